Background: an optimization exercise with open tools, aiming at small area, a short achievable clock period and few clock cycles per item. Do not read the settings as production practice. RTL that was checked went through simulation tests only; none was proved equivalent to the original. The runs stand in the order in which they began. Some may have run side by side, so a run need not build on the results above it, and the first need not be the original design. The series may have gaps, and a smaller design here may also do less where the tests do not look. Only the layout flow was run in runs 2, 3, 5 to 8 and 17 to 19; the RTL was not checked for function there.

## flow/config.mk

```make
export PLATFORM = sky130hd
export DESIGN_NAME = cc_group_enc
export DESIGN_NICKNAME = cc_group_enc
export VERILOG_FILES = /design/flow/design.v
export SDC_FILE = /design/flow/constraint.sdc
export NUM_CORES = 4
export LEC_CHECK = 0
export CAP_MARGIN = 20
export CORE_MARGIN = 2
export CORE_UTILIZATION = 40
export SLEW_MARGIN = 20
```

## flow/constraint.sdc

```tcl
create_clock -name core_clock -period 32.0 [get_ports {clk}]
set_input_delay 6.4000 -clock core_clock [delete_from_list [all_inputs] [get_ports {clk}]]
set_output_delay 6.4000 -clock core_clock [all_outputs]
set_load 0.01 [all_outputs]
```

## flow/design.v

```verilog
module cc_group_enc (
    input  wire        clk,
    input  wire        rst,
    input  wire        in_valid,
    output wire        in_ready,
    input  wire [15:0] in_res,
    input  wire        in_last,
    output wire        out_valid,
    input  wire        out_ready,
    output reg  [31:0] out_data,
    output reg  [5:0]  out_len,
    output wire        out_last
);
    localparam [1:0] S_COLLECT = 2'd0,
                     S_CHOOSE  = 2'd1,
                     S_EMIT    = 2'd2;
    reg [1:0]  state;
    reg [15:0] ubuf [0:15];    
    reg [4:0]  cnt;            
    reg [4:0]  idx;            
    reg [9:0]  cost [0:14];    
    reg [3:0]  k_sel;
    wire [15:0] u_in = in_res[15] ? ~{in_res[14:0], 1'b0} : {in_res[14:0], 1'b0};
    reg [5:0] len_k [0:14];
    integer k;
    always @(*) begin
        for (k = 0; k < 15; k = k + 1) begin
            if ((u_in >> k) < 16)
                len_k[k] = (u_in >> k) + 1 + k;
            else
                len_k[k] = 6'd32;
        end
    end
    reg [9:0] best_cost;
    reg [3:0] best_k;
    always @(*) begin
        best_cost = cost[0];
        best_k    = 4'd0;
        for (k = 1; k < 15; k = k + 1) begin
            if (cost[k] < best_cost) begin
                best_cost = cost[k];
                best_k    = k[3:0];
            end
        end
        if ({1'b0, cnt, 4'b0} < best_cost) begin
            best_cost = {1'b0, cnt, 4'b0};
            best_k    = 4'd15;
        end
    end
    wire in_fire  = in_valid && in_ready;
    wire out_fire = out_valid && out_ready;
    assign in_ready  = (state == S_COLLECT);
    assign out_valid = (state == S_EMIT);
    assign out_last  = (state == S_EMIT) && (idx == cnt);
    integer i;
    always @(posedge clk) begin
        if (rst) begin
            state <= S_COLLECT;
            cnt   <= 5'd0;
            idx   <= 5'd0;
            k_sel <= 4'd0;
            for (i = 0; i < 15; i = i + 1)
                cost[i] <= 10'd0;
        end else begin
            case (state)
                S_COLLECT: begin
                    if (in_fire) begin
                        ubuf[cnt[3:0]] <= u_in;
                        cnt <= cnt + 5'd1;
                        for (i = 0; i < 15; i = i + 1)
                            cost[i] <= cost[i] + len_k[i];
                        if (in_last)
                            state <= S_CHOOSE;
                    end
                end
                S_CHOOSE: begin
                    k_sel <= best_k;
                    idx   <= 5'd0;
                    state <= S_EMIT;
                end
                S_EMIT: begin
                    if (out_fire) begin
                        if (idx == cnt) begin
                            state <= S_COLLECT;
                            cnt   <= 5'd0;
                            for (i = 0; i < 15; i = i + 1)
                                cost[i] <= 10'd0;
                        end
                        idx <= idx + 5'd1;
                    end
                end
                default: state <= S_COLLECT;
            endcase
        end
    end
    wire [15:0] u_out = ubuf[idx[3:0] - 4'd1];
    wire [15:0] q_out = u_out >> k_sel;
    reg  [31:0] code;
    always @(*) begin
        out_data = 32'd0;
        out_len  = 6'd0;
        code     = 32'd0;
        if (idx == 5'd0) begin
            out_data = {k_sel, 28'd0};
            out_len  = 6'd4;
        end else if (k_sel == 4'd15) begin
            out_data = {u_out, 16'd0};
            out_len  = 6'd16;
        end else if (q_out < 16) begin
            code     = (((32'd1 << q_out[3:0]) - 32'd1) << (k_sel + 1))
                     | ({16'd0, u_out} & ((32'd1 << k_sel) - 32'd1));
            out_len  = q_out[5:0] + 6'd1 + {2'd0, k_sel};
            out_data = code << (6'd32 - out_len);
        end else begin
            out_data = {16'hFFFF, u_out};
            out_len  = 6'd32;
        end
    end
endmodule
```

## flow/run.sh

```bash
#!/bin/bash
# synth_recipe.tcl (not shown) runs the flow's synth.tcl, then flattens the netlist and writes it again
# the make line also repeats each setting of config.mk as NAME=value (left out here)
make -C /OpenROAD-flow-scripts/flow DESIGN_CONFIG=/design/flow/config.mk WORK_HOME=/design/flow/orfs CLKGATE_MAP_FILE= SYNTH_SCRIPT=/design/flow/synth_recipe.tcl finish
```

==> results of run 1 <==
-- flip-flops by register name, indices dropped and copies added, names as in the netlist --
register,flops
cnt,5
ubuf,256
cost,150
state,2
k_sel,4
idx,5
-- worst max-delay path, delay by kind of cell, from the launching register on --
kind                     cells  cell delay, ns
AO/OA/AOI/OAI               67           13.77
adder cells (fa/ha/maj)     15            4.18
flip-flops                   1            0.38
multiplexers                 9            2.89
AND/OR/NAND/NOR             45            7.02
buffers and inverters       11            1.08
-- cells in the mapped netlist, types with 37 or more instances --
cell type,count,share of area
o21ai_0,191,0.031
mux4_2,93,0.068
xor2_1,76,0.022
nand2b_1,41,0.0084
a21oi_1,222,0.036
nor2_1,378,0.046
mux2_2,51,0.019
inv_1,175,0.021
clkbuf_1,129,0.016
a22oi_1,72,0.018
dfxtp_1,166,0.11
edfxtp_1,256,0.25
nand2_1,196,0.024
a21o_1,104,0.025
ha_1,252,0.10
nor2b_1,38,0.0078
xnor2_1,111,0.032
nor3_1,37,0.0060
mux2i_1,97,0.032
nand3_1,78,0.013
-- timing repair --
action | CTS | global route
resized for setup | 2 | 25
hold buffers | 0 | 0
setup buffers | 0 | 11
setup endpoints to repair | 4 | 4
pin swaps | 0 | 5
gates cloned | 0 | 1
-- worst max path at each step --
stage / end / slack (ns) / cells past startpoint
final: k_sel[2]$_SDFFE_PP0P_ / 2.48 / 147
after global routing: k_sel[3]$_SDFFE_PP0P_ / -0.08 / 153
after CTS: k_sel[2]$_SDFFE_PP0P_ / 0.18 / 143
after detailed placement: k_sel[2]$_SDFFE_PP0P_ / -0.16 / 143
after global placement: k_sel[2]$_SDFFE_PP0P_ / 0.78 / 144
after floorplan: k_sel[1]$_SDFFE_PP0P_ / 2.68 / 160
-- cell type report --
type | instances | area, µm² | share of cell area
clock inverters | 34 | 354.1 | 0.01030
diodes | 1 | 2.502 | 0.00007282
well taps | 1030 | 1289 | 0.03750
inverters | 185 | 694.4 | 0.02021
flip-flops and latches | 422 | 11010 | 0.3205
repair buffers | 132 | 1134 | 0.03299
multi-input cells | 2435 | 18630 | 0.5422
clock buffers | 54 | 1244 | 0.03619
-- metrics by stage --
stage	instance area [µm²]	utilization	setup TNS [ns]
floorplan	30660	-	0
global placement	32560	0.4287	0
detailed placement	32560	0.4287	-0.4516
CTS	34170	0.4498	0
global route	34360	0.4524	-0.2067
finish	34370	0.4525	0
-- cells by family after synthesis --
| group | share of synthesized area |
|---|---|
| and+or+nand+nor | 0.1323 |
| AOI/OAI and AO/OA | 0.1781 |
| adders and majority gates | 0.1146 |
| xor gates and xnor gates | 0.05342 |
| DFF | 0.3591 |
| buffers and inverters | 0.04232 |
| muxes | 0.1202 |
-- per-layer routing --
metal | global-route usage | vias to the layer above | wire, µm
met1 | 0.3060 | 11780 | 40630
met4 | 0.06157 | 0 | 2285
met5 | 0 | - | 0
met3 | 0.02045 | 127 | 4030
met2 | 0.3574 | 682 | 40080
li1 | - | 11810 | -
==> key figures, run 1 <==
Finish
  • Most common cell after layout, fill and taps aside: nor2_1
  • Share of layout cells above drive strength 1: 0.1134
  • Fillers: 7,247
  • Non-filler cells, final: 4,293
  • Most frequent cells in the layout: nor2_1 (361), edfxtp_1 (256), ha_1 (251)
  • Post-layout nets: 3,513
  • Area growth syn-to-layout: 12.08%

Timing
  • Clock skew: about 0.040 ns
  • FMAX: 0.03388 GHz
  • Slew HR: 0.2891
  • Period utilization: 0.9224
  • Setup WS post-layout: 2.484 ns
  • Setup violations, final: 0
  • Fin. Hold Viols: 0
  • Min Hold Slack: 0.5184 ns
  • Post-route minimum period: just under 30 ns
  • Worst-Margin Slew: 1.057 ns
  • Final slew viol count: 0

Clocking
  • CTS clk-pin slew, worst paths: 0.07 ns
  • Clk latency of the worst-skew pair: 0.61 ns
  • Root Buffer: clkbuf_16
  • Clock sink count: 422
  • CTS tree: built
  • Total CTS buffers: 48
  • CTS Buffer Depth: 3
  • CTS H-tree depth: 2

Job
  • Max_cap viols: 0

Synthesis
  • Syn Inst Count: 3,197
  • Seq/Total Area, Yosys: 0.3591
  • Cell Area, Synth: 30,660 µm²
  • Mean Syn Cell Area: 9.591 µm²
  • Mapped Nets: 3,486
  • #FFs+latches synth: 422
  • EDFF count, synth: 256
  • Asr flop ratio synth: 0
  • Main flop type after synthesis: edfxtp_1
  • Post-synth cell types: 91
  • Synth warn: 3

Placement
  • Port-buffer cells: 61
  • DP Cell Count: around 4,200
  • Pre-CTS setup slack: -0.1570 ns
  • Placer Congestion: 0.9341
  • DP HPWL: 61,420 µm

Critical path
  • CP startpoint kind: register
  • Slowest stage delay, CP: 0.46 ns
  • Crit Path Max Fanout: 17
  • WS Path Type: reg -> reg
  • FF-to-FF path depth: 147
  • Worst r2r dst: k_sel[2]$_SDFFE_PP0P_
  • Required time of the critical path: 32.49 ns
  • Crit path capture type: register
  • CP arrival: 30.01 ns
  • R2r setup slk: 2.48 ns
  • Reg2reg start: cost[0][7]$_SDFFE_PP0P_
  • Slowest cell on the critical path: a311o_2
  • Worst path most repeated cell: ha_1
  • Crit path from: cost[0][7]$_SDFFE_PP0P_

Min path
  • Hold Path End: cost[4][9]$_SDFFE_PP0P_
  • Hold wc startpoint: cost[4][9]$_SDFFE_PP0P_
  • Worst hold path class: reg -> reg
  • WHS Path Cells: 2

Global route
  • Tot GR Track Use: 0.2179
  • Initial antenna violation count: 1
  • Total gr overflow: 0
  • Largest net degree at the start of global routing: 67
  • Vias in the first global route: roughly 23,000
  • First-pass GRT wire length: 135,300 µm

Route
  • Drt drc: 0
  • Post-Route WL: approximately 87,000 µm
  • WL/cell: just over 20 µm
  • DR pass1 iterations: 5
  • Via Count: 24,400
  • Vias per Instance: 5.685
  • Antenna Nets Post-Route: 0
  • DRT iter0 DRCs: about 1,900

Floorplanning
  • DIE HEIGHT: around 280 µm
  • Core area: 75,950 µm²
  • Die area: approximately 80,000 µm²
  • I/O pins: between 60 and 70
  • Site row count: 101
  • Starting Density: 0.4037
  • Die width: ~280 µm

Status
  • Outcome: complete, no violations
Testbench counts, summed over its fixed seeds: cycles 102,260, items 3,200.
Power of run 1 is not shown: the default activity estimate is doubtful for this run.
==> run 2, diff against run 1 <==
==> flow/design.v (replaced) <==
module cc_group_enc (
    input  wire        clk,
    input  wire        rst,
    input  wire        in_valid,
    output wire        in_ready,
    input  wire [15:0] in_res,
    input  wire        in_last,
    output wire        out_valid,
    input  wire        out_ready,
    output reg  [31:0] out_data,
    output reg  [5:0]  out_len,
    output reg         out_last
);
    localparam integer NS = 19;    
    localparam integer GQ = 3;     
    reg        rdy_q;
    reg        iv;
    reg [15:0] ires;
    reg        ilast;
    assign in_ready = rdy_q;
    always @(posedge clk) begin
        ires  <= in_res;
        ilast <= in_last;
        iv    <= in_valid & rdy_q & ~rst;
    end
    wire [15:0] u = ires[15] ? ~{ires[14:0], 1'b0} : {ires[14:0], 1'b0};
    reg [15:0] ring [0:NS-1];
    reg [4:0]  wr;
    reg [4:0]  rd;
    reg [4:0]  occ;            
    reg [9:0]  cost [0:14];
    reg [4:0]  gn;             
    reg        gfirst;         
    reg        fin;            
    wire [18:0] sor;
    genvar gj;
    generate
        for (gj = 0; gj < 19; gj = gj + 1) begin : g_sor
            if (gj > 15) assign sor[gj] = 1'b0;
            else         assign sor[gj] = |u[15:gj];
        end
    endgenerate
    wire [19:0] uext = {4'd0, u};
    reg  [5:0]  len_k [0:14];
    integer k;
    always @(*) begin
        for (k = 0; k < 15; k = k + 1) begin
            if (sor[k + 4])
                len_k[k] = 6'd32;
            else
                len_k[k] = {2'd0, uext[k +: 4]} + k + 1;
        end
    end
    always @(posedge clk) begin
        if (rst) begin
            gfirst <= 1'b1;
            fin    <= 1'b0;
        end else begin
            fin <= iv & ilast;
            if (iv) gfirst <= ilast;
        end
        for (k = 0; k < 15; k = k + 1)
            cost[k] <= (gfirst ? 10'd0 : cost[k]) + (iv ? {4'd0, len_k[k]} : 10'd0);
        gn <= (gfirst ? 5'd0 : gn) + {4'd0, iv};
        if (iv) ring[wr] <= u;
    end
    wire [9:0] c15 = {1'b0, gn, 4'd0};
    reg  [9:0] lv1c [0:7];
    reg  [3:0] lv1k [0:7];
    reg  [9:0] lv2c [0:3];
    reg  [3:0] lv2k [0:3];
    reg  [9:0] lv3c [0:1];
    reg  [3:0] lv3k [0:1];
    reg  [3:0] kbest;
    reg  [9:0] ca, cb;
    integer m;
    always @(*) begin
        for (m = 0; m < 8; m = m + 1) begin
            ca = cost[2*m];
            cb = (m == 7) ? c15 : cost[2*m+1];
            if (cb < ca) begin lv1c[m] = cb; lv1k[m] = 2*m+1; end
            else         begin lv1c[m] = ca; lv1k[m] = 2*m;   end
        end
        for (m = 0; m < 4; m = m + 1) begin
            if (lv1c[2*m+1] < lv1c[2*m]) begin lv2c[m] = lv1c[2*m+1]; lv2k[m] = lv1k[2*m+1]; end
            else                         begin lv2c[m] = lv1c[2*m];   lv2k[m] = lv1k[2*m];   end
        end
        for (m = 0; m < 2; m = m + 1) begin
            if (lv2c[2*m+1] < lv2c[2*m]) begin lv3c[m] = lv2c[2*m+1]; lv3k[m] = lv2k[2*m+1]; end
            else                         begin lv3c[m] = lv2c[2*m];   lv3k[m] = lv2k[2*m];   end
        end
        kbest = (lv3c[1] < lv3c[0]) ? lv3k[1] : lv3k[0];
    end
    reg [3:0] qk [0:GQ-1];
    reg [3:0] qn [0:GQ-1];
    reg [1:0] qh, qt;
    reg [1:0] gq;              
    reg        ov;
    reg [3:0]  idx;            
    reg        hdone;          
    assign out_valid = ov;
    wire [15:0] hu = ring[rd];
    wire [3:0]  hk = qk[qh];
    wire [3:0]  hn = qn[qh];
    wire        first = (idx == 4'd0) & ~hdone;
    wire [19:0] hx  = {4'd0, hu} >> hk;
    wire [3:0]  q   = hx[3:0];
    wire        k15 = (hk == 4'd15);
    wire        esc = ~k15 & (|hx[19:4]);
    wire [4:0]  cQ = k15 ? 5'd0 : esc ? 5'd16 : {1'b0, q};
    wire        cz = ~k15 & ~esc;
    wire [4:0]  cW = (k15 | esc) ? 5'd16 : {1'b0, hk};
    wire [5:0]  clen = {1'b0, cQ} + {5'd0, cz} + {1'b0, cW};
    wire        honly = first & (clen > 6'd28);    
    wire        hin   = first & ~honly;            
    wire [5:0]  pQ = honly ? 6'd0 : {1'b0, cQ};
    wire        pz = honly ? 1'b0 : cz;
    wire [5:0]  pW = honly ? 6'd0 : {1'b0, cW};
    wire [5:0]  pP = first ? 6'd4 : 6'd0;
    wire [5:0]  blen = pP + pQ + {5'd0, pz} + pW;
    wire [5:0]  bB = 6'd32 - pP;                   
    wire [5:0]  bC = bB - pQ;                      
    wire [5:0]  bA = bC - {5'd0, pz};              
    wire [4:0]  sh = bA[4:0] - pW[4:0];            
    wire [31:0] ush = {16'd0, hu} << sh;
    reg  [31:0] beat;
    integer b;
    always @(*) begin
        for (b = 0; b < 32; b = b + 1) begin
            if (b >= bB)      beat[b] = hk[b - 28];
            else if (b >= bC) beat[b] = 1'b1;
            else if (b >= bA) beat[b] = 1'b0;
            else              beat[b] = ush[b];
        end
    end
    wire adv  = ~ov | out_ready;
    wire emit = adv & (gq != 2'd0);
    wire take = emit & ~honly;                     
    wire glast = take & (idx == hn);
    always @(posedge clk) begin
        if (emit) begin
            out_data <= beat;
            out_len  <= blen;
            out_last <= glast;
        end
    end
    wire [4:0] wr1 = (wr == NS - 1) ? 5'd0 : wr + 5'd1;
    wire [4:0] rd1 = (rd == NS - 1) ? 5'd0 : rd + 5'd1;
    wire [1:0] qt1 = (qt == GQ - 1) ? 2'd0 : qt + 2'd1;
    wire [1:0] qh1 = (qh == GQ - 1) ? 2'd0 : qh + 2'd1;
    wire [5:0] tot  = {1'b0, occ} + {5'd0, iv} + {5'd0, rdy_q};
    wire       s_nf = (tot + 6'd1 <= NS);           
    wire       s_f  = (tot <= NS);                  
    wire [2:0] gc   = {1'b0, gq} + {2'd0, fin} + {2'd0, iv & ilast};
    wire       g_a  = (gc + 3'd1 <= GQ);
    wire       g_b  = (gc + 3'd2 <= GQ);
    wire       tl   = in_valid & rdy_q & in_last;
    wire       rdy_n = (take ? s_f : s_nf) & (tl ? g_b : g_a);
    always @(posedge clk) begin
        if (rst) begin
            rdy_q <= 1'b0;
            wr    <= 5'd0;
            rd    <= 5'd0;
            occ   <= 5'd0;
            qh    <= 2'd0;
            qt    <= 2'd0;
            gq    <= 2'd0;
            ov    <= 1'b0;
            idx   <= 4'd0;
            hdone <= 1'b0;
        end else begin
            rdy_q <= rdy_n;
            if (iv) wr <= wr1;
            if (take) rd <= rd1;
            occ <= occ + {4'd0, iv} - {4'd0, take};
            if (fin) begin
                qk[qt] <= kbest;
                qn[qt] <= gn[3:0] - 4'd1;
                qt     <= qt1;
            end
            if (glast) qh <= qh1;
            gq <= gq + {1'b0, fin} - {1'b0, glast};
            if (adv) ov <= emit;
            if (emit) begin
                if (honly) hdone <= 1'b1;
                if (take) begin
                    if (glast) begin
                        idx   <= 4'd0;
                        hdone <= 1'b0;
                    end else begin
                        idx   <= idx + 4'd1;
                        hdone <= 1'b0;
                    end
                end
            end
        end
    end
endmodule
==> run 2 against run 1 <==
Still clean on timing, DRC and antenna. Worst setup slack better by 18 ns. Synthesized cell count fell by 0.13%. Register-to-register slack better by 18 ns. Flip-flop and latch count increased by 155. Die area grew 10%. Cell count increased by 3.8%. Worst hold slack got worse by 0.028 ns. Core utilization is 0.44 points higher. Synthesized area up 11%. Non-clock buffer count shrank 13. Largest cell class unchanged.
==> key figures, run 2 <==
Finish
  • Area growth syn-to-layout: 12.96%
  • Footprint of the multi-input gates: 17,250 µm² (-7.4%)
  • Post-layout nets: 3,605 (+2.6%)
  • Most common cell after layout, fill and taps aside: edfxtp_1
  • Fillers: 7,918 (+9.3%)
  • Diodes inserted: 0 (-1)
  • Most frequent cells in the layout: edfxtp_1 (367), ha_1 (292), inv_1 (288)
  • Register area: 15,230 µm² (+38%)
  • Max FFs per register: 304 (+19%)
  • Share of layout cells above drive strength 1: 0.09452 (-0.01891)

Global route
  • Total gr overflow: 0 (unchanged)
  • Largest net degree at the start of global routing: 75 (+12%)
  • First-pass GRT wire length: 131,400 µm (-2.9%)
  • Initial antenna violation count: 0 (-1)
  • Tot GR Track Use: 0.1940 (-0.02389)
  • Vias in the first global route: 23,160 (-0.50%)

Placement
  • Port-buffer cells: 61 (unchanged)
  • DP HPWL: 59,360 µm (-3.3%)
  • Placer Congestion: 0.9064 (-3.0%)

Synthesis
  • Top cell type's share of synthesized area: 0.3251 (+0.07435)
  • Mean Syn Cell Area: 10.62 µm² (+11%)
  • Mapped Nets: 3,530 (+1.3%)
  • Syn Inst Count: 3,193 (-0.13%)
  • Post-synth cell types: 87 (-4.4%)
  • Area leader, netlist: edfxtp_1
  • Synth top cells by count: edfxtp_1 (367), ha_1 (292), inv_1 (288), nor2_1 (235), dfxtp_1 (210)
  • Seq/Total Area, Yosys: 0.4491 (+0.08997)
  • Top-count cell post-synth: edfxtp_1
  • Most area-consuming cells after synthesis: edfxtp_1 (33%), dfxtp_1 (12%), ha_1 (11%), mux2i_1 (4.2%), xnor2_1 (3.2%)
  • EDFF count, synth: 367 (+43%)
  • #FFs+latches synth: 577 (+37%)
  • Main flop type after synthesis: edfxtp_1
  • Cell Area, Synth: 33,900 µm² (+11%)
  • Asr flop ratio synth: 0 (unchanged)
  • Synth warn: 37 (+34)

Route
  • WL/cell: 18.78 µm (-7.4%)
  • Drt drc: 0 (unchanged)
  • DR pass1 iterations: 6 (+1)
  • Antenna Nets Post-Route: 0 (unchanged)
  • DRT iter0 DRCs: 1,582 (-17%)
  • Via Count: 23,460 (-3.9%)
  • Post-Route WL: 83,680 µm (-3.9%)
  • Vias per Instance: 5.265 (-7.4%)

Status
  • Outcome: complete, no violations

Timing
  • Setup violations, final: 0 (unchanged)
  • Period utilization: 0.3539 (-0.5684)
  • Worst-Margin Slew: 1.125 ns (+0.06738 ns)
  • Fin. Hold Viols: 0 (unchanged)
  • RSZ-0062 raised after global routing: no
  • Final slew viol count: 0 (unchanged)
  • Slew HR: 0.2502 (-0.03889)
  • Final setup TNS: 0 ns (unchanged)
  • Post-route minimum period: 11.33 ns (-18.19 ns)
  • FMAX: 0.08829 GHz (+160%)
  • Clock skew: 0.01967 ns (-0.01986 ns)

Floorplanning
  • Die width: 295.1 µm (+5.1%)
  • Core area: 83,820 µm² (+10%)
  • Die area: 87,100 µm² (+10%)
  • Site row count: 106 (+5.0%)
  • I/O pins: 62 (unchanged)
  • DIE HEIGHT: 295.1 µm (+5.1%)
  • Starting Density: 0.4045 (+0.0007496)

Clocking
  • Root Buffer: clkbuf_16
  • Hold buffer count at cts: 0 (unchanged)
  • Clock sink count: 577 (+37%)
  • CTS Buffer Depth: 3 (unchanged)
  • Clk latency of the worst-skew pair: 0.61 ns (about the same)
  • CTS tree: built
  • CTS H-tree depth: 3 (+1)
  • Post_cts resized: 0 (-2)
  • CTS clk-pin slew, worst paths: 0.06 ns (about the same)
  • Total CTS buffers: 68 (+42%)
  • Post-CTS Setup Inserts: 0 (unchanged)

Critical path
  • Crit Path Max Fanout: 74 (+57)
  • Required time of the critical path: 32.35 ns (-0.14 ns)
  • R2r setup slk: 20.67 ns (+18.19 ns)
  • Worst r2r dst: out_data[17]$_DFFE_PP_
  • WP buf/inv: 7 (-4)
  • Slowest stage delay, CP: 0.88 ns (+0.42 ns)
  • Crit path capture type: register
  • CP startpoint kind: register
  • WS Path Type: reg -> reg
  • Slowest cell on the critical path: buf_4
  • FF-to-FF path depth: 37 (-75%)
  • Family with the most delay on the worst path: compound AO/OA/AOI/OAI gates
  • CP arrival: 11.68 ns (-18.33 ns)

Min path
  • WHS Path Cells: 2 (unchanged)
  • Worst hold path class: reg -> reg
  • Hold wc startpoint: hdone$_SDFFE_PP0P_
  • Hold Path End: hdone$_SDFFE_PP0P_

Job
  • Max_cap viols: 0 (unchanged)
run 2: metal layers:
metal,GRT usage,vias up,share of wire
li1,-,11560,-
met1,0.2514,11220,0.44
met2,0.3321,515,0.48
met3,0.02812,162,0.040
met4,0.06512,0,0.035
met5,0,-,0
run 2: area by class of cell:
| cell class | count | area share |
|---|---|---|
| Clock buffer | 85 | 0.04875 |
| Clock inverter | 39 | 0.01003 |
| Inverter | 292 | 0.02862 |
| Multi-Input combinational cell | 2210 | 0.4504 |
| Sequential cell | 577 | 0.3978 |
| Tap cell | 1134 | 0.03705 |
| Timing Repair Buffer | 119 | 0.02731 |
run 2: how the worst max path moves through the flow:
stage	end	slack, ns	depth (start not counted)
finish	out_data[17]$_DFFE_PP_	20.67	37
detailed placement	out_data[17]$_DFFE_PP_	20.87	37
CTS	out_data[17]$_DFFE_PP_	20.83	37
floorplan	occ[4]$_SDFF_PP0_	21.79	15
global route	out_data[3]$_DFFE_PP_	19.56	38
global placement	out_data[13]$_DFFE_PP_	21.03	35
run 2: per-stage QoR:
stage	cell area (µm²)	std cells	utilization	hold slack (ns)	setup WS (ns)
3_3_place_gp	35990	4331	0.4294	0.4755	21.03
5_1_grt	38300	4456	0.4569	0.5236	19.56
4_1_cts	38260	4455	0.4565	0.4952	20.83
6_report	38300	4456	0.4569	0.4901	20.67
3_5_place_dp	36010	4331	0.4296	0.4818	20.87
2_1_floorplan	33900	3193	-	0.4521	21.79
run 2: logic make-up (layout without fill, tap and decap cells):
group,Yosys count,count (layout),synth area share
AO/OA/AOI/OAI,628,628,0.1208
XOR/XNOR,191,191,0.04956
adder cells (fa/ha/maj),316,316,0.1219
buffers and inverters,406,535,0.04776
flip-flops,577,577,0.4491
multiplexers,268,268,0.09610
other,1,1,0.0001106
AND/OR/NAND/NOR,806,806,0.1147
run 2: tightest hold or removal path: stages (launching register included):
cell and delay (ns):
dfxtp_1 0.32, mux2i_1 0.06, nor2_1 0.07
Power of run 2 is not shown: the default activity estimate is doubtful for this run.
==> run 3, diff against run 2 <==
==> flow/design.v (replaced) <==
module cc_group_enc (
    input  wire        clk,
    input  wire        rst,
    input  wire        in_valid,
    output wire        in_ready,
    input  wire [15:0] in_res,
    input  wire        in_last,
    output wire        out_valid,
    input  wire        out_ready,
    output reg  [31:0] out_data,
    output reg  [5:0]  out_len,
    output reg         out_last
);
    localparam integer NR = 18;    
    localparam integer NT = NR+1;  
    localparam integer GQ = 3;     
    function automatic lt9(input [8:0] a, input [8:0] b);
        reg [8:0] g, e;
        reg [2:0] gl, el;
        integer t;
        begin
            g = ~a & b;
            e = ~(a ^ b);
            for (t = 0; t < 3; t = t + 1) begin
                gl[t] = g[3*t+2] | (e[3*t+2] & g[3*t+1]) | (e[3*t+2] & e[3*t+1] & g[3*t]);
                el[t] = e[3*t+2] & e[3*t+1] & e[3*t];
            end
            lt9 = gl[2] | (el[2] & gl[1]) | (el[2] & el[1] & gl[0]);
        end
    endfunction
    reg        rdy_q;
    reg        iv;
    reg [15:0] ires;
    reg        ilast;
    assign in_ready = rdy_q;
    always @(posedge clk) begin
        ires  <= in_res;
        ilast <= in_last;
        iv    <= in_valid & rdy_q & ~rst;
    end
    wire [15:0] u = ires[15] ? ~{ires[14:0], 1'b0} : {ires[14:0], 1'b0};
    reg [15:0] ring [0:NR-1];
    reg [4:0]  wr;
    reg [4:0]  rd;
    reg [4:0]  occ;            
    reg [8:0]  cost [0:14];
    reg [4:0]  gn;             
    reg        gfirst;         
    reg        fin;            
    wire [19:0] uext = {4'd0, u};
    reg  [5:0]  len_k [0:14];
    reg  [9:0]  csum;
    integer k;
    always @(*) begin
        for (k = 0; k < 15; k = k + 1) begin
            if ((uext >> (k + 4)) != 20'd0)
                len_k[k] = 6'd32;
            else
                len_k[k] = {2'd0, uext[k +: 4]} + k + 1;
        end
    end
    always @(posedge clk) begin
        if (rst) begin
            gfirst <= 1'b1;
            fin    <= 1'b0;
        end else begin
            fin <= iv & ilast;
            if (iv) gfirst <= ilast;
        end
        for (k = 0; k < 15; k = k + 1) begin
            csum = {1'b0, (gfirst ? 9'd0 : cost[k])} + (iv ? {4'd0, len_k[k]} : 10'd0);
            cost[k] <= csum[9] ? 9'd511 : csum[8:0];
        end
        gn <= (gfirst ? 5'd0 : gn) + {4'd0, iv};
        if (iv) ring[wr] <= u;
    end
    reg [8:0] cc [0:15];
    reg [1:0] w  [0:3];
    reg [8:0] wc [0:3];
    reg [1:0] fw;
    reg [3:0] kbest;
    reg [8:0] a0, a1, a2, a3;
    reg       l01, l02, l03, l12, l13, l23;
    integer gg;
    always @(*) begin
        for (gg = 0; gg < 15; gg = gg + 1) cc[gg] = cost[gg];
        cc[15] = {gn, 4'd0};
        for (gg = 0; gg < 4; gg = gg + 1) begin
            a0 = cc[4*gg]; a1 = cc[4*gg+1]; a2 = cc[4*gg+2]; a3 = cc[4*gg+3];
            l01 = ~lt9(a1, a0); l02 = ~lt9(a2, a0); l03 = ~lt9(a3, a0);
            l12 = ~lt9(a2, a1); l13 = ~lt9(a3, a1); l23 = ~lt9(a3, a2);
            if (l01 & l02 & l03)        w[gg] = 2'd0;
            else if (~l01 & l12 & l13)  w[gg] = 2'd1;
            else if (~l02 & ~l12 & l23) w[gg] = 2'd2;
            else                        w[gg] = 2'd3;
            wc[gg] = cc[4*gg + w[gg]];
        end
        a0 = wc[0]; a1 = wc[1]; a2 = wc[2]; a3 = wc[3];
        l01 = ~lt9(a1, a0); l02 = ~lt9(a2, a0); l03 = ~lt9(a3, a0);
        l12 = ~lt9(a2, a1); l13 = ~lt9(a3, a1); l23 = ~lt9(a3, a2);
        if (l01 & l02 & l03)        fw = 2'd0;
        else if (~l01 & l12 & l13)  fw = 2'd1;
        else if (~l02 & ~l12 & l23) fw = 2'd2;
        else                        fw = 2'd3;
        kbest = {fw, w[fw]};
    end
    reg [3:0] qk [0:GQ-1];
    reg [3:0] qn [0:GQ-1];
    reg [1:0] gq;              
    reg        pv;
    reg [15:0] pu;
    reg        ov;
    reg [3:0]  idx;            
    reg        first;          
    assign out_valid = ov;
    wire [3:0]  kh  = qk[0];
    wire [3:0]  nh  = qn[0];
    wire        k15 = (kh == 4'd15);
    wire [31:0] sr  = {pu, 16'd0} >> kh;            
    wire [15:0] hi  = sr[31:16];
    wire [15:0] lo  = sr[15:0];
    wire [3:0]  q   = hi[3:0];
    wire        esc = ~k15 & (|hi[15:4]);
    wire [47:0] rv  = {16'hFFFF, 1'b0, lo, 15'd0};
    wire [31:0] rc  = rv[47:0] >> q;                
    wire [4:0]  qk1 = {1'b0, q} + {1'b0, kh} + 5'd1;
    wire        honly = first & esc;
    reg  [31:0] beat;
    reg  [5:0]  blen;
    always @(*) begin
        if (honly) begin
            beat = {kh, 28'd0};
            blen = 6'd4;
        end else if (esc) begin
            beat = {16'hFFFF, pu};
            blen = 6'd32;
        end else if (k15) begin
            beat = first ? {4'hF, pu, 12'd0} : {pu, 16'd0};
            blen = first ? 6'd20 : 6'd16;
        end else begin
            beat = first ? {kh, rc[31:4]} : rc;
            blen = {1'b0, qk1} + (first ? 6'd4 : 6'd0);
        end
    end
    wire can    = pv & (gq != 2'd0);                
    wire send_a = can & ~honly;                     
    wire last_a = send_a & (idx == nh);             
    wire ne     = (occ != 5'd0);
    wire pl_a   = ne & (~pv | send_a);              
    wire pl_b   = ne & ~pv;                         
    wire adv   = ~ov | out_ready;
    wire emit  = adv & can;
    wire take  = adv & send_a;
    wire glast = adv & last_a;
    wire pload = adv ? pl_a : pl_b;
    always @(posedge clk) begin
        if (emit) begin
            out_data <= beat;
            out_len  <= blen;
            out_last <= last_a;
        end
        if (pload) pu <= ring[rd];
    end
    wire [4:0] wr1 = (wr == NR - 1) ? 5'd0 : wr + 5'd1;
    wire [4:0] rd1 = (rd == NR - 1) ? 5'd0 : rd + 5'd1;
    wire [5:0] tot  = {1'b0, occ} + {5'd0, pv} + {5'd0, iv} + {5'd0, rdy_q};
    wire       s_nf = (tot + 6'd1 <= NT);           
    wire       s_f  = (tot <= NT);                  
    wire [2:0] gc   = {1'b0, gq} + {2'd0, fin} + {2'd0, iv & ilast};
    wire       g_a  = (gc + 3'd1 <= GQ);
    wire       g_b  = (gc + 3'd2 <= GQ);
    wire       tl   = in_valid & rdy_q & in_last;
    wire       rdy_s = send_a ? s_f : s_nf;
    wire       rdy_n = (adv ? rdy_s : s_nf) & (tl ? g_b : g_a);
    wire [4:0] occ_i = occ + {4'd0, iv};
    wire [4:0] occ_a = pl_a ? occ_i - 5'd1 : occ_i;
    wire [4:0] occ_b = pl_b ? occ_i - 5'd1 : occ_i;
    wire [1:0] gq_i  = gq + {1'b0, fin};
    wire [1:0] gq_a  = last_a ? gq_i - 2'd1 : gq_i;
    wire [3:0] nnew = gn[3:0] - 4'd1;
    reg  [3:0] qk_s [0:GQ-1];
    reg  [3:0] qn_s [0:GQ-1];
    reg  [3:0] qk_p [0:GQ-1];
    reg  [3:0] qn_p [0:GQ-1];
    integer e;
    always @(*) begin
        for (e = 0; e < GQ; e = e + 1) begin
            if (fin && gq == e) begin qk_s[e] = kbest; qn_s[e] = nnew; end
            else                begin qk_s[e] = qk[e]; qn_s[e] = qn[e]; end
            if (fin && gq == e + 1)   begin qk_p[e] = kbest;   qn_p[e] = nnew; end
            else if (e + 1 < GQ)      begin qk_p[e] = qk[e+1]; qn_p[e] = qn[e+1]; end
            else                      begin qk_p[e] = qk[e];   qn_p[e] = qn[e]; end
        end
    end
    always @(posedge clk) begin
        if (rst) begin
            rdy_q <= 1'b0;
            wr    <= 5'd0;
            rd    <= 5'd0;
            occ   <= 5'd0;
            gq    <= 2'd0;
            pv    <= 1'b0;
            ov    <= 1'b0;
            idx   <= 4'd0;
            first <= 1'b1;
        end else begin
            rdy_q <= rdy_n;
            if (iv) wr <= wr1;
            if (pload) rd <= rd1;
            occ <= adv ? occ_a : occ_b;
            pv  <= adv ? (pl_a | (pv & ~send_a)) : (pl_b | pv);
            gq  <= adv ? gq_a : gq_i;
            if (adv) ov <= can;
            if (emit) begin
                if (honly) first <= 1'b0;
                if (take) begin
                    first <= last_a;
                    idx   <= last_a ? 4'd0 : idx + 4'd1;
                end
            end
        end
        for (e = 0; e < GQ; e = e + 1) begin
            qk[e] <= glast ? qk_p[e] : qk_s[e];
            qn[e] <= glast ? qn_p[e] : qn_s[e];
        end
    end
endmodule
==> run 3 against run 2 <==
Sequential share of layout area shrank 0.62 points. Worst hold slack worse by 0.0070 ns. Synthesized cell count shrank 2.9%. First-iteration DRC count up 2.0%. Fmax is 27% higher. Highest routed layer unchanged.
==> key figures, run 3 <==
Global route
  • Initial antenna violation count: 1 (+1)
  • Vias in the first global route: 23,350 (+0.85%)
  • First-pass GRT wire length: 132,800 µm (+1.1%)
  • Busiest layer in global routing: met2
  • Tot GR Track Use: 0.1956 (+0.001578)
  • Met1 usage: 0.2566 (+0.005265)
  • Grt met3 use: 0.02621 (-0.001908)
  • Total gr overflow: 0 (unchanged)
  • Grt met2 use: 0.3374 (+0.005376)
  • Largest net degree at the start of global routing: 69 (-8.0%)

Synthesis
  • Mean Syn Cell Area: 10.83 µm² (+2.0%)
  • EDFF count, synth: 359 (-2.2%)
  • Most area-consuming cells after synthesis: edfxtp_1 (32%), ha_1 (14%), dfxtp_1 (12%), mux4_2 (6.2%), a21oi_1 (3.3%)
  • Syn Inst Count: 3,099 (-2.9%)
  • Seq/Total Area, Yosys: 0.4363 (-0.01276)
  • Top cell type's share of synthesized area: 0.3212 (-0.003874)
  • Area leader, netlist: edfxtp_1
  • Top-count cell post-synth: ha_1
  • Asr flop ratio synth: 0 (unchanged)
  • Main flop type after synthesis: edfxtp_1
  • #FFs+latches synth: 552 (-4.3%)
  • Synth warn: 12 (-68%)
  • Synth top cells by count: ha_1 (367), edfxtp_1 (359), nor2_1 (230), inv_1 (223), a21oi_1 (221)
  • Cell Area, Synth: 33,560 µm² (-1.0%)
  • Post-synth cell types: 95 (+9.2%)
  • Mapped Nets: 3,507 (-0.65%)

Min path
  • Worst hold path class: reg -> reg

Finish
  • Diodes inserted: 0 (unchanged)
  • Share of layout cells above drive strength 1: 0.09185 (-0.002675)
  • Max FFs per register: 288 (-5.3%)
  • Most common cell after layout, fill and taps aside: ha_1
  • Post-layout nets: 3,565 (-1.1%)
  • Most frequent cells in the layout: ha_1 (367), edfxtp_1 (359), nor2_1 (229)
  • Fillers: 7,719 (-2.5%)
  • Area growth syn-to-layout: 11.50%

Floorplanning
  • I/O pins: 62 (unchanged)
  • Site row count: 106 (unchanged)
  • Die area: 86,240 µm² (-0.99%)
  • Die width: 293.7 µm (-0.49%)
  • Starting Density: 0.4023 (-0.002135)
  • Core area: 83,420 µm² (-0.47%)
  • DIE HEIGHT: 293.7 µm (-0.49%)

Timing
  • Slew HR: 0.2157 (-0.03455)
  • Worst-Margin Slew: 1.176 ns (+0.05183 ns)
  • Post-route minimum period: 8.928 ns (-2.398 ns)
  • Final slew viol count: 0 (unchanged)
  • Period utilization: 0.2790 (-0.07493)
  • RSZ-0062 raised after global routing: no
  • Setup violations, final: 0 (unchanged)
  • Min Hold Slack: 0.4831 ns (-0.007036 ns)
  • Fin. Hold Viols: 0 (unchanged)
  • Final setup TNS: 0 ns (unchanged)
  • Clock skew: 0.05228 ns (+0.03261 ns)
  • FMAX: 0.1120 GHz (+27%)

Route
  • DRT iter0 DRCs: 1,614 (+2.0%)
  • Drt drc: 0 (unchanged)
  • Via Count: 23,780 (+1.3%)
  • DR pass1 iterations: 6 (unchanged)
  • Vias per Instance: 5.554 (+5.5%)
  • Post-Route WL: 84,710 µm (+1.2%)
  • Antenna Nets Post-Route: 0 (unchanged)
  • WL/cell: 19.79 µm (+5.4%)

Placement
  • Placer Congestion: 0.8853 (-2.3%)
  • DP HPWL: 59,930 µm (+0.95%)
  • Port-buffer cells: 61 (unchanged)

Clocking
  • Clock sink count: 552 (-4.3%)
  • Total CTS buffers: 60 (-12%)
  • Root Buffer: clkbuf_16
  • CTS Buffer Depth: 3 (unchanged)
  • Post_cts resized: 0 (unchanged)
  • Post-CTS Setup Inserts: 0 (unchanged)
  • CTS clk-pin slew, worst paths: 0.06 ns (about the same)
  • Hold buffer count at cts: 0 (unchanged)
  • Clk latency of the worst-skew pair: 0.66 ns (+0.05 ns)
  • CTS tree: built
  • CTS H-tree depth: 2 (-1)

Critical path
  • CP startpoint kind: primary input
  • Required time of the critical path: 32.38 ns (+0.03 ns)
  • Crit Path Max Fanout: 41 (-45%)
  • CP arrival: 9.31 ns (-2.37 ns)
  • Crit path capture type: register
  • WS Path Type: in -> reg

Status
  • Outcome: complete, no violations

Job
  • Max_cap viols: 0 (unchanged)
## run 3: final timing paths
check / start / slack (ns) / cells after the start / to
min: qk[1][3]$_DFF_P_ / 0.48 / 2 / qk[1][3]$_DFF_P_
max: out_ready / 23.07 / 9 / qk[0][2]$_DFFE_PP_
min reg2reg: qk[1][3]$_DFF_P_ / 0.48 / 2 / qk[1][3]$_DFF_P_
max reg2reg: cost[6][8]$_SDFF_PP1_ / 25.55 / 21 / qk[2][1]$_DFFE_PP_
## run 3: cell families (layout without fill, tap and decap cells)
| group | after synthesis | count (layout) | share of synthesized area |
|---|---|---|---|
| AND/OR/NAND/NOR | 857 | 857 | 0.1277 |
| AO/OA/AOI/OAI | 686 | 686 | 0.1333 |
| flip-flops | 552 | 552 | 0.4363 |
| adder cells (fa/ha/maj) | 387 | 387 | 0.1487 |
| buffers and inverters | 338 | 440 | 0.03918 |
| multiplexers | 169 | 169 | 0.08611 |
| XOR/XNOR | 110 | 110 | 0.02870 |
## run 3: stage by stage
stage | std cells | utilization | instance area (µm²) | worst slack [ns]
finish | 4281 | 0.4486 | 37420 | 23.07
global route | 4281 | 0.4486 | 37420 | 22.82
CTS | 4281 | 0.4486 | 37420 | 23.07
detailed placement | 4175 | 0.4255 | 35500 | 22.41
global placement | 4175 | 0.4255 | 35500 | 22.46
floorplan | 3099 | - | 33560 | 21.79
## run 3: final cells by class
type	instances	area (µm²)	area share
Timing Repair Buffer	108	963.4	0.02574
Clock inverter	27	301.5	0.008057
Sequential cell	552	14660	0.3916
Clock buffer	79	1623	0.04336
Multi-Input combinational cell	2209	17680	0.4725
Tap cell	1080	1351	0.03611
Inverter	226	848.3	0.02267
## run 3: routing by layer
| metal | share of wire | vias to the layer above |
|---|---|---|
| met5 | 0 | - |
| met4 | 0.026 | 0 |
| met3 | 0.045 | 142 |
| met2 | 0.48 | 519 |
| met1 | 0.44 | 11540 |
| li1 | - | 11570 |
## run 3: worst max-delay path, stage by stage
cell	delay [ns]
clkdlybuf4s50_1	0.45
nand2b_1	0.12
nor2b_4	0.13
buf_4	0.44
o21ai_1	0.14
buf_4	0.20
nand2b_1	0.51
nand2b_1	0.54
mux2_2	0.37
Power of run 3 is not shown: the default activity estimate is doubtful for this run.
==> run 4, diff against run 3 <==
--- a/flow/design.v
+++ b/flow/design.v
@@ -41,7 +41,9 @@
     wire [15:0] u = ires[15] ? ~{ires[14:0], 1'b0} : {ires[14:0], 1'b0};
     reg [15:0] ring [0:NR-1];
-    reg [4:0]  wr;
-    reg [4:0]  rd;
-    reg [4:0]  occ;            
+    reg [4:0]  wr;             
+    reg [4:0]  rd;             
+    reg [4:0]  wcnt;           
+    reg [4:0]  rcnt;           
+    wire [4:0] occ = wcnt - rcnt;    
     reg [8:0]  cost [0:14];
     reg [4:0]  gn;             
@@ -105,7 +107,9 @@
         kbest = {fw, w[fw]};
     end
-    reg [3:0] qk [0:GQ-1];
-    reg [3:0] qn [0:GQ-1];
-    reg [1:0] gq;              
+    reg [3:0] qk [0:3];
+    reg [3:0] qn [0:3];
+    reg [1:0] qh;              
+    reg [1:0] qt;              
+    wire [1:0] gq = qt - qh;   
     reg        pv;
     reg [15:0] pu;
@@ -114,6 +118,6 @@
     reg        first;          
     assign out_valid = ov;
-    wire [3:0]  kh  = qk[0];
-    wire [3:0]  nh  = qn[0];
+    wire [3:0]  kh  = qk[qh];
+    wire [3:0]  nh  = qn[qh];
     wire        k15 = (kh == 4'd15);
     wire [31:0] sr  = {pu, 16'd0} >> kh;            
@@ -173,24 +177,4 @@
     wire       rdy_s = send_a ? s_f : s_nf;
     wire       rdy_n = (adv ? rdy_s : s_nf) & (tl ? g_b : g_a);
-    wire [4:0] occ_i = occ + {4'd0, iv};
-    wire [4:0] occ_a = pl_a ? occ_i - 5'd1 : occ_i;
-    wire [4:0] occ_b = pl_b ? occ_i - 5'd1 : occ_i;
-    wire [1:0] gq_i  = gq + {1'b0, fin};
-    wire [1:0] gq_a  = last_a ? gq_i - 2'd1 : gq_i;
-    wire [3:0] nnew = gn[3:0] - 4'd1;
-    reg  [3:0] qk_s [0:GQ-1];
-    reg  [3:0] qn_s [0:GQ-1];
-    reg  [3:0] qk_p [0:GQ-1];
-    reg  [3:0] qn_p [0:GQ-1];
-    integer e;
-    always @(*) begin
-        for (e = 0; e < GQ; e = e + 1) begin
-            if (fin && gq == e) begin qk_s[e] = kbest; qn_s[e] = nnew; end
-            else                begin qk_s[e] = qk[e]; qn_s[e] = qn[e]; end
-            if (fin && gq == e + 1)   begin qk_p[e] = kbest;   qn_p[e] = nnew; end
-            else if (e + 1 < GQ)      begin qk_p[e] = qk[e+1]; qn_p[e] = qn[e+1]; end
-            else                      begin qk_p[e] = qk[e];   qn_p[e] = qn[e]; end
-        end
-    end
     always @(posedge clk) begin
         if (rst) begin
@@ -198,6 +182,8 @@
             wr    <= 5'd0;
             rd    <= 5'd0;
-            occ   <= 5'd0;
-            gq    <= 2'd0;
+            wcnt  <= 5'd0;
+            rcnt  <= 5'd0;
+            qh    <= 2'd0;
+            qt    <= 2'd0;
             pv    <= 1'b0;
             ov    <= 1'b0;
@@ -206,21 +192,22 @@
         end else begin
             rdy_q <= rdy_n;
-            if (iv) wr <= wr1;
-            if (pload) rd <= rd1;
-            occ <= adv ? occ_a : occ_b;
-            pv  <= adv ? (pl_a | (pv & ~send_a)) : (pl_b | pv);
-            gq  <= adv ? gq_a : gq_i;
+            if (iv) begin
+                wr   <= wr1;
+                wcnt <= wcnt + 5'd1;
+            end
+            if (pload) begin
+                rd   <= rd1;
+                rcnt <= rcnt + 5'd1;
+            end
+            pv <= adv ? (pl_a | (pv & ~send_a)) : (pl_b | pv);
+            if (fin) qt <= qt + 2'd1;
+            if (glast) qh <= qh + 2'd1;
             if (adv) ov <= can;
-            if (emit) begin
-                if (honly) first <= 1'b0;
-                if (take) begin
-                    first <= last_a;
-                    idx   <= last_a ? 4'd0 : idx + 4'd1;
-                end
-            end
-        end
-        for (e = 0; e < GQ; e = e + 1) begin
-            qk[e] <= glast ? qk_p[e] : qk_s[e];
-            qn[e] <= glast ? qn_p[e] : qn_s[e];
+            if (emit) first <= ~honly & last_a;
+            if (take) idx <= last_a ? 4'd0 : idx + 4'd1;
+        end
+        if (fin) begin
+            qk[qt] <= kbest;
+            qn[qt] <= gn[3:0] - 4'd1;
         end
     end
==> run 4 against run 3 <==
First-iteration DRC count increased by 1.1%. Still clean. Synthesized area rose by 3.0%. Fmax grew 7.0%. Via count rose by 2.6%. Synthesized cell count grew 2.9%. Sequential share of layout area is essentially flat.
==> key figures, run 4 <==
Status
  • Outcome: complete, no violations

Timing
  • FMAX: 0.1199 GHz (+7.0%)
  • Post-route minimum period: 8.340 ns (-0.5880 ns)
  • Slew HR: 0.2331 (+0.01745)
  • Period utilization: 0.2606 (-0.01838)
  • Worst-Margin Slew: 1.150 ns (-0.02618 ns)
  • Final setup TNS: 0 ns (unchanged)
  • Final slew viol count: 0 (unchanged)
  • RSZ-0062 raised after global routing: no
  • Clock skew: 0.03793 ns (-0.01435 ns)
  • Setup violations, final: 0 (unchanged)
  • Fin. Hold Viols: 0 (unchanged)

Clocking
  • Root Buffer: clkbuf_16
  • Clock sink count: 569 (+3.1%)
  • CTS tree: built
  • Post-CTS Setup Inserts: 0 (unchanged)
  • CTS clk-pin slew, worst paths: 0.05 ns (about the same)
  • CTS H-tree depth: 3 (+1)
  • CTS Buffer Depth: 3 (unchanged)
  • Total CTS buffers: 67 (+12%)
  • Hold buffer count at cts: 0 (unchanged)
  • Post_cts resized: 0 (unchanged)
  • Clk latency of the worst-skew pair: 0.62 ns (-0.04 ns)

Job
  • Max_cap viols: 0 (unchanged)

Synthesis
  • Area leader, netlist: edfxtp_1
  • Most area-consuming cells after synthesis: edfxtp_1 (33%), ha_1 (14%), dfxtp_1 (11%), mux4_2 (6.0%), a21oi_1 (2.9%)
  • Mux contribution to synthesized area: 0.08674 (+0.0006256)
  • Synth warn: 6 (-6)
  • Cell Area, Synth: 34,560 µm² (+3.0%)
  • Top-count cell post-synth: edfxtp_1
  • Main flop type after synthesis: edfxtp_1
  • EDFF count, synth: 375 (+4.5%)
  • Syn Inst Count: 3,190 (+2.9%)
  • Post-synthesis compound-gate area fraction: 0.1338 (+0.0005303)
  • Mean Syn Cell Area: 10.83 µm² (about the same)
  • Mapped Nets: 3,605 (+2.8%)
  • #FFs+latches synth: 569 (+3.1%)
  • Seq/Total Area, Yosys: 0.4382 (+0.001876)
  • Top cell type's share of synthesized area: 0.3258 (+0.004623)
  • Post-synth cell types: 93 (-2.1%)
  • Asr flop ratio synth: 0 (unchanged)
  • Simple-Gate Fraction of Synth Area: 0.1220 (-0.005680)
  • Synth top cells by count: edfxtp_1 (375), ha_1 (373), inv_1 (253), nor2_1 (246), nand2_1 (212)
  • Xor-xnor portion of the synthesized cell area: 0.02838 (-0.0003224)
  • Largest family of logic cells by synthesized area: adder cells
  • Synthesized-area fraction occupied by adder cells: 0.1478 (-0.0009664)

Floorplanning
  • Die width: 297.9 µm (+1.5%)
  • DIE HEIGHT: 297.9 µm (+1.5%)
  • Site row count: 107 (+0.94%)
  • Core area: 85,410 µm² (+2.4%)
  • Die area: 88,770 µm² (+2.9%)
  • Starting Density: 0.4046 (+0.002307)
  • I/O pins: 62 (unchanged)

Min path
  • Hold wc startpoint: cost[7][8]$_SDFF_PP1_
  • Hold Path End: cost[7][8]$_SDFF_PP1_
  • WHS Path Cells: 1 (-1)
  • Worst hold path class: reg -> reg

Critical path
  • Critical path, cell by cell: clkdlybuf4s50_1 -> nand2b_1 -> nand3_1 -> a21o_1 -> a21oi_4 -> a31oi_1 -> a311oi_2
  • Required time of the critical path: 32.51 ns (+0.13 ns)
  • Crit path capture type: register
  • Slowest stage delay, CP: 0.79 ns (+0.25 ns)
  • Worst r2r dst: qk[0][1]$_DFFE_PP_
  • CP startpoint kind: primary input
  • FF-to-FF path depth: 20 (-4.8%)
  • WS Path Type: in -> reg
  • Reg2reg start: cost[5][8]$_SDFF_PP1_
  • CP arrival: 8.85 ns (-0.46 ns)
  • Crit Path Max Fanout: 28 (-32%)
  • Slowest cell on the critical path: a21oi_4
  • R2r setup slk: 26.20 ns (+0.65 ns)

Global route
  • Initial antenna violation count: 0 (-1)
  • Largest net degree at the start of global routing: 60 (-13%)
  • Vias in the first global route: 24,260 (+3.9%)
  • First-pass GRT wire length: 137,500 µm (+3.6%)
  • Total gr overflow: 0 (unchanged)
  • Tot GR Track Use: 0.1951 (-0.0004378)

Placement
  • Port-buffer cells: 61 (unchanged)
  • DP HPWL: 61,470 µm (+2.6%)
  • Placer Congestion: 0.8856 (about the same)

Route
  • WL/cell: 19.50 µm (-1.4%)
  • Post-Route WL: 86,490 µm (+2.1%)
  • Antenna Nets Post-Route: 0 (unchanged)
  • Vias per Instance: 5.501 (-0.95%)
  • DR pass1 iterations: 5 (-1)
  • Via Count: 24,400 (+2.6%)
  • DRT iter0 DRCs: 1,631 (+1.1%)
  • Drt drc: 0 (unchanged)

Finish
  • Post-layout nets: 3,652 (+2.4%)
  • Most common cell after layout, fill and taps aside: edfxtp_1
  • Diodes inserted: 0 (unchanged)
  • Share of layout cells above drive strength 1: 0.09055 (-0.001296)
  • Most frequent cells in the layout: edfxtp_1 (375), ha_1 (373), inv_1 (252)
  • Max FFs per register: 288 (unchanged)
  • Area growth syn-to-layout: 12.08%
==> run 4: worst max path at each step <==
| stage | endpoint | cells after the start | slack [ns] | from |
|---|---|---|---|---|
| after floorplan | out_data[0]$_SDFFCE_PP0P_ | 3 | 24.20 | out_ready |
| after global placement | rd[3]$_SDFFE_PP0P_ | 8 | 23.10 | out_ready |
| after detailed placement | rd[2]$_SDFFE_PP0P_ | 7 | 23.06 | out_ready |
| after CTS | rd[2]$_SDFFE_PP0P_ | 7 | 23.63 | out_ready |
| after global routing | rd[2]$_SDFFE_PP0P_ | 7 | 23.49 | out_ready |
| final | rd[2]$_SDFFE_PP0P_ | 7 | 23.66 | out_ready |
==> run 4: area by class of cell <==
| class | count | area, µm² |
|---|---|---|
| Inverter | 256 | 960.9 |
| Sequential cell | 569 | 15160 |
| Clock buffer | 87 | 1812 |
| Tap cell | 1144 | 1431 |
| Clock inverter | 36 | 457.9 |
| Timing Repair Buffer | 98 | 883.3 |
| Fill cell | 7995 | 46680 |
| Multi-Input combinational cell | 2245 | 18030 |
==> run 4: per-layer routing <==
layer / GRT usage / vias to the layer above / part of all wire
li1: - / 11880 / -
met1: 0.2681 / 11790 / 0.46
met2: 0.3209 / 591 / 0.47
met3: 0.02625 / 144 / 0.049
met4: 0.05803 / 0 / 0.029
met5: 0 / - / 0
==> run 4: worst max-delay path: cells and delay by family <==
family	cells	cell delay, ns
AOI/OAI and AO/OA	4	1.68
buffers and inverters	1	0.45
and+or+nand+nor	2	0.29
==> run 4: logic make-up after synthesis <==
logic type      count (synthesis)
simple gates                  858
compound gates                698
flops                         569
fa+ha+maj                     396
buf+inv                       376
mux                           181
xor+xnor                      112
==> run 4: per-stage QoR <==
step / util / area [µm²] / hold WS (ns) / instances / worst slack, ns
CTS: 0.4535 / 38740 / 0.5113 / 4435 / 23.63
floorplan: - / 34560 / 0.4607 / 3190 / 24.20
global route: 0.4535 / 38740 / 0.5279 / 4435 / 23.49
detailed placement: 0.4269 / 36470 / 0.4937 / 4312 / 23.06
finish: 0.4535 / 38740 / 0.5033 / 4435 / 23.66
global placement: 0.4269 / 36470 / 0.4958 / 4312 / 23.10
Testbench counts for the RTL of run 4, summed over its fixed seeds: cycles 48,346, items 3,200.
Power of run 4 is not shown: the default activity estimate is doubtful for this run.
==> run 5, diff against run 4 <==
--- a/flow/design.v
+++ b/flow/design.v
@@ -12,6 +12,6 @@
     output reg         out_last
 );
-    localparam integer NR = 18;    
-    localparam integer NT = NR+1;  
+    localparam integer NR = 17;    
+    localparam integer NT = NR+2;  
     localparam integer GQ = 3;     
     function automatic lt9(input [8:0] a, input [8:0] b);
@@ -47,17 +47,17 @@
     wire [4:0] occ = wcnt - rcnt;    
     reg [8:0]  cost [0:14];
+    reg [8:0]  c15;            
     reg [4:0]  gn;             
     reg        gfirst;         
     reg        fin;            
     wire [19:0] uext = {4'd0, u};
-    reg  [5:0]  len_k [0:14];
-    reg  [9:0]  csum;
+    reg  [4:0]  len_k [0:14];
     integer k;
     always @(*) begin
         for (k = 0; k < 15; k = k + 1) begin
             if ((uext >> (k + 4)) != 20'd0)
-                len_k[k] = 6'd32;
+                len_k[k] = 5'd31;
             else
-                len_k[k] = {2'd0, uext[k +: 4]} + k + 1;
+                len_k[k] = {1'b0, uext[k +: 4]} + k;
         end
     end
@@ -70,15 +70,16 @@
             if (iv) gfirst <= ilast;
         end
-        for (k = 0; k < 15; k = k + 1) begin
-            csum = {1'b0, (gfirst ? 9'd0 : cost[k])} + (iv ? {4'd0, len_k[k]} : 10'd0);
-            cost[k] <= csum[9] ? 9'd511 : csum[8:0];
-        end
+        for (k = 0; k < 15; k = k + 1)
+            cost[k] <= (gfirst ? 9'd0 : cost[k]) + (iv ? {4'd0, len_k[k]} : 9'd0);
+        c15 <= (gfirst ? 9'd0 : c15) + (iv ? 9'd15 : 9'd0);
         gn <= (gfirst ? 5'd0 : gn) + {4'd0, iv};
         if (iv) ring[wr] <= u;
     end
     reg [8:0] cc [0:15];
-    reg [1:0] w  [0:3];
-    reg [8:0] wc [0:3];
-    reg [1:0] fw;
+    reg [8:0] v1 [0:7];
+    reg [3:0] k1 [0:7];
+    reg [1:0] w2 [0:1];
+    reg [8:0] c2 [0:1];
+    reg [3:0] k2 [0:1];
     reg [3:0] kbest;
     reg [8:0] a0, a1, a2, a3;
@@ -87,23 +88,21 @@
     always @(*) begin
         for (gg = 0; gg < 15; gg = gg + 1) cc[gg] = cost[gg];
-        cc[15] = {gn, 4'd0};
-        for (gg = 0; gg < 4; gg = gg + 1) begin
-            a0 = cc[4*gg]; a1 = cc[4*gg+1]; a2 = cc[4*gg+2]; a3 = cc[4*gg+3];
+        cc[15] = c15;
+        for (gg = 0; gg < 8; gg = gg + 1) begin
+            if (lt9(cc[2*gg+1], cc[2*gg])) begin v1[gg] = cc[2*gg+1]; k1[gg] = 2*gg+1; end
+            else                           begin v1[gg] = cc[2*gg];   k1[gg] = 2*gg;   end
+        end
+        for (gg = 0; gg < 2; gg = gg + 1) begin
+            a0 = v1[4*gg]; a1 = v1[4*gg+1]; a2 = v1[4*gg+2]; a3 = v1[4*gg+3];
             l01 = ~lt9(a1, a0); l02 = ~lt9(a2, a0); l03 = ~lt9(a3, a0);
             l12 = ~lt9(a2, a1); l13 = ~lt9(a3, a1); l23 = ~lt9(a3, a2);
-            if (l01 & l02 & l03)        w[gg] = 2'd0;
-            else if (~l01 & l12 & l13)  w[gg] = 2'd1;
-            else if (~l02 & ~l12 & l23) w[gg] = 2'd2;
-            else                        w[gg] = 2'd3;
-            wc[gg] = cc[4*gg + w[gg]];
-        end
-        a0 = wc[0]; a1 = wc[1]; a2 = wc[2]; a3 = wc[3];
-        l01 = ~lt9(a1, a0); l02 = ~lt9(a2, a0); l03 = ~lt9(a3, a0);
-        l12 = ~lt9(a2, a1); l13 = ~lt9(a3, a1); l23 = ~lt9(a3, a2);
-        if (l01 & l02 & l03)        fw = 2'd0;
-        else if (~l01 & l12 & l13)  fw = 2'd1;
-        else if (~l02 & ~l12 & l23) fw = 2'd2;
-        else                        fw = 2'd3;
-        kbest = {fw, w[fw]};
+            if (l01 & l02 & l03)        w2[gg] = 2'd0;
+            else if (~l01 & l12 & l13)  w2[gg] = 2'd1;
+            else if (~l02 & ~l12 & l23) w2[gg] = 2'd2;
+            else                        w2[gg] = 2'd3;
+            c2[gg] = v1[4*gg + w2[gg]];
+            k2[gg] = k1[4*gg + w2[gg]];
+        end
+        kbest = lt9(c2[1], c2[0]) ? k2[1] : k2[0];
     end
     reg [3:0] qk [0:3];
@@ -112,6 +111,8 @@
     reg [1:0] qt;              
     wire [1:0] gq = qt - qh;   
-    reg        pv;
-    reg [15:0] pu;
+    reg [1:0]  pc;             
+    reg [15:0] pu;             
+    reg [15:0] pb;             
+    wire       pv = (pc != 2'd0);
     reg        ov;
     reg [3:0]  idx;            
@@ -150,12 +151,10 @@
     wire send_a = can & ~honly;                     
     wire last_a = send_a & (idx == nh);             
-    wire ne     = (occ != 5'd0);
-    wire pl_a   = ne & (~pv | send_a);              
-    wire pl_b   = ne & ~pv;                         
+    wire ld     = (occ != 5'd0) & (pc != 2'd2);
+    wire [15:0] rdat = ring[rd];
     wire adv   = ~ov | out_ready;
     wire emit  = adv & can;
     wire take  = adv & send_a;
     wire glast = adv & last_a;
-    wire pload = adv ? pl_a : pl_b;
     always @(posedge clk) begin
         if (emit) begin
@@ -164,9 +163,12 @@
             out_last <= last_a;
         end
-        if (pload) pu <= ring[rd];
+        if (take | (pc == 2'd0))
+            pu <= (pc == 2'd2) ? pb : rdat;
+        if (~take & (pc == 2'd1))
+            pb <= rdat;
     end
     wire [4:0] wr1 = (wr == NR - 1) ? 5'd0 : wr + 5'd1;
     wire [4:0] rd1 = (rd == NR - 1) ? 5'd0 : rd + 5'd1;
-    wire [5:0] tot  = {1'b0, occ} + {5'd0, pv} + {5'd0, iv} + {5'd0, rdy_q};
+    wire [5:0] tot  = {1'b0, occ} + {4'd0, pc} + {5'd0, iv} + {5'd0, rdy_q};
     wire       s_nf = (tot + 6'd1 <= NT);           
     wire       s_f  = (tot <= NT);                  
@@ -186,5 +188,5 @@
             qh    <= 2'd0;
             qt    <= 2'd0;
-            pv    <= 1'b0;
+            pc    <= 2'd0;
             ov    <= 1'b0;
             idx   <= 4'd0;
@@ -196,9 +198,9 @@
                 wcnt <= wcnt + 5'd1;
             end
-            if (pload) begin
+            if (ld) begin
                 rd   <= rd1;
                 rcnt <= rcnt + 5'd1;
             end
-            pv <= adv ? (pl_a | (pv & ~send_a)) : (pl_b | pv);
+            pc <= pc + {1'b0, ld} - {1'b0, take};
             if (fin) qt <= qt + 2'd1;
             if (glast) qh <= qh + 2'd1;
==> run 5 against run 4 <==
Clock-buffer cell count increased by 3. Routed wire length decreased by 7.1%. Highest routed layer unchanged. Largest cell class unchanged. Sequential share of layout area increased by 1.8 points. Non-clock buffer count increased by 5. Cell count decreased by 6.3%. Via count decreased by 7.1%. Critical path depth decreased by 6. Clock skew about the same. Register-to-register slack got worse by 1.8 ns.
==> key figures, run 5 <==
Status
  • Outcome: complete, no violations

Synthesis
  • Asr flop ratio synth: 0 (unchanged)
  • Post-synth cell types: 84 (-9.7%)
  • Mean Syn Cell Area: 11.26 µm² (+3.9%)
  • Top cell type's share of synthesized area: 0.3352 (+0.009405)
  • Main flop type after synthesis: edfxtp_1
  • Mapped Nets: 3,332 (-7.6%)
  • Synth top cells by count: edfxtp_1 (375), ha_1 (305), nor2_1 (236), inv_1 (233), dfxtp_1 (208)
  • Syn Inst Count: 2,984 (-6.5%)
  • #FFs+latches synth: 583 (+2.5%)
  • Synth warn: 9 (+3)
  • Top-count cell post-synth: edfxtp_1
  • Area leader, netlist: edfxtp_1
  • Cell Area, Synth: 33,590 µm² (-2.8%)
  • Seq/Total Area, Yosys: 0.4592 (+0.02099)
  • EDFF count, synth: 375 (unchanged)
  • Most area-consuming cells after synthesis: edfxtp_1 (34%), dfxtp_1 (12%), ha_1 (11%), mux4_2 (6.0%), mux2i_1 (3.3%)

Finish
  • Fillers: 7,707 (-3.6%)
  • Diodes inserted: 0 (unchanged)
  • Register area: 15,440 µm² (+1.8%)
  • Most common cell after layout, fill and taps aside: edfxtp_1
  • Share of layout cells above drive strength 1: 0.1150 (+0.02450)
  • Area growth syn-to-layout: 12.25%
  • Post-layout nets: 3,382 (-7.4%)
  • Footprint of the multi-input gates: 16,950 µm² (-6.0%)
  • Final Util: 0.4520 (-0.001530)
  • Max FFs per register: 272 (-5.6%)
  • Most frequent cells in the layout: edfxtp_1 (375), ha_1 (305), inv_1 (232)

Floorplanning
  • Die width: 293.8 µm (-1.4%)
  • Core area: 83,420 µm² (-2.3%)
  • DIE HEIGHT: 293.8 µm (-1.4%)
  • Starting Density: 0.4027 (-0.001962)
  • Site row count: 106 (-0.93%)
  • Die area: 86,320 µm² (-2.8%)
  • I/O pins: 62 (unchanged)

Route
  • DR pass1 iterations: 7 (+2)
  • WL/cell: 19.34 µm (-0.84%)
  • Via Count: 22,660 (-7.1%)
  • DRT iter0 DRCs: 1,639 (+0.49%)
  • Antenna Nets Post-Route: 0 (unchanged)
  • Post-Route WL: 80,390 µm (-7.1%)
  • Drt drc: 0 (unchanged)
  • Vias per Instance: 5.451 (-0.90%)

Critical path
  • R2r setup slk: 24.40 ns (-1.80 ns)
  • Critical path, cell by cell: clkdlybuf4s50_1
  • CP startpoint kind: register
  • Slowest stage delay, CP: 0.66 ns (-0.13 ns)
  • CP arrival: 1.87 ns (-6.98 ns)
  • Worst r2r dst: qk[3][1]$_DFFE_PP_
  • WP buf/inv: 1 (unchanged)
  • Crit path from: rdy_q$_SDFF_PP0_
  • Crit Path Max Fanout: 4 (-86%)
  • Reg2reg start: cost[13][7]$_DFF_P_
  • Crit path capture type: output port
  • Required time of the critical path: 25.60 ns (-6.91 ns)
  • WS Path Type: reg -> out
  • FF-to-FF path depth: 23 (+15%)
  • Family with the most delay on the worst path: buffers and inverters
  • Slowest cell on the critical path: clkdlybuf4s50_1

Min path
  • Hold Path End: idx[1]$_SDFFE_PP0P_
  • Worst hold path class: reg -> reg
  • WHS Path Cells: 2 (+1)
  • Hold wc startpoint: idx[1]$_SDFFE_PP0P_

Global route
  • Tot GR Track Use: 0.1872 (-0.007889)
  • Largest net degree at the start of global routing: 73 (+22%)
  • Initial antenna violation count: 1 (+1)
  • Vias in the first global route: 22,360 (-7.8%)
  • Total gr overflow: 0 (unchanged)
  • First-pass GRT wire length: 126,900 µm (-7.7%)

Placement
  • Placer Congestion: 0.9063 (+2.3%)
  • DP HPWL: 56,240 µm (-8.5%)
  • Port-buffer cells: 61 (unchanged)
  • Pre-CTS setup slack: 23.44 ns (+0.3776 ns)

Timing
  • Period utilization: 0.2585 (-0.002162)
  • Worst-Margin Slew: 1.108 ns (-0.04246 ns)
  • Setup violations, final: 0 (unchanged)
  • Final setup TNS: 0 ns (unchanged)
  • Post-route minimum period: 8.271 ns (-0.06920 ns)
  • FMAX: 0.1209 GHz (+0.84%)
  • Setup WS post-layout: 23.73 ns (+0.06920 ns)
  • Clock skew: 0.03787 ns (-0.00005950 ns)
  • RSZ-0062 raised after global routing: no
  • Final slew viol count: 0 (unchanged)
  • Slew HR: 0.2607 (+0.02751)
  • Fin. Hold Viols: 0 (unchanged)

Job
  • Max_cap viols: 0 (unchanged)

Clocking
  • Root Buffer: clkbuf_16
  • Total CTS buffers: 66 (-1.5%)
  • Post-CTS Setup Inserts: 0 (unchanged)
  • CTS H-tree depth: 3 (unchanged)
  • Clk latency of the worst-skew pair: 0.63 ns (about the same)
  • Clock sink count: 583 (+2.5%)
  • Hold buffer count at cts: 0 (unchanged)
  • CTS Buffer Depth: 3 (unchanged)
  • CTS tree: built
  • Post_cts resized: 0 (unchanged)
  • CTS clk-pin slew, worst paths: 0.06 ns (about the same)
-- run 5: cell count changes after synthesis, moves of 35 or more --
cell     before  now
ha_1        373  305
o21ai_0     134   86
nand2_1     212  131
mux2_2       18   63
mux2i_1      70  112
xor2_1       32   67
-- run 5: layout make-up --
type / instances / area share
Inverter: 237 / 0.02359
Clock inverter: 21 / 0.007698
Timing Repair Buffer: 103 / 0.02465
Multi-Input combinational cell: 2043 / 0.4496
Tap cell: 1080 / 0.03584
Clock buffer: 90 / 0.04921
Sequential cell: 583 / 0.4094
-- run 5: worst max-delay path by stage --
stage | end | slack [ns] | cells past startpoint
6_report | in_ready | 23.73 | 1
3_5_place_dp | pc[1]$_SDFF_PP0_ | 23.44 | 11
4_1_cts | in_ready | 23.65 | 1
2_1_floorplan | pb[0]$_DFFE_PP_ | 23.40 | 5
5_1_grt | in_ready | 23.64 | 1
3_3_place_gp | pc[1]$_SDFF_PP0_ | 23.44 | 11
-- run 5: logic make-up after synthesis --
logic type      share of synthesized area
flops                              0.4592
compound gates                     0.1129
simple gates                      0.09721
xor+xnor                          0.04641
fa+ha+maj                          0.1270
mux                                0.1159
buf+inv                           0.04134
-- run 5: per-layer routing --
metal  vias up  wire, µm  global-route usage
li1      10990         -                   -
met1     10950     36960              0.2581
met2       586     37030              0.3042
met3       136      4350             0.02953
met4         0      2051             0.05475
met5         -         0                   0
-- run 5: metrics by stage --
step	cells	hold WS, ns	cell area, µm²
floorplan	2984	0.4499	33590
global placement	4044	0.4981	35510
detailed placement	4045	0.5115	35520
CTS	4156	0.5196	37670
global route	4157	0.5359	37710
finish	4157	0.5182	37710
Power of run 5 is not shown: the default activity estimate is doubtful for this run.
==> run 6, diff against run 5 <==
==> flow/flow/run.sh (new file) <==
#!/bin/bash
# Standard layout, with port buffers sized for speed and setup repair
# aimed at a tighter slack margin. Each tool's output goes to its own log.
set -e
export BUFFER_PORTS_ARGS="-buffer_cell sky130_fd_sc_hd__buf_4"
export SETUP_SLACK_MARGIN=24
bash standard.sh synth > synth.log 2>&1
bash standard.sh floorplan place cts route finish > layout.log 2>&1
==> flow/standard.sh (new file) <==
#!/bin/bash
# synth_recipe.tcl (not shown) runs the flow's synth.tcl, then flattens the netlist and writes it again
# the make line also repeats each setting of config.mk as NAME=value (left out here)
make -C /OpenROAD-flow-scripts/flow DESIGN_CONFIG=/design/flow/config.mk WORK_HOME=/design/flow/orfs CLKGATE_MAP_FILE= SYNTH_SCRIPT=/design/flow/synth_recipe.tcl "${@:-finish}"
removed: flow/run.sh
==> run 6 against run 5 <==
Still clean. Clock skew decreased by 0.00083 ns. Sequential share of layout area increased by 0.17 points. Flip-flop and latch count unchanged. Synthesized cell count unchanged. Fmax increased by 6.7%. Worst hold slack got worse by 0.0072 ns. Largest cell class unchanged.
==> key figures, run 6 <==
Status
  • Outcome: complete, no violations

Finish
  • Most frequent cells in the layout: edfxtp_1 (375), ha_1 (305), inv_1 (232)
  • Diodes inserted: 0 (unchanged)
  • Most common cell after layout, fill and taps aside: edfxtp_1
  • Share of layout cells above drive strength 1: 0.1396 (+0.02453)
  • Max FFs per register: 272 (unchanged)
  • Non-filler cells, final: 4,168 (+0.26%)
  • Fillers: 7,663 (-0.57%)
  • Post-layout nets: 3,386 (+0.12%)
  • Area growth syn-to-layout: 11.80%

Global route
  • First-pass GRT wire length: 127,400 µm (+0.39%)
  • Total gr overflow: 0 (unchanged)
  • Largest net degree at the start of global routing: 65 (-11%)
  • Initial antenna violation count: 0 (-1)
  • Vias in the first global route: 22,300 (-0.28%)
  • Tot GR Track Use: 0.1868 (-0.0004434)

Route
  • WL/cell: 19.37 µm (+0.15%)
  • Post-Route WL: 80,720 µm (+0.41%)
  • DR pass1 iterations: 6 (-1)
  • DRT iter0 DRCs: 1,588 (-3.1%)
  • Vias per Instance: 5.428 (-0.43%)
  • Via Count: 22,620 (-0.17%)
  • Antenna Nets Post-Route: 0 (unchanged)
  • Drt drc: 0 (unchanged)

Timing
  • FMAX: 0.1290 GHz (+6.7%)
  • RSZ-0062 raised after global routing: no
  • Final slew viol count: 0 (unchanged)
  • Final setup TNS: 0 ns (unchanged)
  • Setup violations, final: 0 (unchanged)
  • Fin. Hold Viols: 0 (unchanged)
  • Setup WS post-layout: 24.25 ns (+0.5165 ns)
  • Post-route minimum period: 7.755 ns (-0.5165 ns)
  • Slew HR: 0.2802 (+0.01954)
  • Clock skew: 0.03703 ns (-0.0008332 ns)
  • Worst-Margin Slew: 1.079 ns (-0.02903 ns)
  • Period utilization: 0.2423 (-0.01614)

Critical path
  • Crit path capture type: output port
  • Family with the most delay on the worst path: flip-flops
  • Crit Path Max Fanout: 4 (unchanged)
  • Slowest cell on the critical path: dfxtp_1
  • WS Path Type: reg -> out
  • CP arrival: 1.35 ns (-0.52 ns)
  • Required time of the critical path: 25.60 ns (about the same)
  • FF-to-FF path depth: 24 (+4.3%)
  • WP buf/inv: 1 (unchanged)
  • CP Depth: 1 (unchanged)
  • Critical path, cell by cell: buf_4
  • CP startpoint kind: register
  • Slowest stage delay, CP: 0.51 ns (-0.15 ns)

Synthesis
  • Asr flop ratio synth: 0 (unchanged)
  • Post-synth cell types: 84 (unchanged)
  • Simple-Gate Fraction of Synth Area: 0.09721 (unchanged)
  • Most area-consuming cells after synthesis: edfxtp_1 (34%), dfxtp_1 (12%), ha_1 (11%), mux4_2 (6.0%), mux2i_1 (3.3%)
  • Mapped Nets: 3,332 (unchanged)
  • EDFF count, synth: 375 (unchanged)
  • Largest family of logic cells by synthesized area: adder cells
  • Seq/Total Area, Yosys: 0.4592 (unchanged)
  • Cell Area, Synth: 33,590 µm² (unchanged)
  • #FFs+latches synth: 583 (unchanged)
  • Main flop type after synthesis: edfxtp_1
  • Mux contribution to synthesized area: 0.1159 (unchanged)
  • Top cell type's share of synthesized area: 0.3352 (unchanged)
  • Syn Inst Count: 2,984 (unchanged)
  • Xor-xnor portion of the synthesized cell area: 0.04641 (unchanged)
  • Mean Syn Cell Area: 11.26 µm² (unchanged)
  • Post-synthesis compound-gate area fraction: 0.1129 (unchanged)
  • Synth warn: 9 (unchanged)
  • Top-count cell post-synth: edfxtp_1
  • Area leader, netlist: edfxtp_1
  • Synthesized-area fraction occupied by adder cells: 0.1270 (unchanged)
  • Synth top cells by count: edfxtp_1 (375), ha_1 (305), nor2_1 (236), inv_1 (233), dfxtp_1 (208)

Placement
  • Placer Congestion: 0.9079 (+0.18%)
  • DP HPWL: 56,210 µm (about the same)
  • DP Cell Count: 4,053 (+0.20%)
  • Port-buffer cells: 61 (unchanged)
  • Pre-CTS setup slack: 23.63 ns (+0.1876 ns)

Min path
  • WHS Path Cells: 2 (unchanged)
  • Worst hold path class: reg -> reg

Floorplanning
  • Starting Density: 0.4027 (unchanged)
  • I/O pins: 62 (unchanged)
  • Die width: 293.8 µm (unchanged)
  • Die area: 86,320 µm² (unchanged)
  • Site row count: 106 (unchanged)
  • Core area: 83,420 µm² (unchanged)
  • DIE HEIGHT: 293.8 µm (unchanged)

Clocking
  • Hold buffer count at cts: 0 (unchanged)
  • CTS tree: built
  • Total CTS buffers: 61 (-7.6%)
  • CTS H-tree depth: 2 (-1)
  • CTS Buffer Depth: 3 (unchanged)
  • Clk latency of the worst-skew pair: 0.65 ns (+0.02 ns)
  • CTS clk-pin slew, worst paths: 0.06 ns (about the same)
  • Root Buffer: clkbuf_16
  • Clock sink count: 583 (unchanged)

Job
  • Max_cap viols: 0 (unchanged)
[run 6: cell counts after synthesis]
Identical to the previous run, type by type.
[run 6: layer usage]
layer | routed length [µm] | up-vias | share of wire | track usage
li1 | - | 11000 | - | -
met1 | 37670 | 10970 | 0.47 | 0.2610
met2 | 37540 | 530 | 0.47 | 0.3069
met3 | 3519 | 123 | 0.044 | 0.02122
met4 | 1985 | 0 | 0.025 | 0.05152
met5 | 0 | - | 0 | 0
[run 6: layout make-up]
| cell class | instances | area (µm²) | share of cell area |
|---|---|---|---|
| multi-input combinational | 2043 | 16960 | 0.4517 |
| sequential | 583 | 15440 | 0.4111 |
| clock buffer | 83 | 1714 | 0.04564 |
| tap | 1080 | 1351 | 0.03598 |
| inverter | 237 | 889.6 | 0.02369 |
| timing repair buffer | 112 | 852.1 | 0.02269 |
| clock inverter | 30 | 346.6 | 0.009229 |
[run 6: cells by family after synthesis]
group,Yosys count
buffers and inverters,358
muxes,269
xor gates and xnor gates,178
and+or+nand+nor,681
DFF,583
adders and majority gates,328
AOI/OAI and AO/OA,587
[run 6: path summary, 6_finish.rpt]
| path | from | to | slack, ns |
|---|---|---|---|
| worst max-delay path | rdy_q$_SDFF_PP0_ | in_ready | 24.25 |
| worst min-delay path | idx[1]$_SDFFE_PP0P_ | idx[1]$_SDFFE_PP0P_ | 0.51 |
| worst max register to register | cost[3][5]$_DFF_P_ | qk[1][1]$_DFFE_PP_ | 24.61 |
| worst min register to register | idx[1]$_SDFFE_PP0P_ | idx[1]$_SDFFE_PP0P_ | 0.51 |
[run 6: timing repair]
action                     4_1_cts  5_1_grt
setup buffers                    0        2
resized for setup                0        3
setup endpoints to repair        0       12
[run 6: through the flow]
step,area (µm²),utilization,hold WS (ns)
6_report,37550,0.4502,0.5110
4_1_cts,37510,0.4496,0.5122
2_1_floorplan,33600,-,0.4499
3_5_place_dp,35450,0.4249,0.5003
5_1_grt,37550,0.4502,0.5484
3_3_place_gp,35420,0.4246,0.5046
Power of run 6 is not shown: the default activity estimate is doubtful for this run.
==> run 7, diff against run 6 <==
--- a/flow/design.v
+++ b/flow/design.v
@@ -15,16 +15,45 @@
     localparam integer NT = NR+2;  
     localparam integer GQ = 3;     
-    function automatic lt9(input [8:0] a, input [8:0] b);
-        reg [8:0] g, e;
-        reg [2:0] gl, el;
+    function automatic lt8(input [7:0] a, input [7:0] b);
+        reg [7:0] g, e;
+        reg [3:0] gl, el;
         integer t;
         begin
             g = ~a & b;
             e = ~(a ^ b);
-            for (t = 0; t < 3; t = t + 1) begin
-                gl[t] = g[3*t+2] | (e[3*t+2] & g[3*t+1]) | (e[3*t+2] & e[3*t+1] & g[3*t]);
-                el[t] = e[3*t+2] & e[3*t+1] & e[3*t];
-            end
-            lt9 = gl[2] | (el[2] & gl[1]) | (el[2] & el[1] & gl[0]);
+            for (t = 0; t < 4; t = t + 1) begin
+                gl[t] = g[2*t+1] | (e[2*t+1] & g[2*t]);
+                el[t] = e[2*t+1] & e[2*t];
+            end
+            lt8 = gl[3] | (el[3] & gl[2]) | (el[3] & el[2] & gl[1]) | (el[3] & el[2] & el[1] & gl[0]);
+        end
+    endfunction
+    function automatic [7:0] add8s(input [7:0] a, input [4:0] b);
+        reg c;
+        integer t;
+        begin
+            c = 1'b0;
+            for (t = 0; t < 8; t = t + 1) begin
+                if (t < 5) begin
+                    add8s[t] = a[t] ^ b[t] ^ c;
+                    c = (a[t] & b[t]) | (c & (a[t] ^ b[t]));
+                end else begin
+                    add8s[t] = a[t] ^ c;
+                    c = a[t] & c;
+                end
+            end
+            add8s = add8s | {8{c}};
+        end
+    endfunction
+    function automatic [4:0] addk(input [3:0] q, input [3:0] c);
+        reg cy;
+        integer t;
+        begin
+            cy = 1'b0;
+            for (t = 0; t < 4; t = t + 1) begin
+                addk[t] = q[t] ^ c[t] ^ cy;
+                cy = (q[t] & c[t]) | (cy & (q[t] ^ c[t]));
+            end
+            addk[4] = cy;
         end
     endfunction
@@ -46,6 +75,6 @@
     reg [4:0]  rcnt;           
     wire [4:0] occ = wcnt - rcnt;    
-    reg [8:0]  cost [0:14];
-    reg [8:0]  c15;            
+    reg [7:0]  cost [0:14];
+    reg [7:0]  c15;            
     reg [4:0]  gn;             
     reg        gfirst;         
@@ -56,8 +85,5 @@
     always @(*) begin
         for (k = 0; k < 15; k = k + 1) begin
-            if ((uext >> (k + 4)) != 20'd0)
-                len_k[k] = 5'd31;
-            else
-                len_k[k] = {1'b0, uext[k +: 4]} + k;
+            len_k[k] = addk(uext[k +: 4], k) | {5{(uext >> (k + 4)) != 20'd0}};
         end
     end
@@ -71,17 +97,17 @@
         end
         for (k = 0; k < 15; k = k + 1)
-            cost[k] <= (gfirst ? 9'd0 : cost[k]) + (iv ? {4'd0, len_k[k]} : 9'd0);
-        c15 <= (gfirst ? 9'd0 : c15) + (iv ? 9'd15 : 9'd0);
+            cost[k] <= add8s(gfirst ? 8'd0 : cost[k], iv ? len_k[k] : 5'd0);
+        c15 <= add8s(gfirst ? 8'd0 : c15, iv ? 5'd15 : 5'd0);
         gn <= (gfirst ? 5'd0 : gn) + {4'd0, iv};
         if (iv) ring[wr] <= u;
     end
-    reg [8:0] cc [0:15];
-    reg [8:0] v1 [0:7];
+    reg [7:0] cc [0:15];
+    reg [7:0] v1 [0:7];
     reg [3:0] k1 [0:7];
     reg [1:0] w2 [0:1];
-    reg [8:0] c2 [0:1];
+    reg [7:0] c2 [0:1];
     reg [3:0] k2 [0:1];
     reg [3:0] kbest;
-    reg [8:0] a0, a1, a2, a3;
+    reg [7:0] a0, a1, a2, a3;
     reg       l01, l02, l03, l12, l13, l23;
     integer gg;
@@ -90,11 +116,11 @@
         cc[15] = c15;
         for (gg = 0; gg < 8; gg = gg + 1) begin
-            if (lt9(cc[2*gg+1], cc[2*gg])) begin v1[gg] = cc[2*gg+1]; k1[gg] = 2*gg+1; end
+            if (lt8(cc[2*gg+1], cc[2*gg])) begin v1[gg] = cc[2*gg+1]; k1[gg] = 2*gg+1; end
             else                           begin v1[gg] = cc[2*gg];   k1[gg] = 2*gg;   end
         end
         for (gg = 0; gg < 2; gg = gg + 1) begin
             a0 = v1[4*gg]; a1 = v1[4*gg+1]; a2 = v1[4*gg+2]; a3 = v1[4*gg+3];
-            l01 = ~lt9(a1, a0); l02 = ~lt9(a2, a0); l03 = ~lt9(a3, a0);
-            l12 = ~lt9(a2, a1); l13 = ~lt9(a3, a1); l23 = ~lt9(a3, a2);
+            l01 = ~lt8(a1, a0); l02 = ~lt8(a2, a0); l03 = ~lt8(a3, a0);
+            l12 = ~lt8(a2, a1); l13 = ~lt8(a3, a1); l23 = ~lt8(a3, a2);
             if (l01 & l02 & l03)        w2[gg] = 2'd0;
             else if (~l01 & l12 & l13)  w2[gg] = 2'd1;
@@ -104,5 +130,5 @@
             k2[gg] = k1[4*gg + w2[gg]];
         end
-        kbest = lt9(c2[1], c2[0]) ? k2[1] : k2[0];
+        kbest = lt8(c2[1], c2[0]) ? k2[1] : k2[0];
     end
     reg [3:0] qk [0:3];
==> flow/run.sh (new file) <==
#!/bin/bash
# synth_recipe.tcl (not shown) runs the flow's synth.tcl, then flattens the netlist and writes it again
# the make line also repeats each setting of config.mk as NAME=value (left out here)
make -C /OpenROAD-flow-scripts/flow DESIGN_CONFIG=/design/flow/config.mk WORK_HOME=/design/flow/orfs CLKGATE_MAP_FILE= SYNTH_SCRIPT=/design/flow/synth_recipe.tcl finish
removed: flow/flow/run.sh
removed: flow/standard.sh
==> run 7 against run 6 <==
Synthesized cell count shrank 6.6%. Routed wire length is 0.70% higher. Critical endpoint is now pc[1]$_SDFF_PP0_. Core utilization is 0.30 points higher. Flip-flop and latch count is 16 lower.
==> key figures, run 7 <==
Status
  • Outcome: complete, no violations

Floorplanning
  • Site row count: 103 (-2.8%)
  • Starting Density: 0.4042 (+0.001502)
  • Die area: 82,230 µm² (-4.7%)
  • DIE HEIGHT: 286.8 µm (-2.4%)
  • I/O pins: 62 (unchanged)
  • Core area: 79,130 µm² (-5.1%)
  • Die width: 286.8 µm (-2.4%)

Placement
  • Port-buffer cells: 61 (unchanged)
  • DP HPWL: 56,010 µm (-0.34%)
  • Placer Congestion: 0.9193 (+1.3%)
  • Pre-CTS setup slack: 22.94 ns (-0.6932 ns)
  • Post-DP Area: 33,760 µm² (-4.8%)

Clocking
  • CTS H-tree depth: 2 (unchanged)
  • CTS clk-pin slew, worst paths: 0.06 ns (about the same)
  • Clock sink count: 567 (-2.7%)
  • Post_cts resized: 0 (unchanged)
  • CTS tree: built
  • Post-CTS Setup Inserts: 0 (unchanged)
  • Total CTS buffers: 60 (-1.6%)
  • Root Buffer: clkbuf_16
  • CTS Buffer Depth: 3 (unchanged)
  • Hold buffer count at cts: 0 (unchanged)
  • Clk latency of the worst-skew pair: 0.66 ns (about the same)

Finish
  • Most frequent cells in the layout: edfxtp_1 (375), ha_1 (266), inv_1 (226)
  • Max FFs per register: 272 (unchanged)
  • Footprint of the multi-input gates: 15,640 µm² (-7.8%)
  • Fillers: 7,241 (-5.5%)
  • Final Util: 0.4532 (+0.003021)
  • Share of layout cells above drive strength 1: 0.1083 (-0.03131)
  • Diodes inserted: 0 (unchanged)
  • Area growth syn-to-layout: 12.13%
  • Post-route design area: 35,860 µm² (-4.5%)
  • Post-layout nets: 3,195 (-5.6%)
  • Most common cell after layout, fill and taps aside: edfxtp_1
  • Register area: 15,110 µm² (-2.1%)

Route
  • Vias per Instance: 5.521 (+1.7%)
  • Max layer used: met4
  • WL met2: 40,250 µm (+7.2%)
  • Antenna Nets Post-Route: 0 (unchanged)
  • Drt drc: 0 (unchanged)
  • Via Count: 21,760 (-3.8%)
  • Met3 wire length: 3715 µm (+5.6%)
  • Post-Route WL: 81,290 µm (+0.70%)
  • Metal-1 WL: 35,080 µm (-6.9%)
  • DRT iter0 DRCs: 1,493 (-6.0%)
  • WL/cell: 20.63 µm (+6.5%)
  • DR pass1 iterations: 7 (+1)

Timing
  • Post-route minimum period: 8.222 ns (+0.4670 ns)
  • Setup WS post-layout: 23.78 ns (-0.4670 ns)
  • Setup violations, final: 0 (unchanged)
  • Clock skew: 0.02979 ns (-0.007244 ns)
  • RSZ-0062 raised after global routing: no
  • Period utilization: 0.2569 (+0.01459)
  • FMAX: 0.1216 GHz (-5.7%)
  • Fin. Hold Viols: 0 (unchanged)
  • Final setup TNS: 0 ns (unchanged)
  • Slew HR: 0.2341 (-0.04613)
  • Worst-Margin Slew: 1.149 ns (+0.07010 ns)
  • Final slew viol count: 0 (unchanged)

Synthesis
  • Top cell type's share of synthesized area: 0.3521 (+0.01688)
  • Mean Syn Cell Area: 11.48 µm² (+2.0%)
  • Post-synth cell types: 91 (+8.3%)
  • Synth top cells by count: edfxtp_1 (375), ha_1 (266), inv_1 (227), nor2_1 (220), nand2_1 (219)
  • Syn Inst Count: 2,786 (-6.6%)
  • Mapped Nets: 3,142 (-5.7%)
  • Main flop type after synthesis: edfxtp_1
  • #FFs+latches synth: 567 (-2.7%)
  • Top-count cell post-synth: edfxtp_1
  • Seq/Total Area, Yosys: 0.4723 (+0.01310)
  • Cell Area, Synth: 31,980 µm² (-4.8%)
  • Area leader, netlist: edfxtp_1
  • Most area-consuming cells after synthesis: edfxtp_1 (35%), dfxtp_1 (12%), ha_1 (10%), mux4_2 (6.2%), fa_1 (4.3%)
  • Synth warn: 9 (unchanged)
  • EDFF count, synth: 375 (unchanged)
  • Asr flop ratio synth: 0 (unchanged)

Job
  • Max_cap viols: 0 (unchanged)

Critical path
  • WS Path Type: in -> reg
  • Crit Path Max Fanout: 40 (+36)
  • Required time of the critical path: 32.53 ns (+6.93 ns)
  • CP startpoint kind: primary input
  • CP arrival: 8.76 ns (+7.41 ns)
  • Crit path capture type: register

Global route
  • First-pass GRT wire length: 127,500 µm (about the same)
  • Total gr overflow: 0 (unchanged)
  • Largest net degree at the start of global routing: 66 (+1.5%)
  • Tot GR Track Use: 0.1985 (+0.01167)
  • Initial antenna violation count: 2 (+2)
  • Vias in the first global route: 22,320 (+0.10%)

Min path
  • Worst hold path class: reg -> reg
==> run 7: cell count changes in the layout (fill, tap and decap cells not counted), moves of 28 or more <==
cell | before | now
nand2b_1 | 32 | 100
mux2i_1 | 108 | 78
xor2_1 | 57 | 25
ha_1 | 305 | 266
xnor2_1 | 110 | 21
buf_4 | 110 | 31
o21bai_1 | 33 | 5
nand2_1 | 131 | 219
fa_1 | 22 | 69
clkdlybuf4s50_1 | 0 | 61
a21oi_1 | 193 | 113
==> run 7: worst max-delay path, stage by stage <==
cell	delay (ns)
clkdlybuf4s50_1	0.44
nand2b_1	0.12
nand2b_1	0.07
inv_1	0.05
buf_4	0.41
nand2_2	0.19
inv_2	0.22
ha_1	0.26
inv_1	0.06
ha_1	0.15
xor2_1	0.19
xnor2_1	0.14
nor2_1	0.05
==> run 7: cells by family (layout without fill, tap and decap cells) <==
kind of cell    count (synthesis)  count (layout)  synth area share
buf+inv                       337             442           0.04147
simple gates                  793             793            0.1197
fa+ha+maj                     335             335            0.1473
flops                         567             567            0.4723
mux                           214             214            0.1038
compound gates                488             488            0.1013
xor+xnor                       52              52           0.01424
==> run 7: path summary, 6_finish.rpt <==
| kind | start | end | slack (ns) | cells after the start |
|---|---|---|---|---|
| max reg2reg | c15[5]$_DFF_P_ | qk[1][0]$_DFFE_PP_ | 24.39 | 26 |
| min reg2reg | cost[5][7]$_DFF_P_ | cost[5][7]$_DFF_P_ | 0.49 | 1 |
| max | out_ready | pc[1]$_SDFF_PP0_ | 23.78 | 13 |
| min | cost[5][7]$_DFF_P_ | cost[5][7]$_DFF_P_ | 0.49 | 1 |
==> run 7: final cells by class <==
type | count | share of cell area
clock buffers | 70 | 0.04347
multi-input cells | 1882 | 0.4362
clock inverters | 44 | 0.01347
flip-flops and latches | 567 | 0.4214
inverters | 233 | 0.02439
well taps | 1050 | 0.03664
repair buffers | 95 | 0.02439
==> run 7: through the flow <==
stage / hold WS [ns] / cells
2_1_floorplan: 0.4528 / 2786
3_3_place_gp: 0.4673 / 3824
3_5_place_dp: 0.4803 / 3824
4_1_cts: 0.4953 / 3938
5_1_grt: 0.5066 / 3941
6_report: 0.4944 / 3941
==> run 7: layer usage <==
metal,up-vias,track usage
met5,-,0
met2,576,0.3475
met3,137,0.02385
li1,10180,-
met4,0,0.06029
met1,10870,0.2570
Power of run 7 is not shown: the default activity estimate is doubtful for this run.
==> run 8, diff against run 7 <==
==> flow/flow/run.sh (new file) <==
#!/bin/bash
# Standard layout, with port buffers sized for speed and setup repair
# aimed at a tighter slack margin. Each tool's output goes to its own log.
set -e
export BUFFER_PORTS_ARGS="-buffer_cell sky130_fd_sc_hd__buf_4"
export SETUP_SLACK_MARGIN=25
bash standard.sh synth > synth.log 2>&1
bash standard.sh floorplan place cts route finish > layout.log 2>&1
==> flow/standard.sh (new file) <==
#!/bin/bash
# synth_recipe.tcl (not shown) runs the flow's synth.tcl, then flattens the netlist and writes it again
# the make line also repeats each setting of config.mk as NAME=value (left out here)
make -C /OpenROAD-flow-scripts/flow DESIGN_CONFIG=/design/flow/config.mk WORK_HOME=/design/flow/orfs CLKGATE_MAP_FILE= SYNTH_SCRIPT=/design/flow/synth_recipe.tcl "${@:-finish}"
removed: flow/run.sh
==> run 8 against run 7 <==
Critical endpoint is now out_data[4]. Cell count rose by 0.84%. Sequential share of layout area fell by 0.72 points. Cell area rose by 1.8%. Global-route usage rose by 0.53 points. First-iteration DRC count rose by 11%. Critical path depth fell by 12.
==> key figures, run 8 <==
Critical path
  • Crit path capture type: output port
  • Crit Path Max Fanout: 1 (-98%)
  • Slowest cell on the critical path: edfxtp_1
  • R2r setup slk: 25.32 ns (+0.93 ns)
  • Required time of the critical path: 25.60 ns (-6.93 ns)
  • CP arrival: 1.23 ns (-7.53 ns)
  • FF-to-FF path depth: 24 (-7.7%)
  • Slowest stage delay, CP: 0.42 ns (-0.02 ns)
  • CP Depth: 1 (-12)
  • Critical path, cell by cell: buf_6
  • CP startpoint kind: register
  • WS Path Type: reg -> out
  • WP buf/inv: 1 (-4)
  • Family with the most delay on the worst path: flip-flops

Timing
  • Worst-Margin Slew: 1.104 ns (-0.04537 ns)
  • Setup WS post-layout: 24.37 ns (+0.5920 ns)
  • FMAX: 0.1311 GHz (+7.8%)
  • Slew HR: 0.2643 (+0.03024)
  • Period utilization: 0.2384 (-0.01850)
  • Setup violations, final: 0 (unchanged)
  • Final setup TNS: 0 ns (unchanged)
  • Post-route minimum period: 7.630 ns (-0.5920 ns)
  • RSZ-0062 raised after global routing: yes
  • Clock skew: 0.04972 ns (+0.01993 ns)
  • Fin. Hold Viols: 0 (unchanged)
  • Final slew viol count: 0 (unchanged)

Clocking
  • CTS tree: built
  • Total CTS buffers: 61 (+1.7%)
  • Root Buffer: clkbuf_16
  • Clk latency of the worst-skew pair: 0.67 ns (about the same)
  • CTS clk-pin slew, worst paths: 0.06 ns (about the same)
  • Clock sink count: 567 (unchanged)
  • CTS Buffer Depth: 3 (unchanged)
  • Hold buffer count at cts: 0 (unchanged)
  • CTS H-tree depth: 2 (unchanged)

Global route
  • First-pass GRT wire length: 130,900 µm (+2.6%)
  • Initial antenna violation count: 0 (-2)
  • Largest net degree at the start of global routing: 65 (-1.5%)
  • Total gr overflow: 0 (unchanged)
  • Tot GR Track Use: 0.2037 (+0.005286)
  • Vias in the first global route: 22,780 (+2.0%)

Route
  • WL met2: 41,260 µm (+2.5%)
  • DRT iter0 DRCs: 1,652 (+11%)
  • Max layer used: met4
  • Via Count: 22,090 (+1.5%)
  • Met3 wire length: 4175 µm (+12%)
  • DR pass1 iterations: 7 (unchanged)
  • WL/cell: 20.95 µm (+1.6%)
  • Drt drc: 0 (unchanged)
  • Post-Route WL: 83,250 µm (+2.4%)
  • Metal-1 WL: 35,520 µm (+1.3%)
  • Antenna Nets Post-Route: 0 (unchanged)
  • Vias per Instance: 5.559 (+0.68%)

Synthesis
  • Asr flop ratio synth: 0 (unchanged)
  • Top-count cell post-synth: edfxtp_1
  • Top cell type's share of synthesized area: 0.3521 (unchanged)
  • Mapped Nets: 3,142 (unchanged)
  • #FFs+latches synth: 567 (unchanged)
  • Area leader, netlist: edfxtp_1
  • EDFF count, synth: 375 (unchanged)
  • Most area-consuming cells after synthesis: edfxtp_1 (35%), dfxtp_1 (12%), ha_1 (10%), mux4_2 (6.2%), fa_1 (4.3%)
  • Syn Inst Count: 2,786 (unchanged)
  • Synth warn: 9 (unchanged)
  • Mean Syn Cell Area: 11.48 µm² (unchanged)
  • Post-synth cell types: 91 (unchanged)
  • Seq/Total Area, Yosys: 0.4723 (unchanged)
  • Main flop type after synthesis: edfxtp_1
  • Synth top cells by count: edfxtp_1 (375), ha_1 (266), inv_1 (227), nor2_1 (220), nand2_1 (219)
  • Cell Area, Synth: 31,980 µm² (unchanged)

Floorplanning
  • Die width: 286.8 µm (unchanged)
  • DIE HEIGHT: 286.8 µm (unchanged)
  • Core area: 79,130 µm² (unchanged)
  • Site row count: 103 (unchanged)
  • I/O pins: 62 (unchanged)
  • Starting Density: 0.4042 (unchanged)
  • Die area: 82,230 µm² (unchanged)

Placement
  • Placer Congestion: 0.9010 (-2.0%)
  • DP HPWL: 56,640 µm (+1.1%)
  • Post-DP Area: 33,680 µm² (-0.22%)
  • Pre-CTS setup slack: 22.91 ns (-0.02700 ns)
  • Port-buffer cells: 61 (unchanged)

Finish
  • Max FFs per register: 272 (unchanged)
  • Most frequent cells in the layout: edfxtp_1 (375), ha_1 (264), inv_1 (224)
  • Most common cell after layout, fill and taps aside: edfxtp_1
  • Share of layout cells above drive strength 1: 0.1525 (+0.04426)
  • Fillers: 7,273 (+0.44%)
  • Post-layout nets: 3,230 (+1.1%)
  • Diodes inserted: 0 (unchanged)
  • Area growth syn-to-layout: 14.10%
  • Post-route design area: 36,490 µm² (+1.8%)

Min path
  • WHS Path Cells: 1 (unchanged)
  • Worst hold path class: reg -> reg

Status
  • Outcome: complete, no violations

Job
  • Max_cap viols: 0 (unchanged)
==> run 8: metrics by stage <==
step	hold slack, ns	instances	utilization
CTS	0.4854	3956	0.4558
global placement	0.4677	3825	0.4257
global route	0.5134	3974	0.4612
finish	0.4792	3974	0.4612
floorplan	0.4528	2786	-
detailed placement	0.4709	3825	0.4257
==> run 8: timing repair <==
action / CTS / global route
setup buffers: 15 / 17
endpoints found under the hold margin: 0 / 0
setup endpoints to repair: 140 / 129
gates resized for setup: 46 / 69
pin swaps: 5 / 9
cloned: 3 / 1
==> run 8: final timing paths <==
check | endpoint | start
worst min register to register | cost[3][7]$_DFF_P_ | cost[3][7]$_DFF_P_
worst max register to register | qk[2][2]$_DFFE_PP_ | cost[1][7]$_DFF_P_
worst max-delay path | out_data[4] | out_data[4]$_SDFFCE_PP0P_
worst min-delay path | cost[3][7]$_DFF_P_ | cost[3][7]$_DFF_P_
==> run 8: layout make-up <==
| cell class | count | area (µm²) | share of cell area |
|---|---|---|---|
| clock inverters | 39 | 496.7 | 0.01361 |
| inverters | 233 | 885.9 | 0.02427 |
| well taps | 1050 | 1314 | 0.03600 |
| flip-flops and latches | 567 | 15120 | 0.4143 |
| multi-input cells | 1882 | 15950 | 0.4370 |
| clock buffers | 74 | 1575 | 0.04317 |
| repair inverters | 3 | 22.52 | 0.0006172 |
| repair buffers | 126 | 1132 | 0.03103 |
==> run 8: kinds of logic (layout without fill, tap and decap cells) <==
group           count (synthesis)  after routing  share of synthesized area
buf+inv                       337            475                    0.04147
flops                         567            567                     0.4723
xor+xnor                       52             52                    0.01424
mux                           214            214                     0.1038
compound gates                488            488                     0.1013
simple gates                  793            793                     0.1197
fa+ha+maj                     335            335                     0.1473
==> run 8: routing by layer <==
layer | vias to the layer above | track usage
li1 | 10260 | -
met1 | 11040 | 0.2631
met2 | 645 | 0.3571
met3 | 145 | 0.02369
met4 | 0 | 0.06419
met5 | - | 0
Power of run 8 is not shown: the default activity estimate is doubtful for this run.
==> run 9, diff against run 8 <==
--- a/flow/design.v
+++ b/flow/design.v
@@ -14,5 +14,5 @@
     localparam integer NR = 17;    
     localparam integer NT = NR+2;  
-    localparam integer GQ = 3;     
+    localparam integer GQ = 4;     
     function automatic lt8(input [7:0] a, input [7:0] b);
         reg [7:0] g, e;
@@ -134,7 +134,7 @@
     reg [3:0] qk [0:3];
     reg [3:0] qn [0:3];
-    reg [1:0] qh;              
-    reg [1:0] qt;              
-    wire [1:0] gq = qt - qh;   
+    reg [2:0] qh;              
+    reg [2:0] qt;              
+    wire [2:0] gq = qt - qh;   
     reg [1:0]  pc;             
     reg [15:0] pu;             
@@ -145,6 +145,6 @@
     reg        first;          
     assign out_valid = ov;
-    wire [3:0]  kh  = qk[qh];
-    wire [3:0]  nh  = qn[qh];
+    wire [3:0]  kh  = qk[qh[1:0]];
+    wire [3:0]  nh  = qn[qh[1:0]];
     wire        k15 = (kh == 4'd15);
     wire [31:0] sr  = {pu, 16'd0} >> kh;            
@@ -174,5 +174,5 @@
         end
     end
-    wire can    = pv & (gq != 2'd0);                
+    wire can    = pv & (gq != 3'd0);                
     wire send_a = can & ~honly;                     
     wire last_a = send_a & (idx == nh);             
@@ -199,7 +199,7 @@
     wire       s_nf = (tot + 6'd1 <= NT);           
     wire       s_f  = (tot <= NT);                  
-    wire [2:0] gc   = {1'b0, gq} + {2'd0, fin} + {2'd0, iv & ilast};
-    wire       g_a  = (gc + 3'd1 <= GQ);
-    wire       g_b  = (gc + 3'd2 <= GQ);
+    wire [3:0] gc   = {1'b0, gq} + {3'd0, fin} + {3'd0, iv & ilast};
+    wire       g_a  = (gc + 4'd1 <= GQ);
+    wire       g_b  = (gc + 4'd2 <= GQ);
     wire       tl   = in_valid & rdy_q & in_last;
     wire       rdy_s = send_a ? s_f : s_nf;
@@ -207,11 +207,11 @@
     always @(posedge clk) begin
         if (rst) begin
-            rdy_q <= 1'b0;
+            rdy_q <= 1'b1;
             wr    <= 5'd0;
             rd    <= 5'd0;
             wcnt  <= 5'd0;
             rcnt  <= 5'd0;
-            qh    <= 2'd0;
-            qt    <= 2'd0;
+            qh    <= 3'd0;
+            qt    <= 3'd0;
             pc    <= 2'd0;
             ov    <= 1'b0;
@@ -229,6 +229,6 @@
             end
             pc <= pc + {1'b0, ld} - {1'b0, take};
-            if (fin) qt <= qt + 2'd1;
-            if (glast) qh <= qh + 2'd1;
+            if (fin) qt <= qt + 3'd1;
+            if (glast) qh <= qh + 3'd1;
             if (adv) ov <= can;
             if (emit) first <= ~honly & last_a;
@@ -236,6 +236,6 @@
         end
         if (fin) begin
-            qk[qt] <= kbest;
-            qn[qt] <= gn[3:0] - 4'd1;
+            qk[qt[1:0]] <= kbest;
+            qn[qt[1:0]] <= gn[3:0] - 4'd1;
         end
     end
==> run 9 against run 8 <==
Register-to-register slack better by 0.05 ns. Global-route usage is 0.11 points lower. Cell area is essentially flat. Core utilization shrank 0.058 points. Clock-buffer cell count grew 8. Synthesized area rose by 0.59%. Fmax grew 1.0%. Highest routed layer unchanged. Non-clock buffer count shrank 14. Cell count decreased by 0.58%. First-iteration DRC count grew 7.9%. Die area rose by 0.58%. Flip-flop and latch count grew 2. Still clean on timing, DRC and antenna.
==> key figures, run 9 <==
Finish
  • Diodes inserted: 0 (unchanged)
  • Max FFs per register: 272 (unchanged)
  • Post-layout nets: 3,210 (-0.62%)
  • Share of layout cells above drive strength 1: 0.1503 (-0.002238)
  • Most frequent cells in the layout: edfxtp_1 (375), ha_1 (265), inv_1 (225)
  • Most common cell after layout, fill and taps aside: edfxtp_1
  • Area growth syn-to-layout: 13.48%

Timing
  • Fin. Hold Viols: 0 (unchanged)
  • Period utilization: 0.2360 (-0.002419)
  • Clock skew: 0.02546 ns (-0.02426 ns)
  • Worst-Margin Slew: 1.152 ns (+0.04889 ns)
  • Final slew viol count: 0 (unchanged)
  • Post-route minimum period: 7.552 ns (-0.07740 ns)
  • Final setup TNS: 0 ns (unchanged)
  • Slew HR: 0.2311 (-0.03324)
  • Setup violations, final: 0 (unchanged)
  • FMAX: 0.1324 GHz (+1.0%)
  • RSZ-0062 raised after global routing: yes

Synthesis
  • Most area-consuming cells after synthesis: edfxtp_1 (35%), dfxtp_1 (12%), ha_1 (10%), mux4_2 (6.3%), fa_1 (4.4%)
  • Mux contribution to synthesized area: 0.1031 (-0.0006053)
  • Mapped Nets: 3,136 (-0.19%)
  • Post-synthesis compound-gate area fraction: 0.1061 (+0.004776)
  • Synth top cells by count: edfxtp_1 (375), ha_1 (267), inv_1 (228), nand2_1 (198), dfxtp_1 (194)
  • Xor-xnor portion of the synthesized cell area: 0.01579 (+0.001550)
  • Area leader, netlist: edfxtp_1
  • Top-count cell post-synth: edfxtp_1
  • Top cell type's share of synthesized area: 0.3500 (-0.002054)
  • Synth warn: 9 (unchanged)
  • EDFF count, synth: 375 (unchanged)
  • Largest family of logic cells by synthesized area: adder cells
  • Cell Area, Synth: 32,170 µm² (+0.59%)
  • Asr flop ratio synth: 0 (unchanged)
  • Synthesized-area fraction occupied by adder cells: 0.1474 (+0.0001521)
  • Main flop type after synthesis: edfxtp_1
  • Simple-Gate Fraction of Synth Area: 0.1152 (-0.004510)
  • Seq/Total Area, Yosys: 0.4708 (-0.001511)
  • #FFs+latches synth: 569 (+0.35%)
  • Post-synth cell types: 95 (+4.4%)
  • Mean Syn Cell Area: 11.58 µm² (+0.88%)
  • Syn Inst Count: 2,778 (-0.29%)

Floorplanning
  • Die area: 82,710 µm² (+0.58%)
  • Starting Density: 0.4059 (+0.001711)
  • Core area: 79,260 µm² (+0.16%)
  • Site row count: 103 (unchanged)
  • DIE HEIGHT: 287.6 µm (+0.29%)
  • I/O pins: 62 (unchanged)
  • Die width: 287.6 µm (+0.29%)

Clocking
  • Clk latency of the worst-skew pair: 0.62 ns (-0.05 ns)
  • Clock sink count: 569 (+0.35%)
  • CTS Buffer Depth: 3 (unchanged)
  • Hold buffer count at cts: 0 (unchanged)
  • Total CTS buffers: 66 (+8.2%)
  • CTS tree: built
  • Root Buffer: clkbuf_16
  • CTS H-tree depth: 3 (+1)
  • CTS clk-pin slew, worst paths: 0.06 ns (about the same)

Global route
  • Vias in the first global route: 22,770 (-0.031%)
  • First-pass GRT wire length: 130,100 µm (-0.60%)
  • Initial antenna violation count: 0 (unchanged)
  • Tot GR Track Use: 0.2027 (-0.001072)
  • Largest net degree at the start of global routing: 65 (unchanged)
  • Total gr overflow: 0 (unchanged)

Route
  • Antenna Nets Post-Route: 0 (unchanged)
  • DRT iter0 DRCs: 1,783 (+7.9%)
  • Vias per Instance: 5.599 (+0.73%)
  • WL/cell: 21.18 µm (+1.1%)
  • DR pass1 iterations: 5 (-2)
  • Via Count: 22,120 (+0.15%)
  • Post-Route WL: 83,680 µm (+0.53%)
  • Drt drc: 0 (unchanged)

Critical path
  • CP startpoint kind: register
  • Slowest cell on the critical path: edfxtp_1
  • Family with the most delay on the worst path: flip-flops
  • Crit Path Max Fanout: 1 (unchanged)
  • CP arrival: 1.15 ns (-0.08 ns)
  • Critical path, cell by cell: buf_6
  • WS Path Type: reg -> out
  • Required time of the critical path: 25.60 ns (about the same)
  • Slowest stage delay, CP: 0.40 ns (-0.02 ns)
  • Crit path capture type: output port
  • WP buf/inv: 1 (unchanged)

Status
  • Outcome: complete, no violations

Job
  • Max_cap viols: 0 (unchanged)

Placement
  • Port-buffer cells: 61 (unchanged)
  • Placer Congestion: 0.8967 (-0.48%)
  • DP HPWL: 57,150 µm (+0.90%)

Min path
  • Worst hold path class: reg -> reg
[run 9: changes by cell type in the layout (fill, tap and decap cells not counted), sizes merged, moves of 8 or more]
| cell | previous run | this run |
|---|---|---|
| a22oi | 31 | 22 |
| a31oi | 5 | 19 |
| and2 | 35 | 26 |
| nor2 | 221 | 194 |
| mux2i | 79 | 57 |
| o211ai | 12 | 21 |
| clkbuf | 74 | 82 |
| nand2 | 222 | 198 |
| buf | 126 | 112 |
| nand4 | 22 | 32 |
| mux2 | 47 | 64 |
| a21oi | 114 | 104 |
[run 9: layout make-up]
type | count | area, µm²
Timing Repair inverter | 4 | 30.03
Clock buffer | 82 | 1753
Timing Repair Buffer | 112 | 1072
Clock inverter | 35 | 406.6
Tap cell | 1050 | 1314
Multi-Input combinational cell | 1866 | 15890
Sequential cell | 569 | 15160
Inverter | 233 | 880.8
Fill cell | 7149 | 42750
[run 9: logic make-up (layout without fill, tap and decap cells)]
family | Yosys count | count (layout)
AND/OR/NAND/NOR | 757 | 757
flip-flops | 569 | 569
AO/OA/AOI/OAI | 503 | 503
buffers and inverters | 343 | 466
adder cells (fa/ha/maj) | 337 | 337
multiplexers | 211 | 211
XOR/XNOR | 58 | 58
[run 9: stage by stage]
| stage | area [µm²] | instances | hold WS, ns | worst slack [ns] | util |
|---|---|---|---|---|---|
| CTS | 36220 | 3939 | 0.4874 | 24.41 | 0.4571 |
| detailed placement | 33820 | 3810 | 0.4747 | 23.94 | 0.4267 |
| global placement | 33820 | 3810 | 0.4662 | 23.99 | 0.4267 |
| floorplan | 32210 | 2778 | 0.4528 | 24.28 | - |
| global route | 36510 | 3951 | 0.5088 | 24.40 | 0.4606 |
| finish | 36510 | 3951 | 0.4880 | 24.45 | 0.4606 |
[run 9: metal layers]
metal  track usage  share of wire  up-vias
li1              -              -    10270
met1        0.2609           0.43    11070
met2        0.3478           0.49      632
met3       0.02884          0.050      149
met4       0.07188          0.030        0
met5             0              0        -
[run 9: path summary, 6_finish.rpt]
path	slack [ns]	endpoint	cells after the start	from
worst max register to register	25.37	qk[3][1]$_DFFE_PP_	24	cost[13][2]$_DFF_P_
worst min register to register	0.49	cost[1][7]$_DFF_P_	1	cost[1][7]$_DFF_P_
worst max-delay path	24.45	out_data[29]	1	out_data[29]$_DFFE_PP_
worst min-delay path	0.49	cost[1][7]$_DFF_P_	1	cost[1][7]$_DFF_P_
[run 9: what timing repair did]
| item | in CTS | in global routing |
|---|---|---|
| pin swaps | 6 | 8 |
| setup endpoints to repair | 115 | 120 |
| resized for setup | 27 | 44 |
| cloned | 3 | 2 |
| setup buffers | 9 | 10 |
Testbench counts for the RTL of run 9, summed over its fixed seeds: cycles 48,146, items 3,200.
Power of run 9 is not shown: the default activity estimate is doubtful for this run.
==> run 10, diff against run 9 <==
--- a/flow/config.mk
+++ b/flow/config.mk
@@ -9,3 +9,4 @@
 export CORE_MARGIN = 2
 export CORE_UTILIZATION = 40
+export CTS_BUF_LIST = sky130_fd_sc_hd__clkbuf_4 sky130_fd_sc_hd__clkbuf_8
 export SLEW_MARGIN = 20
==> run 10 against run 9 <==
Clock-buffer cell count increased by 58. Fmax shrank 1.2%. Cell area is 0.47% lower. Die area stayed put. Critical path type unchanged. Worst hold slack is essentially flat. Core utilization is 0.22 points lower. Clock skew is 0.013 ns higher.
==> key figures, run 10 <==
Placement
  • Placer Congestion: 0.8967 (unchanged)
  • DP HPWL: 57,150 µm (unchanged)
  • Port-buffer cells: 61 (unchanged)

Clocking
  • CTS tree: built
  • Root Buffer: clkbuf_8
  • Clock sink count: 569 (unchanged)
  • CTS clk-pin slew, worst paths: 0.06 ns (about the same)
  • Hold buffer count at cts: 0 (unchanged)
  • Clk latency of the worst-skew pair: 0.72 ns (+0.10 ns)
  • CTS Buffer Depth: 3 (unchanged)
  • Total CTS buffers: 98 (+48%)
  • CTS H-tree depth: 3 (unchanged)

Synthesis
  • #FFs+latches synth: 569 (unchanged)
  • EDFF count, synth: 375 (unchanged)
  • Most area-consuming cells after synthesis: edfxtp_1 (35%), dfxtp_1 (12%), ha_1 (10%), mux4_2 (6.3%), fa_1 (4.4%)
  • Seq/Total Area, Yosys: 0.4708 (unchanged)
  • Syn Inst Count: 2,778 (unchanged)
  • Top cell type's share of synthesized area: 0.3500 (unchanged)
  • Main flop type after synthesis: edfxtp_1
  • Area leader, netlist: edfxtp_1
  • Asr flop ratio synth: 0 (unchanged)
  • Top-count cell post-synth: edfxtp_1
  • Post-synth cell types: 95 (unchanged)
  • Cell Area, Synth: 32,170 µm² (unchanged)
  • Mean Syn Cell Area: 11.58 µm² (unchanged)
  • Synth warn: 9 (unchanged)
  • Synth top cells by count: edfxtp_1 (375), ha_1 (267), inv_1 (228), nand2_1 (198), dfxtp_1 (194)
  • Mapped Nets: 3,136 (unchanged)

Floorplanning
  • Starting Density: 0.4059 (unchanged)
  • Site row count: 103 (unchanged)
  • Die area: 82,710 µm² (unchanged)
  • Core area: 79,260 µm² (unchanged)
  • DIE HEIGHT: 287.6 µm (unchanged)
  • I/O pins: 62 (unchanged)
  • Die width: 287.6 µm (unchanged)

Finish
  • Most frequent cells in the layout: edfxtp_1 (375), ha_1 (265), inv_1 (225)
  • Area growth syn-to-layout: 12.95%
  • Max FFs per register: 272 (unchanged)
  • Post-layout nets: 3,237 (+0.84%)
  • Most common cell after layout, fill and taps aside: edfxtp_1
  • Share of layout cells above drive strength 1: 0.1676 (+0.01727)

Timing
  • Slew HR: 0.2503 (+0.01928)
  • FMAX: 0.1308 GHz (-1.2%)
  • Post-route minimum period: 7.646 ns (+0.09390 ns)
  • Setup violations, final: 0 (unchanged)
  • RSZ-0062 raised after global routing: yes
  • Final setup TNS: 0 ns (unchanged)
  • Clock skew: 0.03847 ns (+0.01301 ns)
  • Worst-Margin Slew: 1.124 ns (-0.02794 ns)
  • Fin. Hold Viols: 0 (unchanged)
  • Final slew viol count: 0 (unchanged)
  • Period utilization: 0.2389 (+0.002934)

Global route
  • First-pass GRT wire length: 130,600 µm (+0.39%)
  • Initial antenna violation count: 1 (+1)
  • Grt met2 use: 0.3483 (+0.0004808)
  • Tot GR Track Use: 0.2035 (+0.0008505)
  • Total gr overflow: 0 (unchanged)
  • Grt met3 use: 0.03059 (+0.001743)
  • Largest net degree at the start of global routing: 65 (unchanged)
  • Met1 usage: 0.2603 (-0.0005907)
  • Vias in the first global route: 22,980 (+0.93%)
  • Busiest layer in global routing: met2

Status
  • Outcome: complete, no violations

Critical path
  • CP arrival: 1.25 ns (+0.10 ns)
  • Critical path, cell by cell: buf_6
  • Required time of the critical path: 25.60 ns (about the same)
  • WS Path Type: reg -> out
  • Crit path capture type: output port
  • Crit Path Max Fanout: 1 (unchanged)
  • Slowest stage delay, CP: 0.40 ns (about the same)
  • WP buf/inv: 1 (unchanged)
  • CP startpoint kind: register
  • Slowest cell on the critical path: edfxtp_1
  • Family with the most delay on the worst path: flip-flops

Job
  • Max_cap viols: 0 (unchanged)

Min path
  • Worst hold path class: reg -> reg

Route
  • DR pass1 iterations: 6 (+1)
  • Post-Route WL: 84,130 µm (+0.53%)
  • Via Count: 22,280 (+0.71%)
  • DRT iter0 DRCs: 1,764 (-1.1%)
  • Drt drc: 0 (unchanged)
  • Vias per Instance: 5.554 (-0.80%)
  • Antenna Nets Post-Route: 0 (unchanged)
  • WL/cell: 20.97 µm (-0.97%)
==> run 10: kinds of logic (layout without fill, tap and decap cells) <==
kind of cell	count (synthesis)	count (layout)	share of synthesized area
and+or+nand+nor	757	757	0.1152
other	0	1	0
xor gates and xnor gates	58	58	0.01579
muxes	211	211	0.1031
adders and majority gates	337	337	0.1474
buffers and inverters	343	525	0.04162
DFF	569	569	0.4708
AOI/OAI and AO/OA	503	503	0.1061
==> run 10: final timing paths <==
check,start,to,slack (ns),cells after the start
setup reg to reg,cost[13][2]$_DFF_P_,qk[3][1]$_DFFE_PP_,25.42,24
hold reg to reg,cost[1][7]$_DFF_P_,cost[1][7]$_DFF_P_,0.49,1
hold / removal,cost[1][7]$_DFF_P_,cost[1][7]$_DFF_P_,0.49,1
setup / recovery,out_data[29]$_DFFE_PP_,out_data[29],24.35,1
==> run 10: cell type report <==
cell class / count / area [µm²]
antenna: 1 / 2.502
clock buffer: 140 / 1702
clock inverter: 41 / 345.3
fill: 7177 / 42920
inverter: 233 / 880.8
multi-input combinational: 1866 / 15900
sequential: 569 / 15160
tap: 1050 / 1314
timing repair buffer: 108 / 1007
timing repair inverter: 3 / 22.52
==> run 10: routing by layer <==
layer,routed length (µm),up-vias
met2,41170,688
met1,35750,11060
li1,-,10350
met4,2638,0
met3,4571,173
met5,0,-
==> run 10: what timing repair did <==
item | 4_1_cts | 5_1_grt
pin swaps | 5 | 7
setup endpoints to repair | 99 | 130
setup buffers | 4 | 10
cloned | 1 | 3
resized for setup | 26 | 39
==> run 10: per-stage QoR <==
step / area, µm² / utilization / setup slack (ns) / hold WS (ns) / std cells
floorplan: 32210 / - / 24.28 / 0.4528 / 2778
global placement: 33820 / 0.4267 / 23.99 / 0.4662 / 3810
detailed placement: 33820 / 0.4267 / 23.94 / 0.4747 / 3810
CTS: 36020 / 0.4545 / 24.29 / 0.4875 / 3996
global route: 36330 / 0.4584 / 24.29 / 0.5097 / 4011
finish: 36330 / 0.4584 / 24.35 / 0.4878 / 4011
Power of run 10 is not shown: the default activity estimate is doubtful for this run.
==> run 11, diff against run 10 <==
==> flow/flow/run.sh (replaced) <==
#!/bin/bash
# Standard layout, with port buffers sized for speed, setup repair aimed at
# a tighter slack margin, and a clock tree without dummy balancing loads.
# Each tool's output goes to its own log.
set -e
export BUFFER_PORTS_ARGS="-buffer_cell sky130_fd_sc_hd__buf_4"
export SETUP_SLACK_MARGIN=25
export CTS_ARGS="-sink_clustering_enable -repair_clock_nets -dont_use_dummy_load"
bash standard.sh synth > synth.log 2>&1
bash standard.sh floorplan place cts route finish > layout.log 2>&1
--- a/flow/config.mk
+++ b/flow/config.mk
@@ -9,4 +9,3 @@
 export CORE_MARGIN = 2
 export CORE_UTILIZATION = 40
-export CTS_BUF_LIST = sky130_fd_sc_hd__clkbuf_4 sky130_fd_sc_hd__clkbuf_8
 export SLEW_MARGIN = 20
==> run 11 against run 10 <==
Synthesized cell count did not move. Clock skew grew 0.027 ns. Sequential share of layout area grew 0.27 points. Register-to-register slack gained 0.05 ns. Die area unchanged. Worst hold slack got worse by 0.0025 ns. Non-clock buffer count is 10 higher. Fmax up 1.6%. Via count down 0.75%. Cell area fell by 0.65%.
==> key figures, run 11 <==
Min path
  • Hold wc startpoint: cost[1][7]$_DFF_P_
  • WHS Path Cells: 1 (unchanged)
  • Hold Path End: cost[1][7]$_DFF_P_
  • Worst hold path class: reg -> reg

Critical path
  • R2r setup slk: 25.47 ns (+0.05 ns)
  • Crit path capture type: output port
  • Crit Path Max Fanout: 1 (unchanged)
  • Slowest cell on the critical path: edfxtp_1
  • WS Path Type: reg -> out
  • Slowest stage delay, CP: 0.40 ns (about the same)
  • WP buf/inv: 1 (unchanged)
  • Family with the most delay on the worst path: flip-flops
  • Required time of the critical path: 25.60 ns (about the same)
  • Critical path, cell by cell: buf_6
  • CP startpoint kind: register
  • Worst r2r dst: qk[2][1]$_DFFE_PP_
  • Reg2reg start: cost[13][2]$_DFF_P_
  • CP arrival: 1.12 ns (-0.13 ns)
  • FF-to-FF path depth: 24 (unchanged)

Job
  • Max_cap viols: 0 (unchanged)

Timing
  • Fin. Hold Viols: 0 (unchanged)
  • Post-route minimum period: 7.523 ns (-0.1235 ns)
  • Period utilization: 0.2351 (-0.003859)
  • RSZ-0062 raised after global routing: yes
  • Final setup TNS: 0 ns (unchanged)
  • FMAX: 0.1329 GHz (+1.6%)
  • Slew HR: 0.2291 (-0.02127)
  • Setup violations, final: 0 (unchanged)
  • Clock skew: 0.06523 ns (+0.02676 ns)
  • Worst-Margin Slew: 1.156 ns (+0.03190 ns)
  • Final slew viol count: 0 (unchanged)
  • Min Hold Slack: 0.4853 ns (-0.002463 ns)

Placement
  • Placer Congestion: 0.8967 (unchanged)
  • DP HPWL: 57,150 µm (unchanged)
  • Port-buffer cells: 61 (unchanged)

Synthesis
  • Largest family of logic cells by synthesized area: adder cells
  • Synthesized-area fraction occupied by adder cells: 0.1474 (unchanged)
  • Mapped Nets: 3,136 (unchanged)
  • Top cell type's share of synthesized area: 0.3500 (unchanged)
  • Main flop type after synthesis: edfxtp_1
  • Xor-xnor portion of the synthesized cell area: 0.01579 (unchanged)
  • Syn Inst Count: 2,778 (unchanged)
  • Most area-consuming cells after synthesis: edfxtp_1 (35%), dfxtp_1 (12%), ha_1 (10%), mux4_2 (6.3%), fa_1 (4.4%)
  • Seq/Total Area, Yosys: 0.4708 (unchanged)
  • Post-synth cell types: 95 (unchanged)
  • Area leader, netlist: edfxtp_1
  • Mux contribution to synthesized area: 0.1031 (unchanged)
  • EDFF count, synth: 375 (unchanged)
  • Asr flop ratio synth: 0 (unchanged)
  • Post-synthesis compound-gate area fraction: 0.1061 (unchanged)
  • Cell Area, Synth: 32,170 µm² (unchanged)
  • Top-count cell post-synth: edfxtp_1
  • #FFs+latches synth: 569 (unchanged)
  • Simple-Gate Fraction of Synth Area: 0.1152 (unchanged)
  • Synth top cells by count: edfxtp_1 (375), ha_1 (267), inv_1 (228), nand2_1 (198), dfxtp_1 (194)
  • Synth warn: 9 (unchanged)
  • Mean Syn Cell Area: 11.58 µm² (unchanged)

Clocking
  • Clk latency of the worst-skew pair: 0.61 ns (-0.11 ns)
  • CTS tree: built
  • Clock sink count: 569 (unchanged)
  • CTS clk-pin slew, worst paths: 0.05 ns (about the same)
  • Total CTS buffers: 66 (-33%)
  • CTS H-tree depth: 3 (unchanged)
  • Root Buffer: clkbuf_16
  • CTS Buffer Depth: 3 (unchanged)

Floorplanning
  • Core area: 79,260 µm² (unchanged)
  • DIE HEIGHT: 287.6 µm (unchanged)
  • Starting Density: 0.4059 (unchanged)
  • Die area: 82,710 µm² (unchanged)
  • Site row count: 103 (unchanged)
  • I/O pins: 62 (unchanged)
  • Die width: 287.6 µm (unchanged)

Route
  • DR pass1 iterations: 6 (unchanged)
  • WL/cell: 21.38 µm (+1.9%)
  • DRT iter0 DRCs: 1,762 (-0.11%)
  • Post-Route WL: 83,540 µm (-0.70%)
  • Drt drc: 0 (unchanged)
  • Antenna Nets Post-Route: 0 (unchanged)
  • Vias per Instance: 5.659 (+1.9%)
  • Via Count: 22,110 (-0.75%)

Finish
  • Post-layout nets: 3,217 (-0.62%)
  • Share of layout cells above drive strength 1: 0.1456 (-0.02196)
  • Area growth syn-to-layout: 12.21%
  • Max FFs per register: 272 (unchanged)
  • Most common cell after layout, fill and taps aside: edfxtp_1
  • Diodes inserted: 0 (-1)
  • Most frequent cells in the layout: edfxtp_1 (375), ha_1 (265), inv_1 (225)

Global route
  • Total gr overflow: 0 (unchanged)
  • Largest net degree at the start of global routing: 65 (unchanged)
  • Vias in the first global route: 22,700 (-1.2%)
  • Initial antenna violation count: 0 (-1)
  • First-pass GRT wire length: 129,400 µm (-0.93%)
  • Tot GR Track Use: 0.2017 (-0.001770)

Status
  • Outcome: complete, no violations
## run 11: cell count changes in the layout (fill, tap and decap cells not counted), moves of 2 or more
| cell | before | now |
|---|---|---|
| clkbuf_8 | 104 | 0 |
| clkbuf_16 | 1 | 67 |
| clkbuf_4 | 36 | 0 |
| clkinv_1 | 22 | 3 |
| clkinv_2 | 11 | 0 |
| buf_6 | 39 | 46 |
| bufinv_16 | 4 | 0 |
| buf_12 | 2 | 5 |
| clkinv_8 | 3 | 0 |
| inv_12 | 2 | 0 |
| o21ai_1 | 10 | 8 |
## run 11: repair_timing
| item | 4_1_cts | 5_1_grt |
|---|---|---|
| pin swaps | 5 | 12 |
| hold buffers | 0 | 0 |
| gates resized for setup | 24 | 57 |
| setup buffers | 9 | 16 |
| gates cloned | 2 | 4 |
| endpoints found under the setup margin | 115 | 123 |
## run 11: through the flow
step / instance area, µm² / std cells / worst slack, ns / utilization
after floorplan: 32210 / 2778 / 24.28 / -
after global placement: 33820 / 3810 / 23.99 / 0.4267
after detailed placement: 33820 / 3810 / 23.94 / 0.4267
after CTS: 35670 / 3887 / 24.44 / 0.4501
after global routing: 36100 / 3907 / 24.43 / 0.4555
final: 36100 / 3907 / 24.48 / 0.4555
## run 11: how the worst max path moves through the flow
| stage | from | end | slack [ns] | cells past startpoint |
|---|---|---|---|---|
| after global placement | out_ready | pc[1]$_SDFF_PP0_ | 23.99 | 10 |
| after global routing | out_data[2]$_SDFFCE_PP0P_ | out_data[2] | 24.43 | 1 |
| after floorplan | out_ready | pc[1]$_SDFF_PP0_ | 24.28 | 9 |
| final | out_len[2]$_SDFFCE_PP1P_ | out_len[2] | 24.48 | 1 |
| after detailed placement | out_ready | out_data[2]$_SDFFCE_PP0P_ | 23.94 | 4 |
| after CTS | out_data[2]$_SDFFCE_PP0P_ | out_data[2] | 24.44 | 1 |
## run 11: logic make-up (layout without fill, tap and decap cells)
family,after synthesis,after routing
flip-flops,569,569
XOR/XNOR,58,58
buffers and inverters,343,422
adder cells (fa/ha/maj),337,337
AND/OR/NAND/NOR,757,757
multiplexers,211,211
AO/OA/AOI/OAI,503,503
## run 11: layout make-up
| cell class | count | area, µm² |
|---|---|---|
| well taps | 1050 | 1314 |
| clock buffers | 66 | 1652 |
| repair buffers | 118 | 1146 |
| inverters | 233 | 880.8 |
| repair inverters | 5 | 35.03 |
| multi-input cells | 1866 | 15910 |
| flip-flops and latches | 569 | 15160 |
| fillers | 7169 | 43160 |
## run 11: layer usage
metal  GRT usage  share of wire  vias to the layer above
li1            -              -                    10230
met1      0.2599           0.43                    11060
met2      0.3475           0.49                      664
met3     0.02758          0.052                      160
met4     0.07031          0.031                        0
met5           0              0                        -
Power of run 11 is not shown: the default activity estimate is doubtful for this run.
==> run 12, diff against run 11 <==
--- a/flow/flow/run.sh
+++ b/flow/flow/run.sh
@@ -6,5 +6,5 @@
 export BUFFER_PORTS_ARGS="-buffer_cell sky130_fd_sc_hd__buf_4"
 export SETUP_SLACK_MARGIN=25
-export CTS_ARGS="-sink_clustering_enable -repair_clock_nets -dont_use_dummy_load"
+export CTS_ARGS="-sink_clustering_enable -repair_clock_nets -dont_use_dummy_load -sink_clustering_size 16 -sink_clustering_max_diameter 90"
 bash standard.sh synth > synth.log 2>&1
 bash standard.sh floorplan place cts route finish > layout.log 2>&1
==> run 12 against run 11 <==
Register-to-register slack got worse by 0.08 ns. Routed wire length fell by 0.89%. Clock-buffer cell count fell by 23. Worst hold slack improved by 0.0038 ns. Core utilization fell by 0.89 points. Non-clock buffer count fell by 5. Global-route usage fell by 0.18 points. First-iteration DRC count rose by 1.8%. Cell area fell by 1.9%. Die area did not move. Flip-flop and latch count did not move. Sequential share of layout area rose by 0.83 points. Critical endpoint is now out_data[2].
==> key figures, run 12 <==
Route
  • DR pass1 iterations: 8 (+2)
  • Drt drc: 0 (unchanged)
  • Post-Route WL: 82,790 µm (-0.89%)
  • Via Count: 22,030 (-0.35%)
  • WL/cell: 21.35 µm (-0.13%)
  • DRT iter0 DRCs: 1,794 (+1.8%)
  • Antenna Nets Post-Route: 0 (unchanged)
  • Vias per Instance: 5.683 (+0.42%)

Floorplanning
  • Core area: 79,260 µm² (unchanged)
  • DIE HEIGHT: 287.6 µm (unchanged)
  • Starting Density: 0.4059 (unchanged)
  • Site row count: 103 (unchanged)
  • Die width: 287.6 µm (unchanged)
  • I/O pins: 62 (unchanged)
  • Die area: 82,710 µm² (unchanged)

Critical path
  • WP buf/inv: 1 (unchanged)
  • Required time of the critical path: 25.60 ns (about the same)
  • Critical path, cell by cell: buf_6
  • Family with the most delay on the worst path: flip-flops
  • WS Path Type: reg -> out
  • R2r setup slk: 25.39 ns (-0.08 ns)
  • Slowest cell on the critical path: edfxtp_1
  • CP startpoint kind: register
  • CP arrival: 1.14 ns (+0.02 ns)
  • Crit Path Max Fanout: 1 (unchanged)
  • Slowest stage delay, CP: 0.41 ns (about the same)
  • Crit path capture type: output port

Timing
  • Slew HR: 0.2488 (+0.01973)
  • Setup WS post-layout: 24.46 ns (-0.01900 ns)
  • Period utilization: 0.2357 (+0.0005937)
  • Setup violations, final: 0 (unchanged)
  • Worst-Margin Slew: 1.127 ns (-0.02959 ns)
  • Final slew viol count: 0 (unchanged)
  • Final setup TNS: 0 ns (unchanged)
  • Post-route minimum period: 7.542 ns (+0.01900 ns)
  • RSZ-0062 raised after global routing: yes
  • FMAX: 0.1326 GHz (-0.25%)
  • Fin. Hold Viols: 0 (unchanged)
  • Clock skew: 0.05341 ns (-0.01182 ns)

Synthesis
  • Main flop type after synthesis: edfxtp_1
  • Area leader, netlist: edfxtp_1
  • EDFF count, synth: 375 (unchanged)
  • Cell Area, Synth: 32,170 µm² (unchanged)
  • Mapped Nets: 3,136 (unchanged)
  • #FFs+latches synth: 569 (unchanged)
  • Most area-consuming cells after synthesis: edfxtp_1 (35%), dfxtp_1 (12%), ha_1 (10%), mux4_2 (6.3%), fa_1 (4.4%)
  • Synth warn: 9 (unchanged)
  • Mean Syn Cell Area: 11.58 µm² (unchanged)
  • Asr flop ratio synth: 0 (unchanged)
  • Top cell type's share of synthesized area: 0.3500 (unchanged)
  • Syn Inst Count: 2,778 (unchanged)
  • Seq/Total Area, Yosys: 0.4708 (unchanged)
  • Post-synth cell types: 95 (unchanged)
  • Top-count cell post-synth: edfxtp_1
  • Synth top cells by count: edfxtp_1 (375), ha_1 (267), inv_1 (228), nand2_1 (198), dfxtp_1 (194)

Status
  • Outcome: complete, no violations

Finish
  • Share of layout cells above drive strength 1: 0.1351 (-0.01048)
  • Post-layout nets: 3,187 (-0.93%)
  • Footprint of the multi-input gates: 15,890 µm² (-0.13%)
  • Non-filler cells, final: 3,877 (-0.77%)
  • Area growth syn-to-layout: 10.03%
  • Max FFs per register: 272 (unchanged)
  • Register area: 15,160 µm² (unchanged)
  • Post-route design area: 35,400 µm² (-1.9%)
  • Most common cell after layout, fill and taps aside: edfxtp_1
  • Fillers: 7,220 (+0.71%)
  • Most frequent cells in the layout: edfxtp_1 (375), ha_1 (265), inv_1 (225)
  • Diodes inserted: 0 (unchanged)

Clocking
  • Root Buffer: clkbuf_16
  • Clock sink count: 569 (unchanged)
  • CTS Buffer Depth: 3 (unchanged)
  • Clk latency of the worst-skew pair: 0.60 ns (about the same)
  • Total CTS buffers: 43 (-35%)
  • CTS clk-pin slew, worst paths: 0.07 ns (+0.02 ns)
  • CTS tree: built
  • CTS H-tree depth: 2 (-1)

Placement
  • Post-DP Area: 33,820 µm² (unchanged)
  • DP HPWL: 57,150 µm (unchanged)
  • Pre-CTS setup slack: 23.94 ns (unchanged)
  • DP Cell Count: 3,810 (unchanged)
  • Port-buffer cells: 61 (unchanged)
  • Placer Congestion: 0.8967 (unchanged)

Global route
  • Largest net degree at the start of global routing: 65 (unchanged)
  • Initial antenna violation count: 0 (unchanged)
  • Tot GR Track Use: 0.1999 (-0.001849)
  • Vias in the first global route: 22,540 (-0.69%)
  • Total gr overflow: 0 (unchanged)
  • First-pass GRT wire length: 129,100 µm (-0.21%)

Min path
  • Worst hold path class: reg -> reg

Job
  • Max_cap viols: 0 (unchanged)
==> run 12: cell count changes in the layout (fill, tap and decap cells not counted), sizes merged <==
cell | previous run | this run
clkbuf | 67 | 43
buf | 117 | 113
clkinvlp | 6 | 4
==> run 12: final timing paths <==
check	cells after the start	start	endpoint
worst max-delay path	1	out_data[2]$_SDFFCE_PP0P_	out_data[2]
worst min-delay path	1	cost[1][7]$_DFF_P_	cost[1][7]$_DFF_P_
worst max register to register	24	cost[13][2]$_DFF_P_	qk[3][1]$_DFFE_PP_
worst min register to register	1	cost[1][7]$_DFF_P_	cost[1][7]$_DFF_P_
==> run 12: kinds of logic (layout without fill, tap and decap cells) <==
kind of cell,count (synthesis),count (layout),share of synthesized area
AOI/OAI and AO/OA,503,503,0.1061
xor gates and xnor gates,58,58,0.01579
adders and majority gates,337,337,0.1474
buffers and inverters,343,392,0.04162
DFF,569,569,0.4708
muxes,211,211,0.1031
and+or+nand+nor,757,757,0.1152
==> run 12: cell type report <==
type | instances | area share
timing repair buffer | 113 | 0.02973
sequential | 569 | 0.4283
multi-input combinational | 1866 | 0.4489
tap | 1050 | 0.03712
inverter | 233 | 0.02489
timing repair inverter | 3 | 0.0006363
clock buffer | 43 | 0.03040
==> run 12: per-stage QoR <==
step                utilization  hold WS (ns)
floorplan                     -        0.4528
global placement         0.4267        0.4662
detailed placement       0.4267        0.4747
CTS                      0.4425        0.4917
global route             0.4466        0.5135
finish                   0.4466        0.4891
==> run 12: metal layers <==
metal,part of all wire,track usage
met1,0.43,0.2625
met2,0.49,0.3477
met3,0.047,0.02005
met4,0.029,0.06146
met5,0,0
==> run 12: timing repair <==
| action | in CTS | in global routing |
|---|---|---|
| gates resized for setup | 26 | 41 |
| cloned | 2 | 1 |
| pin swaps | 5 | 11 |
| setup endpoints to repair | 115 | 100 |
| hold buffers | 0 | 0 |
| setup buffers | 7 | 14 |
Power of run 12 is not shown: the default activity estimate is doubtful for this run.
==> run 13, diff against run 12 <==
--- a/flow/flow/run.sh
+++ b/flow/flow/run.sh
@@ -6,5 +6,5 @@
 export BUFFER_PORTS_ARGS="-buffer_cell sky130_fd_sc_hd__buf_4"
 export SETUP_SLACK_MARGIN=25
-export CTS_ARGS="-sink_clustering_enable -repair_clock_nets -dont_use_dummy_load -sink_clustering_size 16 -sink_clustering_max_diameter 90"
+export CTS_ARGS="-sink_clustering_enable -repair_clock_nets -dont_use_dummy_load -sink_clustering_size 30 -sink_clustering_max_diameter 130"
 bash standard.sh synth > synth.log 2>&1
 bash standard.sh floorplan place cts route finish > layout.log 2>&1
==> run 13 against run 12 <==
Die area is the same. First-iteration DRC count grew 0.67%. Global-route usage shrank 0.24 points. Critical path type unchanged. Flip-flop and latch count is the same. Routed wire length shrank 0.54%.
==> key figures, run 13 <==
Critical path
  • Reg2reg start: cost[13][2]$_DFF_P_
  • Family with the most delay on the worst path: flip-flops
  • CP startpoint kind: register
  • Slowest stage delay, CP: 0.42 ns (about the same)
  • Worst r2r dst: qk[3][2]$_DFFE_PP_
  • Required time of the critical path: 25.60 ns (about the same)
  • R2r setup slk: 25.42 ns (+0.03 ns)
  • Slowest cell on the critical path: edfxtp_1
  • WP buf/inv: 1 (unchanged)
  • Critical path, cell by cell: buf_6
  • Crit path capture type: output port
  • Crit Path Max Fanout: 1 (unchanged)
  • FF-to-FF path depth: 24 (unchanged)
  • CP Depth: 1 (unchanged)
  • WS Path Type: reg -> out
  • CP arrival: 1.17 ns (+0.03 ns)

Min path
  • Hold Path End: cost[1][7]$_DFF_P_
  • Worst hold path class: reg -> reg
  • Hold wc startpoint: cost[1][7]$_DFF_P_
  • WHS Path Cells: 1 (unchanged)

Timing
  • Worst-Margin Slew: 1.129 ns (+0.001806 ns)
  • Final setup TNS: 0 ns (unchanged)
  • Period utilization: 0.2367 (+0.001016)
  • Clock skew: 0.07091 ns (+0.01750 ns)
  • Slew HR: 0.2476 (-0.001204)
  • Setup violations, final: 0 (unchanged)
  • Final slew viol count: 0 (unchanged)
  • RSZ-0062 raised after global routing: yes
  • Post-route minimum period: 7.574 ns (+0.03250 ns)
  • Fin. Hold Viols: 0 (unchanged)
  • FMAX: 0.1320 GHz (-0.43%)

Route
  • Drt drc: 0 (unchanged)
  • Antenna Nets Post-Route: 0 (unchanged)
  • DR pass1 iterations: 6 (-2)
  • Vias per Instance: 5.681 (about the same)
  • Post-Route WL: 82,340 µm (-0.54%)
  • Via Count: 21,920 (-0.50%)
  • WL/cell: 21.34 µm (about the same)
  • DRT iter0 DRCs: 1,806 (+0.67%)

Placement
  • DP HPWL: 57,150 µm (unchanged)
  • Port-buffer cells: 61 (unchanged)
  • Post-DP Area: 33,820 µm² (unchanged)
  • Placer Congestion: 0.8967 (unchanged)

Floorplanning
  • Core area: 79,260 µm² (unchanged)
  • DIE HEIGHT: 287.6 µm (unchanged)
  • Site row count: 103 (unchanged)
  • I/O pins: 62 (unchanged)
  • Starting Density: 0.4059 (unchanged)
  • Die area: 82,710 µm² (unchanged)
  • Die width: 287.6 µm (unchanged)

Synthesis
  • Mapped Nets: 3,136 (unchanged)
  • Synthesized-area fraction occupied by adder cells: 0.1474 (unchanged)
  • Mean Syn Cell Area: 11.58 µm² (unchanged)
  • Top cell type's share of synthesized area: 0.3500 (unchanged)
  • Seq/Total Area, Yosys: 0.4708 (unchanged)
  • Largest family of logic cells by synthesized area: adder cells
  • #FFs+latches synth: 569 (unchanged)
  • Most area-consuming cells after synthesis: edfxtp_1 (35%), dfxtp_1 (12%), ha_1 (10%), mux4_2 (6.3%), fa_1 (4.4%)
  • Synth warn: 9 (unchanged)
  • Syn Inst Count: 2,778 (unchanged)
  • EDFF count, synth: 375 (unchanged)
  • Top-count cell post-synth: edfxtp_1
  • Simple-Gate Fraction of Synth Area: 0.1152 (unchanged)
  • Cell Area, Synth: 32,170 µm² (unchanged)
  • Asr flop ratio synth: 0 (unchanged)
  • Post-synth cell types: 95 (unchanged)
  • Mux contribution to synthesized area: 0.1031 (unchanged)
  • Synth top cells by count: edfxtp_1 (375), ha_1 (267), inv_1 (228), nand2_1 (198), dfxtp_1 (194)
  • Area leader, netlist: edfxtp_1
  • Main flop type after synthesis: edfxtp_1
  • Xor-xnor portion of the synthesized cell area: 0.01579 (unchanged)
  • Post-synthesis compound-gate area fraction: 0.1061 (unchanged)

Clocking
  • CTS H-tree depth: 1 (-1)
  • Hold buffer count at cts: 0 (unchanged)
  • Clk latency of the worst-skew pair: 0.62 ns (+0.02 ns)
  • CTS tree: built
  • Total CTS buffers: 24 (-44%)
  • Clock sink count: 569 (unchanged)
  • Root Buffer: clkbuf_16
  • CTS Buffer Depth: 3 (unchanged)
  • CTS clk-pin slew, worst paths: 0.11 ns (+0.04 ns)

Status
  • Outcome: complete, no violations

Finish
  • Max FFs per register: 272 (unchanged)
  • Fillers: 7,265 (+0.62%)
  • Diodes inserted: 0 (unchanged)
  • Post-route design area: 34,950 µm² (-1.3%)
  • Final Util: 0.4410 (-0.005588)
  • Share of layout cells above drive strength 1: 0.1296 (-0.005542)
  • Most frequent cells in the layout: edfxtp_1 (375), ha_1 (265), inv_1 (225)
  • Area growth syn-to-layout: 8.650%
  • Most common cell after layout, fill and taps aside: edfxtp_1
  • Post-layout nets: 3,169 (-0.56%)

Global route
  • Tot GR Track Use: 0.1975 (-0.002444)
  • Total gr overflow: 0 (unchanged)
  • Initial antenna violation count: 0 (unchanged)
  • First-pass GRT wire length: 127,700 µm (-1.1%)
  • Vias in the first global route: 22,280 (-1.2%)
  • Largest net degree at the start of global routing: 65 (unchanged)

Job
  • Max_cap viols: 0 (unchanged)
run 13: changes by cell type in the layout (fill, tap and decap cells not counted), sizes merged:
cell    previous run  this run
clkbuf            43        25
run 13: layout make-up:
| class | instances | area (µm²) | share of cell area |
|---|---|---|---|
| Inverter | 233 | 880.8 | 0.02520 |
| Timing Repair Buffer | 114 | 1085 | 0.03104 |
| Timing Repair inverter | 3 | 22.52 | 0.0006444 |
| Tap cell | 1050 | 1314 | 0.03759 |
| Clock buffer | 24 | 600.6 | 0.01718 |
| Sequential cell | 569 | 15160 | 0.4337 |
| Multi-Input combinational cell | 1866 | 15890 | 0.4546 |
run 13: worst max path at each step:
stage | start | endpoint | slack (ns)
final | out_data[2]$_SDFFCE_PP0P_ | out_data[2] | 24.43
after CTS | out_data[2]$_SDFFCE_PP0P_ | out_data[2] | 24.37
after floorplan | out_ready | pc[1]$_SDFF_PP0_ | 24.28
after detailed placement | out_ready | out_data[2]$_SDFFCE_PP0P_ | 23.94
after global placement | out_ready | pc[1]$_SDFF_PP0_ | 23.99
after global routing | out_data[2]$_SDFFCE_PP0P_ | out_data[2] | 24.36
run 13: routing by layer:
| metal | track usage | vias to the layer above | wire, µm |
|---|---|---|---|
| li1 | - | 10150 | - |
| met1 | 0.2600 | 11050 | 35870 |
| met2 | 0.3459 | 596 | 40560 |
| met3 | 0.01854 | 130 | 3548 |
| met4 | 0.05573 | 0 | 2366 |
| met5 | 0 | - | 0 |
run 13: through the flow:
step,worst slack [ns],instances,hold WS [ns]
floorplan,24.28,2778,0.4528
global placement,23.99,3810,0.4662
detailed placement,23.94,3810,0.4747
CTS,24.37,3842,0.4896
global route,24.36,3859,0.5217
finish,24.43,3859,0.4990
run 13: kinds of logic (layout without fill, tap and decap cells):
family                   count (synthesis)  after routing
AND/OR/NAND/NOR                        757            757
flip-flops                             569            569
AO/OA/AOI/OAI                          503            503
buffers and inverters                  343            374
adder cells (fa/ha/maj)                337            337
multiplexers                           211            211
XOR/XNOR                                58             58
run 13: repair_timing:
action                                  in CTS  in global routing
cloned                                       2                  2
setup buffers                                6                 15
pin swaps                                    5                 11
endpoints found under the setup margin     115                125
endpoints found under the hold margin        0                  0
gates resized for setup                     28                 43
Power of run 13 is not shown: the default activity estimate is doubtful for this run.
==> run 14, diff against run 13 <==
--- a/flow/flow/run.sh
+++ b/flow/flow/run.sh
@@ -6,5 +6,5 @@
 export BUFFER_PORTS_ARGS="-buffer_cell sky130_fd_sc_hd__buf_4"
 export SETUP_SLACK_MARGIN=25
-export CTS_ARGS="-sink_clustering_enable -repair_clock_nets -dont_use_dummy_load -sink_clustering_size 30 -sink_clustering_max_diameter 130"
+export CTS_ARGS="-sink_clustering_enable -repair_clock_nets -dont_use_dummy_load -sink_clustering_size 24 -sink_clustering_max_diameter 110"
 bash standard.sh synth > synth.log 2>&1
 bash standard.sh floorplan place cts route finish > layout.log 2>&1
--- a/flow/config.mk
+++ b/flow/config.mk
@@ -8,4 +8,4 @@
 export CAP_MARGIN = 20
 export CORE_MARGIN = 2
-export CORE_UTILIZATION = 40
+export CORE_UTILIZATION = 55
 export SLEW_MARGIN = 20
==> run 14 against run 13 <==
Largest cell class unchanged. First-iteration DRC count decreased by 8.1%. Critical path depth unchanged. Die area decreased by 27%. Cell count decreased by 7.2%.
==> key figures, run 14 <==
Status
  • Outcome: complete, no violations

Finish
  • Register area: 15,160 µm² (unchanged)
  • Area growth syn-to-layout: 7.872%
  • Fillers: 4,711 (-35%)
  • Final Util: 0.6003 (+0.1593)
  • Max FFs per register: 272 (unchanged)
  • Footprint of the multi-input gates: 15,880 µm² (about the same)
  • Most common cell after layout, fill and taps aside: edfxtp_1
  • Share of layout cells above drive strength 1: 0.1314 (+0.001855)
  • Post-layout nets: 3,175 (+0.19%)
  • Most frequent cells in the layout: edfxtp_1 (375), ha_1 (265), inv_1 (225)
  • Diodes inserted: 0 (unchanged)

Synthesis
  • Syn Inst Count: 2,778 (unchanged)
  • Cell Area, Synth: 32,170 µm² (unchanged)
  • Top-count cell post-synth: edfxtp_1
  • EDFF count, synth: 375 (unchanged)
  • Seq/Total Area, Yosys: 0.4708 (unchanged)
  • #FFs+latches synth: 569 (unchanged)
  • Synth top cells by count: edfxtp_1 (375), ha_1 (267), inv_1 (228), nand2_1 (198), dfxtp_1 (194)
  • Main flop type after synthesis: edfxtp_1
  • Mapped Nets: 3,136 (unchanged)
  • Most area-consuming cells after synthesis: edfxtp_1 (35%), dfxtp_1 (12%), ha_1 (10%), mux4_2 (6.3%), fa_1 (4.4%)
  • Post-synth cell types: 95 (unchanged)
  • Asr flop ratio synth: 0 (unchanged)
  • Top cell type's share of synthesized area: 0.3500 (unchanged)
  • Mean Syn Cell Area: 11.58 µm² (unchanged)
  • Synth warn: 9 (unchanged)
  • Area leader, netlist: edfxtp_1

Clocking
  • Clock sink count: 569 (unchanged)
  • Root Buffer: clkbuf_16
  • CTS Buffer Depth: 3 (unchanged)
  • CTS clk-pin slew, worst paths: 0.09 ns (-0.02 ns)
  • Hold buffer count at cts: 0 (unchanged)
  • CTS tree: built
  • Total CTS buffers: 28 (+17%)
  • Clk latency of the worst-skew pair: 0.63 ns (about the same)
  • CTS H-tree depth: 1 (unchanged)

Critical path
  • Required time of the critical path: 25.60 ns (about the same)
  • Critical path, cell by cell: buf_6
  • Worst r2r dst: qk[0][0]$_DFFE_PP_
  • Crit Path Max Fanout: 1 (unchanged)
  • WS Path Type: reg -> out
  • Slowest stage delay, CP: 0.41 ns (about the same)
  • R2r setup slk: 25.50 ns (+0.08 ns)
  • WP buf/inv: 1 (unchanged)
  • CP startpoint kind: register
  • Family with the most delay on the worst path: flip-flops
  • Crit path capture type: output port
  • Reg2reg start: cost[11][7]$_DFF_P_
  • Slowest cell on the critical path: edfxtp_1
  • CP arrival: 1.17 ns (about the same)
  • FF-to-FF path depth: 25 (+4.2%)

Placement
  • Pre-CTS setup slack: 23.97 ns (+0.02850 ns)
  • Placer Congestion: 0.9530 (+6.3%)
  • DP HPWL: 55,660 µm (-2.6%)
  • Port-buffer cells: 61 (unchanged)

Timing
  • FMAX: 0.1320 GHz (about the same)
  • Period utilization: 0.2367 (about the same)
  • RSZ-0062 raised after global routing: yes
  • Worst-Margin Slew: 1.138 ns (+0.009345 ns)
  • Setup violations, final: 0 (unchanged)
  • Fin. Hold Viols: 0 (unchanged)
  • Min Hold Slack: 0.4905 ns (-0.008503 ns)
  • Post-route minimum period: 7.575 ns (+0.0006000 ns)
  • Final setup TNS: 0 ns (unchanged)
  • Clock skew: 0.07595 ns (+0.005040 ns)
  • Slew HR: 0.2414 (-0.006230)
  • Setup WS post-layout: 24.43 ns (-0.0006000 ns)
  • Final slew viol count: 0 (unchanged)

Global route
  • Initial antenna violation count: 1 (+1)
  • Vias in the first global route: 21,980 (-1.4%)
  • Tot GR Track Use: 0.2691 (+0.07162)
  • Largest net degree at the start of global routing: 65 (unchanged)
  • Total gr overflow: 0 (unchanged)
  • First-pass GRT wire length: 125,900 µm (-1.4%)

Route
  • Vias per Instance: 6.084 (+7.1%)
  • Post-Route WL: 80,220 µm (-2.6%)
  • DRT iter0 DRCs: 1,660 (-8.1%)
  • Drt drc: 0 (unchanged)
  • WL/cell: 22.41 µm (+5.0%)
  • DR pass1 iterations: 5 (-1)
  • Antenna Nets Post-Route: 0 (unchanged)
  • Via Count: 21,780 (-0.65%)

Floorplanning
  • I/O pins: 62 (unchanged)
  • Core area: 57,810 µm² (-27%)
  • Die width: 245.8 µm (-15%)
  • DIE HEIGHT: 245.8 µm (-15%)
  • Starting Density: 0.5565 (+0.1506)
  • Site row count: 88 (-15%)
  • Die area: 60,440 µm² (-27%)

Min path
  • Hold Path End: cost[7][7]$_DFF_P_
  • WHS Path Cells: 1 (unchanged)
  • Hold wc startpoint: cost[7][7]$_DFF_P_
  • Worst hold path class: reg -> reg

Job
  • Max_cap viols: 0 (unchanged)
-- run 14: changes by cell type in the layout (fill, tap and decap cells not counted), sizes merged --
cell	before	now
clkbuf	25	29
buf	113	115
-- run 14: worst max path at each step --
stage / slack [ns] / from / cells past startpoint / end
after floorplan: 24.28 / out_ready / 9 / pc[1]$_SDFF_PP0_
after global placement: 24.00 / out_ready / 4 / out_data[19]$_SDFFCE_PP0P_
after detailed placement: 23.97 / out_ready / 4 / out_data[15]$_SDFFCE_PP0P_
after CTS: 24.40 / out_data[30]$_DFFE_PP_ / 1 / out_data[30]
after global routing: 24.37 / out_data[22]$_SDFFCE_PP0P_ / 1 / out_data[22]
final: 24.43 / out_data[22]$_SDFFCE_PP0P_ / 1 / out_data[22]
-- run 14: cell type report --
| class | instances | area share |
|---|---|---|
| clock buffer | 28 | 0.02019 |
| inverter | 233 | 0.02538 |
| multi-input combinational | 1866 | 0.4575 |
| sequential | 569 | 0.4368 |
| tap | 765 | 0.02758 |
| timing repair buffer | 116 | 0.03184 |
| timing repair inverter | 3 | 0.0006490 |
-- run 14: cell families (layout without fill, tap and decap cells) --
kind of cell / after synthesis / count (layout) / synth area share
AND/OR/NAND/NOR: 757 / 757 / 0.1152
flip-flops: 569 / 569 / 0.4708
AO/OA/AOI/OAI: 503 / 503 / 0.1061
buffers and inverters: 343 / 380 / 0.04162
adder cells (fa/ha/maj): 337 / 337 / 0.1474
multiplexers: 211 / 211 / 0.1031
XOR/XNOR: 58 / 58 / 0.01579
-- run 14: timing repair --
action,CTS,global route
setup buffers,9,13
gates cloned,2,2
pin swaps,6,12
resized for setup,15,52
setup endpoints to repair,115,126
-- run 14: metal layers --
metal / global-route usage / part of all wire / vias to the layer above / routed length [µm]
met5: 0 / 0 / - / 0
met4: 0.09287 / 0.036 / 0 / 2904
met3: 0.01877 / 0.045 / 141 / 3625
met2: 0.4586 / 0.48 / 621 / 38790
met1: 0.3655 / 0.44 / 10840 / 34900
li1: - / - / 10180 / -
-- run 14: metrics by stage --
stage	area [µm²]	cells
6_report	34700	3580
3_5_place_dp	33440	3525
4_1_cts	34280	3564
3_3_place_gp	33440	3525
2_1_floorplan	32210	2778
5_1_grt	34700	3580
Power of run 14 is not shown: the default activity estimate is doubtful for this run.
==> run 15, diff against run 14 <==
--- a/flow/config.mk
+++ b/flow/config.mk
@@ -8,4 +8,4 @@
 export CAP_MARGIN = 20
 export CORE_MARGIN = 2
-export CORE_UTILIZATION = 55
+export CORE_UTILIZATION = 65
 export SLEW_MARGIN = 20
==> run 15 against run 14 <==
Non-clock buffer count increased by 1. First-iteration DRC count increased by 35%. Synthesized cell count unchanged. Worst hold slack got worse by 0.052 ns. Critical path depth unchanged. Die area decreased by 15%. Clock-buffer cell count unchanged. Sequential share of layout area about the same. Fmax decreased by 0.10%. Critical path type unchanged.
==> key figures, run 15 <==
Status
  • Outcome: complete, no violations

Placement
  • Pre-CTS setup slack: 23.97 ns (+0.001800 ns)
  • Placer Congestion: 0.9663 (+1.4%)
  • Port-buffer cells: 61 (unchanged)
  • DP Cell Count: 3,421 (-3.0%)
  • DP HPWL: 53,880 µm (-3.2%)

Clocking
  • Total CTS buffers: 28 (unchanged)
  • Hold buffer count at cts: 0 (unchanged)
  • CTS tree: built
  • CTS H-tree depth: 1 (unchanged)
  • Root Buffer: clkbuf_16
  • CTS clk-pin slew, worst paths: 0.09 ns (about the same)
  • Clk latency of the worst-skew pair: 0.63 ns (about the same)
  • CTS Buffer Depth: 3 (unchanged)
  • Clock sink count: 569 (unchanged)

Finish
  • Non-filler cells, final: 3,481 (-2.8%)
  • Max FFs per register: 272 (unchanged)
  • Register area: 15,160 µm² (about the same)
  • Most frequent cells in the layout: edfxtp_1 (375), ha_1 (265), inv_1 (226)
  • Area growth syn-to-layout: 7.783% (about the same)
  • Footprint of the multi-input gates: 15,920 µm² (+0.30%)
  • Post-layout nets: 3,177 (+0.063%)
  • Diodes inserted: 0 (unchanged)
  • Most common cell after layout, fill and taps aside: edfxtp_1
  • Fillers: 3,542 (-25%)
  • Share of layout cells above drive strength 1: 0.1331 (+0.001682)

Timing
  • Clock skew: 0.07587 ns (-0.00007590 ns)
  • Final setup TNS: 0 ns (unchanged)
  • Slew HR: 0.2348 (-0.006618)
  • Setup violations, final: 0 (unchanged)
  • RSZ-0062 raised after global routing: yes
  • Setup WS post-layout: 24.42 ns (-0.007800 ns)
  • Final slew viol count: 0 (unchanged)
  • Period utilization: 0.2370 (+0.0002437)
  • Post-route minimum period: 7.583 ns (+0.007800 ns)
  • FMAX: 0.1319 GHz (-0.10%)
  • Worst-Margin Slew: 1.148 ns (+0.009928 ns)
  • Fin. Hold Viols: 0 (unchanged)

Synthesis
  • Simple-Gate Fraction of Synth Area: 0.1152 (unchanged)
  • Main flop type after synthesis: edfxtp_1
  • Mux contribution to synthesized area: 0.1031 (unchanged)
  • Synth warn: 9 (unchanged)
  • Mean Syn Cell Area: 11.58 µm² (unchanged)
  • Most area-consuming cells after synthesis: edfxtp_1 (35%), dfxtp_1 (12%), ha_1 (10%), mux4_2 (6.3%), fa_1 (4.4%)
  • EDFF count, synth: 375 (unchanged)
  • Synth top cells by count: edfxtp_1 (375), ha_1 (267), inv_1 (228), nand2_1 (198), dfxtp_1 (194)
  • #FFs+latches synth: 569 (unchanged)
  • Largest family of logic cells by synthesized area: adder cells
  • Mapped Nets: 3,136 (unchanged)
  • Xor-xnor portion of the synthesized cell area: 0.01579 (unchanged)
  • Area leader, netlist: edfxtp_1
  • Asr flop ratio synth: 0 (unchanged)
  • Synthesized-area fraction occupied by adder cells: 0.1474 (unchanged)
  • Top-count cell post-synth: edfxtp_1
  • Post-synth cell types: 95 (unchanged)
  • Seq/Total Area, Yosys: 0.4708 (unchanged)
  • Syn Inst Count: 2,778 (unchanged)
  • Top cell type's share of synthesized area: 0.3500 (unchanged)
  • Cell Area, Synth: 32,170 µm² (unchanged)
  • Post-synthesis compound-gate area fraction: 0.1061 (unchanged)

Critical path
  • Critical path, cell by cell: buf_6
  • CP arrival: 1.18 ns (about the same)
  • WS Path Type: reg -> out
  • Slowest stage delay, CP: 0.42 ns (about the same)
  • Crit Path Max Fanout: 1 (unchanged)
  • WP buf/inv: 1 (unchanged)
  • Required time of the critical path: 25.60 ns (about the same)
  • Crit path capture type: output port
  • Family with the most delay on the worst path: flip-flops
  • Slowest cell on the critical path: edfxtp_1
  • CP startpoint kind: register

Route
  • DRT iter0 DRCs: 2,249 (+35%)
  • WL/cell: 22.79 µm (+1.7%)
  • Via Count: 22,050 (+1.2%)
  • DR pass1 iterations: 5 (unchanged)
  • Post-Route WL: 79,330 µm (-1.1%)
  • Antenna Nets Post-Route: 0 (unchanged)
  • Drt drc: 0 (unchanged)
  • Vias per Instance: 6.334 (+4.1%)

Floorplanning
  • DIE HEIGHT: 226.5 µm (-7.9%)
  • Core area: 48,850 µm² (-15%)
  • Site row count: 81 (-8.0%)
  • Starting Density: 0.6585 (+0.1020)
  • Die width: 226.5 µm (-7.9%)
  • I/O pins: 62 (unchanged)
  • Die area: 51,290 µm² (-15%)

Global route
  • Total gr overflow: 0 (unchanged)
  • First-pass GRT wire length: 123,800 µm (-1.6%)
  • Vias in the first global route: 22,090 (+0.51%)
  • Largest net degree at the start of global routing: 65 (unchanged)
  • Initial antenna violation count: 1 (unchanged)
  • Tot GR Track Use: 0.3159 (+0.04686)

Min path
  • Worst hold path class: reg -> reg

Job
  • Max_cap viols: 0 (unchanged)
==> run 15: cell count changes in the layout (fill, tap and decap cells not counted), sizes merged <==
| cell | before | now |
|---|---|---|
| clkbuf | 29 | 28 |
| buf | 115 | 117 |
| clkinvlp | 4 | 5 |
==> run 15: cell families (layout without fill, tap and decap cells) <==
kind of cell               after synthesis  after routing
AOI/OAI and AO/OA                      503            503
buffers and inverters                  343            382
xor gates and xnor gates                58             58
and+or+nand+nor                        757            757
muxes                                  211            211
adders and majority gates              337            337
DFF                                    569            569
==> run 15: routing by layer <==
metal | vias to the layer above | GRT usage | share of wire
li1 | 10170 | - | -
met1 | 10870 | 0.4212 | 0.41
met2 | 845 | 0.5501 | 0.50
met3 | 165 | 0.02890 | 0.060
met4 | 0 | 0.09911 | 0.034
met5 | - | 0 | 0
==> run 15: layout make-up <==
class,count,share of cell area
timing repair inverter,4,0.0008660
tap,664,0.02396
inverter,233,0.02540
clock buffer,28,0.02021
timing repair buffer,117,0.03313
multi-input combinational,1866,0.4593
sequential,569,0.4372
==> run 15: per-stage QoR <==
step	util	cell area [µm²]	hold slack, ns
5_1_grt	0.7098	34670	0.4592
3_5_place_dp	0.6811	33270	0.4718
2_1_floorplan	-	32210	0.4528
3_3_place_gp	0.6811	33270	0.4650
6_report	0.7098	34670	0.4381
4_1_cts	0.7006	34220	0.4495
==> run 15: final timing paths <==
check                       end  depth (start not counted)  slack [ns]                   start
max                out_data[28]                          1       24.42  out_data[28]$_DFFE_PP_
min                  iv$_DFF_P_                          2        0.44        rdy_q$_SDFF_PP1_
max reg2reg  qk[1][0]$_DFFE_PP_                         24       25.48      cost[5][3]$_DFF_P_
min reg2reg          iv$_DFF_P_                          2        0.44        rdy_q$_SDFF_PP1_
==> run 15: what timing repair did <==
item / 4_1_cts / 5_1_grt
endpoints found under the setup margin: 127 / 114
setup buffers: 11 / 15
resized for setup: 27 / 70
cloned: 4 / 1
pin swaps: 6 / 10
endpoints found under the hold margin: 0 / 0
Power of run 15 is not shown: the default activity estimate is doubtful for this run.
==> run 16, diff against run 15 <==
--- a/flow/config.mk
+++ b/flow/config.mk
@@ -8,4 +8,4 @@
 export CAP_MARGIN = 20
 export CORE_MARGIN = 2
-export CORE_UTILIZATION = 65
+export CORE_UTILIZATION = 40
 export SLEW_MARGIN = 20
==> run 16 against run 15 <==
Via count down 1.1%. Clock skew up 0.010 ns. Global-route usage down 12 points. Cell area up 1.2%. Non-clock buffer count down 3. Synthesized cell count unchanged. Worst setup slack better by 0.029 ns. Critical path depth unchanged. Register-to-register slack worse by 0.02 ns. Clock-buffer cell count up 2. Worst hold slack better by 0.056 ns. Synthesized area unchanged. Critical path type unchanged. Critical endpoint is now out_len[2].
==> key figures, run 16 <==
Route
  • WL/cell: 21.26 µm (-6.7%)
  • Via Count: 21,820 (-1.1%)
  • Post-Route WL: 82,170 µm (+3.6%)
  • Drt drc: 0 (unchanged)
  • Antenna Nets Post-Route: 0 (unchanged)
  • Vias per Instance: 5.644 (-11%)
  • DRT iter0 DRCs: 1,725 (-23%)
  • DR pass1 iterations: 5 (unchanged)

Critical path
  • Crit Path Max Fanout: 1 (unchanged)
  • Crit path capture type: output port
  • CP arrival: 1.15 ns (-0.03 ns)
  • CP startpoint kind: register
  • Critical path, cell by cell: buf_6
  • Required time of the critical path: 25.60 ns (about the same)
  • Slowest stage delay, CP: 0.42 ns (about the same)
  • Crit path from: out_len[2]$_SDFFCE_PP1P_
  • Slowest cell on the critical path: edfxtp_1
  • WS Path Type: reg -> out
  • Family with the most delay on the worst path: flip-flops
  • Reg2reg start: cost[12][2]$_DFF_P_
  • WP buf/inv: 1 (unchanged)

Finish
  • Max FFs per register: 272 (unchanged)
  • Post-layout nets: 3,175 (-0.063%)
  • Area growth syn-to-layout: 9.039%
  • Non-filler cells, final: 3,865 (+11%)
  • Most frequent cells in the layout: edfxtp_1 (375), ha_1 (265), inv_1 (225)
  • Fillers: 7,239 (+100%)
  • Diodes inserted: 0 (unchanged)
  • Final Util: 0.4426 (-0.2672)
  • Most common cell after layout, fill and taps aside: edfxtp_1
  • Share of layout cells above drive strength 1: 0.1314 (-0.001682)

Timing
  • Final setup TNS: 0 ns (unchanged)
  • Worst-Margin Slew: 1.145 ns (-0.003245 ns)
  • Slew HR: 0.2369 (+0.002163)
  • Clock skew: 0.08615 ns (+0.01028 ns)
  • Fin. Hold Viols: 0 (unchanged)
  • Final slew viol count: 0 (unchanged)
  • RSZ-0062 raised after global routing: yes
  • Setup violations, final: 0 (unchanged)
  • FMAX: 0.1324 GHz (+0.39%)
  • Post-route minimum period: 7.553 ns (-0.02940 ns)
  • Period utilization: 0.2360 (-0.0009187)

Synthesis
  • Seq/Total Area, Yosys: 0.4708 (unchanged)
  • Top cell type's share of synthesized area: 0.3500 (unchanged)
  • Syn Inst Count: 2,778 (unchanged)
  • EDFF count, synth: 375 (unchanged)
  • Synth warn: 9 (unchanged)
  • Synth top cells by count: edfxtp_1 (375), ha_1 (267), inv_1 (228), nand2_1 (198), dfxtp_1 (194)
  • #FFs+latches synth: 569 (unchanged)
  • Post-synth cell types: 95 (unchanged)
  • Mapped Nets: 3,136 (unchanged)
  • Most area-consuming cells after synthesis: edfxtp_1 (35%), dfxtp_1 (12%), ha_1 (10%), mux4_2 (6.3%), fa_1 (4.4%)
  • Cell Area, Synth: 32,170 µm² (unchanged)
  • Mean Syn Cell Area: 11.58 µm² (unchanged)
  • Top-count cell post-synth: edfxtp_1
  • Area leader, netlist: edfxtp_1
  • Main flop type after synthesis: edfxtp_1
  • Asr flop ratio synth: 0 (unchanged)

Clocking
  • Clock sink count: 569 (unchanged)
  • CTS H-tree depth: 1 (unchanged)
  • CTS Buffer Depth: 3 (unchanged)
  • CTS tree: built
  • Total CTS buffers: 30 (+7.1%)
  • CTS clk-pin slew, worst paths: 0.09 ns (about the same)
  • Clk latency of the worst-skew pair: 0.64 ns (about the same)
  • Root Buffer: clkbuf_16

Status
  • Outcome: complete, no violations

Placement
  • Placer Congestion: 0.8967 (-7.2%)
  • DP HPWL: 57,150 µm (+6.1%)
  • DP Cell Count: 3,810 (+11%)
  • Port-buffer cells: 61 (unchanged)

Min path
  • Worst hold path class: reg -> reg
  • Hold wc startpoint: cost[3][7]$_DFF_P_

Global route
  • First-pass GRT wire length: 128,200 µm (+3.5%)
  • Total gr overflow: 0 (unchanged)
  • Initial antenna violation count: 0 (-1)
  • Largest net degree at the start of global routing: 65 (unchanged)
  • Vias in the first global route: 22,430 (+1.5%)
  • Tot GR Track Use: 0.1979 (-0.1180)

Job
  • Max_cap viols: 0 (unchanged)

Floorplanning
  • DIE HEIGHT: 287.6 µm (+27%)
  • Die width: 287.6 µm (+27%)
  • Starting Density: 0.4059 (-0.2527)
  • Die area: 82,710 µm² (+61%)
  • I/O pins: 62 (unchanged)
  • Core area: 79,260 µm² (+62%)
  • Site row count: 103 (+27%)
[run 16: cell counts after synthesis]
No cell type changed its count.
[run 16: per-layer routing]
layer	GRT usage	part of all wire	vias to the layer above
li1	-	-	10160
met1	0.2586	0.43	10920
met2	0.3472	0.49	604
met3	0.02036	0.048	140
met4	0.05703	0.027	0
met5	0	0	-
[run 16: through the flow]
step                      worst slack (ns)  cell area (µm²)  hold slack [ns]
after floorplan                      24.28            32210           0.4528
after global placement               23.99            33820           0.4662
after detailed placement             23.94            33820           0.4747
after CTS                            24.40            34780           0.4968
after global routing                 24.39            35080           0.5173
final                                24.45            35080           0.4936
[run 16: path summary, 6_finish.rpt]
kind,end,slack [ns],depth (start not counted)
max reg2reg,qk[1][1]$_DFFE_PP_,25.46,23
min,cost[3][7]$_DFF_P_,0.49,1
max,out_len[2],24.45,1
min reg2reg,cost[3][7]$_DFF_P_,0.49,1
[run 16: cell type report]
| type | count | area, µm² | share of cell area |
|---|---|---|---|
| multi-input cells | 1866 | 15890 | 0.4530 |
| repair buffers | 114 | 1060 | 0.03021 |
| flip-flops and latches | 569 | 15160 | 0.4322 |
| clock buffers | 30 | 750.7 | 0.02140 |
| well taps | 1050 | 1314 | 0.03745 |
| inverters | 233 | 880.8 | 0.02511 |
| repair inverters | 3 | 22.52 | 0.0006421 |
[run 16: what timing repair did]
item	4_1_cts	5_1_grt
endpoints found under the setup margin	119	105
hold buffers	0	0
gates resized for setup	28	40
pin swaps	7	11
gates cloned	2	1
setup buffers	9	13
[run 16: cell families (layout without fill, tap and decap cells)]
group	Yosys count	after routing	share of synthesized area
XOR/XNOR	58	58	0.01579
multiplexers	211	211	0.1031
adder cells (fa/ha/maj)	337	337	0.1474
AND/OR/NAND/NOR	757	757	0.1152
flip-flops	569	569	0.4708
buffers and inverters	343	380	0.04162
AO/OA/AOI/OAI	503	503	0.1061
Power of run 16 is not shown: the default activity estimate is doubtful for this run.
==> run 17, diff against run 16 <==
--- a/flow/design.v
+++ b/flow/design.v
@@ -102,13 +102,12 @@
         if (iv) ring[wr] <= u;
     end
-    reg [7:0] cc [0:15];
-    reg [7:0] v1 [0:7];
-    reg [3:0] k1 [0:7];
-    reg [1:0] w2 [0:1];
-    reg [7:0] c2 [0:1];
-    reg [3:0] k2 [0:1];
+    reg [7:0] cc  [0:15];
+    reg [7:0] lv1c [0:7];
+    reg [3:0] lv1k [0:7];
+    reg [7:0] lv2c [0:3];
+    reg [3:0] lv2k [0:3];
+    reg [7:0] lv3c [0:1];
+    reg [3:0] lv3k [0:1];
     reg [3:0] kbest;
-    reg [7:0] a0, a1, a2, a3;
-    reg       l01, l02, l03, l12, l13, l23;
     integer gg;
     always @(*) begin
@@ -116,19 +115,16 @@
         cc[15] = c15;
         for (gg = 0; gg < 8; gg = gg + 1) begin
-            if (lt8(cc[2*gg+1], cc[2*gg])) begin v1[gg] = cc[2*gg+1]; k1[gg] = 2*gg+1; end
-            else                           begin v1[gg] = cc[2*gg];   k1[gg] = 2*gg;   end
+            if (lt8(cc[2*gg+1], cc[2*gg])) begin lv1c[gg] = cc[2*gg+1]; lv1k[gg] = 2*gg+1; end
+            else                           begin lv1c[gg] = cc[2*gg];   lv1k[gg] = 2*gg;   end
+        end
+        for (gg = 0; gg < 4; gg = gg + 1) begin
+            if (lt8(lv1c[2*gg+1], lv1c[2*gg])) begin lv2c[gg] = lv1c[2*gg+1]; lv2k[gg] = lv1k[2*gg+1]; end
+            else                               begin lv2c[gg] = lv1c[2*gg];   lv2k[gg] = lv1k[2*gg];   end
         end
         for (gg = 0; gg < 2; gg = gg + 1) begin
-            a0 = v1[4*gg]; a1 = v1[4*gg+1]; a2 = v1[4*gg+2]; a3 = v1[4*gg+3];
-            l01 = ~lt8(a1, a0); l02 = ~lt8(a2, a0); l03 = ~lt8(a3, a0);
-            l12 = ~lt8(a2, a1); l13 = ~lt8(a3, a1); l23 = ~lt8(a3, a2);
-            if (l01 & l02 & l03)        w2[gg] = 2'd0;
-            else if (~l01 & l12 & l13)  w2[gg] = 2'd1;
-            else if (~l02 & ~l12 & l23) w2[gg] = 2'd2;
-            else                        w2[gg] = 2'd3;
-            c2[gg] = v1[4*gg + w2[gg]];
-            k2[gg] = k1[4*gg + w2[gg]];
-        end
-        kbest = lt8(c2[1], c2[0]) ? k2[1] : k2[0];
+            if (lt8(lv2c[2*gg+1], lv2c[2*gg])) begin lv3c[gg] = lv2c[2*gg+1]; lv3k[gg] = lv2k[2*gg+1]; end
+            else                               begin lv3c[gg] = lv2c[2*gg];   lv3k[gg] = lv2k[2*gg];   end
+        end
+        kbest = lt8(lv3c[1], lv3c[0]) ? lv3k[1] : lv3k[0];
     end
     reg [3:0] qk [0:3];
==> flow/flow/run.sh (replaced) <==
#!/bin/bash
# Layout flow: the standard ORFS steps, with the port buffers sized for
# speed, setup repair aimed below the clock period by SETUP_SLACK_MARGIN,
# and a clock tree built from larger sink clusters without dummy loads.
# Each step's full output goes to a log of its own in this folder.
set -e
export BUFFER_PORTS_ARGS="-buffer_cell sky130_fd_sc_hd__buf_4"
export SETUP_SLACK_MARGIN=25
export CTS_ARGS="-sink_clustering_enable -repair_clock_nets -dont_use_dummy_load -sink_clustering_size 24 -sink_clustering_max_diameter 110"
for step in synth floorplan place cts route finish; do
    bash standard.sh $step > $step.log 2>&1
done
==> run 17 against run 16 <==
Non-clock buffer count is 66 higher. Core utilization up 1.0 points. Global-route usage is 0.78 points lower. Critical path type unchanged.
==> key figures, run 17 <==
Synthesis
  • Post-synth cell types: 100 (+5.3%)
  • Top-count cell post-synth: edfxtp_1
  • Synth top cells by count: edfxtp_1 (375), inv_1 (242), ha_1 (225), nor2_1 (208), dfxtp_1 (194)
  • Mapped Nets: 2,980 (-5.0%)
  • Syn Inst Count: 2,664 (-4.1%)
  • Mean Syn Cell Area: 11.88 µm² (+2.6%)
  • Asr flop ratio synth: 0 (unchanged)
  • #FFs+latches synth: 569 (unchanged)
  • Most area-consuming cells after synthesis: edfxtp_1 (36%), dfxtp_1 (12%), ha_1 (8.9%), mux4_2 (6.2%), fa_1 (4.4%)
  • Cell Area, Synth: 31,660 µm² (-1.6%)
  • Main flop type after synthesis: edfxtp_1
  • Seq/Total Area, Yosys: 0.4784 (+0.007610)
  • EDFF count, synth: 375 (unchanged)
  • Area leader, netlist: edfxtp_1
  • Top cell type's share of synthesized area: 0.3557 (+0.005658)
  • Synth warn: 10 (+1)

Placement
  • Port-buffer cells: 61 (unchanged)
  • DP HPWL: 53,450 µm (-6.5%)
  • Post-DP Area: 33,440 µm² (-1.1%)
  • Placer Congestion: 0.9251 (+3.2%)

Clocking
  • CTS clk-pin slew, worst paths: 0.09 ns (about the same)
  • CTS tree: built
  • Hold buffer count at cts: 0 (unchanged)
  • Root Buffer: clkbuf_16
  • Clk latency of the worst-skew pair: 0.64 ns (about the same)
  • Total CTS buffers: 28 (-6.7%)
  • CTS H-tree depth: 1 (unchanged)
  • CTS Buffer Depth: 3 (unchanged)
  • Clock sink count: 569 (unchanged)

Critical path
  • Slowest cell on the critical path: edfxtp_1
  • Required time of the critical path: 25.60 ns (about the same)
  • CP startpoint kind: register
  • Worst r2r dst: qk[1][2]$_DFFE_PP_
  • Family with the most delay on the worst path: flip-flops
  • R2r setup slk: 24.91 ns (-0.55 ns)
  • Crit Path Max Fanout: 1 (unchanged)
  • Reg2reg start: cost[5][1]$_DFF_P_
  • Critical path, cell by cell: buf_6
  • WS Path Type: reg -> out
  • WP buf/inv: 1 (unchanged)
  • Crit path capture type: output port
  • Slowest stage delay, CP: 0.42 ns (about the same)
  • CP arrival: 1.20 ns (+0.05 ns)
  • FF-to-FF path depth: 37 (+61%)

Min path
  • Worst hold path class: reg -> reg
  • WHS Path Cells: 1 (unchanged)
  • Hold Path End: cost[11][7]$_DFF_P_
  • Hold wc startpoint: cost[11][7]$_DFF_P_

Finish
  • Final Util: 0.4530 (+0.01042)
  • Max FFs per register: 272 (unchanged)
  • Most common cell after layout, fill and taps aside: edfxtp_1
  • Area growth syn-to-layout: 12.49%
  • Most frequent cells in the layout: edfxtp_1 (375), inv_1 (235), ha_1 (212)
  • Share of layout cells above drive strength 1: 0.1940 (+0.06254)
  • Fillers: 7,181 (-0.80%)
  • Post-layout nets: 3,076 (-3.1%)
  • Post-route design area: 35,610 µm² (+1.5%)
  • Diodes inserted: 0 (unchanged)

Timing
  • Setup violations, final: 0 (unchanged)
  • RSZ-0062 raised after global routing: yes
  • Worst-Margin Slew: 1.055 ns (-0.08942 ns)
  • Post-route minimum period: 7.598 ns (+0.04510 ns)
  • Fin. Hold Viols: 0 (unchanged)
  • Period utilization: 0.2374 (+0.001409)
  • Final setup TNS: 0 ns (unchanged)
  • Slew HR: 0.2956 (+0.05865)
  • FMAX: 0.1316 GHz (-0.59%)
  • Final slew viol count: 0 (unchanged)
  • Clock skew: 0.09446 ns (+0.008311 ns)

Job
  • Max_cap viols: 0 (unchanged)

Route
  • Antenna Nets Post-Route: 0 (unchanged)
  • Via Count: 20,790 (-4.7%)
  • Post-Route WL: 78,180 µm (-4.9%)
  • DRT iter0 DRCs: 1,450 (-16%)
  • Drt drc: 0 (unchanged)
  • Vias per Instance: 5.460 (-3.3%)
  • DR pass1 iterations: 6 (+1)
  • WL/cell: 20.53 µm (-3.4%)

Global route
  • Vias in the first global route: 21,600 (-3.7%)
  • Total gr overflow: 0 (unchanged)
  • Initial antenna violation count: 0 (unchanged)
  • Tot GR Track Use: 0.1901 (-0.007818)
  • First-pass GRT wire length: 122,200 µm (-4.7%)
  • Largest net degree at the start of global routing: 65 (unchanged)

Status
  • Outcome: complete, no violations

Floorplanning
  • Starting Density: 0.4027 (-0.003183)
  • Site row count: 103 (unchanged)
  • DIE HEIGHT: 285.3 µm (-0.79%)
  • Die width: 285.3 µm (-0.79%)
  • Die area: 81,410 µm² (-1.6%)
  • Core area: 78,610 µm² (-0.81%)
  • I/O pins: 62 (unchanged)
## run 17: cell families (layout without fill, tap and decap cells)
kind of cell / after synthesis / after routing / synth area share
adders and majority gates: 295 / 295 / 0.1332
xor gates and xnor gates: 59 / 59 / 0.01676
and+or+nand+nor: 681 / 681 / 0.1031
muxes: 298 / 298 / 0.1345
DFF: 569 / 569 / 0.4784
AOI/OAI and AO/OA: 398 / 398 / 0.08754
buffers and inverters: 364 / 458 / 0.04660
## run 17: layout make-up
class	count	area (µm²)	share of cell area
flip-flops and latches	569	15170	0.4260
inverters	247	937.1	0.02632
repair buffers	180	1588	0.04459
multi-input cells	1731	15880	0.4459
clock buffers	28	700.7	0.01968
well taps	1050	1314	0.03689
repair inverters	3	22.52	0.0006324
## run 17: worst max path at each step
| stage | startpoint | endpoint | slack [ns] | cells after the start |
|---|---|---|---|---|
| after CTS | out_data[31]$_DFFE_PP_ | out_data[31] | 24.36 | 1 |
| final | out_data[31]$_DFFE_PP_ | out_data[31] | 24.40 | 1 |
| after detailed placement | out_ready | pb[13]$_DFFE_PP_ | 22.96 | 7 |
| after global routing | out_data[31]$_DFFE_PP_ | out_data[31] | 24.36 | 1 |
| after global placement | out_ready | pb[12]$_DFFE_PP_ | 23.05 | 7 |
| after floorplan | out_ready | pb[0]$_DFFE_PP_ | 23.60 | 6 |
## run 17: per-layer routing
| layer | vias up | GRT usage | routed length (µm) |
|---|---|---|---|
| met5 | - | 0 | 0 |
| li1 | 9707 | - | - |
| met1 | 10440 | 0.2463 | 33520 |
| met2 | 539 | 0.3442 | 39580 |
| met3 | 107 | 0.01784 | 3226 |
| met4 | 0 | 0.04149 | 1846 |
## run 17: repair_timing
action,in CTS,in global routing
resized for setup,103,90
pin swaps,21,35
gates cloned,4,1
setup endpoints to repair,135,118
setup buffers,55,17
## run 17: metrics by stage
step | setup WS (ns) | hold slack, ns | cells
final | 24.40 | 0.5083 | 3808
after floorplan | 23.60 | 0.4528 | 2664
after global placement | 23.05 | 0.4784 | 3702
after CTS | 24.36 | 0.5085 | 3790
after detailed placement | 22.96 | 0.4856 | 3703
after global routing | 24.36 | 0.5497 | 3808
Power of run 17 is not shown: the default activity estimate is doubtful for this run.
==> run 18, diff against run 17 <==
--- a/flow/design.v
+++ b/flow/design.v
@@ -16,15 +16,11 @@
     localparam integer GQ = 4;     
     function automatic lt8(input [7:0] a, input [7:0] b);
-        reg [7:0] g, e;
-        reg [3:0] gl, el;
+        reg br;
         integer t;
         begin
-            g = ~a & b;
-            e = ~(a ^ b);
-            for (t = 0; t < 4; t = t + 1) begin
-                gl[t] = g[2*t+1] | (e[2*t+1] & g[2*t]);
-                el[t] = e[2*t+1] & e[2*t];
-            end
-            lt8 = gl[3] | (el[3] & gl[2]) | (el[3] & el[2] & gl[1]) | (el[3] & el[2] & el[1] & gl[0]);
+            br = 1'b0;
+            for (t = 0; t < 8; t = t + 1)
+                br = (~a[t] & b[t]) | (~a[t] & br) | (b[t] & br);
+            lt8 = br;
         end
     endfunction
==> run 18 against run 17 <==
Still clean on timing, DRC and antenna. Highest routed layer is now met5. Sequential share of layout area up 3.4 points. Cell area down 7.4%. Clock-buffer cell count up 1.
==> key figures, run 18 <==
Timing
  • FMAX: 0.1319 GHz (+0.20%)
  • Final setup TNS: 0 ns (unchanged)
  • Clock skew: 0.08062 ns (-0.01385 ns)
  • Period utilization: 0.2370 (-0.0004844)
  • Slew HR: 0.2363 (-0.05927)
  • Worst-Margin Slew: 1.145 ns (+0.08939 ns)
  • Setup violations, final: 0 (unchanged)
  • Final slew viol count: 0 (unchanged)
  • RSZ-0062 raised after global routing: yes
  • Fin. Hold Viols: 0 (unchanged)
  • Post-route minimum period: 7.583 ns (-0.01550 ns)

Clocking
  • CTS clk-pin slew, worst paths: 0.09 ns (about the same)
  • CTS tree: built
  • Root Buffer: clkbuf_16
  • Clock sink count: 569 (unchanged)
  • Hold buffer count at cts: 0 (unchanged)
  • Clk latency of the worst-skew pair: 0.63 ns (about the same)
  • CTS H-tree depth: 1 (unchanged)
  • Total CTS buffers: 29 (+3.6%)
  • CTS Buffer Depth: 3 (unchanged)

Placement
  • Placer Congestion: 0.8955 (-3.2%)
  • DP HPWL: 49,510 µm (-7.4%)
  • Post-DP Area: 31,870 µm² (-4.7%)
  • Port-buffer cells: 61 (unchanged)

Global route
  • Total gr overflow: 0 (unchanged)
  • Tot GR Track Use: 0.1842 (-0.005907)
  • Initial antenna violation count: 2 (+2)
  • Largest net degree at the start of global routing: 65 (unchanged)
  • Vias in the first global route: 19,970 (-7.5%)
  • First-pass GRT wire length: 113,000 µm (-7.5%)

Synthesis
  • Post-synth cell types: 84 (-16%)
  • Synth top cells by count: edfxtp_1 (375), inv_1 (213), nor2_1 (201), dfxtp_1 (194), nand2_1 (181)
  • Top-count cell post-synth: edfxtp_1
  • Asr flop ratio synth: 0 (unchanged)
  • Area leader, netlist: edfxtp_1
  • Cell Area, Synth: 30,180 µm² (-4.7%)
  • Top cell type's share of synthesized area: 0.3731 (+0.01737)
  • Seq/Total Area, Yosys: 0.5017 (+0.02336)
  • #FFs+latches synth: 569 (unchanged)
  • Mapped Nets: 2,760 (-7.4%)
  • Syn Inst Count: 2,549 (-4.3%)
  • Synth warn: 10 (unchanged)
  • EDFF count, synth: 375 (unchanged)
  • Most area-consuming cells after synthesis: edfxtp_1 (37%), dfxtp_1 (13%), mux4_2 (6.6%), ha_1 (5.0%), fa_1 (4.6%)
  • Mean Syn Cell Area: 11.84 µm² (-0.35%)
  • Main flop type after synthesis: edfxtp_1

Critical path
  • Crit Path Max Fanout: 1 (unchanged)
  • Critical path, cell by cell: buf_6
  • Slowest cell on the critical path: edfxtp_1
  • WS Path Type: reg -> out
  • CP arrival: 1.18 ns (-0.02 ns)
  • Family with the most delay on the worst path: flip-flops
  • CP startpoint kind: register
  • Required time of the critical path: 25.60 ns (about the same)
  • Slowest stage delay, CP: 0.42 ns (about the same)
  • Crit path capture type: output port
  • WP buf/inv: 1 (unchanged)

Finish
  • Area growth syn-to-layout: 9.223%
  • Post-route design area: 32,970 µm² (-7.4%)
  • Footprint of the multi-input gates: 14,040 µm² (-12%)
  • Register area: 15,160 µm² (about the same)
  • Most common cell after layout, fill and taps aside: edfxtp_1
  • Post-layout nets: 2,806 (-8.8%)
  • Most frequent cells in the layout: edfxtp_1 (375), inv_1 (209), nor2_1 (200)
  • Share of layout cells above drive strength 1: 0.1469 (-0.04705)
  • Max FFs per register: 272 (unchanged)
  • Diodes inserted: 0 (unchanged)
  • Fillers: 6,876 (-4.2%)

Floorplanning
  • I/O pins: 62 (unchanged)
  • Site row count: 100 (-2.9%)
  • Core area: 74,570 µm² (-5.1%)
  • Starting Density: 0.4048 (+0.002059)
  • Die width: 278.7 µm (-2.3%)
  • Die area: 77,670 µm² (-4.6%)
  • DIE HEIGHT: 278.7 µm (-2.3%)

Route
  • Via Count: 19,650 (-5.5%)
  • Vias per Instance: 5.516 (+1.0%)
  • Post-Route WL: 72,280 µm (-7.5%)
  • DR pass1 iterations: 8 (+2)
  • WL/cell: 20.29 µm (-1.2%)
  • Drt drc: 0 (unchanged)
  • DRT iter0 DRCs: 1,365 (-5.9%)
  • Antenna Nets Post-Route: 0 (unchanged)

Job
  • Max_cap viols: 0 (unchanged)

Min path
  • Worst hold path class: reg -> reg

Status
  • Outcome: complete, no violations
## run 18: cell types whose count changed after synthesis, moves of 15 or more
cell | before | now
a21o_1 | 57 | 29
a21oi_1 | 97 | 114
and2_1 | 12 | 28
ha_1 | 225 | 120
inv_1 | 242 | 213
maj3_1 | 0 | 16
nand2b_1 | 94 | 109
o21ai_0 | 66 | 87
## run 18: area by class of cell
type	instances	share of cell area
sequential	569	0.4598
timing repair inverter	2	0.0004554
multi-input combinational	1666	0.4257
tap	969	0.03678
timing repair buffer	111	0.03040
inverter	216	0.02478
clock buffer	29	0.02201
## run 18: logic make-up after synthesis
kind of cell,after synthesis,synth area share
simple gates,706,0.1132
fa+ha+maj,213,0.1041
mux,289,0.1355
xor+xnor,56,0.01625
compound gates,402,0.08954
buf+inv,314,0.03963
flops,569,0.5017
## run 18: layer usage
metal  vias to the layer above  wire, µm  track usage
met4                         2      1761      0.04163
met1                      9898     31070       0.2388
li1                       9193         -            -
met2                       455     36720       0.3333
met5                         -        12            0
met3                       100      2713      0.01707
## run 18: timing repair
item	in CTS	in global routing
endpoints found under the setup margin	125	82
gates resized for setup	31	27
pin swaps	5	6
hold endpoints to repair	0	0
cloned	3	0
setup buffers	10	5
## run 18: path summary, 6_finish.rpt
check	cells past startpoint	endpoint	slack, ns	startpoint
worst max-delay path	1	out_data[9]	24.42	out_data[9]$_SDFFCE_PP0P_
worst min-delay path	2	wr[4]$_SDFFE_PP0P_	0.52	wr[4]$_SDFFE_PP0P_
worst max register to register	21	qk[2][2]$_DFFE_PP_	25.37	cost[5][5]$_DFF_P_
worst min register to register	2	wr[4]$_SDFFE_PP0P_	0.52	wr[4]$_SDFFE_PP0P_
## run 18: metrics by stage
step	instances	hold slack, ns	worst slack [ns]	util
final	3562	0.5212	24.42	0.4421
after floorplan	2549	0.4608	23.56	-
after detailed placement	3514	0.4928	22.88	0.4274
after global placement	3514	0.4808	23.01	0.4273
after CTS	3556	0.5081	24.39	0.4397
after global routing	3562	0.5525	24.37	0.4421
Power of run 18 is not shown: the default activity estimate is doubtful for this run.
==> run 19, diff against run 18 <==
--- a/flow/design.v
+++ b/flow/design.v
@@ -39,5 +39,5 @@
                 end
             end
-            add8s = add8s | {8{c}};
+            add8s = add8s | {c, c, c, c, 3'd0, c};    
         end
     endfunction
@@ -68,10 +68,8 @@
     reg [4:0]  wr;             
     reg [4:0]  rd;             
-    reg [4:0]  wcnt;           
-    reg [4:0]  rcnt;           
-    wire [4:0] occ = wcnt - rcnt;    
+    reg [4:0]  occ;            
     reg [7:0]  cost [0:14];
     reg [7:0]  c15;            
-    reg [4:0]  gn;             
+    reg [3:0]  gm;             
     reg        gfirst;         
     reg        fin;            
@@ -95,5 +93,5 @@
             cost[k] <= add8s(gfirst ? 8'd0 : cost[k], iv ? len_k[k] : 5'd0);
         c15 <= add8s(gfirst ? 8'd0 : c15, iv ? 5'd15 : 5'd0);
-        gn <= (gfirst ? 5'd0 : gn) + {4'd0, iv};
+        gm <= (gfirst ? 4'hF : gm) + {3'd0, iv};
         if (iv) ring[wr] <= u;
     end
@@ -202,6 +200,5 @@
             wr    <= 5'd0;
             rd    <= 5'd0;
-            wcnt  <= 5'd0;
-            rcnt  <= 5'd0;
+            occ   <= 5'd0;
             qh    <= 3'd0;
             qt    <= 3'd0;
@@ -214,11 +211,10 @@
             if (iv) begin
                 wr   <= wr1;
-                wcnt <= wcnt + 5'd1;
             end
             if (ld) begin
                 rd   <= rd1;
-                rcnt <= rcnt + 5'd1;
             end
             pc <= pc + {1'b0, ld} - {1'b0, take};
+            occ <= occ + {4'd0, iv} - {4'd0, ld};
             if (fin) qt <= qt + 3'd1;
             if (glast) qh <= qh + 3'd1;
@@ -229,5 +225,5 @@
         if (fin) begin
             qk[qt[1:0]] <= kbest;
-            qn[qt[1:0]] <= gn[3:0] - 4'd1;
+            qn[qt[1:0]] <= gm;
         end
     end
==> run 19 against run 18 <==
Core utilization decreased by 0.080 points. Cell count decreased by 0.79%. Global-route usage decreased by 0.25 points. Fmax about the same. Critical path type unchanged.
==> key figures, run 19 <==
Status
  • Outcome: complete, no violations

Global route
  • Grt met2 use: 0.3192 (-0.01405)
  • First-pass GRT wire length: 110,700 µm (-2.0%)
  • Largest net degree at the start of global routing: 65 (unchanged)
  • Busiest layer in global routing: met2
  • Grt met3 use: 0.01957 (+0.002503)
  • Tot GR Track Use: 0.1817 (-0.002535)
  • Initial antenna violation count: 0 (-2)
  • Met1 usage: 0.2413 (+0.002507)
  • Vias in the first global route: 19,600 (-1.9%)
  • Total gr overflow: 0 (unchanged)

Finish
  • Post-layout nets: 2,777 (-1.0%)
  • Most frequent cells in the layout: edfxtp_1 (375), inv_1 (214), nor2_1 (211)
  • Max FFs per register: 272 (unchanged)
  • Share of layout cells above drive strength 1: 0.1431 (-0.003854)
  • Diodes inserted: 0 (unchanged)
  • Fillers: 6,764 (-1.6%)
  • Final Util: 0.4413 (-0.0007990)
  • Area growth syn-to-layout: 9.710%
  • Most common cell after layout, fill and taps aside: edfxtp_1

Floorplanning
  • DIE HEIGHT: 277.2 µm (-0.56%)
  • I/O pins: 62 (unchanged)
  • Starting Density: 0.4022 (-0.002522)
  • Die width: 277.2 µm (-0.56%)
  • Die area: 76,810 µm² (-1.1%)
  • Site row count: 100 (unchanged)
  • Core area: 74,200 µm² (-0.50%)

Synthesis
  • Synth top cells by count: edfxtp_1 (375), inv_1 (217), nor2_1 (214), dfxtp_1 (189), nand2_1 (167)
  • Area leader, netlist: edfxtp_1
  • Mean Syn Cell Area: 11.86 µm² (+0.17%)
  • Top-count cell post-synth: edfxtp_1
  • Top cell type's share of synthesized area: 0.3773 (+0.004239)
  • Seq/Total Area, Yosys: 0.5041 (+0.002347)
  • Most area-consuming cells after synthesis: edfxtp_1 (38%), dfxtp_1 (13%), mux4_2 (6.6%), ha_1 (5.0%), mux2i_1 (4.8%)
  • Syn Inst Count: 2,516 (-1.3%)
  • #FFs+latches synth: 564 (-0.88%)
  • Post-synth cell types: 98 (+17%)
  • EDFF count, synth: 375 (unchanged)
  • Synth warn: 10 (unchanged)
  • Main flop type after synthesis: edfxtp_1
  • Cell Area, Synth: 29,840 µm² (-1.1%)
  • Mapped Nets: 2,726 (-1.2%)
  • Asr flop ratio synth: 0 (unchanged)

Route
  • Drt drc: 0 (unchanged)
  • Antenna Nets Post-Route: 0 (unchanged)
  • Vias per Instance: 5.426 (-1.6%)
  • DRT iter0 DRCs: 1,381 (+1.2%)
  • Post-Route WL: 70,150 µm (-2.9%)
  • Via Count: 19,180 (-2.4%)
  • WL/cell: 19.85 µm (-2.2%)
  • DR pass1 iterations: 5 (-3)

Clocking
  • Clk latency of the worst-skew pair: 0.63 ns (about the same)
  • CTS Buffer Depth: 3 (unchanged)
  • Root Buffer: clkbuf_16
  • Hold buffer count at cts: 0 (unchanged)
  • Total CTS buffers: 29 (unchanged)
  • CTS clk-pin slew, worst paths: 0.09 ns (about the same)
  • Clock sink count: 564 (-0.88%)
  • CTS H-tree depth: 1 (unchanged)
  • CTS tree: built

Timing
  • Clock skew: 0.06452 ns (-0.01610 ns)
  • Worst-Margin Slew: 1.124 ns (-0.02072 ns)
  • Setup violations, final: 0 (unchanged)
  • Fin. Hold Viols: 0 (unchanged)
  • Post-route minimum period: 7.589 ns (+0.005800 ns)
  • Final slew viol count: 0 (unchanged)
  • Period utilization: 0.2371 (about the same)
  • Slew HR: 0.2497 (+0.01343)
  • FMAX: 0.1318 GHz (about the same)
  • Final setup TNS: 0 ns (unchanged)
  • RSZ-0062 raised after global routing: yes

Min path
  • Hold wc startpoint: wr[4]$_SDFFE_PP0P_
  • WHS Path Cells: 2 (unchanged)
  • Hold Path End: wr[4]$_SDFFE_PP0P_
  • Worst hold path class: reg -> reg

Critical path
  • WP buf/inv: 1 (unchanged)
  • Critical path, cell by cell: buf_6
  • Required time of the critical path: 25.60 ns (about the same)
  • Worst r2r dst: qk[1][1]$_DFFE_PP_
  • FF-to-FF path depth: 20 (-4.8%)
  • Crit Path Max Fanout: 1 (unchanged)
  • Slowest stage delay, CP: 0.42 ns (about the same)
  • CP startpoint kind: register
  • Crit path capture type: output port
  • WS Path Type: reg -> out
  • Family with the most delay on the worst path: flip-flops
  • R2r setup slk: 25.48 ns (+0.11 ns)
  • CP arrival: 1.19 ns (about the same)
  • Slowest cell on the critical path: edfxtp_1
  • Reg2reg start: cost[12][0]$_DFF_P_

Placement
  • DP HPWL: 48,560 µm (-1.9%)
  • Placer Congestion: 0.8878 (-0.86%)
  • Port-buffer cells: 61 (unchanged)

Job
  • Max_cap viols: 0 (unchanged)
==> run 19: cell count changes after synthesis, sizes merged, moves of 7 or more <==
cell    previous run  this run
nand2            181       167
nor3              18        26
nand2b           109        76
buf               27        35
clkbuf            71        61
nor2             202       214
a21boi             1         9
a21oi            122       113
mux2              63        56
inv              215       222
a31oi             25        16
==> run 19: logic make-up (layout without fill, tap and decap cells) <==
family / Yosys count / count (layout) / share of synthesized area
flip-flops: 564 / 564 / 0.5041
adder cells (fa/ha/maj): 212 / 212 / 0.1048
multiplexers: 286 / 286 / 0.1354
buffers and inverters: 321 / 370 / 0.04155
AND/OR/NAND/NOR: 692 / 692 / 0.1111
AO/OA/AOI/OAI: 396 / 396 / 0.08980
XOR/XNOR: 45 / 45 / 0.01321
==> run 19: per-stage QoR <==
stage | std cells | hold slack [ns] | setup WS [ns] | area, µm²
global placement | 3485 | 0.4753 | 23.38 | 31520
finish | 3534 | 0.5086 | 24.41 | 32740
CTS | 3528 | 0.5121 | 24.37 | 32600
detailed placement | 3485 | 0.4937 | 23.29 | 31520
floorplan | 2516 | 0.4520 | 23.85 | 29930
global route | 3534 | 0.5255 | 24.36 | 32740
==> run 19: how the worst max path moves through the flow <==
stage	from	endpoint	slack (ns)	cells past startpoint
detailed placement	out_ready	pb[3]$_DFFE_PP_	23.29	7
global placement	out_ready	pb[12]$_DFFE_PP_	23.38	7
global route	out_data[5]$_SDFFCE_PP0P_	out_data[5]	24.36	1
CTS	out_data[5]$_SDFFCE_PP0P_	out_data[5]	24.37	1
finish	out_data[5]$_SDFFCE_PP0P_	out_data[5]	24.41	1
floorplan	out_ready	pc[1]$_SDFF_PP0_	23.85	10
==> run 19: layer usage <==
layer,up-vias,share of wire
met5,-,0
met4,0,0.022
met2,430,0.49
li1,9114,-
met3,93,0.038
met1,9538,0.45
==> run 19: area by class of cell <==
type,instances,area (µm²),area share
Timing Repair Buffer,116,1119,0.03416
Clock buffer,29,725.7,0.02216
Tap cell,969,1212,0.03703
Inverter,225,857.1,0.02618
Sequential cell,564,15060,0.4599
Multi-Input combinational cell,1631,13770,0.4206
==> run 19: timing repair <==
| item | CTS | global route |
|---|---|---|
| cloned | 3 | 0 |
| endpoints found under the setup margin | 78 | 75 |
| setup buffers | 11 | 4 |
| pin swaps | 5 | 4 |
| hold endpoints to repair | 0 | 0 |
| gates resized for setup | 42 | 16 |
Power of run 19 is not shown: the default activity estimate is doubtful for this run.
==> run 20, diff against run 19 <==
--- a/flow/design.v
+++ b/flow/design.v
@@ -54,4 +54,24 @@
         end
     endfunction
+    function automatic [7:0] c15n(input [3:0] m);
+        case (m)
+            4'd0: c15n = 8'd15;
+            4'd1: c15n = 8'd30;
+            4'd2: c15n = 8'd45;
+            4'd3: c15n = 8'd60;
+            4'd4: c15n = 8'd75;
+            4'd5: c15n = 8'd90;
+            4'd6: c15n = 8'd105;
+            4'd7: c15n = 8'd120;
+            4'd8: c15n = 8'd135;
+            4'd9: c15n = 8'd150;
+            4'd10: c15n = 8'd165;
+            4'd11: c15n = 8'd180;
+            4'd12: c15n = 8'd195;
+            4'd13: c15n = 8'd210;
+            4'd14: c15n = 8'd225;
+            4'd15: c15n = 8'd240;
+        endcase
+    endfunction
     reg        rdy_q;
     reg        iv;
@@ -70,5 +90,4 @@
     reg [4:0]  occ;            
     reg [7:0]  cost [0:14];
-    reg [7:0]  c15;            
     reg [3:0]  gm;             
     reg        gfirst;         
@@ -92,5 +111,4 @@
         for (k = 0; k < 15; k = k + 1)
             cost[k] <= add8s(gfirst ? 8'd0 : cost[k], iv ? len_k[k] : 5'd0);
-        c15 <= add8s(gfirst ? 8'd0 : c15, iv ? 5'd15 : 5'd0);
         gm <= (gfirst ? 4'hF : gm) + {3'd0, iv};
         if (iv) ring[wr] <= u;
@@ -107,5 +125,5 @@
     always @(*) begin
         for (gg = 0; gg < 15; gg = gg + 1) cc[gg] = cost[gg];
-        cc[15] = c15;
+        cc[15] = c15n(gm);    
         for (gg = 0; gg < 8; gg = gg + 1) begin
             if (lt8(cc[2*gg+1], cc[2*gg])) begin lv1c[gg] = cc[2*gg+1]; lv1k[gg] = 2*gg+1; end
==> run 20 against run 19 <==
Non-clock buffer count shrank 16. Global-route usage grew 0.62 points. Worst setup slack lost 0.0025 ns. Clock skew grew 0.0090 ns.
==> key figures, run 20 <==
Synthesis
  • Top-count cell post-synth: edfxtp_1
  • Top cell type's share of synthesized area: 0.3750 (-0.002311)
  • Seq/Total Area, Yosys: 0.4983 (-0.005754)
  • Main flop type after synthesis: edfxtp_1
  • Synth warn: 10 (unchanged)
  • Synth top cells by count: edfxtp_1 (375), inv_1 (209), nor2_1 (204), nand2_1 (196), dfxtp_1 (185)
  • Post-synth cell types: 100 (+2.0%)
  • Mean Syn Cell Area: 11.64 µm² (-1.8%)
  • Area leader, netlist: edfxtp_1
  • Cell Area, Synth: 30,030 µm² (+0.62%)
  • EDFF count, synth: 375 (unchanged)
  • Syn Inst Count: 2,579 (+2.5%)
  • Asr flop ratio synth: 0 (unchanged)
  • Mapped Nets: 2,782 (+2.1%)
  • #FFs+latches synth: 560 (-0.71%)
  • Most area-consuming cells after synthesis: edfxtp_1 (38%), dfxtp_1 (12%), mux4_2 (6.6%), ha_1 (4.8%), fa_1 (4.5%)

Critical path
  • Family with the most delay on the worst path: flip-flops
  • Slowest stage delay, CP: 0.43 ns (about the same)
  • Required time of the critical path: 25.60 ns (about the same)
  • CP arrival: 1.19 ns (about the same)
  • Slowest cell on the critical path: edfxtp_1
  • Crit path capture type: output port
  • CP startpoint kind: register
  • WP buf/inv: 1 (unchanged)
  • Critical path, cell by cell: buf_6
  • Crit Path Max Fanout: 1 (unchanged)
  • WS Path Type: reg -> out

Floorplanning
  • Site row count: 100 (unchanged)
  • DIE HEIGHT: 278.0 µm (+0.30%)
  • I/O pins: 62 (unchanged)
  • Die width: 278.0 µm (+0.30%)
  • Core area: 74,320 µm² (+0.17%)
  • Die area: 77,280 µm² (+0.61%)
  • Starting Density: 0.4040 (+0.001798)

Timing
  • FMAX: 0.1317 GHz (about the same)
  • Post-route minimum period: 7.591 ns (+0.002500 ns)
  • RSZ-0062 raised after global routing: yes
  • Fin. Hold Viols: 0 (unchanged)
  • Final slew viol count: 0 (unchanged)
  • Final setup TNS: 0 ns (unchanged)
  • Setup violations, final: 0 (unchanged)
  • Slew HR: 0.2563 (+0.006597)
  • Period utilization: 0.2372 (about the same)
  • Clock skew: 0.07352 ns (+0.009000 ns)
  • Worst-Margin Slew: 1.116 ns (-0.008358 ns)

Finish
  • Most frequent cells in the layout: edfxtp_1 (375), inv_1 (207), nor2_1 (203)
  • Most common cell after layout, fill and taps aside: edfxtp_1
  • Diodes inserted: 0 (unchanged)
  • Share of layout cells above drive strength 1: 0.1372 (-0.005878)
  • Max FFs per register: 272 (unchanged)
  • Area growth syn-to-layout: 8.983%
  • Post-layout nets: 2,807 (+1.1%)

Route
  • Via Count: 19,990 (+4.3%)
  • Antenna Nets Post-Route: 0 (unchanged)
  • DRT iter0 DRCs: 1,594 (+15%)
  • WL/cell: 20.46 µm (+3.1%)
  • Vias per Instance: 5.598 (+3.2%)
  • Post-Route WL: 73,060 µm (+4.1%)
  • DR pass1 iterations: 5 (unchanged)
  • Drt drc: 0 (unchanged)

Placement
  • DP HPWL: 50,300 µm (+3.6%)
  • Port-buffer cells: 61 (unchanged)
  • Placer Congestion: 0.8966 (+0.99%)

Clocking
  • CTS H-tree depth: 1 (unchanged)
  • CTS tree: built
  • Clk latency of the worst-skew pair: 0.63 ns (about the same)
  • CTS Buffer Depth: 3 (unchanged)
  • CTS clk-pin slew, worst paths: 0.09 ns (about the same)
  • Clock sink count: 560 (-0.71%)
  • Total CTS buffers: 28 (-3.4%)
  • Root Buffer: clkbuf_16

Global route
  • Vias in the first global route: 20,290 (+3.5%)
  • Tot GR Track Use: 0.1879 (+0.006230)
  • Grt met3 use: 0.01503 (-0.004546)
  • Grt met2 use: 0.3328 (+0.01353)
  • Met1 usage: 0.2510 (+0.009707)
  • Total gr overflow: 0 (unchanged)
  • First-pass GRT wire length: 115,000 µm (+3.9%)
  • Initial antenna violation count: 1 (+1)
  • Largest net degree at the start of global routing: 65 (unchanged)
  • Busiest layer in global routing: met2

Min path
  • Worst hold path class: reg -> reg

Job
  • Max_cap viols: 0 (unchanged)

Status
  • Outcome: complete, no violations
==> run 20: what timing repair did <==
action / 4_1_cts / 5_1_grt
setup buffers: 8 / 3
gates resized for setup: 43 / 22
pin swaps: 6 / 1
setup endpoints to repair: 133 / 113
gates cloned: 3 / 0
hold buffers: 0 / 0
hold endpoints to repair: 0 / 0
==> run 20: metrics by stage <==
step | util | instance area, µm² | setup WS (ns) | hold slack [ns] | instances
global placement | 0.4256 | 31630 | 23.03 | 0.4935 | 3529
floorplan | - | 30100 | 23.57 | 0.4548 | 2579
global route | 0.4403 | 32730 | 24.36 | 0.5356 | 3571
CTS | 0.4385 | 32590 | 24.37 | 0.5243 | 3568
detailed placement | 0.4256 | 31630 | 22.95 | 0.5094 | 3529
finish | 0.4403 | 32730 | 24.41 | 0.5284 | 3571
==> run 20: cell families (layout without fill, tap and decap cells) <==
kind of cell | count (synthesis) | count (layout) | share of synthesized area
AND/OR/NAND/NOR | 725 | 725 | 0.1155
flip-flops | 560 | 560 | 0.4983
AO/OA/AOI/OAI | 451 | 451 | 0.1028
buffers and inverters | 324 | 347 | 0.04100
multiplexers | 268 | 268 | 0.1283
adder cells (fa/ha/maj) | 206 | 206 | 0.1008
XOR/XNOR | 45 | 45 | 0.01313
==> run 20: layout make-up <==
class,instances,area [µm²]
Clock buffer,28,700.7
Multi-Input combinational cell,1695,14050
Timing Repair inverter,2,15.01
Fill cell,6858,41590
Sequential cell,560,14980
Inverter,217,823.3
Tap cell,969,1212
Timing Repair Buffer,100,940.9
==> run 20: tightest hold or removal path, cell delays in order, from the launching register on <==
cell and delay (ns):
dfxtp_1 0.33, nand2_1 0.11, nand2_1 0.07
==> run 20: layer usage <==
| layer | vias to the layer above | part of all wire |
|---|---|---|
| met3 | 95 | 0.038 |
| met5 | - | 0 |
| li1 | 9348 | - |
| met4 | 0 | 0.022 |
| met1 | 10050 | 0.44 |
| met2 | 498 | 0.50 |
==> run 20: final timing paths <==
kind | start | cells after the start | to | slack [ns]
worst max-delay path | out_data[11]$_SDFFCE_PP0P_ | 1 | out_data[11] | 24.41
worst min-delay path | ilast$_DFF_P_ | 2 | gfirst$_SDFFE_PP1P_ | 0.53
worst max register to register | cost[9][5]$_DFF_P_ | 19 | qk[3][1]$_DFFE_PP_ | 25.43
worst min register to register | ilast$_DFF_P_ | 2 | gfirst$_SDFFE_PP1P_ | 0.53
Testbench counts for the RTL of run 20, summed over its fixed seeds: cycles 48,146, items 3,200.
Power of run 20 is not shown: the default activity estimate is doubtful for this run.
==> run 21, diff against run 20 <==
--- a/flow/design.v
+++ b/flow/design.v
@@ -158,28 +158,14 @@
     wire [31:0] sr  = {pu, 16'd0} >> kh;            
     wire [15:0] hi  = sr[31:16];
-    wire [15:0] lo  = sr[15:0];
-    wire [3:0]  q   = hi[3:0];
     wire        esc = ~k15 & (|hi[15:4]);
-    wire [47:0] rv  = {16'hFFFF, 1'b0, lo, 15'd0};
-    wire [31:0] rc  = rv[47:0] >> q;                
-    wire [4:0]  qk1 = {1'b0, q} + {1'b0, kh} + 5'd1;
+    wire [3:0]  nq  = esc ? 4'd15 : k15 ? 4'd0 : hi[3:0];
+    wire        zb  = esc | (k15 & hi[0]);
+    wire [15:0] lf  = esc ? pu : sr[15:0];
+    wire [47:0] rv  = {16'hFFFF, zb, lf, 15'd0};
+    wire [31:0] rc  = rv[47:0] >> nq;
+    wire [4:0]  qk1 = {1'b0, nq} + {1'b0, kh} + 5'd1;    
     wire        honly = first & esc;
-    reg  [31:0] beat;
-    reg  [5:0]  blen;
-    always @(*) begin
-        if (honly) begin
-            beat = {kh, 28'd0};
-            blen = 6'd4;
-        end else if (esc) begin
-            beat = {16'hFFFF, pu};
-            blen = 6'd32;
-        end else if (k15) begin
-            beat = first ? {4'hF, pu, 12'd0} : {pu, 16'd0};
-            blen = first ? 6'd20 : 6'd16;
-        end else begin
-            beat = first ? {kh, rc[31:4]} : rc;
-            blen = {1'b0, qk1} + (first ? 6'd4 : 6'd0);
-        end
-    end
+    wire [31:0] beat = first ? {kh, rc[31:4]} : rc;
+    wire [5:0]  blen = honly ? 6'd4 : esc ? 6'd32 : {1'b0, qk1} + (first ? 6'd4 : 6'd0);
     wire can    = pv & (gq != 3'd0);                
     wire send_a = can & ~honly;                     
==> run 21 against run 20 <==
Synthesized cell count down 5.3%. Worst hold slack improved by 0.0052 ns. Routed wire length is 9.3% lower. Clock skew is 0.0020 ns higher. Via count decreased by 7.2%. Critical path type unchanged. Largest cell class unchanged.
==> key figures, run 21 <==
Synthesis
  • Top cell type's share of synthesized area: 0.3849 (+0.009911)
  • Mean Syn Cell Area: 11.98 µm² (+2.9%)
  • Most area-consuming cells after synthesis: edfxtp_1 (38%), dfxtp_1 (13%), mux4_2 (6.8%), ha_1 (5.0%), fa_1 (4.6%)
  • Top-count cell post-synth: edfxtp_1
  • Asr flop ratio synth: 0 (unchanged)
  • Seq/Total Area, Yosys: 0.5115 (+0.01317)
  • Synth top cells by count: edfxtp_1 (375), inv_1 (235), nor2_1 (223), dfxtp_1 (185), nand2_1 (170)
  • Mapped Nets: 2,646 (-4.9%)
  • Area leader, netlist: edfxtp_1
  • Post-synth cell types: 96 (-4.0%)
  • #FFs+latches synth: 560 (unchanged)
  • Syn Inst Count: 2,442 (-5.3%)
  • Cell Area, Synth: 29,260 µm² (-2.6%)
  • Main flop type after synthesis: edfxtp_1
  • EDFF count, synth: 375 (unchanged)
  • Synth warn: 10 (unchanged)

Timing
  • Final setup TNS: 0 ns (unchanged)
  • Period utilization: 0.2350 (-0.002241)
  • Fin. Hold Viols: 0 (unchanged)
  • Slew HR: 0.2679 (+0.01156)
  • FMAX: 0.1330 GHz (+0.95%)
  • RSZ-0062 raised after global routing: yes
  • Setup WS post-layout: 24.48 ns (+0.07170 ns)
  • Post-route minimum period: 7.519 ns (-0.07170 ns)
  • Worst-Margin Slew: 1.092 ns (-0.02329 ns)
  • Setup violations, final: 0 (unchanged)
  • Final slew viol count: 0 (unchanged)
  • Clock skew: 0.07547 ns (+0.001956 ns)

Job
  • Max_cap viols: 0 (unchanged)

Floorplanning
  • DIE HEIGHT: 274.4 µm (-1.3%)
  • Die area: 75,320 µm² (-2.5%)
  • Site row count: 99 (-1.0%)
  • Die width: 274.4 µm (-1.3%)
  • Core area: 72,710 µm² (-2.2%)
  • I/O pins: 62 (unchanged)
  • Starting Density: 0.4024 (-0.001686)

Finish
  • Footprint of the multi-input gates: 13,200 µm² (-6.0%)
  • Diodes inserted: 0 (unchanged)
  • Most frequent cells in the layout: edfxtp_1 (375), inv_1 (233), nor2_1 (222)
  • Fillers: 6,627 (-3.4%)
  • Register area: 14,980 µm² (about the same)
  • Area growth syn-to-layout: 9.580%
  • Share of layout cells above drive strength 1: 0.1516 (+0.01439)
  • Post-layout nets: 2,693 (-4.1%)
  • Most common cell after layout, fill and taps aside: edfxtp_1
  • Max FFs per register: 272 (unchanged)

Critical path
  • Crit path capture type: output port
  • CP Depth: 1 (unchanged)
  • Required time of the critical path: 25.60 ns (about the same)
  • Critical path, cell by cell: buf_4
  • WS Path Type: reg -> out
  • Family with the most delay on the worst path: flip-flops
  • CP startpoint kind: register
  • Slowest stage delay, CP: 0.40 ns (-0.03 ns)
  • CP arrival: 1.12 ns (-0.07 ns)
  • FF-to-FF path depth: 19 (unchanged)
  • Crit Path Max Fanout: 1 (unchanged)
  • Slowest cell on the critical path: edfxtp_1
  • WP buf/inv: 1 (unchanged)

Route
  • Post-Route WL: 66,260 µm (-9.3%)
  • DR pass1 iterations: 6 (+1)
  • Via Count: 18,550 (-7.2%)
  • Drt drc: 0 (unchanged)
  • DRT iter0 DRCs: 1,353 (-15%)
  • Vias per Instance: 5.384 (-3.8%)
  • Antenna Nets Post-Route: 0 (unchanged)
  • WL/cell: 19.23 µm (-6.0%)

Placement
  • Port-buffer cells: 61 (unchanged)
  • Pre-CTS setup slack: 22.99 ns (+0.03600 ns)
  • Placer Congestion: 0.8537 (-4.8%)
  • DP HPWL: 45,780 µm (-9.0%)

Clocking
  • Hold buffer count at cts: 0 (unchanged)
  • Clock sink count: 560 (unchanged)
  • Root Buffer: clkbuf_16
  • Clk latency of the worst-skew pair: 0.61 ns (-0.02 ns)
  • CTS tree: built
  • CTS Buffer Depth: 3 (unchanged)
  • CTS clk-pin slew, worst paths: 0.10 ns (about the same)
  • Total CTS buffers: 27 (-3.6%)
  • CTS H-tree depth: 1 (unchanged)

Status
  • Outcome: complete, no violations

Global route
  • Largest net degree at the start of global routing: 65 (unchanged)
  • First-pass GRT wire length: 104,600 µm (-9.1%)
  • Initial antenna violation count: 0 (-1)
  • Total gr overflow: 0 (unchanged)
  • Tot GR Track Use: 0.1757 (-0.01217)
  • Vias in the first global route: 18,570 (-8.4%)

Min path
  • WHS Path Cells: 1 (-1)
  • Worst hold path class: reg -> reg
## run 21: cells by family after synthesis
kind of cell / share of synthesized area
DFF: 0.5115
muxes: 0.1388
AOI/OAI and AO/OA: 0.08374
xor gates and xnor gates: 0.01377
adders and majority gates: 0.1047
and+or+nand+nor: 0.1016
buffers and inverters: 0.04589
## run 21: path summary, 6_finish.rpt
check	from	endpoint	slack (ns)
hold reg to reg	cost[13][7]$_DFF_P_	cost[13][7]$_DFF_P_	0.53
setup / recovery	out_len[2]$_SDFFCE_PP1P_	out_len[2]	24.48
hold / removal	cost[13][7]$_DFF_P_	cost[13][7]$_DFF_P_	0.53
setup reg to reg	cost[10][2]$_DFF_P_	qk[0][2]$_DFFE_PP_	25.49
## run 21: stage by stage
step	hold slack (ns)	util	std cells	cell area, µm²
2_1_floorplan	0.4583	-	2442	29330
3_3_place_gp	0.4899	0.4255	3402	30940
3_5_place_dp	0.5087	0.4255	3402	30940
4_1_cts	0.5230	0.4384	3443	31870
5_1_grt	0.5692	0.4409	3446	32060
6_report	0.5336	0.4409	3446	32060
## run 21: area by class of cell
| type | instances | share of cell area |
|---|---|---|
| Timing Repair inverter | 2 | 0.0004683 |
| Timing Repair Buffer | 116 | 0.03321 |
| Clock buffer | 27 | 0.02108 |
| Inverter | 241 | 0.02873 |
| Multi-Input combinational cell | 1541 | 0.4119 |
| Tap cell | 959 | 0.03743 |
| Sequential cell | 560 | 0.4672 |
## run 21: what timing repair did
item | CTS | global route
resized for setup | 38 | 32
setup buffers | 10 | 2
gates cloned | 4 | 0
pin swaps | 6 | 8
setup endpoints to repair | 125 | 99
## run 21: layer usage
metal | wire, µm | up-vias | track usage
met4 | 1291 | 0 | 0.03690
met1 | 29070 | 9343 | 0.2341
met2 | 33460 | 382 | 0.3125
met3 | 2434 | 57 | 0.01471
li1 | - | 8771 | -
met5 | 0 | - | 0
Testbench counts for the RTL of run 21, summed over its fixed seeds: cycles 48,146, items 3,200.
Power of run 21 is not shown: the default activity estimate is doubtful for this run.
==> run 22, diff against run 21 <==
--- a/flow/flow/run.sh
+++ b/flow/flow/run.sh
@@ -7,5 +7,5 @@
 export BUFFER_PORTS_ARGS="-buffer_cell sky130_fd_sc_hd__buf_4"
 export SETUP_SLACK_MARGIN=25
-export CTS_ARGS="-sink_clustering_enable -repair_clock_nets -dont_use_dummy_load -sink_clustering_size 24 -sink_clustering_max_diameter 110"
+export CTS_ARGS="-sink_clustering_enable -repair_clock_nets -dont_use_dummy_load -sink_clustering_size 20 -sink_clustering_max_diameter 100"
 for step in synth floorplan place cts route finish; do
     bash standard.sh $step > $step.log 2>&1
==> run 22 against run 21 <==
Cell area grew 0.59%. Critical path depth unchanged. First-iteration DRC count grew 3.5%. Via count down 0.13%. Flip-flop and latch count did not move. Register-to-register slack lost 0.11 ns. Worst hold slack got worse by 0.0083 ns. Global-route usage rose by 0.15 points. Sequential share of layout area shrank 0.27 points. Clock skew decreased by 0.021 ns.
==> key figures, run 22 <==
Timing
  • Final slew viol count: 0 (unchanged)
  • Clock skew: 0.05466 ns (-0.02081 ns)
  • Setup violations, final: 0 (unchanged)
  • RSZ-0062 raised after global routing: yes
  • Period utilization: 0.2347 (-0.0002406)
  • Post-route minimum period: 7.512 ns (-0.007700 ns)
  • FMAX: 0.1331 GHz (+0.10%)
  • Fin. Hold Viols: 0 (unchanged)
  • Worst-Margin Slew: 1.096 ns (+0.003631 ns)
  • Final setup TNS: 0 ns (unchanged)
  • Slew HR: 0.2654 (-0.002434)
  • Min Hold Slack: 0.5253 ns (-0.008280 ns)

Synthesis
  • EDFF count, synth: 375 (unchanged)
  • Synth top cells by count: edfxtp_1 (375), inv_1 (235), nor2_1 (223), dfxtp_1 (185), nand2_1 (170)
  • Top-count cell post-synth: edfxtp_1
  • #FFs+latches synth: 560 (unchanged)
  • Top cell type's share of synthesized area: 0.3849 (unchanged)
  • Seq/Total Area, Yosys: 0.5115 (unchanged)
  • Post-synth cell types: 96 (unchanged)
  • Most area-consuming cells after synthesis: edfxtp_1 (38%), dfxtp_1 (13%), mux4_2 (6.8%), ha_1 (5.0%), fa_1 (4.6%)
  • Main flop type after synthesis: edfxtp_1
  • Asr flop ratio synth: 0 (unchanged)
  • Synth warn: 10 (unchanged)
  • Mapped Nets: 2,646 (unchanged)
  • Area leader, netlist: edfxtp_1
  • Syn Inst Count: 2,442 (unchanged)
  • Mean Syn Cell Area: 11.98 µm² (unchanged)
  • Cell Area, Synth: 29,260 µm² (unchanged)

Critical path
  • WP buf/inv: 1 (unchanged)
  • Slowest cell on the critical path: edfxtp_1
  • CP startpoint kind: register
  • WS Path Type: reg -> out
  • Required time of the critical path: 25.60 ns (about the same)
  • Crit path capture type: output port
  • R2r setup slk: 25.38 ns (-0.11 ns)
  • Crit Path Max Fanout: 1 (unchanged)
  • Family with the most delay on the worst path: flip-flops
  • CP arrival: 1.11 ns (about the same)
  • Critical path, cell by cell: buf_4
  • Slowest stage delay, CP: 0.40 ns (about the same)

Clocking
  • CTS H-tree depth: 2 (+1)
  • CTS Buffer Depth: 3 (unchanged)
  • Root Buffer: clkbuf_16
  • CTS clk-pin slew, worst paths: 0.08 ns (-0.02 ns)
  • Hold buffer count at cts: 0 (unchanged)
  • Total CTS buffers: 34 (+26%)
  • Clk latency of the worst-skew pair: 0.57 ns (-0.04 ns)
  • Clock sink count: 560 (unchanged)
  • CTS tree: built

Route
  • Met3 wire length: 2183 µm (-10%)
  • Via Count: 18,530 (-0.13%)
  • DRT iter0 DRCs: 1,400 (+3.5%)
  • Vias per Instance: 5.366 (-0.33%)
  • WL met2: 33,240 µm (-0.65%)
  • Drt drc: 0 (unchanged)
  • Max layer used: met4
  • WL/cell: 19.27 µm (+0.20%)
  • DR pass1 iterations: 8 (+2)
  • Post-Route WL: 66,530 µm (+0.41%)
  • Metal-1 WL: 29,670 µm (+2.1%)
  • Antenna Nets Post-Route: 0 (unchanged)

Global route
  • Tot GR Track Use: 0.1773 (+0.001544)
  • Total gr overflow: 0 (unchanged)
  • Largest net degree at the start of global routing: 65 (unchanged)
  • Initial antenna violation count: 0 (unchanged)
  • First-pass GRT wire length: 104,900 µm (+0.36%)
  • Vias in the first global route: 18,680 (+0.58%)

Status
  • Outcome: complete, no violations

Finish
  • Max FFs per register: 272 (unchanged)
  • Post-layout nets: 2,700 (+0.26%)
  • Most frequent cells in the layout: edfxtp_1 (375), inv_1 (233), nor2_1 (222)
  • Diodes inserted: 0 (unchanged)
  • Footprint of the multi-input gates: 13,210 µm² (about the same)
  • Area growth syn-to-layout: 10.22%
  • Most common cell after layout, fill and taps aside: edfxtp_1
  • Fillers: 6,616 (-0.17%)
  • Register area: 14,980 µm² (unchanged)
  • Share of layout cells above drive strength 1: 0.1544 (+0.002782)

Placement
  • DP HPWL: 45,780 µm (unchanged)
  • Placer Congestion: 0.8537 (unchanged)
  • Port-buffer cells: 61 (unchanged)

Floorplanning
  • Die area: 75,320 µm² (unchanged)
  • I/O pins: 62 (unchanged)
  • Core area: 72,710 µm² (unchanged)
  • Die width: 274.4 µm (unchanged)
  • Starting Density: 0.4024 (unchanged)
  • Site row count: 99 (unchanged)
  • DIE HEIGHT: 274.4 µm (unchanged)

Min path
  • Worst hold path class: reg -> reg

Job
  • Max_cap viols: 0 (unchanged)
[run 22: cell type report]
cell class              count  share of cell area
inverters                 241             0.02856
flip-flops and latches    560              0.4645
clock buffers              34             0.02639
repair buffers            116             0.03314
well taps                 959             0.03721
repair inverters            2           0.0004656
multi-input cells        1541              0.4097
[run 22: routing by layer]
metal | vias up | track usage
met3 | 73 | 0.02102
met1 | 9307 | 0.2324
li1 | 8788 | -
met4 | 0 | 0.04105
met2 | 361 | 0.3132
met5 | - | 0
[run 22: final timing paths]
path                            startpoint                  end  depth (start not counted)
hold / removal         cost[11][7]$_DFF_P_  cost[11][7]$_DFF_P_                          1
setup / recovery  out_len[2]$_SDFFCE_PP1P_           out_len[2]                          1
hold reg to reg        cost[11][7]$_DFF_P_  cost[11][7]$_DFF_P_                          1
setup reg to reg       cost[11][3]$_DFF_P_   qk[0][2]$_DFFE_PP_                         19
[run 22: per-stage QoR]
step | util | setup slack (ns) | cell area [µm²] | cells
after floorplan | - | 23.56 | 29330 | 2442
after detailed placement | 0.4255 | 22.99 | 30940 | 3402
after global routing | 0.4435 | 24.45 | 32250 | 3453
after CTS | 0.4408 | 24.46 | 32050 | 3450
after global placement | 0.4255 | 23.13 | 30940 | 3402
final | 0.4435 | 24.49 | 32250 | 3453
[run 22: logic make-up after synthesis]
logic type	synth area share
flops	0.5115
mux	0.1388
xor+xnor	0.01377
compound gates	0.08374
fa+ha+maj	0.1047
simple gates	0.1016
buf+inv	0.04589
[run 22: timing repair]
| item | in CTS | in global routing |
|---|---|---|
| pin swaps | 6 | 9 |
| setup buffers | 10 | 2 |
| gates cloned | 4 | 0 |
| gates resized for setup | 38 | 33 |
| setup endpoints to repair | 125 | 102 |
Power of run 22 is not shown: the default activity estimate is doubtful for this run.
==> run 23, diff against run 22 <==
--- a/flow/design.v
+++ b/flow/design.v
@@ -12,7 +12,6 @@
     output reg         out_last
 );
-    localparam integer NR = 17;    
-    localparam integer NT = NR+2;  
-    localparam integer GQ = 4;     
+    localparam integer NR = 16;    
+        localparam integer GQ = 4;     
     function automatic lt8(input [7:0] a, input [7:0] b);
         reg br;
@@ -75,17 +74,21 @@
     endfunction
     reg        rdy_q;
-    reg        iv;
+    reg        iv;             
+    wire       acc = in_valid & rdy_q;    
+    wire       w;              
     reg [15:0] ires;
     reg        ilast;
     assign in_ready = rdy_q;
     always @(posedge clk) begin
-        ires  <= in_res;
-        ilast <= in_last;
-        iv    <= in_valid & rdy_q & ~rst;
+        if (acc) begin
+            ires  <= in_res;
+            ilast <= in_last;
+        end
+        iv <= ~rst & (acc | (iv & ~w));
     end
     wire [15:0] u = ires[15] ? ~{ires[14:0], 1'b0} : {ires[14:0], 1'b0};
     reg [15:0] ring [0:NR-1];
-    reg [4:0]  wr;             
-    reg [4:0]  rd;             
+    reg [3:0]  wr;             
+    reg [3:0]  rd;             
     reg [4:0]  occ;            
     reg [7:0]  cost [0:14];
@@ -106,11 +109,11 @@
             fin    <= 1'b0;
         end else begin
-            fin <= iv & ilast;
-            if (iv) gfirst <= ilast;
+            fin <= w & ilast;
+            if (w) gfirst <= ilast;
         end
         for (k = 0; k < 15; k = k + 1)
-            cost[k] <= add8s(gfirst ? 8'd0 : cost[k], iv ? len_k[k] : 5'd0);
-        gm <= (gfirst ? 4'hF : gm) + {3'd0, iv};
-        if (iv) ring[wr] <= u;
+            cost[k] <= add8s(gfirst ? 8'd0 : cost[k], w ? len_k[k] : 5'd0);
+        gm <= (gfirst ? 4'hF : gm) + {3'd0, w};
+        if (w) ring[wr] <= u;
     end
     reg [7:0] cc  [0:15];
@@ -172,4 +175,5 @@
     wire last_a = send_a & (idx == nh);             
     wire ld     = (occ != 5'd0) & (pc != 2'd2);
+    assign w = iv & ((occ != NR) | ld);
     wire [15:0] rdat = ring[rd];
     wire adv   = ~ov | out_ready;
@@ -188,20 +192,22 @@
             pb <= rdat;
     end
-    wire [4:0] wr1 = (wr == NR - 1) ? 5'd0 : wr + 5'd1;
-    wire [4:0] rd1 = (rd == NR - 1) ? 5'd0 : rd + 5'd1;
-    wire [5:0] tot  = {1'b0, occ} + {4'd0, pc} + {5'd0, iv} + {5'd0, rdy_q};
-    wire       s_nf = (tot + 6'd1 <= NT);           
-    wire       s_f  = (tot <= NT);                  
+    wire       ivk  = iv & ~w;                      
+    wire [4:0] occ1 = occ + {4'd0, w} - {4'd0, ld};   
+    wire [1:0] pc1s = pc + {1'b0, ld} - 2'd1;       
+    wire [1:0] pc1k = pc + {1'b0, ld};              
+    wire       rm1s = (occ1 != NR) | ((occ1 != 5'd0) & (pc1s != 2'd2));
+    wire       rm1k = (occ1 != NR) | ((occ1 != 5'd0) & (pc1k != 2'd2));
+    wire       rm1  = (adv & send_a) ? rm1s : rm1k;   
+    wire       s_ok = acc ? rm1 : (~ivk | rm1);
     wire [3:0] gc   = {1'b0, gq} + {3'd0, fin} + {3'd0, iv & ilast};
     wire       g_a  = (gc + 4'd1 <= GQ);
     wire       g_b  = (gc + 4'd2 <= GQ);
-    wire       tl   = in_valid & rdy_q & in_last;
-    wire       rdy_s = send_a ? s_f : s_nf;
-    wire       rdy_n = (adv ? rdy_s : s_nf) & (tl ? g_b : g_a);
+    wire       tl   = acc & in_last;
+    wire       rdy_n = s_ok & (tl ? g_b : g_a);
     always @(posedge clk) begin
         if (rst) begin
             rdy_q <= 1'b1;
-            wr    <= 5'd0;
-            rd    <= 5'd0;
+            wr    <= 4'd0;
+            rd    <= 4'd0;
             occ   <= 5'd0;
             qh    <= 3'd0;
@@ -213,12 +219,12 @@
         end else begin
             rdy_q <= rdy_n;
-            if (iv) begin
-                wr   <= wr1;
+            if (w) begin
+                wr   <= wr + 4'd1;
             end
             if (ld) begin
-                rd   <= rd1;
+                rd   <= rd + 4'd1;
             end
             pc <= pc + {1'b0, ld} - {1'b0, take};
-            occ <= occ + {4'd0, iv} - {4'd0, ld};
+            occ <= occ + {4'd0, w} - {4'd0, ld};
             if (fin) qt <= qt + 3'd1;
             if (glast) qh <= qh + 3'd1;
--- a/flow/flow/run.sh
+++ b/flow/flow/run.sh
@@ -7,5 +7,5 @@
 export BUFFER_PORTS_ARGS="-buffer_cell sky130_fd_sc_hd__buf_4"
 export SETUP_SLACK_MARGIN=25
-export CTS_ARGS="-sink_clustering_enable -repair_clock_nets -dont_use_dummy_load -sink_clustering_size 20 -sink_clustering_max_diameter 100"
+export CTS_ARGS="-sink_clustering_enable -repair_clock_nets -dont_use_dummy_load -sink_clustering_size 24 -sink_clustering_max_diameter 110"
 for step in synth floorplan place cts route finish; do
     bash standard.sh $step > $step.log 2>&1
==> run 23 against run 22 <==
Still clean. First-iteration DRC count down 18%. Routed wire length grew 0.86%. Critical path depth stayed put. Core utilization hardly changed. Non-clock buffer count unchanged. Via count down 0.51%. Flip-flop and latch count fell by 19. Critical endpoint is now out_len[3].
==> key figures, run 23 <==
Status
  • Outcome: complete, no violations

Critical path
  • WS Path Type: reg -> out
  • Family with the most delay on the worst path: flip-flops
  • Crit Path Max Fanout: 1 (unchanged)
  • R2r setup slk: 25.52 ns (+0.14 ns)
  • Worst r2r dst: qk[0][1]$_DFFE_PP_
  • Critical path, cell by cell: buf_6
  • Reg2reg start: cost[9][5]$_DFF_P_
  • Slowest stage delay, CP: 0.40 ns (about the same)
  • CP arrival: 1.16 ns (+0.05 ns)
  • FF-to-FF path depth: 21 (+2)
  • Slowest cell on the critical path: edfxtp_1
  • Required time of the critical path: 25.60 ns (about the same)
  • Crit path capture type: output port
  • CP startpoint kind: register
  • WP buf/inv: 1 (unchanged)

Global route
  • Tot GR Track Use: 0.1822 (+0.004915)
  • Initial antenna violation count: 1 (+1)
  • Vias in the first global route: 18,640 (-0.24%)
  • First-pass GRT wire length: 105,600 µm (+0.62%)
  • Total gr overflow: 0 (unchanged)
  • Largest net degree at the start of global routing: 65 (unchanged)

Synthesis
  • Cell Area, Synth: 28,400 µm² (-2.9%)
  • Mean Syn Cell Area: 11.70 µm² (-2.3%)
  • Area leader, netlist: edfxtp_1
  • Top-count cell post-synth: edfxtp_1
  • Mapped Nets: 2,621 (-0.94%)
  • Most area-consuming cells after synthesis: edfxtp_1 (40%), dfxtp_1 (12%), mux4_2 (7.0%), ha_1 (4.8%), fa_1 (4.6%)
  • Top cell type's share of synthesized area: 0.3976 (+0.01264)
  • EDFF count, synth: 376 (+0.27%)
  • Syn Inst Count: 2,427 (-0.61%)
  • Main flop type after synthesis: edfxtp_1
  • #FFs+latches synth: 541 (-3.4%)
  • Post-synth cell types: 91 (-5.2%)
  • Synth top cells by count: edfxtp_1 (376), nand2_1 (225), inv_1 (220), nor2_1 (207), dfxtp_1 (165)
  • Asr flop ratio synth: 0 (unchanged)
  • Synth warn: 10 (unchanged)
  • Seq/Total Area, Yosys: 0.5139 (+0.002351)

Timing
  • Final setup TNS: 0 ns (unchanged)
  • Fin. Hold Viols: 0 (unchanged)
  • Period utilization: 0.2363 (+0.001537)
  • Setup violations, final: 0 (unchanged)
  • Post-route minimum period: 7.561 ns (+0.04920 ns)
  • Worst-Margin Slew: 1.102 ns (+0.005644 ns)
  • Clock skew: 0.07733 ns (+0.02267 ns)
  • Final slew viol count: 0 (unchanged)
  • Slew HR: 0.2647 (-0.0007870)
  • Setup WS post-layout: 24.44 ns (-0.04920 ns)
  • FMAX: 0.1323 GHz (-0.65%)
  • RSZ-0062 raised after global routing: yes

Placement
  • DP HPWL: 46,640 µm (+1.9%)
  • Pre-CTS setup slack: 22.88 ns (-0.1142 ns)
  • Post-DP Area: 30,090 µm² (-2.8%)
  • Port-buffer cells: 61 (unchanged)
  • Placer Congestion: 0.8764 (+2.7%)

Min path
  • Worst hold path class: reg -> reg
  • Hold Path End: pu[13]$_DFFE_PP_
  • WHS Path Cells: 2 (+1)
  • Hold wc startpoint: pb[13]$_DFFE_PP_

Route
  • Antenna Nets Post-Route: 0 (unchanged)
  • Drt drc: 0 (unchanged)
  • Vias per Instance: 5.387 (+0.39%)
  • DR pass1 iterations: 7 (-1)
  • WL/cell: 19.61 µm (+1.8%)
  • DRT iter0 DRCs: 1,150 (-18%)
  • Via Count: 18,430 (-0.51%)
  • Post-Route WL: 67,100 µm (+0.86%)

Finish
  • Area growth syn-to-layout: 9.547%
  • Most frequent cells in the layout: edfxtp_1 (376), nand2_1 (224), inv_1 (218)
  • Diodes inserted: 0 (unchanged)
  • Post-layout nets: 2,678 (-0.81%)
  • Most common cell after layout, fill and taps aside: edfxtp_1
  • Share of layout cells above drive strength 1: 0.1326 (-0.02182)
  • Post-route design area: 31,110 µm² (-3.5%)
  • Max FFs per register: 256 (-5.9%)

Floorplanning
  • Starting Density: 0.4049 (+0.002508)
  • Die width: 270.5 µm (-1.5%)
  • Site row count: 97 (-2.0%)
  • Die area: 73,150 µm² (-2.9%)
  • DIE HEIGHT: 270.5 µm (-1.5%)
  • I/O pins: 62 (unchanged)
  • Core area: 70,150 µm² (-3.5%)

Clocking
  • Hold buffer count at cts: 0 (unchanged)
  • CTS Buffer Depth: 3 (unchanged)
  • CTS H-tree depth: 1 (-1)
  • CTS clk-pin slew, worst paths: 0.09 ns (about the same)
  • Root Buffer: clkbuf_16
  • CTS tree: built
  • Clock sink count: 541 (-3.4%)
  • Total CTS buffers: 27 (-21%)
  • Clk latency of the worst-skew pair: 0.62 ns (+0.05 ns)

Job
  • Max_cap viols: 0 (unchanged)
[run 23: changes by cell type in the layout (fill, tap and decap cells not counted), sizes merged, moves of 17 or more]
cell   change
o21ai     +23
nand2     +57
dfxtp     -20
mux2i     -26
mux2      -33
nor2      -17
[run 23: cells by family after synthesis]
group                    count (synthesis)  synth area share
XOR/XNOR                                43           0.01326
multiplexers                           227            0.1201
AO/OA/AOI/OAI                          395           0.09212
flip-flops                             541            0.5139
AND/OR/NAND/NOR                        706            0.1160
buffers and inverters                  318           0.04260
adder cells (fa/ha/maj)                197            0.1020
[run 23: how the worst max path moves through the flow]
stage	startpoint	to	slack, ns	cells past startpoint
2_1_floorplan	out_ready	pb[0]$_DFFE_PP_	23.59	6
3_3_place_gp	out_ready	pb[12]$_DFFE_PP_	23.11	7
3_5_place_dp	out_ready	pb[12]$_DFFE_PP_	22.88	7
4_1_cts	out_data[30]$_DFFE_PP_	out_data[30]	24.40	1
5_1_grt	out_data[30]$_DFFE_PP_	out_data[30]	24.38	1
6_report	out_len[3]$_SDFFCE_PP0P_	out_len[3]	24.44	1
[run 23: metal layers]
metal | global-route usage | share of wire | vias up
met2 | 0.3259 | 0.50 | 336
met4 | 0.04347 | 0.025 | 0
met5 | 0 | 0 | -
met3 | 0.01553 | 0.032 | 82
met1 | 0.2392 | 0.44 | 9233
li1 | - | - | 8783
[run 23: per-stage QoR]
step / std cells / util / hold WS (ns)
detailed placement: 3380 / 0.4289 / 0.4941
global placement: 3380 / 0.4289 / 0.4939
floorplan: 2427 / - / 0.4544
finish: 3422 / 0.4435 / 0.5275
CTS: 3418 / 0.4419 / 0.5259
global route: 3422 / 0.4435 / 0.5478
[run 23: final cells by class]
cell class	instances	area, µm²
repair inverters	3	22.52
multi-input cells	1568	12730
well taps	940	1176
inverters	227	860.8
repair buffers	116	1042
fillers	6537	39040
clock buffers	27	675.6
flip-flops and latches	541	14610
[run 23: timing repair]
action / in CTS / in global routing
pin swaps: 3 / 4
endpoints found under the setup margin: 125 / 115
gates cloned: 3 / 2
setup buffers: 8 / 2
resized for setup: 35 / 24
Testbench counts for the RTL of run 23, summed over its fixed seeds: cycles 48,146, items 3,200.
Power of run 23 is not shown: the default activity estimate is doubtful for this run.
==> run 24, diff against run 23 <==
--- a/flow/flow/run.sh
+++ b/flow/flow/run.sh
@@ -6,5 +6,5 @@
 set -e
 export BUFFER_PORTS_ARGS="-buffer_cell sky130_fd_sc_hd__buf_4"
-export SETUP_SLACK_MARGIN=25
+export SETUP_SLACK_MARGIN=24.5
 export CTS_ARGS="-sink_clustering_enable -repair_clock_nets -dont_use_dummy_load -sink_clustering_size 24 -sink_clustering_max_diameter 110"
 for step in synth floorplan place cts route finish; do
==> run 24 against run 23 <==
Fmax is essentially flat. Register-to-register slack lost 0.38 ns. Cell area shrank 0.47%. Sequential share of layout area grew 0.21 points. Flip-flop and latch count is the same. Clock skew grew 0.012 ns. Via count shrank 0.46%. Largest cell class unchanged.
==> key figures, run 24 <==
Status
  • Outcome: complete, no violations

Critical path
  • Reg2reg start: cost[2][0]$_DFF_P_
  • Crit Path Max Fanout: 1 (unchanged)
  • Critical path, cell by cell: buf_6
  • CP startpoint kind: register
  • CP Depth: 1 (unchanged)
  • Family with the most delay on the worst path: flip-flops
  • Worst r2r dst: qk[2][0]$_DFFE_PP_
  • R2r setup slk: 25.14 ns (-0.38 ns)
  • Slowest cell on the critical path: edfxtp_1
  • Crit path capture type: output port
  • CP arrival: 1.16 ns (about the same)
  • WS Path Type: reg -> out
  • Worst Setup EP: out_data[11]
  • Slowest stage delay, CP: 0.41 ns (about the same)
  • FF-to-FF path depth: 21 (unchanged)
  • Required time of the critical path: 25.60 ns (about the same)
  • WP buf/inv: 1 (unchanged)
  • Crit path from: out_data[11]$_DFFE_PP_

Route
  • DR pass1 iterations: 8 (+1)
  • Drt drc: 0 (unchanged)
  • Via Count: 18,350 (-0.46%)
  • WL/cell: 19.43 µm (-0.88%)
  • Antenna Nets Post-Route: 0 (unchanged)
  • Post-Route WL: 66,370 µm (-1.1%)
  • DRT iter0 DRCs: 1,234 (+7.3%)
  • Vias per Instance: 5.373 (-0.25%)

Synthesis
  • Xor-xnor portion of the synthesized cell area: 0.01326 (unchanged)
  • Asr flop ratio synth: 0 (unchanged)
  • Top cell type's share of synthesized area: 0.3976 (unchanged)
  • Area leader, netlist: edfxtp_1
  • EDFF count, synth: 376 (unchanged)
  • Seq/Total Area, Yosys: 0.5139 (unchanged)
  • Mean Syn Cell Area: 11.70 µm² (unchanged)
  • Most area-consuming cells after synthesis: edfxtp_1 (40%), dfxtp_1 (12%), mux4_2 (7.0%), ha_1 (4.8%), fa_1 (4.6%)
  • Mapped Nets: 2,621 (unchanged)
  • Synth top cells by count: edfxtp_1 (376), nand2_1 (225), inv_1 (220), nor2_1 (207), dfxtp_1 (165)
  • Post-synthesis compound-gate area fraction: 0.09212 (unchanged)
  • Cell Area, Synth: 28,400 µm² (unchanged)
  • Main flop type after synthesis: edfxtp_1
  • Simple-Gate Fraction of Synth Area: 0.1160 (unchanged)
  • #FFs+latches synth: 541 (unchanged)
  • Syn Inst Count: 2,427 (unchanged)
  • Largest family of logic cells by synthesized area: multiplexers
  • Top-count cell post-synth: edfxtp_1
  • Synth warn: 10 (unchanged)
  • Mux contribution to synthesized area: 0.1201 (unchanged)
  • Synthesized-area fraction occupied by adder cells: 0.1020 (unchanged)
  • Post-synth cell types: 91 (unchanged)

Job
  • Max_cap viols: 0 (unchanged)

Timing
  • FMAX: 0.1322 GHz (about the same)
  • Clock skew: 0.08892 ns (+0.01158 ns)
  • Min Hold Slack: 0.5100 ns (-0.01753 ns)
  • Setup WS post-layout: 24.44 ns (-0.001500 ns)
  • Period utilization: 0.2363 (about the same)
  • Slew HR: 0.2631 (-0.001519)
  • Setup violations, final: 0 (unchanged)
  • Post-route minimum period: 7.562 ns (+0.001500 ns)
  • Fin. Hold Viols: 0 (unchanged)
  • Final setup TNS: 0 ns (unchanged)
  • Worst-Margin Slew: 1.104 ns (+0.002276 ns)
  • Final slew viol count: 0 (unchanged)
  • RSZ-0062 raised after global routing: yes

Floorplanning
  • Core area: 70,150 µm² (unchanged)
  • Site row count: 97 (unchanged)
  • Die width: 270.5 µm (unchanged)
  • Die area: 73,150 µm² (unchanged)
  • DIE HEIGHT: 270.5 µm (unchanged)
  • Starting Density: 0.4049 (unchanged)
  • I/O pins: 62 (unchanged)

Finish
  • Footprint of the multi-input gates: 12,670 µm² (-0.49%)
  • Diodes inserted: 0 (unchanged)
  • Non-filler cells, final: 3,415 (-0.20%)
  • Share of layout cells above drive strength 1: 0.1261 (-0.006494)
  • Most frequent cells in the layout: edfxtp_1 (376), nand2_1 (224), inv_1 (218)
  • Register area: 14,600 µm² (about the same)
  • Most common cell after layout, fill and taps aside: edfxtp_1
  • Max FFs per register: 256 (unchanged)
  • Fillers: 6,609 (+1.1%)
  • Area growth syn-to-layout: 9.036%
  • Post-layout nets: 2,671 (-0.26%)

Min path
  • Worst hold path class: reg -> reg

Clocking
  • Root Buffer: clkbuf_16
  • CTS Buffer Depth: 3 (unchanged)
  • CTS tree: built
  • CTS H-tree depth: 1 (unchanged)
  • Total CTS buffers: 28 (+3.7%)
  • Clock sink count: 541 (unchanged)
  • Hold buffer count at cts: 0 (unchanged)
  • CTS clk-pin slew, worst paths: 0.10 ns (about the same)
  • Clk latency of the worst-skew pair: 0.63 ns (about the same)

Placement
  • DP HPWL: 46,430 µm (-0.46%)
  • Placer Congestion: 0.9174 (+4.7%)
  • DP Cell Count: 3,380 (unchanged)
  • Pre-CTS setup slack: 22.98 ns (+0.1043 ns)
  • Port-buffer cells: 61 (unchanged)

Global route
  • Initial antenna violation count: 2 (+1)
  • First-pass GRT wire length: 105,200 µm (-0.37%)
  • Vias in the first global route: 18,520 (-0.61%)
  • Tot GR Track Use: 0.1809 (-0.001314)
  • Largest net degree at the start of global routing: 65 (unchanged)
  • Total gr overflow: 0 (unchanged)
run 24: cell counts after synthesis:
Identical to the previous run, type by type.
run 24: worst min-delay path by stage:
stage	start	to	slack (ns)	depth (start not counted)
finish	gm[2]$_DFF_P_	qn[1][2]$_DFFE_PP_	0.51	0
global route	gm[2]$_DFF_P_	qn[1][2]$_DFFE_PP_	0.55	0
CTS	gm[2]$_DFF_P_	qn[1][2]$_DFFE_PP_	0.52	0
detailed placement	pb[1]$_DFFE_PP_	pu[1]$_DFFE_PP_	0.51	2
global placement	pb[0]$_DFFE_PP_	pu[0]$_DFFE_PP_	0.50	2
floorplan	ilast$_DFFE_PP_	gfirst$_SDFFE_PP1P_	0.45	1
run 24: per-layer routing:
layer,global-route usage,up-vias,part of all wire
met1,0.2384,9140,0.44
met4,0.03926,0,0.023
met5,0,-,0
li1,-,8746,-
met2,0.3235,382,0.50
met3,0.01642,82,0.038
run 24: what timing repair did:
action | 4_1_cts | 5_1_grt
pin swaps | 1 | 0
endpoints found under the setup margin | 86 | 42
setup buffers | 3 | 2
gates cloned | 2 | 0
gates resized for setup | 21 | 9
run 24: logic make-up after synthesis:
logic type	after synthesis
adders and majority gates	197
muxes	227
and+or+nand+nor	706
xor gates and xnor gates	43
buffers and inverters	318
AOI/OAI and AO/OA	395
DFF	541
run 24: final cells by class:
type,count,area share
clock buffers,28,0.02263
inverters,227,0.02772
multi-input cells,1568,0.4090
flip-flops and latches,541,0.4716
well taps,940,0.03798
repair buffers,109,0.03075
repair inverters,2,0.0003232
run 24: per-stage QoR:
| step | util | instance area (µm²) |
|---|---|---|
| finish | 0.4414 | 30970 |
| global route | 0.4414 | 30970 |
| CTS | 0.4405 | 30900 |
| detailed placement | 0.4288 | 30080 |
| global placement | 0.4288 | 30080 |
| floorplan | - | 28440 |
Power of run 24 is not shown: the default activity estimate is doubtful for this run.
==> run 25, diff against run 24 <==
--- a/flow/design.v
+++ b/flow/design.v
@@ -13,5 +13,5 @@
 );
     localparam integer NR = 16;    
-        localparam integer GQ = 4;     
+    localparam integer GQ = 4;     
     function automatic lt8(input [7:0] a, input [7:0] b);
         reg br;
@@ -204,5 +204,5 @@
     wire       g_b  = (gc + 4'd2 <= GQ);
     wire       tl   = acc & in_last;
-    wire       rdy_n = s_ok & (tl ? g_b : g_a);
+    wire       rdy_n = s_ok & (tl ? g_b : g_a);     
     always @(posedge clk) begin
         if (rst) begin
@@ -219,10 +219,6 @@
         end else begin
             rdy_q <= rdy_n;
-            if (w) begin
-                wr   <= wr + 4'd1;
-            end
-            if (ld) begin
-                rd   <= rd + 4'd1;
-            end
+            if (w)  wr <= wr + 4'd1;
+            if (ld) rd <= rd + 4'd1;
             pc <= pc + {1'b0, ld} - {1'b0, take};
             occ <= occ + {4'd0, w} - {4'd0, ld};
==> run 25 against run 24 <==
Register-to-register slack is essentially flat. First-iteration DRC count is the same. Synthesized area is the same. Routed wire length is the same. Via count is the same. Cell count is the same. Fmax is the same. Clock skew is the same. Non-clock buffer count is the same.
==> key figures, run 25 <==
Timing
  • FMAX: 0.1322 GHz (unchanged)
  • Worst-Margin Slew: 1.104 ns (unchanged)
  • RSZ-0062 raised after global routing: yes
  • Slew HR: 0.2631 (unchanged)
  • Final setup TNS: 0 ns (unchanged)
  • Clock skew: 0.08892 ns (unchanged)
  • Post-route minimum period: 7.562 ns (unchanged)
  • Fin. Hold Viols: 0 (unchanged)
  • Final slew viol count: 0 (unchanged)
  • Period utilization: 0.2363 (unchanged)
  • Setup violations, final: 0 (unchanged)

Placement
  • Port-buffer cells: 61 (unchanged)
  • Placer Congestion: 0.9174 (unchanged)
  • DP HPWL: 46,430 µm (unchanged)

Finish
  • Footprint of the multi-input gates: 12,670 µm² (unchanged)
  • Final Util: 0.4414 (unchanged)
  • Diodes inserted: 0 (unchanged)
  • Register area: 14,600 µm² (unchanged)
  • Post-layout nets: 2,671 (unchanged)
  • Most frequent cells in the layout: edfxtp_1 (376), nand2_1 (224), inv_1 (218)
  • Area growth syn-to-layout: 9.036% (unchanged)
  • Fillers: 6,609 (unchanged)
  • Most common cell after layout, fill and taps aside: edfxtp_1
  • Max FFs per register: 256 (unchanged)
  • Share of layout cells above drive strength 1: 0.1261 (unchanged)

Critical path
  • Slowest cell on the critical path: edfxtp_1
  • Required time of the critical path: 25.60 ns (about the same)
  • Crit Path Max Fanout: 1 (unchanged)
  • R2r setup slk: 25.14 ns (about the same)
  • Critical path, cell by cell: buf_6
  • WP buf/inv: 1 (unchanged)
  • CP arrival: 1.16 ns (about the same)
  • Crit path capture type: output port
  • CP startpoint kind: register
  • Slowest stage delay, CP: 0.41 ns (about the same)
  • Family with the most delay on the worst path: flip-flops
  • WS Path Type: reg -> out

Synthesis
  • Main flop type after synthesis: edfxtp_1
  • Area leader, netlist: edfxtp_1
  • Seq/Total Area, Yosys: 0.5139 (unchanged)
  • Mean Syn Cell Area: 11.70 µm² (unchanged)
  • Top cell type's share of synthesized area: 0.3976 (unchanged)
  • Synth warn: 10 (unchanged)
  • EDFF count, synth: 376 (unchanged)
  • Post-synth cell types: 91 (unchanged)
  • Top-count cell post-synth: edfxtp_1
  • Synth top cells by count: edfxtp_1 (376), nand2_1 (225), inv_1 (220), nor2_1 (207), dfxtp_1 (165)
  • #FFs+latches synth: 541 (unchanged)
  • Most area-consuming cells after synthesis: edfxtp_1 (40%), dfxtp_1 (12%), mux4_2 (7.0%), ha_1 (4.8%), fa_1 (4.6%)
  • Mapped Nets: 2,621 (unchanged)
  • Asr flop ratio synth: 0 (unchanged)
  • Syn Inst Count: 2,427 (unchanged)
  • Cell Area, Synth: 28,400 µm² (unchanged)

Floorplanning
  • Die area: 73,150 µm² (unchanged)
  • DIE HEIGHT: 270.5 µm (unchanged)
  • Starting Density: 0.4049 (unchanged)
  • I/O pins: 62 (unchanged)
  • Die width: 270.5 µm (unchanged)
  • Core area: 70,150 µm² (unchanged)
  • Site row count: 97 (unchanged)

Clocking
  • Total CTS buffers: 28 (unchanged)
  • CTS Buffer Depth: 3 (unchanged)
  • Clock sink count: 541 (unchanged)
  • Root Buffer: clkbuf_16
  • CTS clk-pin slew, worst paths: 0.10 ns (about the same)
  • Clk latency of the worst-skew pair: 0.63 ns (about the same)
  • CTS H-tree depth: 1 (unchanged)
  • CTS tree: built

Route
  • Vias per Instance: 5.373 (unchanged)
  • DRT iter0 DRCs: 1,234 (unchanged)
  • Drt drc: 0 (unchanged)
  • Via Count: 18,350 (unchanged)
  • Post-Route WL: 66,370 µm (unchanged)
  • WL/cell: 19.43 µm (unchanged)
  • Antenna Nets Post-Route: 0 (unchanged)
  • DR pass1 iterations: 8 (unchanged)

Global route
  • Tot GR Track Use: 0.1809 (unchanged)
  • First-pass GRT wire length: 105,200 µm (unchanged)
  • Initial antenna violation count: 2 (unchanged)
  • Largest net degree at the start of global routing: 65 (unchanged)
  • Vias in the first global route: 18,520 (unchanged)
  • Total gr overflow: 0 (unchanged)

Min path
  • Worst hold path class: reg -> reg

Job
  • Max_cap viols: 0 (unchanged)

Status
  • Outcome: complete, no violations
==> run 25: layout make-up <==
cell class	instances	share of cell area
Sequential cell	541	0.4716
Multi-Input combinational cell	1568	0.4090
Tap cell	940	0.03798
Timing Repair Buffer	109	0.03075
Inverter	227	0.02772
Clock buffer	28	0.02263
Timing Repair inverter	2	0.0003232
==> run 25: what timing repair did <==
item | 4_1_cts | 5_1_grt
cloned | 2 | 0
resized for setup | 21 | 9
setup buffers | 3 | 2
setup endpoints to repair | 86 | 42
hold buffers | 0 | 0
pin swaps | 1 | 0
==> run 25: cells by family (layout without fill, tap and decap cells) <==
kind of cell    after synthesis  in the layout  synth area share
compound gates              395            395           0.09212
xor+xnor                     43             43           0.01326
fa+ha+maj                   197            197            0.1020
buf+inv                     318            366           0.04260
flops                       541            541            0.5139
mux                         227            227            0.1201
simple gates                706            706            0.1160
==> run 25: per-layer routing <==
| metal | part of all wire | global-route usage | vias up | wire (µm) |
|---|---|---|---|---|
| met5 | 0 | 0 | - | 0 |
| met4 | 0.023 | 0.03926 | 0 | 1515 |
| met3 | 0.038 | 0.01642 | 82 | 2522 |
| met2 | 0.50 | 0.3235 | 382 | 33230 |
| met1 | 0.44 | 0.2384 | 9140 | 29100 |
| li1 | - | - | 8746 | - |
==> run 25: worst paths after layout <==
check                    startpoint            endpoint  cells after the start
min                   gm[2]$_DFF_P_  qn[1][2]$_DFFE_PP_                      0
min reg2reg           gm[2]$_DFF_P_  qn[1][2]$_DFFE_PP_                      0
max          out_data[11]$_DFFE_PP_        out_data[11]                      1
max reg2reg      cost[2][0]$_DFF_P_  qk[2][0]$_DFFE_PP_                     21
==> run 25: through the flow <==
stage                     hold slack (ns)  cell area (µm²)  setup WS (ns)  cells
after global placement             0.4990            30080          23.12   3380
after detailed placement           0.5066            30080          22.98   3380
after floorplan                    0.4544            28440          23.59   2427
after global routing               0.5472            30970          24.39   3415
after CTS                          0.5175            30900          24.39   3413
final                              0.5100            30970          24.44   3415
Testbench counts for the RTL of run 25, summed over its fixed seeds: cycles 48,146, items 3,200.
Power of run 25 is not shown: the default activity estimate is doubtful for this run.
==> run 26, diff against run 25 <==
--- a/flow/config.mk
+++ b/flow/config.mk
@@ -6,6 +6,6 @@
 export NUM_CORES = 4
 export LEC_CHECK = 0
-export CAP_MARGIN = 20
+export CAP_MARGIN = 5
 export CORE_MARGIN = 2
 export CORE_UTILIZATION = 40
-export SLEW_MARGIN = 20
+export SLEW_MARGIN = 5
==> run 26 against run 25 <==
Non-clock buffer count unchanged. Clock-buffer cell count unchanged. Global-route usage unchanged. First-iteration DRC count up 5.9%. Core utilization about the same. Still clean. Worst hold slack worse by 0.0027 ns. Fmax about the same. Die area unchanged. Critical path depth unchanged. Cell area about the same. Clock skew up 0.0027 ns. Synthesized cell count unchanged.
==> key figures, run 26 <==
Placement
  • DP Cell Count: 3,380 (unchanged)
  • Pre-CTS setup slack: 22.98 ns (unchanged)
  • DP HPWL: 46,430 µm (unchanged)
  • Port-buffer cells: 61 (unchanged)
  • Placer Congestion: 0.9174 (unchanged)

Synthesis
  • Synth top cells by count: edfxtp_1 (376), nand2_1 (225), inv_1 (220), nor2_1 (207), dfxtp_1 (165)
  • EDFF count, synth: 376 (unchanged)
  • Top cell type's share of synthesized area: 0.3976 (unchanged)
  • Synth warn: 10 (unchanged)
  • Asr flop ratio synth: 0 (unchanged)
  • Post-synth cell types: 91 (unchanged)
  • Mapped Nets: 2,621 (unchanged)
  • Cell Area, Synth: 28,400 µm² (unchanged)
  • Main flop type after synthesis: edfxtp_1
  • Top-count cell post-synth: edfxtp_1
  • Mean Syn Cell Area: 11.70 µm² (unchanged)
  • Seq/Total Area, Yosys: 0.5139 (unchanged)
  • Syn Inst Count: 2,427 (unchanged)
  • #FFs+latches synth: 541 (unchanged)
  • Area leader, netlist: edfxtp_1
  • Most area-consuming cells after synthesis: edfxtp_1 (40%), dfxtp_1 (12%), mux4_2 (7.0%), ha_1 (4.8%), fa_1 (4.6%)

Timing
  • Final slew viol count: 0 (unchanged)
  • FMAX: 0.1323 GHz (about the same)
  • Post-route minimum period: 7.560 ns (-0.001900 ns)
  • Setup WS post-layout: 24.44 ns (+0.001900 ns)
  • Clock skew: 0.09163 ns (+0.002711 ns)
  • Setup violations, final: 0 (unchanged)
  • Fin. Hold Viols: 0 (unchanged)
  • Period utilization: 0.2363 (about the same)
  • Final setup TNS: 0 ns (unchanged)
  • Worst-Margin Slew: 1.064 ns (-0.04007 ns)
  • Slew HR: 0.2899 (+0.02675)
  • RSZ-0062 raised after global routing: yes

Finish
  • Post-layout nets: 2,671 (unchanged)
  • Area growth syn-to-layout: 9.031% (about the same)
  • Non-filler cells, final: 3,416 (+0.029%)
  • Most common cell after layout, fill and taps aside: edfxtp_1
  • Share of layout cells above drive strength 1: 0.1261 (unchanged)
  • Most frequent cells in the layout: edfxtp_1 (376), nand2_1 (224), inv_1 (218)
  • Max FFs per register: 256 (unchanged)

Floorplanning
  • DIE HEIGHT: 270.5 µm (unchanged)
  • Die width: 270.5 µm (unchanged)
  • Starting Density: 0.4049 (unchanged)
  • I/O pins: 62 (unchanged)
  • Core area: 70,150 µm² (unchanged)
  • Site row count: 97 (unchanged)
  • Die area: 73,150 µm² (unchanged)

Clocking
  • CTS clk-pin slew, worst paths: 0.10 ns (about the same)
  • Clock sink count: 541 (unchanged)
  • Clk latency of the worst-skew pair: 0.63 ns (about the same)
  • CTS tree: built
  • Total CTS buffers: 28 (unchanged)
  • Root Buffer: clkbuf_16
  • CTS H-tree depth: 1 (unchanged)
  • Hold buffer count at cts: 0 (unchanged)
  • CTS Buffer Depth: 3 (unchanged)

Critical path
  • Slowest cell on the critical path: edfxtp_1
  • Required time of the critical path: 25.60 ns (about the same)
  • Crit Path Max Fanout: 1 (unchanged)
  • Crit path capture type: output port
  • Critical path, cell by cell: buf_4
  • Slowest stage delay, CP: 0.38 ns (-0.03 ns)
  • WP buf/inv: 1 (unchanged)
  • WS Path Type: reg -> out
  • Family with the most delay on the worst path: flip-flops
  • CP arrival: 1.16 ns (about the same)
  • CP startpoint kind: register

Route
  • Drt drc: 0 (unchanged)
  • WL/cell: 19.42 µm (about the same)
  • Vias per Instance: 5.386 (+0.23%)
  • Via Count: 18,400 (+0.26%)
  • DRT iter0 DRCs: 1,307 (+5.9%)
  • Post-Route WL: 66,330 µm (about the same)
  • DR pass1 iterations: 6 (-2)
  • Antenna Nets Post-Route: 0 (unchanged)

Global route
  • Total gr overflow: 0 (unchanged)
  • Largest net degree at the start of global routing: 65 (unchanged)
  • Initial antenna violation count: 2 (unchanged)
  • First-pass GRT wire length: 105,200 µm (unchanged)
  • Tot GR Track Use: 0.1809 (unchanged)
  • Vias in the first global route: 18,520 (unchanged)

Job
  • Max_cap viols: 0 (unchanged)

Status
  • Outcome: complete, no violations

Min path
  • Worst hold path class: reg -> reg
[run 26: logic make-up after synthesis]
family | count (synthesis) | synth area share
multiplexers | 227 | 0.1201
AND/OR/NAND/NOR | 706 | 0.1160
flip-flops | 541 | 0.5139
adder cells (fa/ha/maj) | 197 | 0.1020
buffers and inverters | 318 | 0.04260
XOR/XNOR | 43 | 0.01326
AO/OA/AOI/OAI | 395 | 0.09212
[run 26: final cells by class]
type,instances,area [µm²]
fill,6607,39180
clock buffer,28,700.7
inverter,227,858.3
tap,940,1176
timing repair inverter,2,10.01
sequential,541,14600
multi-input combinational,1568,12670
timing repair buffer,109,948.4
antenna,1,2.502
[run 26: metal layers]
metal,routed length (µm),vias to the layer above,track usage
met3,2503,86,0.01642
met5,0,-,0
li1,-,8745,-
met1,29030,9176,0.2384
met2,33280,391,0.3235
met4,1513,0,0.03926
[run 26: per-stage QoR]
stage | instance area, µm² | utilization | hold slack [ns]
after floorplan | 28440 | - | 0.4544
after global placement | 30080 | 0.4288 | 0.4990
after detailed placement | 30080 | 0.4288 | 0.5066
after CTS | 30900 | 0.4405 | 0.5175
after global routing | 30960 | 0.4414 | 0.5472
final | 30970 | 0.4414 | 0.5073
[run 26: worst paths after layout]
path                                            to  slack (ns)                startpoint  depth (start not counted)
worst max-delay path                    out_len[1]       24.44  out_len[1]$_SDFFCE_PP0P_                          1
worst min-delay path            qn[1][2]$_DFFE_PP_        0.51             gm[2]$_DFF_P_                          0
worst max register to register  qk[0][1]$_DFFE_PP_       25.18        cost[2][0]$_DFF_P_                         21
worst min register to register  qn[1][2]$_DFFE_PP_        0.51             gm[2]$_DFF_P_                          0
[run 26: what timing repair did]
| action | CTS | global route |
|---|---|---|
| pin swaps | 1 | 0 |
| setup buffers | 3 | 2 |
| endpoints found under the setup margin | 86 | 42 |
| gates resized for setup | 21 | 9 |
| gates cloned | 2 | 0 |
Power of run 26 is not shown: the default activity estimate is doubtful for this run.

-- afterwards: timing with drivers on the ports --
The flow's constraints put no driver on any port. The routed layouts listed below were extracted and timed again, unchanged, in two steps.
Step 1 assumes that a clkbuf_16 drives the clock port and a buf_2 every other input.
Step 2 adds t to the input delays and takes it off the output delays; t is the mean of the earliest and latest rising clock arrival at the registers after step 1. Input paths then give back, and output paths get back, about the clock's delay inside the block.
Three values: no drivers, after step 1, after step 2; two values: the first two.
| run | t (ns) | setup WS [ns] | worst setup path after step 2 | worst register clock-pin slew, ns | worst data-port slew with drivers (ns) |
|---|---|---|---|---|---|
| run 1 | 0.653 | 2.484 / 2.484 / 2.484 | register to register | 0.07 / 0.07 | 0.10 |
| run 2 | 0.667 | 20.674 / 20.674 / 20.674 | register to register | 0.06 / 0.06 | 0.08 |
| run 3 | 0.702 | 23.072 / 23.106 / 22.405 | input to register | 0.07 / 0.07 | 0.04 |
| run 4 | 0.668 | 23.660 / 23.697 / 23.029 | input to register | 0.07 / 0.07 | 0.05 |
| run 5 | 0.677 | 23.729 / 23.664 / 23.516 | input to register | 0.06 / 0.06 | 0.04 |
| run 6 | 0.695 | 24.245 / 24.181 / 23.689 | input to register | 0.06 / 0.06 | 0.04 |
| run 7 | 0.703 | 23.778 / 23.812 / 23.109 | input to register | 0.07 / 0.07 | 0.04 |
| run 8 | 0.707 | 24.370 / 24.310 / 24.045 | input to register | 0.06 / 0.06 | 0.04 |
| run 9 | 0.665 | 24.448 / 24.388 / 24.255 | input to register | 0.07 / 0.07 | 0.04 |
| run 10 | 0.764 | 24.354 / 24.295 / 24.206 | input to register | 0.07 / 0.07 | 0.04 |
| run 11 | 0.639 | 24.477 / 24.417 / 24.232 | input to register | 0.06 / 0.06 | 0.04 |
| run 12 | 0.626 | 24.458 / 24.401 / 24.213 | input to register | 0.08 / 0.08 | 0.04 |
| run 13 | 0.647 | 24.426 / 24.365 / 24.303 | input to register | 0.12 / 0.12 | 0.04 |
| run 14 | 0.654 | 24.425 / 24.363 / 24.244 | input to register | 0.10 / 0.10 | 0.04 |
| run 15 | 0.649 | 24.417 / 24.358 / 24.217 | input to register | 0.11 / 0.11 | 0.04 |
| run 16 | 0.658 | 24.447 / 24.386 / 24.174 | input to register | 0.10 / 0.10 | 0.04 |
| run 17 | 0.653 | 24.402 / 24.341 / 24.106 | input to register | 0.11 / 0.11 | 0.10 |
| run 18 | 0.648 | 24.417 / 24.357 / 24.099 | input to register | 0.11 / 0.11 | 0.09 |
| run 19 | 0.659 | 24.411 / 24.351 / 24.133 | input to register | 0.10 / 0.10 | 0.04 |
| run 20 | 0.657 | 24.409 / 24.340 / 24.068 | input to register | 0.10 / 0.10 | 0.06 |
| run 21 | 0.641 | 24.481 / 24.418 / 24.073 | input to register | 0.10 / 0.10 | 0.04 |
| run 22 | 0.599 | 24.488 / 24.430 / 24.097 | input to register | 0.09 / 0.09 | 0.04 |
| run 23 | 0.637 | 24.439 / 24.383 / 24.141 | input to register | 0.11 / 0.11 | 0.04 |
| run 24 | 0.641 | 24.438 / 24.384 / 24.034 | input to register | 0.10 / 0.10 | 0.04 |
| run 25 | 0.641 | 24.438 / 24.384 / 24.034 | input to register | 0.10 / 0.10 | 0.04 |
| run 26 | 0.642 | 24.440 / 24.386 / 24.036 | input to register | 0.10 / 0.10 | 0.04 |
After both steps setup and hold are still met in every run listed. For run 7, which loses most, drivers alone change the setup slack by +0.034 ns; drivers and shift together by -0.669 ns.
